Background: an optimization exercise with open tools, aiming at small area, a short achievable clock period and few clock cycles. Do not read the settings as production practice.
Where RTL was checked, it was by simulation tests only, not by an equivalence proof against the original.
The runs stand in the order in which they began. Some may have run side by side, so a run need not build on the results above it, and the first need not be the original design.
The series may have gaps, and a smaller design here may also do less where the tests do not look.
The RTL of run 1 was laid out without a check of its function.
No activity file was given, so power comes from the tool's default toggle rates.

==> design.v <==
module rcu_tile_coder (
    input  wire        clk,
    input  wire        rst_n,
    input  wire        cfg_valid,
    output wire        cfg_ready,
    input  wire [5:0]  cfg_tw,
    input  wire [5:0]  cfg_th,
    input  wire        cfg_p2,
    input  wire        in_valid,
    output wire        in_ready,
    input  wire [24:0] in_data,
    output wire        out_valid,
    input  wire        out_ready,
    output wire [31:0] out_data,
    output wire        out_last,
    output wire [15:0] out_nbits
);
    localparam [1:0] S_IDLE  = 2'd0,
                     S_RUN   = 2'd1,
                     S_FLUSH = 2'd2;
    reg  [1:0]  state;
    reg  [5:0]  tw, th;
    reg         p2;
    reg  [4:0]  i, j;
    reg  signed [24:0] lbuf [0:63];
    reg  signed [24:0] ah1, ah2, bh1, bh2;
    reg  [22:0] ctx_a [0:3];
    reg  [6:0]  ctx_n [0:3];
    reg         run_active;
    reg  [5:0]  run_len;
    reg  [127:0] pk_buf;
    reg  [7:0]   pk_cnt;
    reg  [15:0]  nbits;
    wire [5:0]  p      = p2 ? 6'd2 : 6'd1;
    wire        sel    = p2 & i[0];
    wire [4:0]  j_d    = j + (p2 ? 5'd2 : 5'd1);
    wire signed [24:0] s = in_data;
    wire signed [24:0] a = p2 ? ah2 : ah1;
    wire signed [24:0] b = lbuf[{sel, j}];
    wire signed [24:0] c = p2 ? bh2 : bh1;
    wire signed [24:0] d = lbuf[{sel, j_d}];
    wire        top    = ({1'b0, i} < p);
    wire        left   = ({1'b0, j} < p);
    wire signed [26:0] a_x = a;
    wire signed [26:0] b_x = b;
    wire signed [26:0] c_x = c;
    wire signed [26:0] grad = a_x + b_x - c_x;
    wire signed [26:0] mn   = (a_x < b_x) ? a_x : b_x;
    wire signed [26:0] mx   = (a_x < b_x) ? b_x : a_x;
    wire signed [26:0] med  = (grad < mn) ? mn : ((grad > mx) ? mx : grad);
    reg  signed [26:0] pred;
    always @(*) begin
        if (top && left)
            pred = 27'sd0;
        else if (top)
            pred = a_x;
        else if (left)
            pred = b_x;
        else
            pred = med;
    end
    wire [1:0]  ctx   = p2 ? {i[0], j[0]} : 2'd0;
    wire [22:0] cur_a = ctx_a[ctx];
    wire [6:0]  cur_n = ctx_n[ctx];
    wire signed [27:0] e   = {{3{s[24]}}, s} - {pred[26], pred};
    wire        [28:0] m   = e[27] ? ({~e, 1'b1}) : {e, 1'b0};    
    wire        [27:0] abs_e = e[27] ? -e : e;
    wire        [15:0] e_clip = (abs_e > 28'd65535) ? 16'hFFFF : abs_e[15:0];
    reg  [4:0]  k;
    integer     kk;
    always @(*) begin
        k = 5'd24;
        for (kk = 24; kk >= 0; kk = kk - 1)
            if (({24'd0, cur_n} << kk) >= {8'd0, cur_a})
                k = kk[4:0];
    end
    wire [28:0] q    = m >> k;
    wire        esc  = (q >= 29'd24);
    reg  [63:0] reg_code;
    reg  [6:0]  reg_len;
    always @(*) begin
        if (esc) begin
            reg_code = {15'd0, 24'hFFFFFF, s};
            reg_len  = 7'd49;
        end else begin
            reg_code = (((64'd1 << q[4:0]) - 64'd1) << (k + 5'd1))
                     | ({35'd0, m} & ((64'd1 << k) - 64'd1));
            reg_len  = {2'd0, q[4:0]} + 7'd1 + {2'd0, k};
        end
    end
    wire        last_col  = ({1'b0, j} == tw - 6'd1);
    wire        last_row  = ({1'b0, i} == th - 6'd1);
    wire        run_start = !top && !left && ({1'b0, j} + p < tw) &&
                            (a == b) && (b == c) && (c == d);
    wire        in_run    = run_active || run_start;
    wire        run_hit   = in_run && (s == a);
    wire        run_end   = in_run && (!run_hit || last_col);
    wire [5:0]  run_r     = run_hit ? run_len + 6'd1 : run_len;
    wire [6:0]  eg_w  = {1'b0, run_r} + 7'd4;
    reg  [3:0]  eg_len;
    always @(*) begin
        if (eg_w[5])      eg_len = 4'd9;
        else if (eg_w[4]) eg_len = 4'd7;
        else if (eg_w[3]) eg_len = 4'd5;
        else              eg_len = 4'd3;
    end
    wire        use_reg = !run_hit;
    reg  [63:0] code;
    reg  [6:0]  code_len;
    always @(*) begin
        if (!in_run) begin
            code     = reg_code;
            code_len = reg_len;
        end else if (run_hit) begin
            code     = run_end ? {57'd0, eg_w} : 64'd0;
            code_len = run_end ? {3'd0, eg_len} : 7'd0;
        end else begin
            code     = ({57'd0, eg_w} << reg_len) | reg_code;
            code_len = {3'd0, eg_len} + reg_len;
        end
    end
    assign cfg_ready = (state == S_IDLE);
    assign in_ready  = (state == S_RUN) && (pk_cnt <= 8'd64);
    wire cfg_fire = cfg_valid && cfg_ready;
    wire in_fire  = in_valid && in_ready;
    assign out_valid = (pk_cnt >= 8'd32) || ((state == S_FLUSH) && (pk_cnt != 8'd0));
    assign out_last  = (state == S_FLUSH) && (pk_cnt <= 8'd32);
    assign out_data  = pk_buf[127:96];
    assign out_nbits = nbits;
    wire out_fire = out_valid && out_ready;
    wire [127:0] buf_pop = out_fire ? (pk_buf << 32) : pk_buf;
    wire [7:0]   cnt_pop = out_fire ? ((pk_cnt >= 8'd32) ? pk_cnt - 8'd32 : 8'd0) : pk_cnt;
    wire [7:0]   app_sh  = 8'd128 - cnt_pop - {1'b0, code_len};
    wire [127:0] buf_app = buf_pop | ({64'd0, code} << app_sh);
    integer n;
    always @(posedge clk) begin
        if (!rst_n) begin
            state      <= S_IDLE;
            tw         <= 6'd1;
            th         <= 6'd1;
            p2         <= 1'b0;
            i          <= 5'd0;
            j          <= 5'd0;
            ah1        <= 25'sd0;
            ah2        <= 25'sd0;
            bh1        <= 25'sd0;
            bh2        <= 25'sd0;
            run_active <= 1'b0;
            run_len    <= 6'd0;
            pk_buf     <= 128'd0;
            pk_cnt     <= 8'd0;
            nbits      <= 16'd0;
            for (n = 0; n < 4; n = n + 1) begin
                ctx_a[n] <= 23'd4;
                ctx_n[n] <= 7'd1;
            end
        end else begin
            case (state)
                S_IDLE: begin
                    if (cfg_fire) begin
                        tw         <= cfg_tw;
                        th         <= cfg_th;
                        p2         <= cfg_p2;
                        i          <= 5'd0;
                        j          <= 5'd0;
                        run_active <= 1'b0;
                        run_len    <= 6'd0;
                        nbits      <= 16'd0;
                        for (n = 0; n < 4; n = n + 1) begin
                            ctx_a[n] <= 23'd4;
                            ctx_n[n] <= 7'd1;
                        end
                        state <= S_RUN;
                    end
                end
                S_RUN: begin
                    pk_buf <= in_fire ? buf_app : buf_pop;
                    pk_cnt <= in_fire ? cnt_pop + {1'b0, code_len} : cnt_pop;
                    if (in_fire) begin
                        nbits <= nbits + {9'd0, code_len};
                        lbuf[{sel, j}] <= s;
                        ah2 <= ah1;
                        ah1 <= s;
                        bh2 <= bh1;
                        bh1 <= b;
                        if (use_reg) begin
                            if (cur_n == 7'd63) begin
                                ctx_a[ctx] <= (cur_a + {7'd0, e_clip} + 23'd1) >> 1;
                                ctx_n[ctx] <= 7'd32;
                            end else begin
                                ctx_a[ctx] <= cur_a + {7'd0, e_clip};
                                ctx_n[ctx] <= cur_n + 7'd1;
                            end
                        end
                        if (run_end || !in_run) begin
                            run_active <= 1'b0;
                            run_len    <= 6'd0;
                        end else begin
                            run_active <= 1'b1;
                            run_len    <= run_r;
                        end
                        if (last_col) begin
                            j <= 5'd0;
                            i <= i + 5'd1;
                            if (last_row)
                                state <= S_FLUSH;
                        end else begin
                            j <= j + 5'd1;
                        end
                    end
                end
                S_FLUSH: begin
                    pk_buf <= buf_pop;
                    pk_cnt <= cnt_pop;
                    if (out_fire && out_last)
                        state <= S_IDLE;
                end
                default: state <= S_IDLE;
            endcase
        end
    end
endmodule
==> run.sh <==
#!/bin/bash
# synth_recipe.tcl (not shown) runs the flow's synth.tcl, then flattens the netlist and writes it again
# the make line also repeats each setting of config.mk as NAME=value (left out here)
make -C /OpenROAD-flow-scripts/flow DESIGN_CONFIG=/design/flow/config.mk WORK_HOME=/design/flow/orfs CLKGATE_MAP_FILE= SYNTH_SCRIPT=/design/flow/synth_recipe.tcl finish
==> config.mk <==
export PLATFORM = sky130hd
export DESIGN_NAME = rcu_tile_coder
export DESIGN_NICKNAME = rcu_tile_coder
export VERILOG_FILES = /design/flow/design.v
export SDC_FILE = /design/flow/constraint.sdc
export NUM_CORES = 4
export LEC_CHECK = 0
export CAP_MARGIN = 20
export CORE_MARGIN = 2
export CORE_UTILIZATION = 40
export PLACE_DENSITY = 0.6
export SLEW_MARGIN = 20
==> constraint.sdc <==
create_clock -name core_clock -period 20.0 [get_ports {clk}]
set_input_delay 4.0000 -clock core_clock [delete_from_list [all_inputs] [get_ports {clk}]]
set_output_delay 4.0000 -clock core_clock [all_outputs]
set_load 0.01 [all_outputs]
==> results of run 1 <==
registers in the layout, indices dropped and copies added, names as in the netlist:
name,flops
run_active,1
run_len,6
th,6
ah1,25
j,5
lbuf,1600
bh1,25
bh2,25
state,2
i,5
ctx_a,92
ctx_n,28
ah2,25
tw,6
pk_cnt,8
p2,1
nbits,16
pk_buf,128
per-stage QoR:
stage	cell area [µm²]	setup TNS [ps]
detailed placement	145300	-431.9
floorplan	127100	0
global route	153200	-27.31
CTS	152800	0
finish	153200	0
global placement	145100	-825.3
cell usage in the layout (no fill, tap or decap), types with 77 or more instances in the layout:
| master | count |
|---|---|
| a211oi_1 | 219 |
| a21o_1 | 95 |
| a21oi_1 | 582 |
| a221o_1 | 77 |
| a221oi_1 | 176 |
| a22oi_1 | 148 |
| a31oi_1 | 125 |
| buf_4 | 1866 |
| clkbuf_16 | 225 |
| dfxtp_1 | 280 |
| edfxtp_1 | 1720 |
| ha_1 | 349 |
| inv_1 | 259 |
| mux2_2 | 181 |
| mux2i_1 | 448 |
| mux4_2 | 576 |
| nand2_1 | 1096 |
| nand2b_1 | 82 |
| nand3_1 | 242 |
| nand4_1 | 106 |
| nor2_1 | 794 |
| nor3_1 | 249 |
| o211ai_1 | 161 |
| o21ai_0 | 426 |
| o22ai_1 | 184 |
| xnor2_1 | 212 |
layout make-up:
class                           count  area share [%]
Clock inverter                    150           1.037
Timing Repair Buffer             2023           10.51
Clock buffer                      259           3.798
Tap cell                         4160           3.398
Sequential cell                  2004           37.44
Inverter                          281          0.7065
Multi-Input combinational cell   8272           43.08
Antenna cell                       21         0.03430
worst min-delay path, cell delays in order, from the launching register on:
cell,delay (ps)
dfxtp_1,320
nand2_1,50
a31oi_1,70
cells by family (layout without fill, tap and decap cells):
logic type               count (synthesis)  count (layout)  share of synthesized area [%]
buffers and inverters                 1144            2713                          3.860
AO/OA/AOI/OAI                         3197            3197                          17.90
other                                    0              21                              0
XOR/XNOR                               287             287                          2.000
multiplexers                          1211            1211                          15.40
adder cells (fa/ha/maj)                389             389                          4.028
AND/OR/NAND/NOR                       3188            3188                          11.69
flip-flops                            2004            2004                          45.12
Yosys cell counts, types with 51 or more instances:
| master | instances |
|---|---|
| a21oi_1 | 588 |
| o21a_1 | 67 |
| buf_1 | 98 |
| a221oi_1 | 179 |
| o21ai_0 | 429 |
| mux2_2 | 181 |
| a21o_1 | 95 |
| a22o_1 | 63 |
| xnor2_1 | 220 |
| nand2_1 | 1100 |
| buf_4 | 66 |
| o31ai_1 | 63 |
| o211ai_1 | 161 |
| nor3_1 | 257 |
| clkbuf_1 | 472 |
| a22oi_1 | 149 |
| mux4_2 | 576 |
| nand3_1 | 243 |
| nor2_1 | 867 |
| a221o_1 | 77 |
| ha_1 | 353 |
| o221ai_1 | 71 |
| edfxtp_1 | 1720 |
| nand2b_1 | 84 |
| a31oi_1 | 130 |
| inv_1 | 264 |
| nor4_1 | 84 |
| and3_1 | 70 |
| buf_2 | 214 |
| mux2i_1 | 452 |
| and2_1 | 72 |
| dfxtp_1 | 284 |
| xor2_1 | 65 |
| a211oi_1 | 222 |
| o22ai_1 | 188 |
| a2111oi_0 | 51 |
| nand4_1 | 106 |
metal layers:
metal	up-vias	part of all wire, %
li1	48050	-
met1	58430	36
met2	8518	44
met3	2001	12
met4	36	8.4
met5	-	0.037
path summary, 6_finish.rpt:
check,slack (ps),end,from
min reg2reg,440,pk_buf[33],pk_buf[1]
max,720,pk_buf[99],j[1]
max reg2reg,720,pk_buf[99],j[1]
min,440,pk_buf[33],pk_buf[1]
timing repair:
| action | CTS | global route |
|---|---|---|
| gates resized for setup | 1 | 46 |
| endpoints found under the setup margin | 7 | 178 |
| pin swaps | 0 | 8 |
| setup buffers | 0 | 12 |
| hold endpoints to repair | 0 | 0 |
==> summary.txt, run 1 <==
status complete, no violations; Max Cap Violations 0; Total Wirelength 635.3 mm; synth unique cells 132; M1 GR Usage 47.77%; largest net degree at the start of global routing 121; Tot GR Track Use 38.30%; Placer Congestion 1.040; Cell Count, Final, Fillers Out 17170; cells after synthesis 11420; row cnt 206; Min-Delay Path Depth 2; share of the synthesized area in the top cell type 40.65%; number of instances in the placed design 16730; Synth Register Bits 2004; Buf+Inv Stages, Crit Path 25; die width 567.6 µm; Worst Setup Slack, final 717.8 ps; worst-case clock buffer depth 4; Max Slew Vio Count 0; Most Used Layer, Global Route met2; Die ar. 322200 µm²; clock latency (worst-skew pair) 980 ps; clk sinks 2004; Hold-fix buffers, CTS 0; slowest CP cell a2111oi_1; syn_area_per_cell 11.13 µm²; Final Cycle Share 96.41%; Synth area leader edfxtp_1; GRT Residual Overflow 0; top cells by area, synth edfxtp_1, mux4_2, dfxtp_1; R2R cell count 97; WP depth 97; Ys Warns 1; Fmax 0.05186 GHz; most used cell, CP buf_4; clock root buffer clkbuf_16; Initial DRC Count 17970; post-synthesis sequential area ratio 45.12%; Worst setup SP type flop; routed length per placed instance 37.00 µm; Post-Syn Area 127100 µm²; vias in the first global route 113200; Hold Fails Final Rpt 0; area of the multi-input gates 66000 µm²; minimum clock period 19280 ps; asr flop ratio synth 0%; ys flop type edfxtp_1; die height 567.6 µm; Starting Density 40.27%; register area 57350 µm²; first-pass GRT wire length 883.2 mm; Required @ worst endpoint 20860 ps; crit-path leading delay family compound AO/OA/AOI/OAI gates; critical path arrival 20140 ps; first-pass detailed-route iteration total 6; Vias 117000; Worst Path Max Fanout 17; met3 Track Usage GR 9.655%; I/O Buffers 94; post-DP HPWL 459.4 mm; Worst Hold Class reg -> reg; Least-Margin Pin Slew 1348 ps; number of flops mapped to enable cells by yosys 1720; CP endpoint kind flop; H-tree depth 4; DRT antenna net count 0; area growth from synthesis to layout 20.57%; crit path kind reg -> reg; I/O pin count 95; final-layout fill cell count 28640; proportion of layout cells with a drive suffix above 1 26.02%; nets@finish 13240; Via density 6.816; Max-slew headroom 10.16%; max incr delay on CP 890 ps; global-route met2 utilization 58.26%; clock slew at reported path FFs 60 ps; utilization after layout 48.56%; CORE AREA 315500 µm²; initial antenna violation count 36; final worst clock skew 128.7 ps; Hold Slack 438.4 ps; # setup viols final 0; CTS buffer count 223; TritonCTS clock tree built; worst slack, placed -111.1 ps; Mapped Nets 11850; Residual DRC 0
Power of run 1 is left out: the tool's default activity adds up to more than one toggle a clock period on the data nets, which glitch-free logic cannot reach.
==> run 2, diff against run 1 <==
==> design.v (replaced) <==
module rcu_tile_coder (
    input  wire        clk,
    input  wire        rst_n,
    input  wire        cfg_valid,
    output wire        cfg_ready,
    input  wire [5:0]  cfg_tw,
    input  wire [5:0]  cfg_th,
    input  wire        cfg_p2,
    input  wire        in_valid,
    output wire        in_ready,
    input  wire [24:0] in_data,
    output wire        out_valid,
    input  wire        out_ready,
    output wire [31:0] out_data,
    output wire        out_last,
    output wire [15:0] out_nbits
);
    integer n;
    reg        ca_v, cp_v;
    reg [5:0]  ca_tw, ca_th, cp_tw, cp_th;
    reg        ca_p2, cp_p2;
    assign cfg_ready = ~cp_v;
    wire cfg_fire = cfg_valid & ~cp_v;
    wire stall;
    wire adv = ~stall;
    reg        v0;
    reg [24:0] x0;
    reg        isk_v;
    reg [24:0] isk_d;
    assign in_ready = ~isk_v;
    wire in_fire = in_valid & ~isk_v;
    wire s0_take = adv | ~v0;
    reg [4:0]  ci, cj;
    reg [5:0]  wp;
    wire [6:0] len7   = ca_p2 ? {ca_tw, 1'b0} : {1'b0, ca_tw};      
    wire       top0   = ca_p2 ? (ci[4:1] == 4'd0) : (ci == 5'd0);
    wire       left0  = ca_p2 ? (cj[4:1] == 4'd0) : (cj == 5'd0);
    wire [6:0] jp     = {2'b0, cj} + (ca_p2 ? 7'd2 : 7'd1);
    wire       runok0 = (jp < {1'b0, ca_tw});
    wire       lcol0  = ({1'b0, cj} == ca_tw - 6'd1);
    wire       lrow0  = ({1'b0, ci} == ca_th - 6'd1);
    wire       tlast0 = lcol0 & lrow0;
    wire [1:0] ctx0   = ca_p2 ? {ci[0], cj[0]} : 2'b00;
    wire [6:0] wpx    = {1'b0, wp} + 7'd1;
    wire [5:0] wp_nx  = (wpx == len7) ? 6'd0 : wpx[5:0];
    wire [6:0] rpx    = {1'b0, wp} + (ca_p2 ? 7'd2 : 7'd1);
    wire [6:0] rpw    = rpx - len7;
    wire [5:0] rp0    = (rpx >= len7) ? rpw[5:0] : rpx[5:0];
    wire go0 = adv & v0;             
    always @(posedge clk) begin
        if (!rst_n) begin
            v0    <= 1'b0;
            isk_v <= 1'b0;
        end else if (s0_take) begin
            v0    <= isk_v | in_fire;
            isk_v <= 1'b0;
        end else if (in_fire) begin
            isk_v <= 1'b1;
        end
        if (s0_take)
            x0 <= isk_v ? isk_d : in_data;
        if (!s0_take && in_fire)
            isk_d <= in_data;
    end
    always @(posedge clk) begin
        if (!rst_n) begin
            ca_v <= 1'b0;
            cp_v <= 1'b0;
            ci   <= 5'd0;
            cj   <= 5'd0;
            wp   <= 6'd0;
        end else begin
            if (!ca_v || (go0 && tlast0)) begin
                if (cp_v) begin
                    ca_v  <= 1'b1;
                    ca_tw <= cp_tw;
                    ca_th <= cp_th;
                    ca_p2 <= cp_p2;
                    cp_v  <= 1'b0;
                end else begin
                    ca_v  <= cfg_fire;
                    ca_tw <= cfg_tw;
                    ca_th <= cfg_th;
                    ca_p2 <= cfg_p2;
                end
            end else if (cfg_fire) begin
                cp_v  <= 1'b1;
                cp_tw <= cfg_tw;
                cp_th <= cfg_th;
                cp_p2 <= cfg_p2;
            end
            if (go0) begin
                if (tlast0) begin
                    ci <= 5'd0;
                    cj <= 5'd0;
                    wp <= 6'd0;
                end else begin
                    wp <= wp_nx;
                    if (lcol0) begin
                        cj <= 5'd0;
                        ci <= ci + 5'd1;
                    end else begin
                        cj <= cj + 5'd1;
                    end
                end
            end
        end
    end
    reg [24:0] lb [0:63];
    always @(posedge clk) begin
        for (n = 0; n < 64; n = n + 1)
            if (go0 && wp == n)
                lb[n] <= x0;
    end
    reg        v1;
    reg [24:0] s1;
    reg        top1, left1, runok1, lcol1, tlast1, p2_1;
    reg [1:0]  ctx1;
    reg [5:0]  rp1;
    always @(posedge clk) begin
        if (!rst_n)
            v1 <= 1'b0;
        else if (adv)
            v1 <= v0;
        if (adv) begin
            s1     <= x0;
            top1   <= top0;
            left1  <= left0;
            runok1 <= runok0;
            lcol1  <= lcol0;
            tlast1 <= tlast0;
            p2_1   <= ca_p2;
            ctx1   <= ctx0;
            rp1    <= rp0;
        end
    end
    reg [24:0] d1;
    always @(*) begin
        d1 = 25'd0;
        for (n = 0; n < 64; n = n + 1)
            if (rp1 == n)
                d1 = d1 | lb[n];
    end
    reg [24:0] ha1, ha2, hd1, hd2, hd3, hd4;
    wire go1 = adv & v1;
    always @(posedge clk) begin
        if (go1) begin
            ha1 <= s1;
            ha2 <= p2_1 ? ha1 : s1;
            hd1 <= d1;
            hd2 <= p2_1 ? hd1 : d1;
            hd3 <= hd2;
            hd4 <= p2_1 ? hd3 : hd2;
        end
    end
    wire signed [24:0] a = ha2;
    wire signed [24:0] b = hd2;
    wire signed [24:0] c = hd4;
    wire signed [24:0] d = d1;
    wire signed [24:0] s = s1;
    wire lt_ab = a < b;
    wire lt_ca = c < a;
    wire lt_ac = a < c;
    wire lt_cb = c < b;
    wire lt_bc = b < c;
    wire c_ge_mx = lt_ab ? ~lt_cb : ~lt_ca;      
    wire c_le_mn = lt_ab ? ~lt_ac : ~lt_bc;      
    wire [24:0] grad = a + b - c;                
    reg [24:0] pred;
    always @(*) begin
        if (top1 && left1)
            pred = 25'd0;
        else if (top1)
            pred = a;
        else if (left1)
            pred = b;
        else if (c_ge_mx)
            pred = lt_ab ? a : b;
        else if (c_le_mn)
            pred = lt_ab ? b : a;
        else
            pred = grad;
    end
    wire [25:0] e1 = {s[24], s} - {pred[24], pred};
    reg        run_act;
    reg [5:0]  run_len;
    wire run_start = ~top1 & ~left1 & runok1 & (a == b) & (b == c) & (c == d);
    wire in_run    = run_act | run_start;
    wire run_hit   = in_run & (s == a);
    wire run_end   = in_run & (~run_hit | lcol1);
    wire run_go    = in_run & run_hit & ~lcol1;
    wire [5:0] run_r = run_hit ? run_len + 6'd1 : run_len;
    always @(posedge clk) begin
        if (!rst_n) begin
            run_act <= 1'b0;
            run_len <= 6'd0;
        end else if (go1) begin
            run_act <= run_go;
            run_len <= run_go ? run_r : 6'd0;
        end
    end
    reg        v2;
    reg [25:0] e2;
    reg [24:0] s2;
    reg [1:0]  ctx2;
    reg        tlast2, hc2, he2;
    reg [5:0]  w2;
    always @(posedge clk) begin
        if (!rst_n)
            v2 <= 1'b0;
        else if (adv)
            v2 <= v1;
        if (adv) begin
            e2     <= e1;
            s2     <= s1;
            ctx2   <= ctx1;
            tlast2 <= tlast1;
            hc2    <= ~run_hit;
            he2    <= run_end;
            w2     <= run_r + 6'd4;
        end
    end
    reg [22:0] cam1 [0:3];
    reg [5:0]  cn   [0:3];
    wire        sgn  = e2[25];
    wire [25:0] m2   = {e2[24:0], 1'b0} ^ {26{sgn}};      
    wire [24:0] u2   = e2[24:0] ^ {25{sgn}};              
    wire        clip = (|u2[24:16]) | (sgn & (&u2[15:0]));
    wire [15:0] xe   = clip ? 16'hFFFF : u2[15:0];
    wire        xc   = sgn & ~clip;
    wire [22:0] ar   = cam1[ctx2];
    wire [5:0]  nr   = cn[ctx2];
    wire [22:0] asum = ar + {7'd0, xe} + {22'd0, xc};
    wire        halve = (nr == 6'd63);
    wire [22:0] anew = halve ? {1'b0, asum[22:1]} : asum;
    wire [5:0]  nnew = halve ? 6'd32 : nr + 6'd1;
    always @(posedge clk) begin
        if (!rst_n) begin
            for (n = 0; n < 4; n = n + 1) begin
                cam1[n] <= 23'd3;
                cn[n]   <= 6'd1;
            end
        end else if (adv && v2) begin
            if (tlast2) begin
                for (n = 0; n < 4; n = n + 1) begin
                    cam1[n] <= 23'd3;
                    cn[n]   <= 6'd1;
                end
            end else if (hc2) begin
                cam1[ctx2] <= anew;
                cn[ctx2]   <= nnew;
            end
        end
    end
    reg [23:0] tk;
    always @(*) begin
        for (n = 0; n < 24; n = n + 1)
            tk[n] = ((ar >> n) >= {17'd0, nr});
    end
    wire [24:0] koh = {tk, 1'b1} & ~{1'b0, tk};    
    reg  [4:0]  k2;
    reg         esc2;
    reg  [4:0]  q2;
    wire [29:0] m2p = {4'd0, m2};
    always @(*) begin
        k2 = 5'd0;
        esc2 = 1'b0;
        q2 = 5'd0;
        for (n = 0; n < 25; n = n + 1)
            if (koh[n]) begin
                k2   = k2 | n[4:0];
                esc2 = esc2 | ((m2 >> n) >= 26'd24);
                q2   = q2 | m2p[n +: 5];
            end
    end
    wire [5:0] l2 = esc2 ? 6'd49 : {1'b0, q2} + {1'b0, k2} + 6'd1;
    reg        v3;
    reg [24:0] pm3;       
    reg [4:0]  k3;        
    reg [5:0]  l3;
    reg        esc3, tlast3, hc3, he3;
    reg [5:0]  w3;
    always @(posedge clk) begin
        if (!rst_n) begin
            v3  <= 1'b0;
            he3 <= 1'b0;
            l3  <= 6'd1;
        end else if (adv) begin
            v3 <= v2;
            if (v2) begin
                he3 <= he2;
                l3  <= l2;
            end
        end
        if (adv && v2) begin
            pm3    <= esc2 ? s2 : {1'b0, m2[23:0]};
            k3     <= esc2 ? 5'd25 : k2;
            esc3   <= esc2;
            tlast3 <= tlast2;
            hc3    <= hc2;
            w3     <= w2;
        end
    end
    reg [48:0] code3;
    always @(*) begin
        for (n = 0; n < 49; n = n + 1) begin
            if (n < 25 && n < k3)
                code3[n] = pm3[n < 25 ? n : 0];
            else
                code3[n] = (n < l3) && !(n == k3 && !esc3);
        end
    end
    reg        eg_done;
    reg [47:0] acc;       
    reg [5:0]  fill;
    reg        flushing;
    reg [15:0] nb;
    reg        out_v, sk_v;
    reg [31:0] out_d, sk_d;
    reg        out_l, sk_l;
    reg [15:0] out_nb, sk_nb;
    wire        egp   = he3 & ~eg_done;
    wire [3:0]  eglen = w3[5] ? 4'd9 : w3[4] ? 4'd7 : w3[3] ? 4'd5 : 4'd3;
    wire [5:0]  plen  = egp ? {2'd0, eglen} : l3;
    wire [48:0] piece = egp ? {43'd0, w3} : code3;
    wire        hasp  = v3 & (he3 | hc3);
    wire        finp  = egp ? ~hc3 : 1'b1;           
    wire        tfin  = tlast3 & finp;               
    wire [6:0]  tot   = {1'b0, fill} + {1'b0, plen};
    wire        room  = ~sk_v;
    wire        accept = hasp & ~flushing & room & (tot <= 7'd80);
    wire        drain  = ~accept & room & (flushing | fill[5]);
    wire [6:0]  sa    = 7'd80 - tot;
    wire [79:0] shp   = {31'd0, piece & {49{accept}}} << sa;
    wire [79:0] win   = {acc, 32'd0} | shp;
    wire [6:0]  teff  = accept ? tot : {1'b0, fill};
    wire        ge32  = (teff >= 7'd32);
    wire        emit  = accept ? (ge32 | tfin) : drain;
    wire        wlast = accept ? (tfin & ~(teff > 7'd32)) : (flushing & ~(teff > 7'd32));
    wire [15:0] nbsum = nb + {10'd0, plen};
    wire [15:0] nbo   = accept ? nbsum : nb;
    wire [31:0] word  = win[79:48];
    wire [6:0]  tsub  = teff - 7'd32;
    assign stall = v3 & ~(~hasp | (accept & finp));
    always @(posedge clk) begin
        if (!rst_n) begin
            eg_done  <= 1'b0;
            acc      <= 48'd0;
            fill     <= 6'd0;
            flushing <= 1'b0;
            nb       <= 16'd0;
        end else begin
            if (accept)
                eg_done <= egp & hc3;
            if (emit) begin
                acc  <= win[47:0];
                fill <= ge32 ? tsub[5:0] : 6'd0;
            end else begin
                acc  <= win[79:32];
                fill <= teff[5:0];
            end
            if (accept && tfin && teff > 7'd32)
                flushing <= 1'b1;
            else if (emit && wlast)
                flushing <= 1'b0;
            if (emit && wlast)
                nb <= 16'd0;
            else if (accept)
                nb <= nbsum;
        end
    end
    always @(posedge clk) begin
        if (!rst_n) begin
            out_v <= 1'b0;
            sk_v  <= 1'b0;
        end else if (!out_v || out_ready) begin
            out_v <= sk_v | emit;
            sk_v  <= 1'b0;
        end else if (emit) begin
            sk_v  <= 1'b1;
        end
        if (!out_v || out_ready) begin
            if (sk_v) begin
                out_d  <= sk_d;
                out_l  <= sk_l;
                out_nb <= sk_nb;
            end else if (emit) begin
                out_d  <= word;
                out_l  <= wlast;
                out_nb <= nbo;
            end
        end else if (emit) begin
            sk_d  <= word;
            sk_l  <= wlast;
            sk_nb <= nbo;
        end
    end
    assign out_valid = out_v;
    assign out_data  = out_d;
    assign out_last  = out_l;
    assign out_nbits = out_nb;
endmodule
==> summary.txt, run 2 <==
Total Wirelength 432.8 mm (-32%); clock root buffer clkbuf_16; area growth from synthesis to layout 13.39%; total chip power 11.52 mW; row cnt 189 (-8.3%); I/O pin count 95 (unchanged); clock slew at reported path FFs 60 ps (about the same); H-tree depth 4 (unchanged); Final Cycle Share 38.51% (-58 points); Max Cap Violations 0 (unchanged); minimum clock period 7703 ps (-11580 ps); Regs by FF count lb: 1600 flops, cam1: 92 flops, acc: 48 flops; area share of fa/ha/maj cells after synthesis 4.260% (+0.23 points); Compound-Gate Fraction of Synth Area 12.36% (-5.5 points); Worst setup SP type flop; asr flop ratio synth 0% (unchanged); # setup viols final 0 (unchanged); post-synthesis simple-gate area fraction 12.14% (+0.44 points); worst-case clock buffer depth 4 (unchanged); number of flops mapped to enable cells by yosys 2180 (+27%); CTS buffer count 242 (+8.5%); Via density 6.666 (-2.2%); largest net degree at the start of global routing 107 (-12%); Synth Register Bits 2293 (+14%); routed length per placed instance 36.17 µm (-2.2%); main combinational cell family by area after synthesis compound AO/OA/AOI/OAI gates; first-pass detailed-route iteration total 7 (+1); clock latency (worst-skew pair) 980 ps (about the same); vias in the first global route 74910 (-34%); Leak 44.33 nW; CORE AREA 265300 µm² (-16%); critical path arrival 8460 ps (-11680 ps); unrepaired setup endpoints after global routing no; Post-CTS Setup Bufs 0 (unchanged); Initial DRC Count 14620 (-19%); I/O Buffers 94 (unchanged); first-pass GRT wire length 597.5 mm (-32%); Synth area leader edfxtp_1; Ys Warns 2 (+1); synth cell count leaders edfxtp_1, and3_1, nor2_1; Max-slew headroom 14.36% (+4.2 points); share of the synthesized area in the top cell type 61.27% (+21 points); Fmax 0.1298 GHz (+150%); die height 520.8 µm (-8.2%); wl on met1 153.1 mm (-33%); GRT Residual Overflow 0 (unchanged); initial antenna violation count 45 (+25%); Max Slew Vio Count 0 (unchanged); PostCTS Resize Cnt 0 (-1); commonest non-fill, non-tap cell in the layout edfxtp_1; Die ar. 271300 µm² (-16%); final worst clock skew 140.5 ps (+11.77 ps); Placer Congestion 0.9313 (-10%); status complete, no violations; clk sinks 2293 (+14%); cells after synthesis 8116 (-29%); proportion of layout cells with a drive suffix above 1 12.32% (-14 points); max reg flops 1600 (unchanged); Detail Route met3 WL 57.51 mm (-23%); post-DP HPWL 262.9 mm (-43%); most frequent cell after synthesis edfxtp_1; xor and xnor area share after synthesis 1.664% (-0.34 points); post-synthesis sequential area ratio 63.39% (+18 points); Residual DRC 0 (unchanged); post-route setup TNS 0 ps (unchanged); Required @ worst endpoint 20760 ps (-100 ps); Worst VDD drop 0.08773 mV; syn_area_per_cell 13.16 µm² (+18%); most frequent cells in the layout edfxtp_1, and3_1, nor2_1; Vias 79780 (-32%); Least-Margin Pin Slew 1280 ps (-67.68 ps); Worst Path Max Fanout 29 (+12); synth unique cells 97 (-27%); CP endpoint kind flop; die width 520.8 µm (-8.2%); crit path kind reg -> reg; met2 WL 189.7 mm (-32%); top cells by area, synth edfxtp_1, and3_1, ha_1; Tot GR Track Use 31.06% (-7.2 points); Worst Hold Class reg -> reg; mux cell area share after synthesis 3.282% (-12 points); PD cells 95.05 nW/µm²; TritonCTS clock tree built; Hold Fails Final Rpt 0 (unchanged); DRT antenna net count 0 (unchanged); ys flop type edfxtp_1; nets@finish 8608 (-35%); Mapped Nets 8503 (-28%); highest routed layer met5; Hold-fix buffers, CTS 0 (unchanged); Starting Density 40.27% (about the same); register with the most flip-flops lb; Post-Syn Area 106800 µm² (-16%)
-- run 2: metrics by stage --
step | cells | instance area (µm²) | setup WS (ps) | hold WS, ps | util [%]
final | 11970 | 121100 | 12300 | 366.6 | 45.66
after global placement | 11510 | 113400 | 12320 | 407.8 | 42.73
after CTS | 11940 | 121100 | 12310 | 366.2 | 45.63
after floorplan | 8116 | 106800 | 12290 | 400.3 | -
after detailed placement | 11510 | 113400 | 12330 | 408.9 | 42.73
after global routing | 11950 | 121100 | 11980 | 386.9 | 45.64
-- run 2: path summary, 6_finish.rpt --
| check | startpoint | endpoint | slack, ps | cells after the start |
|---|---|---|---|---|
| max | flop | l3[5] | 12300 | 22 |
| min | tlast1 | tlast2 | 370 | 0 |
| max reg2reg | flop | l3[5] | 12300 | 22 |
| min reg2reg | tlast1 | tlast2 | 370 | 0 |
-- run 2: worst max-delay path: stages, from the launching register on --
cell,delay (ps)
dfxtp_2,310
buf_4,500
mux4_2,660
inv_1,780
ha_1,380
a21o_1,160
a21o_1,170
a21o_1,180
a21o_1,180
a211oi_1,850
nor2_1,440
a221oi_1,390
a21oi_1,70
a211oi_1,780
o211ai_1,240
or2_2,340
ha_1,260
nor2b_1,120
o21ai_0,150
nand2b_1,110
a21o_1,190
a21oi_1,160
a31oi_1,90
-- run 2: final cells by class --
| cell class | count | area (µm²) |
|---|---|---|
| clock buffers | 294 | 6291 |
| repair buffers | 397 | 3273 |
| diodes | 24 | 60.06 |
| inverters | 280 | 1060 |
| well taps | 3533 | 4420 |
| fillers | 23610 | 144200 |
| multi-input cells | 5007 | 36900 |
| flip-flops and latches | 2293 | 67730 |
| clock inverters | 139 | 1414 |
-- run 2: where the power goes --
group | switching (mW) | internal (mW)
clock network | 1.95 | 2.54
registers | 0.103 | 5.35
logic | 1.10 | 0.474
total | 3.15 | 8.36
-- run 2: kinds of logic after synthesis --
| group | after synthesis |
|---|---|
| buffers and inverters | 816 |
| flip-flops | 2293 |
| AND/OR/NAND/NOR | 2406 |
| adder cells (fa/ha/maj) | 344 |
| multiplexers | 285 |
| XOR/XNOR | 203 |
| AO/OA/AOI/OAI | 1769 |
-- run 2: layer usage --
layer	vias up	global-route usage, %
met4	20	18.55
met5	-	0
met2	6370	47.43
met3	1566	8.517
li1	32280	-
met1	39550	39.47
Testbench counts for the RTL of run 2, summed over its fixed seeds: cycles 114,191.
==> run 3, diff against run 2 <==
==> design.v (replaced) <==
module rcu_tile_coder (
    input  wire        clk,
    input  wire        rst_n,
    input  wire        cfg_valid,
    output wire        cfg_ready,
    input  wire [5:0]  cfg_tw,
    input  wire [5:0]  cfg_th,
    input  wire        cfg_p2,
    input  wire        in_valid,
    output wire        in_ready,
    input  wire [24:0] in_data,
    output wire        out_valid,
    input  wire        out_ready,
    output wire [31:0] out_data,
    output wire        out_last,
    output wire [15:0] out_nbits
);
    integer n;
    reg        ca_v, cp_v;
    reg [5:0]  ca_tw, ca_th, cp_tw, cp_th;
    reg        ca_p2, cp_p2;
    reg        ca_tw1, cp_tw1;       
    reg rst_q;
    always @(posedge clk)
        rst_q <= rst_n;
    assign cfg_ready = ~cp_v & rst_q;
    wire cfg_fire = cfg_valid & ~cp_v & rst_q;
    reg  stall;
    wire stall_n;
    wire adv = ~stall;
    reg        v0;
    reg [24:0] x0;
    reg        isk_v;
    reg [24:0] isk_d;
    assign in_ready = ~isk_v & rst_q;
    wire in_fire = in_valid & ~isk_v & rst_q;
    wire s0_take = adv | ~v0;
    reg [4:0]  ci, cj;
    reg [5:0]  wp, rp;
    wire [6:0] len7   = ca_p2 ? {ca_tw, 1'b0} : {1'b0, ca_tw};      
    wire       top0   = ca_p2 ? (ci[4:1] == 4'd0) : (ci == 5'd0);
    wire       left0  = ca_p2 ? (cj[4:1] == 4'd0) : (cj == 5'd0);
    wire [6:0] jp     = {2'b0, cj} + (ca_p2 ? 7'd2 : 7'd1);
    wire       runok0 = (jp < {1'b0, ca_tw});
    wire       lcol0  = ({1'b0, cj} == ca_tw - 6'd1);
    wire       lrow0  = ({1'b0, ci} == ca_th - 6'd1);
    wire       tlast0 = lcol0 & lrow0;
    wire [1:0] ctx0   = ca_p2 ? {ci[0], cj[0]} : 2'b00;
    wire       tw1    = ca_tw1;
    wire [6:0] wpx    = {1'b0, wp} + 7'd1;
    wire [5:0] wp_nx  = (wpx == len7) ? 6'd0 : wpx[5:0];
    wire [6:0] rpx    = {1'b0, rp} + 7'd1;
    wire [5:0] rp_nx  = (rpx == len7) ? 6'd0 : rpx[5:0];
    wire [5:0] rp_cp  = cp_tw1 ? 6'd0 : (cp_p2 ? 6'd2 : 6'd1);
    wire go0 = adv & v0;             
    always @(posedge clk) begin
        if (!rst_q) begin
            v0    <= 1'b0;
            isk_v <= 1'b0;
        end else if (s0_take) begin
            v0    <= isk_v | in_fire;
            isk_v <= 1'b0;
        end else if (in_fire) begin
            isk_v <= 1'b1;
        end
        if (s0_take)
            x0 <= isk_v ? isk_d : in_data;
        if (!s0_take && in_fire)
            isk_d <= in_data;
    end
    always @(posedge clk) begin
        if (!rst_q) begin
            ca_v <= 1'b0;
            cp_v <= 1'b0;
            ci   <= 5'd0;
            cj   <= 5'd0;
            wp   <= 6'd0;
        end else begin
            if (cfg_fire) begin
                cp_v   <= 1'b1;
                cp_tw  <= cfg_tw;
                cp_th  <= cfg_th;
                cp_p2  <= cfg_p2;
                cp_tw1 <= (cfg_tw == 6'd1);
            end
            if (!ca_v || (go0 && tlast0)) begin
                ca_v   <= cp_v;
                ca_tw  <= cp_tw;
                ca_th  <= cp_th;
                ca_p2  <= cp_p2;
                ca_tw1 <= cp_tw1;
                rp     <= rp_cp;
                if (cp_v)
                    cp_v <= 1'b0;
            end else if (go0) begin
                rp <= rp_nx;
            end
            if (go0) begin
                if (tlast0) begin
                    ci <= 5'd0;
                    cj <= 5'd0;
                    wp <= 6'd0;
                end else begin
                    wp <= wp_nx;
                    if (lcol0) begin
                        cj <= 5'd0;
                        ci <= ci + 5'd1;
                    end else begin
                        cj <= cj + 5'd1;
                    end
                end
            end
        end
    end
    reg [24:0] lb [0:63];
    always @(posedge clk) begin
        for (n = 0; n < 64; n = n + 1)
            if (v0 && wp == n)           
                lb[n] <= x0;
    end
    reg [24:0] rd0;
    always @(*) begin
        rd0 = 25'd0;
        for (n = 0; n < 64; n = n + 1)
            if (rp == n)
                rd0 = rd0 | lb[n];
    end
    wire [24:0] d0 = tw1 ? x0 : rd0;
    reg [24:0] ha1, ha2, hd1, hd2, hd3, hd4;
    always @(posedge clk) begin
        if (go0) begin
            ha1 <= x0;
            ha2 <= ca_p2 ? ha1 : x0;
            hd1 <= d0;
            hd2 <= ca_p2 ? hd1 : d0;
            hd3 <= hd2;
            hd4 <= ca_p2 ? hd3 : hd2;
        end
    end
    wire signed [24:0] a = ha2;
    wire signed [24:0] b = hd2;
    wire signed [24:0] c = hd4;
    wire signed [24:0] d = d0;
    wire signed [24:0] s = x0;
    wire lt_ab = a < b;
    wire lt_ca = c < a;
    wire lt_ac = a < c;
    wire lt_cb = c < b;
    wire lt_bc = b < c;
    wire c_ge_mx = lt_ab ? ~lt_cb : ~lt_ca;      
    wire c_le_mn = lt_ab ? ~lt_ac : ~lt_bc;      
    wire [24:0] grad = a + b - c;                
    reg [24:0] pred0;
    always @(*) begin
        if (top0 && left0)
            pred0 = 25'd0;
        else if (top0)
            pred0 = a;
        else if (left0)
            pred0 = b;
        else if (c_ge_mx)
            pred0 = lt_ab ? a : b;
        else if (c_le_mn)
            pred0 = lt_ab ? b : a;
        else
            pred0 = grad;
    end
    wire rs0  = ~top0 & ~left0 & runok0 & (a == b) & (b == c) & (c == d);
    wire eqa0 = (s == a);
    reg        v1;
    reg [24:0] s1, pred1;
    reg        rs1, eqa1, lcol1, tlast1;
    reg [1:0]  ctx1;
    always @(posedge clk) begin
        if (!rst_q)
            v1 <= 1'b0;
        else if (adv)
            v1 <= v0;
        if (adv) begin
            s1     <= x0;
            pred1  <= pred0;
            rs1    <= rs0;
            eqa1   <= eqa0;
            lcol1  <= lcol0;
            tlast1 <= tlast0;
            ctx1   <= ctx0;
        end
    end
    wire [25:0] e1 = {s1[24], s1} - {pred1[24], pred1};
    wire [25:0] m1 = {e1[24:0], 1'b0} ^ {26{e1[25]}};      
    reg        run_act;
    reg [5:0]  run_len;
    wire go1       = adv & v1;
    wire in_run    = run_act | rs1;
    wire run_hit   = in_run & eqa1;
    wire run_end   = in_run & (~run_hit | lcol1);
    wire run_go    = in_run & run_hit & ~lcol1;
    wire [5:0] run_r = run_hit ? run_len + 6'd1 : run_len;
    always @(posedge clk) begin
        if (!rst_q) begin
            run_act <= 1'b0;
            run_len <= 6'd0;
        end else if (go1) begin
            run_act <= run_go;
            run_len <= run_go ? run_r : 6'd0;
        end
    end
    wire [24:0] u1   = m1[25:1];                           
    wire        clp1 = (|u1[24:16]) | (m1[0] & (&u1[15:0]));
    wire [15:0] ue1  = clp1 ? 16'hFFFF : u1[15:0];
    wire        uc1  = m1[0] & ~clp1;
    reg        v2;
    reg [25:0] m2;
    reg [24:0] s2;
    reg [15:0] ue2;
    reg        uc2;
    reg [1:0]  ctx2;
    reg        tlast2, hc2, he2;
    reg [5:0]  w2;
    always @(posedge clk) begin
        if (!rst_q)
            v2 <= 1'b0;
        else if (adv)
            v2 <= v1;
        if (adv) begin
            m2     <= m1;
            s2     <= s1;
            ue2    <= ue1;
            uc2    <= uc1;
            ctx2   <= ctx1;
            tlast2 <= tlast1;
            hc2    <= ~run_hit;
            he2    <= run_end;
            w2     <= run_r + 6'd4;
        end
    end
    reg [22:0] cam1 [0:3];
    reg [5:0]  cn   [0:3];
    reg  [22:0] ar;
    reg  [5:0]  nr;
    wire [22:0] asum = ar + {7'd0, ue2} + {22'd0, uc2};
    wire        halve = (nr == 6'd63);
    wire [22:0] anew = halve ? {1'b0, asum[22:1]} : asum;
    wire [5:0]  nnew = halve ? 6'd32 : nr + 6'd1;
    always @(posedge clk) begin
        if (!rst_q) begin
            for (n = 0; n < 4; n = n + 1) begin
                cam1[n] <= 23'd3;
                cn[n]   <= 6'd1;
            end
        end else if (adv && v2) begin
            if (tlast2) begin
                for (n = 0; n < 4; n = n + 1) begin
                    cam1[n] <= 23'd3;
                    cn[n]   <= 6'd1;
                end
            end else if (hc2) begin
                cam1[ctx2] <= anew;
                cn[ctx2]   <= nnew;
            end
        end
    end
    wire        byp = v2 & (tlast2 | (hc2 & (ctx2 == ctx1)));
    always @(posedge clk) begin
        if (adv) begin
            ar <= byp ? (tlast2 ? 23'd3 : anew) : cam1[ctx1];
            nr <= byp ? (tlast2 ? 6'd1 : nnew) : cn[ctx1];
        end
    end
    reg [23:0] tk;
    always @(*) begin
        for (n = 0; n < 24; n = n + 1)
            tk[n] = ((ar >> n) >= {17'd0, nr});
    end
    wire [24:0] koh = {tk, 1'b1} & ~{1'b0, tk};    
    reg  [4:0]  k2;
    reg         esc2;
    always @(*) begin
        k2 = 5'd0;
        esc2 = 1'b0;
        for (n = 0; n < 25; n = n + 1)
            if (koh[n]) begin
                k2   = k2 | n[4:0];
                esc2 = esc2 | ((m2 >> n) >= 26'd24);
            end
    end
    reg        vc;
    reg [25:0] pmc;       
    reg [4:0]  kc;
    reg        escc, tlastc, hcc, hec;
    reg [5:0]  wc;
    always @(posedge clk) begin
        if (!rst_q)
            vc <= 1'b0;
        else if (adv)
            vc <= v2;
        if (adv) begin
            pmc    <= esc2 ? {1'b0, s2} : m2;
            kc     <= k2;
            escc   <= esc2;
            tlastc <= tlast2;
            hcc    <= hc2;
            hec    <= he2;
            wc     <= w2;
        end
    end
    wire [29:0] pmp = {4'd0, pmc};
    reg  [4:0]  qc;
    always @(*) begin
        qc = 5'd0;
        for (n = 0; n < 25; n = n + 1)
            if (kc == n)
                qc = qc | pmp[n +: 5];
    end
    wire [5:0] qk     = {1'b0, qc} + {1'b0, kc};
    wire [5:0] lc     = escc ? 6'd49 : qk + 6'd1;
    wire [6:0] lsc    = escc ? 7'd31 : 7'd79 - {1'b0, qk};
    wire       bigc   = escc | (qk >= 6'd32);
    wire [3:0] eglenc = wc[5] ? 4'd9 : wc[4] ? 4'd7 : wc[3] ? 4'd5 : 4'd3;
    reg        v3;
    reg [24:0] pm3;       
    reg [4:0]  k3;        
    reg [5:0]  l3;
    reg [3:0]  el3;       
    reg [6:0]  ls3, els3;  
    reg        esc3, tlast3, hc3, he3, big3;
    reg [5:0]  w3;
    always @(posedge clk) begin
        if (!rst_q) begin
            v3  <= 1'b0;
            he3 <= 1'b0;
            l3  <= 6'd1;
            el3 <= 4'd3;
            ls3 <= 7'd79;
            els3 <= 7'd77;
        end else if (adv) begin
            v3 <= vc;
            if (vc) begin
                he3 <= hec;
                l3  <= lc;
                el3 <= eglenc;
                ls3 <= lsc;
                els3 <= 7'd80 - {3'd0, eglenc};
            end
        end
        if (adv && vc) begin
            pm3    <= pmc[24:0];
            k3     <= escc ? 5'd25 : kc;
            esc3   <= escc;
            big3   <= bigc;
            tlast3 <= tlastc;
            hc3    <= hcc;
            w3     <= wc;
        end
    end
    reg [48:0] code3;
    always @(*) begin
        for (n = 0; n < 49; n = n + 1) begin
            if (n < 25 && n < k3)
                code3[n] = pm3[n < 25 ? n : 0];
            else
                code3[n] = (n < l3) && !(n == k3 && !esc3);
        end
    end
    reg        eg_done;
    reg [47:0] acc;       
    reg [5:0]  fill;
    reg        flushing;
    reg [15:0] nb;
    reg        out_v, sk_v;
    reg [31:0] out_d, sk_d;
    reg        out_l, sk_l;
    reg [15:0] out_nb, sk_nb;
    wire        egp   = he3 & ~eg_done;
    wire [5:0]  plen  = egp ? {2'd0, el3} : l3;
    wire [48:0] piece = egp ? {43'd0, w3} : code3;
    wire        hasp  = v3 & (he3 | hc3);
    wire        finp  = egp ? ~hc3 : 1'b1;           
    wire        tfin  = tlast3 & finp;               
    wire [6:0]  tot_e = {1'b0, fill} + {3'b0, el3};
    wire [6:0]  tot_c = {1'b0, fill} + {1'b0, l3};
    wire [6:0]  tot   = egp ? tot_e : tot_c;
    wire        room  = ~sk_v;
    wire        accept = hasp & ~flushing & room & (~fill[5] | egp | ~big3);
    wire        drain  = ~accept & room & (flushing | fill[5]);
    wire [6:0]  sa_e  = els3 - {1'b0, fill};
    wire [6:0]  sa_c  = ls3 - {1'b0, fill};
    wire [6:0]  sa    = egp ? sa_e : sa_c;
    wire [79:0] shp   = {31'd0, piece & {49{accept}}} << sa;
    wire [79:0] win   = {acc, 32'd0} | shp;
    wire [6:0]  teff  = accept ? tot : {1'b0, fill};
    wire        ge32  = (teff >= 7'd32);
    wire        emit  = accept ? (ge32 | tfin) : drain;
    wire        wlast = accept ? (tfin & ~(teff > 7'd32)) : (flushing & ~(teff > 7'd32));
    wire [15:0] nbsum = nb + {10'd0, plen};
    wire [15:0] nbo   = accept ? nbsum : nb;
    wire [31:0] word  = win[79:48];
    wire [6:0]  tsub  = teff - 7'd32;
    wire        ld3       = adv & vc;
    wire        v3_n      = adv ? vc : v3;
    wire        he3_n     = ld3 ? hec : he3;
    wire        hc3_n     = ld3 ? hcc : hc3;
    wire        big3_n    = ld3 ? bigc : big3;
    wire        eg_done_n = accept ? (egp & hc3) : eg_done;
    wire [5:0]  fill_n    = emit ? (ge32 ? tsub[5:0] : 6'd0) : teff[5:0];
    wire        flush_n   = (accept && tfin && teff > 7'd32) ? 1'b1 :
                            (emit && wlast) ? 1'b0 : flushing;
    wire        sk_v_n    = (!out_v || out_ready) ? 1'b0 : (emit ? 1'b1 : sk_v);
    wire        egp_n     = he3_n & ~eg_done_n;
    wire        hasp_n    = v3_n & (he3_n | hc3_n);
    assign stall_n = hasp_n & (flush_n | sk_v_n | (fill_n[5] & ~egp_n & big3_n) | (egp_n & hc3_n));
    always @(posedge clk) begin
        if (!rst_q)
            stall <= 1'b0;
        else
            stall <= stall_n;
    end
    always @(posedge clk) begin
        if (!rst_q) begin
            eg_done  <= 1'b0;
            acc      <= 48'd0;
            fill     <= 6'd0;
            flushing <= 1'b0;
            nb       <= 16'd0;
        end else begin
            if (accept)
                eg_done <= egp & hc3;
            if (emit) begin
                acc  <= win[47:0];
                fill <= ge32 ? tsub[5:0] : 6'd0;
            end else begin
                acc  <= win[79:32];
                fill <= teff[5:0];
            end
            if (accept && tfin && teff > 7'd32)
                flushing <= 1'b1;
            else if (emit && wlast)
                flushing <= 1'b0;
            if (emit && wlast)
                nb <= 16'd0;
            else if (accept)
                nb <= nbsum;
        end
    end
    always @(posedge clk) begin
        if (!rst_q) begin
            out_v <= 1'b0;
            sk_v  <= 1'b0;
        end else if (!out_v || out_ready) begin
            out_v <= sk_v | emit;
            sk_v  <= 1'b0;
        end else if (emit) begin
            sk_v  <= 1'b1;
        end
        if (!out_v || out_ready) begin
            out_d  <= sk_v ? sk_d  : word;
            out_l  <= sk_v ? sk_l  : wlast;
            out_nb <= sk_v ? sk_nb : nbo;
        end else if (!sk_v) begin
            sk_d  <= word;
            sk_l  <= wlast;
            sk_nb <= nbo;
        end
    end
    assign out_valid = out_v & rst_q;    
    assign out_data  = out_d;
    assign out_last  = out_l;
    assign out_nbits = out_nb;
endmodule
==> summary.txt, run 3 <==
total chip power 11.70 mW (+1.6%); register area 71420 µm² (+5.5%); final-layout fill cell count 23830 (+0.93%); commonest non-fill, non-tap cell in the layout edfxtp_1; Regs by FF count lb: 1600 flops, cam1: 92 flops, acc: 48 flops; Starting Density 40.18% (-0.085 points); Hold Startpoint cp_tw[5]; Tot GR Track Use 29.36% (-1.7 points); initial antenna violation count 20 (-56%); Compound-Gate Fraction of Synth Area 13.61% (+1.2 points); die width 525.3 µm (+0.86%); asr flop ratio synth 0% (unchanged); post-DP HPWL 249.3 mm (-5.1%); Required @ worst endpoint 16000 ps (-4760 ps); Hold Slack 417.9 ps (+51.28 ps); Initial DRC Count 12800 (-12%); Residual DRC 0 (unchanged); Hold-fix buffers, CTS 0 (unchanged); Synth area leader edfxtp_1; vias in the first global route 73630 (-1.7%); number of flops mapped to enable cells by yosys 2293 (+5.2%); Worst VDD drop 0.08244 mV (-6.0%); Fmax 0.1476 GHz (+14%); synth cell count leaders edfxtp_1, a22oi_1, nor2_1; main combinational cell family by area after synthesis compound AO/OA/AOI/OAI gates; final worst clock skew 93.98 ps (-46.53 ps); status complete, no violations; routed length per placed instance 34.35 µm (-5.0%); xor and xnor area share after synthesis 1.587% (-0.077 points); synth unique cells 95 (-2.1%); # setup viols final 0 (unchanged); register with the most flip-flops lb; worst r2r dst rs1; clk sinks 2421 (+5.6%); area growth from synthesis to layout 14.02%; max reg flops 1600 (unchanged); Die ar. 276000 µm² (+1.7%); most frequent cell after synthesis edfxtp_1; worst path cell trace inv_2 > buf_4 > nor2_1 > clkdlybuf4s50_1; unrepaired setup endpoints after global routing no; worst slack, placed 13570 ps (+1240 ps); crit path kind reg -> out; CP endpoint kind primary output; slowest CP cell clkdlybuf4s50_1; largest net degree at the start of global routing 94 (-12%); worst-case clock buffer depth 4 (unchanged); Max-slew headroom 18.63% (+4.3 points); row cnt 191 (+1.1%); I/O pin count 95 (unchanged); WHS Endpoint ca_tw[5]; max incr delay on CP 600 ps (-250 ps); clock slew at reported path FFs 60 ps (about the same); CTS buffer count 272 (+12%); Placer Congestion 0.9364 (+0.55%); Total Wirelength 417.4 mm (-3.6%); area share of fa/ha/maj cells after synthesis 4.210% (-0.050 points); first-pass GRT wire length 575.9 mm (-3.6%); Mapped Nets 8531 (+0.33%); post-synthesis sequential area ratio 65.70% (+2.3 points); cells after synthesis 8143 (+0.33%); syn_area_per_cell 13.35 µm² (+1.4%); I/O Buffers 94 (unchanged); Post-CTS Setup Bufs 0 (unchanged); clock latency (worst-skew pair) 910 ps (-70 ps); Worst Hold Class reg -> reg; post-synthesis simple-gate area fraction 9.762% (-2.4 points); Max Cap Violations 0 (unchanged); first-pass detailed-route iteration total 6 (-1); ys flop type edfxtp_1; clock root buffer clkbuf_16; TritonCTS clock tree built; Ys Warns 2 (unchanged); CORE AREA 270500 µm² (+2.0%); nets@finish 8750 (+1.6%); most frequent cells in the layout edfxtp_1, a22oi_1, nand2_1; Hold Fails Final Rpt 0 (unchanged); Crit Reg-Reg Startpoint rp[4]; Final Cycle Share 33.88% (-4.6 points); share of the synthesized area in the top cell type 63.34% (+2.1 points); proportion of layout cells with a drive suffix above 1 12.00% (-0.32 points); Worst Path Max Fanout 15 (-48%); R2R setup slack 14090 ps (+1790 ps); PostCTS Resize Cnt 0 (unchanged); GRT Residual Overflow 0 (unchanged); Least-Margin Pin Slew 1221 ps (-59.40 ps); Max Slew Vio Count 0 (unchanged); utilization after layout 45.82% (+0.16 points); R2R cell count 11 (-50%); Leak 42.54 nW (-4.0%); area of the multi-input gates 35430 µm² (-4.0%); critical path arrival 2780 ps (-5680 ps); Synth Register Bits 2421 (+5.6%); top cells by area, synth edfxtp_1, a22oi_1, ha_1; minimum clock period 6777 ps (-926.2 ps); PD cells 94.42 nW/µm² (-0.67%); H-tree depth 5 (+1); Worst setup SP type flop; Min-Delay Path Depth 0 (unchanged); die height 525.3 µm (+0.86%); DRT antenna net count 0 (unchanged); Vias 78320 (-1.8%); Worst Setup Slack, final 13220 ps (+926.2 ps); Post-Syn Area 108700 µm² (+1.7%); mux cell area share after synthesis 2.568% (-0.71 points); Via density 6.446 (-3.3%); post-route setup TNS 0 ps (unchanged)
==> run 3: cell count changes in the layout (fill, tap and decap cells not counted), sizes merged, moves of 113 or more <==
cell / previous run / this run
a221oi: 166 / 41
a22oi: 66 / 683
nand2: 355 / 534
edfxtp: 2180 / 2293
and3: 779 / 118
a2111oi: 226 / 55
==> run 3: area by class of cell <==
| type | count | share of cell area [%] |
|---|---|---|
| Antenna cell | 11 | 0.02221 |
| Inverter | 313 | 0.9600 |
| Sequential cell | 2421 | 57.62 |
| Multi-Input combinational cell | 4985 | 28.58 |
| Clock inverter | 141 | 0.8984 |
| Timing Repair Buffer | 369 | 2.425 |
| Clock buffer | 341 | 5.888 |
| Tap cell | 3570 | 3.604 |
==> run 3: routing by layer <==
layer / vias to the layer above / wire, µm / track usage, %
li1: 32400 / - / -
met1: 38900 / 147200 / 36.86
met2: 5648 / 189800 / 46.63
met3: 1360 / 52570 / 7.123
met4: 14 / 27710 / 16.22
met5: - / 84 / 0
==> run 3: worst max-delay path by stage <==
| stage | from | cells after the start | to | slack [ps] |
|---|---|---|---|---|
| global route | rst_q | 4 | in_ready | 13180 |
| floorplan | out_ready | 4 | sk_v | 11440 |
| CTS | rst_q | 4 | in_ready | 13210 |
| detailed placement | out_ready | 6 | sk_v | 13570 |
| finish | rst_q | 4 | in_ready | 13220 |
| global placement | out_ready | 6 | sk_v | 13560 |
==> run 3: logic make-up (layout without fill, tap and decap cells) <==
logic type / Yosys count / in the layout
buffers and inverters: 737 / 1164
adders and majority gates: 347 / 347
muxes: 208 / 208
DFF: 2421 / 2421
AOI/OAI and AO/OA: 2073 / 2073
other: 0 / 11
xor gates and xnor gates: 197 / 197
and+or+nand+nor: 2160 / 2160
==> run 3: stage by stage <==
stage | std cells | cell area, µm²
detailed placement | 11660 | 115500
global route | 12140 | 123900
CTS | 12140 | 123900
floorplan | 8143 | 108700
global placement | 11660 | 115500
finish | 12150 | 123900
==> run 3: critical path: cells and delay by family (launching register included) <==
family / cells / cell delay (ps)
flops: 1 / 510
simple gates: 1 / 260
buf+inv: 3 / 1150
==> run 3: power by group <==
group | internal [mW] | switching (mW) | total, mW
sequential | 5.65 | 0.130 | 5.78
clock | 2.75 | 2.06 | 4.81
combinational | 0.390 | 0.724 | 1.11
total | 8.79 | 2.92 | 11.7
Testbench counts for the RTL of run 3, summed over its fixed seeds: cycles 114,207.
==> run 4, diff against run 3 <==
--- a/design.v
+++ b/design.v
@@ -24,6 +24,6 @@
     always @(posedge clk)
         rst_q <= rst_n;
-    assign cfg_ready = ~cp_v & rst_q;
-    wire cfg_fire = cfg_valid & ~cp_v & rst_q;
+    assign cfg_ready = ~cp_v;
+    wire cfg_fire = cfg_valid & ~cp_v;
     reg  stall;
     wire stall_n;
@@ -31,11 +31,12 @@
     reg        v0;
     reg [24:0] x0;
-    reg        isk_v;
-    reg [24:0] isk_d;
-    assign in_ready = ~isk_v & rst_q;
-    wire in_fire = in_valid & ~isk_v & rst_q;
+    reg        in_rdy;       
+    assign in_ready = in_rdy;
+    wire in_fire = in_valid & in_rdy;
     wire s0_take = adv | ~v0;
+    wire v0_n    = s0_take ? in_fire : v0;
     reg [4:0]  ci, cj;
     reg [5:0]  wp, rp;
+    reg [7:0]  rph, rpl;     
     wire [6:0] len7   = ca_p2 ? {ca_tw, 1'b0} : {1'b0, ca_tw};      
     wire       top0   = ca_p2 ? (ci[4:1] == 4'd0) : (ci == 5'd0);
@@ -56,16 +57,14 @@
     always @(posedge clk) begin
         if (!rst_q) begin
-            v0    <= 1'b0;
-            isk_v <= 1'b0;
-        end else if (s0_take) begin
-            v0    <= isk_v | in_fire;
-            isk_v <= 1'b0;
-        end else if (in_fire) begin
-            isk_v <= 1'b1;
+            v0     <= 1'b0;
+            in_rdy <= 1'b1;
+        end else begin
+            v0     <= v0_n;
+            in_rdy <= ~(stall_n & v0_n);
         end
+        if (!rst_n)
+            in_rdy <= 1'b0;
         if (s0_take)
-            x0 <= isk_v ? isk_d : in_data;
-        if (!s0_take && in_fire)
-            isk_d <= in_data;
+            x0 <= in_data;
     end
     always @(posedge clk) begin
@@ -91,8 +90,12 @@
                 ca_tw1 <= cp_tw1;
                 rp     <= rp_cp;
+                rph    <= 8'd1;
+                rpl    <= 8'd1 << rp_cp[2:0];
                 if (cp_v)
                     cp_v <= 1'b0;
             end else if (go0) begin
-                rp <= rp_nx;
+                rp  <= rp_nx;
+                rph <= 8'd1 << rp_nx[5:3];
+                rpl <= 8'd1 << rp_nx[2:0];
             end
             if (go0) begin
@@ -112,9 +115,11 @@
             end
         end
+        if (!rst_n)
+            cp_v <= 1'b1;
     end
     reg [24:0] lb [0:63];
     always @(posedge clk) begin
         for (n = 0; n < 64; n = n + 1)
-            if (v0 && wp == n)           
+            if (wp == n)         
                 lb[n] <= x0;
     end
@@ -123,5 +128,5 @@
         rd0 = 25'd0;
         for (n = 0; n < 64; n = n + 1)
-            if (rp == n)
+            if (rph[n >> 3] && rpl[n & 7])
                 rd0 = rd0 | lb[n];
     end
@@ -453,4 +458,6 @@
             sk_v  <= 1'b1;
         end
+        if (!rst_n)
+            out_v <= 1'b0;
         if (!out_v || out_ready) begin
             out_d  <= sk_v ? sk_d  : word;
@@ -463,5 +470,5 @@
         end
     end
-    assign out_valid = out_v & rst_q;    
+    assign out_valid = out_v;
     assign out_data  = out_d;
     assign out_last  = out_l;
==> summary.txt, run 4 <==
status complete, no violations; number of instances in the placed design 11540 (-1.0%); CTS buffer count 270 (-0.74%); asr flop ratio synth 0% (unchanged); WHS Endpoint w3[2]; post-route setup TNS 0 ps (unchanged); Ys Warns 2 (unchanged); first-pass GRT wire length 575.6 mm (about the same); Cell Count, Final, Fillers Out 12020 (-1.1%); Max Slew Vio Count 0 (unchanged); Worst Hold Class reg -> reg; Post-CTS Setup Bufs 0 (unchanged); post-synthesis sequential area ratio 65.47% (-0.23 points); CP endpoint kind primary output; clock latency (worst-skew pair) 910 ps (about the same); die height 525.2 µm (about the same); utilization after layout 45.72% (-0.10 points); R2R setup slack 14320 ps (+230 ps); Die ar. 275900 µm² (about the same); Residual DRC 0 (unchanged); post-DP HPWL 251.6 mm (+0.91%); nets@finish 8626 (-1.4%); Worst Path Max Fanout 3 (-12); Min-Delay Path Depth 0 (unchanged); R2R cell count 11 (unchanged); crit path kind reg -> out; cells after synthesis 8071 (-0.88%); Max-slew headroom 12.62% (-6.0 points); DRT antenna net count 0 (unchanged); Synth area leader edfxtp_1; H-tree depth 5 (unchanged); clk sinks 2412 (-0.37%); syn_area_per_cell 13.46 µm² (+0.86%); final worst clock skew 81.19 ps (-12.79 ps); crit-path leading delay family buffers and inverters; largest net degree at the start of global routing 91 (-3.2%); I/O pin count 95 (unchanged); synth cell count leaders edfxtp_1, nor2_1, nand2_1; Via density 6.510 (+1.0%); post-route design area 123700 µm² (-0.22%); worst path cell trace inv_1 > clkdlybuf4s50_1; share of the synthesized area in the top cell type 63.11% (-0.23 points); Crit Reg-Reg Startpoint rph[7]; PostCTS Resize Cnt 0 (unchanged); Worst setup SP type flop; critical path arrival 2020 ps (-760 ps); clock root buffer clkbuf_16; register with the most flip-flops lb; Placer Congestion 0.9221 (-1.5%); unrepaired setup endpoints after global routing no; synth unique cells 94 (-1.1%); Initial DRC Count 11920 (-6.9%); Regs by FF count lb: 1600 flops, cam1: 92 flops, acc: 48 flops; Max Cap Violations 0 (unchanged); Worst Setup Slack, final 13980 ps (+759.9 ps); Mapped Nets 8456 (-0.88%); CORE AREA 270500 µm² (unchanged); worst slack, placed 13650 ps (+79.00 ps); number of flops mapped to enable cells by yosys 2284 (-0.39%); I/O Buffers 94 (unchanged); Buf+Inv Stages, Crit Path 2 (-1); slowest CP cell clkdlybuf4s50_1; Vias 78230 (-0.12%); Fmax 0.1662 GHz (+13%); worst r2r dst rs1; top cells by area, synth edfxtp_1, ha_1, a22oi_1; Hold Fails Final Rpt 0 (unchanged); Hold Startpoint wc[2]; Leak 42.04 nW (-1.2%); max incr delay on CP 600 ps (about the same); Total Wirelength 414.8 mm (-0.62%); proportion of layout cells with a drive suffix above 1 11.29% (-0.71 points); commonest non-fill, non-tap cell in the layout edfxtp_1; minimum clock period 6017 ps (-759.9 ps); Final Cycle Share 30.08% (-3.8 points); Synth Register Bits 2412 (-0.37%); Tot GR Track Use 29.13% (-0.23 points); PD cells 95.83 nW/µm² (+1.5%); Starting Density 40.17% (about the same); # setup viols final 0 (unchanged); TritonCTS clock tree built; row cnt 191 (unchanged); ys flop type edfxtp_1; Required @ worst endpoint 16000 ps (about the same); initial antenna violation count 13 (-35%); DP Area 115100 µm² (-0.34%); Least-Margin Pin Slew 1299 ps (+78.14 ps); GRT Residual Overflow 0 (unchanged); Worst VDD drop 0.09321 mV (+13%); clock slew at reported path FFs 60 ps (about the same); vias in the first global route 74320 (+0.94%); first-pass detailed-route iteration total 7 (+1); routed length per placed instance 34.52 µm (+0.49%); Hold-fix buffers, CTS 0 (unchanged); die width 525.2 µm (about the same); Post-Syn Area 108700 µm² (about the same); max reg flops 1600 (unchanged); most frequent cell after synthesis edfxtp_1; most frequent cells in the layout edfxtp_1, nor2_1, nand2_1; worst-case clock buffer depth 4 (unchanged); area growth from synthesis to layout 13.80%
## run 4: per-layer routing
metal	routed length [µm]	GRT usage [%]
met2	190700	46.69
met1	149000	36.40
met3	47870	6.882
met4	27070	15.88
met5	143	0
## run 4: how the worst max path moves through the flow
stage | start | endpoint | cells after the start
2_1_floorplan | out_ready | out_d[0] | 2
3_3_place_gp | out_ready | out_v | 5
3_5_place_dp | out_ready | out_v | 5
4_1_cts | cp_v | cfg_ready | 2
5_1_grt | out_ready | out_v | 5
6_report | cp_v | cfg_ready | 2
## run 4: area by class of cell
type	instances	area, µm²
clock inverters	130	1296
inverters	314	1192
flip-flops and latches	2412	71150
repair buffers	367	3068
diodes	12	30.03
multi-input cells	4876	35260
fillers	23900	146900
clock buffers	335	7212
well taps	3570	4467
## run 4: cells by family after synthesis
| family | count (synthesis) | synth area share, % |
|---|---|---|
| buffers and inverters | 783 | 2.722 |
| xor gates and xnor gates | 207 | 1.668 |
| and+or+nand+nor | 1834 | 8.227 |
| adders and majority gates | 344 | 4.177 |
| DFF | 2412 | 65.47 |
| AOI/OAI and AO/OA | 2281 | 15.19 |
| muxes | 210 | 2.547 |
## run 4: power by group
| group | leakage (nW) | switching (mW) | internal (mW) | total, mW |
|---|---|---|---|---|
| clock network | 4.15 | 2.05 | 2.84 | 4.89 |
| logic | 15.5 | 0.804 | 0.406 | 1.21 |
| registers | 22.4 | 0.131 | 5.62 | 5.75 |
| total | 42.0 | 2.99 | 8.86 | 11.9 |
## run 4: per-stage QoR
step	total power, mW	hold WS (ps)
after detailed placement	7.030	405.7
after global placement	7.016	406.0
after global routing	12.16	420.5
final	11.85	412.3
after CTS	11.86	402.2
after floorplan	6.536	400.3
Testbench counts for the RTL of run 4, summed over its fixed seeds: cycles 114,207.
==> run 5, diff against run 4 <==
--- a/design.v
+++ b/design.v
@@ -150,9 +150,10 @@
     wire lt_ab = a < b;
     wire lt_ca = c < a;
-    wire lt_ac = a < c;
     wire lt_cb = c < b;
-    wire lt_bc = b < c;
-    wire c_ge_mx = lt_ab ? ~lt_cb : ~lt_ca;      
-    wire c_le_mn = lt_ab ? ~lt_ac : ~lt_bc;      
+    wire eq_ab = (a == b);
+    wire eq_ac = (a == c);
+    wire eq_bc = (b == c);
+    wire c_ge_mx = lt_ab ? ~lt_cb : ~lt_ca;                      
+    wire c_le_mn = lt_ab ? (lt_ca | eq_ac) : (lt_cb | eq_bc);    
     wire [24:0] grad = a + b - c;                
     reg [24:0] pred0;
@@ -171,8 +172,9 @@
             pred0 = grad;
     end
-    wire rs0  = ~top0 & ~left0 & runok0 & (a == b) & (b == c) & (c == d);
+    wire rs0  = ~top0 & ~left0 & runok0 & eq_ab & eq_bc & (c == d);
     wire eqa0 = (s == a);
     reg        v1;
-    reg [24:0] s1, pred1;
+    reg [24:0] pred1;
+    wire [24:0] s1 = ha1;    
     reg        rs1, eqa1, lcol1, tlast1;
     reg [1:0]  ctx1;
@@ -183,5 +185,4 @@
             v1 <= v0;
         if (adv) begin
-            s1     <= x0;
             pred1  <= pred0;
             rs1    <= rs0;
@@ -279,12 +280,15 @@
     end
     wire [24:0] koh = {tk, 1'b1} & ~{1'b0, tk};    
-    reg  [4:0]  k2;
+    reg  [4:0]  k2, q2;
     reg         esc2;
+    wire [29:0] m2p = {4'd0, m2};
     always @(*) begin
         k2 = 5'd0;
+        q2 = 5'd0;
         esc2 = 1'b0;
         for (n = 0; n < 25; n = n + 1)
             if (koh[n]) begin
                 k2   = k2 | n[4:0];
+                q2   = q2 | m2p[n +: 5];
                 esc2 = esc2 | ((m2 >> n) >= 26'd24);
             end
@@ -292,5 +296,5 @@
     reg        vc;
     reg [25:0] pmc;       
-    reg [4:0]  kc;
+    reg [4:0]  kc, qc;
     reg        escc, tlastc, hcc, hec;
     reg [5:0]  wc;
@@ -303,4 +307,5 @@
             pmc    <= esc2 ? {1'b0, s2} : m2;
             kc     <= k2;
+            qc     <= q2;
             escc   <= esc2;
             tlastc <= tlast2;
@@ -310,12 +315,4 @@
         end
     end
-    wire [29:0] pmp = {4'd0, pmc};
-    reg  [4:0]  qc;
-    always @(*) begin
-        qc = 5'd0;
-        for (n = 0; n < 25; n = n + 1)
-            if (kc == n)
-                qc = qc | pmp[n +: 5];
-    end
     wire [5:0] qk     = {1'b0, qc} + {1'b0, kc};
     wire [5:0] lc     = escc ? 6'd49 : qk + 6'd1;
@@ -323,11 +320,20 @@
     wire       bigc   = escc | (qk >= 6'd32);
     wire [3:0] eglenc = wc[5] ? 4'd9 : wc[4] ? 4'd7 : wc[3] ? 4'd5 : 4'd3;
+    wire [4:0] kkc = escc ? 5'd25 : kc;
+    reg [48:0] codec;
+    always @(*) begin
+        for (n = 0; n < 49; n = n + 1) begin
+            if (n < 25 && n < kkc)
+                codec[n] = pmc[n < 25 ? n : 0];
+            else
+                codec[n] = (n < lc) && !(n == kc && !escc);
+        end
+    end
     reg        v3;
-    reg [24:0] pm3;       
-    reg [4:0]  k3;        
+    reg [48:0] code3;
     reg [5:0]  l3;
     reg [3:0]  el3;       
     reg [6:0]  ls3, els3;  
-    reg        esc3, tlast3, hc3, he3, big3;
+    reg        tlast3, hc3, he3, big3;
     reg [5:0]  w3;
     always @(posedge clk) begin
@@ -350,7 +356,5 @@
         end
         if (adv && vc) begin
-            pm3    <= pmc[24:0];
-            k3     <= escc ? 5'd25 : kc;
-            esc3   <= escc;
+            code3  <= codec;
             big3   <= bigc;
             tlast3 <= tlastc;
@@ -359,13 +363,4 @@
         end
     end
-    reg [48:0] code3;
-    always @(*) begin
-        for (n = 0; n < 49; n = n + 1) begin
-            if (n < 25 && n < k3)
-                code3[n] = pm3[n < 25 ? n : 0];
-            else
-                code3[n] = (n < l3) && !(n == k3 && !esc3);
-        end
-    end
     reg        eg_done;
     reg [47:0] acc;       
==> flow/run.sh (new file) <==
#!/bin/bash
# The standard layout (standard.sh, unchanged synthesis and steps), with
# sky130_fd_sc_hd__buf_4 as the buffer that buffer_ports puts on every input
# and output port instead of the default cell. The make output goes to
# standard.log; each ORFS step keeps its own log under orfs/logs.
set -euo pipefail
bash standard.sh "BUFFER_PORTS_ARGS=-buffer_cell sky130_fd_sc_hd__buf_4" finish > standard.log 2>&1
==> standard.sh (new file) <==
#!/bin/bash
# synth_recipe.tcl (not shown) runs the flow's synth.tcl, then flattens the netlist and writes it again
# the make line also repeats each setting of config.mk as NAME=value (left out here)
make -C /OpenROAD-flow-scripts/flow DESIGN_CONFIG=/design/flow/config.mk WORK_HOME=/design/flow/orfs CLKGATE_MAP_FILE= SYNTH_SCRIPT=/design/flow/synth_recipe.tcl "${@:-finish}"
removed: run.sh
==> summary.txt, run 5 <==
status complete, no violations; clock slew at reported path FFs 60 ps (about the same); cells after synthesis 7753 (-3.9%); clock root buffer clkbuf_16; Ys Warns 2 (unchanged); Hold Fails Final Rpt 0 (unchanged); I/O Buffers 94 (unchanged); nets@finish 8333 (-3.4%); Most Used Layer, Global Route met2; Max Slew Vio Count 0 (unchanged); clk sinks 2409 (-0.12%); commonest non-fill, non-tap cell in the layout edfxtp_1; max reg flops 1600 (unchanged); Final Cycle Share 28.08% (-2.0 points); area share of fa/ha/maj cells after synthesis 4.260% (+0.083 points); Worst Setup Slack, final 14380 ps (+400.6 ps); Least-Margin Pin Slew 1147 ps (-152.2 ps); area growth from synthesis to layout 13.59%; R2R cell count 15 (+4); register area 71060 µm² (-0.12%); Residual DRC 0 (unchanged); Synth area leader edfxtp_1; CP endpoint kind primary output; Crit Reg-Reg Startpoint he3; share of the synthesized area in the top cell type 63.89% (+0.78 points); Initial DRC Count 13040 (+9.4%); register with the most flip-flops lb; # setup viols final 0 (unchanged); Required @ worst endpoint 16000 ps (about the same); Placer Congestion 0.9191 (-0.33%); final worst clock skew 99.14 ps (+17.96 ps); xor and xnor area share after synthesis 1.732% (+0.064 points); proportion of layout cells with a drive suffix above 1 12.66% (+1.4 points); Synth Register Bits 2409 (-0.12%); PD cells 94.91 nW/µm² (-0.96%); Worst Path Max Fanout 3 (unchanged); H-tree depth 5 (unchanged); CORE AREA 267200 µm² (-1.2%); synth unique cells 92 (-2.1%); Worst setup SP type flop; GRT Residual Overflow 0 (unchanged); I/O pin count 95 (unchanged); worst-case clock buffer depth 4 (unchanged); Hold Slack 409.8 ps (-2.550 ps); M1 GR Usage 38.92% (+2.5 points); Max-slew headroom 23.57% (+11 points); largest net degree at the start of global routing 83 (-8.8%); critical path arrival 1620 ps (-400 ps); DP Area 113400 µm² (-1.4%); unrepaired setup endpoints after global routing no; mux cell area share after synthesis 3.692% (+1.1 points); Min-Delay Path Depth 0 (unchanged); syn_area_per_cell 13.83 µm² (+2.7%); top cells by area, synth edfxtp_1, ha_1, a22oi_1; Die ar. 272200 µm² (-1.3%); first-pass detailed-route iteration total 9 (+2); Regs by FF count lb: 1600 flops, cam1: 92 flops, code3: 49 flops; Total Wirelength 404.4 mm (-2.5%); WHS Endpoint tlast2; ys flop type edfxtp_1; clock latency (worst-skew pair) 940 ps (+30 ps); most frequent cells in the layout edfxtp_1, nand2_1, a22oi_1; vias in the first global route 70940 (-4.6%); met3 Track Usage GR 7.584% (+0.70 points); worst slack, placed 14420 ps (+773.9 ps); DRT antenna net count 0 (unchanged); post-route setup TNS 0 ps (unchanged); die height 521.7 µm (-0.67%); main combinational cell family by area after synthesis compound AO/OA/AOI/OAI gates; Starting Density 40.12% (-0.048 points); Worst VDD drop 0.08064 mV (-13%); row cnt 190 (-0.52%); CTS buffer count 263 (-2.6%); Vias 75580 (-3.4%); Hold-fix buffers, CTS 0 (unchanged); Compound-Gate Fraction of Synth Area 13.86% (-1.3 points); post-route design area 121800 µm² (-1.5%); post-DP HPWL 248.2 mm (-1.4%); crit path kind reg -> out; global-route met2 utilization 44.55% (-2.1 points); PostCTS Resize Cnt 0 (unchanged); initial antenna violation count 22 (+9); worst r2r dst out_d[17]; Post-CTS Setup Bufs 0 (unchanged); TritonCTS clock tree built; final-layout fill cell count 23660 (-1.0%); post-synthesis sequential area ratio 66.28% (+0.81 points); Tot GR Track Use 28.92% (-0.21 points); post-synthesis simple-gate area fraction 7.591% (-0.64 points); Via density 6.457 (-0.82%); Post-Syn Area 107200 µm² (-1.3%); Mapped Nets 8141 (-3.7%); routed length per placed instance 34.55 µm (about the same); minimum clock period 5616 ps (-400.6 ps); first-pass GRT wire length 558.5 mm (-3.0%); Worst Hold Class reg -> reg; die width 521.7 µm (-0.67%); Fmax 0.1781 GHz (+7.1%); most frequent cell after synthesis edfxtp_1; Leak 41.94 nW (-0.24%); number of flops mapped to enable cells by yosys 2281 (-0.13%); area of the multi-input gates 34010 µm² (-3.5%); Max Cap Violations 0 (unchanged); synth cell count leaders edfxtp_1, nand2_1, nor2_1; R2R setup slack 14580 ps (+260 ps); total chip power 11.56 mW (-2.5%); asr flop ratio synth 0% (unchanged); Hold Startpoint tlast1
run 5: changes by cell type after synthesis, moves of 23 or more:
cell | previous run | this run
nor2_1 | 530 | 450
a22oi_1 | 358 | 413
clkbuf_1 | 404 | 361
mux2i_1 | 74 | 115
mux4_2 | 38 | 76
nand2_1 | 451 | 488
xor2_1 | 66 | 99
a22o_1 | 202 | 230
nand2b_1 | 79 | 51
xnor2_1 | 141 | 113
o211ai_1 | 57 | 31
o21ai_0 | 334 | 311
run 5: kinds of logic (layout without fill, tap and decap cells):
kind of cell             count (synthesis)  in the layout
multiplexers                           282            282
flip-flops                            2409           2409
XOR/XNOR                               212            212
AND/OR/NAND/NOR                       1694           1694
AO/OA/AOI/OAI                         2078           2078
adder cells (fa/ha/maj)                346            346
other                                    0              7
buffers and inverters                  732           1125
run 5: final cells by class:
type	count	share of cell area, %
sequential	2409	58.35
inverter	288	0.8979
clock inverter	136	1.075
tap	3552	3.649
clock buffer	330	5.758
multi-input combinational	4612	27.93
timing repair buffer	371	2.330
antenna	7	0.01438
run 5: where the power goes:
group	internal, mW	switching (mW)	leakage (nW)
clock network	2.72	2.06	4.04
registers	5.59	0.0964	22.3
logic	0.334	0.752	15.6
run 5: through the flow:
stage,util (%),instances
floorplan,-,7753
global route,45.57,11700
detailed placement,42.45,11230
global placement,42.45,11230
CTS,45.56,11700
finish,45.58,11710
run 5: how the worst max path moves through the flow:
stage	cells after the start	end	slack (ps)	from
finish	2	cfg_ready	14380	cp_v
global placement	4	sk_d[26]	14420	out_ready
CTS	2	cfg_ready	14350	cp_v
floorplan	7	ca_p2	11500	stall
global route	17	out_d[1]	14230	he3
detailed placement	4	sk_d[15]	14420	out_ready
run 5: metal layers:
layer	up-vias	routed length, µm
li1	31010	-
met1	38040	152800
met2	5466	179300
met3	1046	52140
met4	16	20020
met5	-	128
run 5: worst max-delay path, cell delays in order (launching register included):
cell and delay (ps):
dfxtp_1 300, inv_1 290, buf_4 200
Testbench counts for the RTL of run 5, summed over its fixed seeds: cycles 114,207.
==> run 6, diff against run 5 <==
==> run.sh (new file) <==
#!/bin/bash
# synth_recipe.tcl (not shown) runs the flow's synth.tcl, then flattens the netlist and writes it again
# the make line also repeats each setting of config.mk as NAME=value (left out here)
make -C /OpenROAD-flow-scripts/flow DESIGN_CONFIG=/design/flow/config.mk WORK_HOME=/design/flow/orfs CLKGATE_MAP_FILE= SYNTH_SCRIPT=/design/flow/synth_recipe.tcl finish
removed: flow/run.sh
removed: standard.sh
==> summary.txt, run 6 <==
PostCTS Resize Cnt 0 (unchanged); GRT Residual Overflow 0 (unchanged); Post-CTS Setup Bufs 0 (unchanged); first-pass GRT wire length 554.5 mm (-0.72%); post-route setup TNS 0 ps (unchanged); Vias 75740 (+0.21%); Hold Fails Final Rpt 0 (unchanged); Synth Register Bits 2409 (unchanged); PD cells 94.83 nW/µm² (about the same); Mapped Nets 8141 (unchanged); CP endpoint kind primary output; syn_area_per_cell 13.83 µm² (unchanged); Post-Syn Area 107200 µm² (unchanged); vias in the first global route 70900 (-0.062%); main combinational cell family by area after synthesis compound AO/OA/AOI/OAI gates; critical path arrival 1830 ps (+210 ps); die width 521.7 µm (unchanged); Via density 6.468 (+0.17%); clock slew at reported path FFs 70 ps (about the same); I/O Buffers 94 (unchanged); largest net degree at the start of global routing 85 (+2.4%); minimum clock period 5831 ps (+215.4 ps); unrepaired setup endpoints after global routing no; final worst clock skew 81.99 ps (-17.16 ps); Max Slew Vio Count 0 (unchanged); utilization after layout 45.69% (+0.11 points); most frequent cells in the layout edfxtp_1, nand2_1, a22oi_1; first-pass detailed-route iteration total 10 (+1); Synth area leader edfxtp_1; Required @ worst endpoint 16000 ps (about the same); asr flop ratio synth 0% (unchanged); proportion of layout cells with a drive suffix above 1 11.69% (-0.96 points); die height 521.7 µm (unchanged); max reg flops 1600 (unchanged); Die ar. 272200 µm² (unchanged); mux cell area share after synthesis 3.692% (unchanged); nets@finish 8335 (+0.024%); Worst Hold Class reg -> reg; clock latency (worst-skew pair) 950 ps (about the same); Initial DRC Count 13100 (+0.50%); post-synthesis sequential area ratio 66.28% (unchanged); Worst setup SP type flop; I/O pin count 95 (unchanged); initial antenna violation count 28 (+27%); final-layout fill cell count 23520 (-0.61%); Ys Warns 2 (unchanged); xor and xnor area share after synthesis 1.732% (unchanged); post-synthesis simple-gate area fraction 7.591% (unchanged); row cnt 190 (unchanged); Hold-fix buffers, CTS 0 (unchanged); crit path kind reg -> out; H-tree depth 5 (unchanged); top cells by area, synth edfxtp_1, ha_1, a22oi_1; number of flops mapped to enable cells by yosys 2281 (unchanged); Tot GR Track Use 28.71% (-0.21 points); Final Cycle Share 29.16% (+1.1 points); Starting Density 40.12% (unchanged); Compound-Gate Fraction of Synth Area 13.86% (unchanged); routed length per placed instance 34.29 µm (-0.75%); Total Wirelength 401.5 mm (-0.71%); ys flop type edfxtp_1; synth cell count leaders edfxtp_1, nand2_1, nor2_1; cells after synthesis 7753 (unchanged); DRT antenna net count 0 (unchanged); Leak 41.83 nW (-0.25%); Fmax 0.1715 GHz (-3.7%); worst-case clock buffer depth 4 (unchanged); Max Cap Violations 0 (unchanged); clk sinks 2409 (unchanged); CORE AREA 267200 µm² (unchanged); area growth from synthesis to layout 13.86%; Least-Margin Pin Slew 1187 ps (+40.75 ps); Regs by FF count lb: 1600 flops, cam1: 92 flops, code3: 49 flops; register with the most flip-flops lb; TritonCTS clock tree built; share of the synthesized area in the top cell type 63.89% (unchanged); clock root buffer clkbuf_16; status complete, no violations; post-DP HPWL 246.9 mm (-0.51%); commonest non-fill, non-tap cell in the layout edfxtp_1; Worst VDD drop 0.06708 mV (-17%); most frequent cell after synthesis edfxtp_1; # setup viols final 0 (unchanged); Max-slew headroom 20.12% (-3.4 points); area share of fa/ha/maj cells after synthesis 4.260% (unchanged); Residual DRC 0 (unchanged); CTS buffer count 264 (+0.38%); Placer Congestion 0.9305 (+1.2%); synth unique cells 92 (unchanged); Worst Path Max Fanout 3 (unchanged)
==> run 6: cell types whose count changed in the layout (fill, tap and decap cells not counted), sizes merged <==
cell | previous run | this run
buf | 370 | 278
clkdlybuf4s50 | 0 | 94
diode | 7 | 8
clkinv | 104 | 110
clkbuf | 330 | 327
clkdlybuf4s18 | 1 | 0
inv | 295 | 298
bufinv | 17 | 15
clkinvlp | 8 | 6
==> run 6: final cells by class <==
class	count	area [µm²]	share of cell area (%)
clock inverter	141	1470	1.204
antenna	8	20.02	0.01640
inverter	288	1095	0.8968
tap	3552	4444	3.641
sequential	2409	71060	58.21
clock buffer	327	6885	5.640
timing repair buffer	372	3085	2.528
multi-input combinational	4612	34010	27.86
==> run 6: path summary, 6_finish.rpt <==
kind	slack (ps)	cells past startpoint	endpoint	from
worst max-delay path	14170	2	cfg_ready	cp_v
worst min-delay path	410	0	tlast2	tlast1
worst max register to register	14310	13	rs1	rph[3]
worst min register to register	410	0	tlast2	tlast1
==> run 6: per-layer routing <==
metal,vias up,track usage (%),wire length [µm]
li1,31020,-,-
met1,38160,38.47,151800
met2,5484,43.97,178100
met3,1053,7.360,50510
met4,22,12.75,20690
met5,-,0,418
==> run 6: kinds of logic (layout without fill, tap and decap cells) <==
kind of cell | Yosys count | count (layout)
buf+inv | 732 | 1128
simple gates | 1694 | 1694
other cells | 0 | 8
flops | 2409 | 2409
fa+ha+maj | 346 | 346
mux | 282 | 282
compound gates | 2078 | 2078
xor+xnor | 212 | 212
==> run 6: per-stage QoR <==
| stage | hold WS, ps | total power, mW | std cells | setup WS (ps) | area, µm² |
|---|---|---|---|---|---|
| after floorplan | 400.3 | 6.384 | 7753 | 11500 | 107200 |
| after global placement | 404.0 | 6.821 | 11230 | 13980 | 113700 |
| after detailed placement | 406.2 | 6.833 | 11230 | 13940 | 113700 |
| after CTS | 407.2 | 11.57 | 11700 | 14110 | 122000 |
| after global routing | 423.4 | 11.84 | 11700 | 14010 | 122100 |
| final | 410.0 | 11.58 | 11710 | 14170 | 122100 |
==> run 6: report_power, final <==
| group | internal (mW) | total (mW) | switching, mW |
|---|---|---|---|
| clock network | 2.68 | 4.80 | 2.12 |
| registers | 5.59 | 5.70 | 0.103 |
| logic | 0.335 | 1.08 | 0.740 |
==> run 6: critical path, stage by stage (launching register included) <==
cell and delay [ps]:
dfxtp_1 310, inv_1 90, clkdlybuf4s50_1 540
==> run 7, diff against run 6 <==
--- a/design.v
+++ b/design.v
@@ -367,9 +367,9 @@
     reg [5:0]  fill;
     reg        flushing;
-    reg [15:0] nb;
+    reg [15:0] nb;        
+    reg        lastp;     
     reg        out_v, sk_v;
     reg [31:0] out_d, sk_d;
     reg        out_l, sk_l;
-    reg [15:0] out_nb, sk_nb;
     wire        egp   = he3 & ~eg_done;
     wire [5:0]  plen  = egp ? {2'd0, el3} : l3;
@@ -382,5 +382,5 @@
     wire [6:0]  tot   = egp ? tot_e : tot_c;
     wire        room  = ~sk_v;
-    wire        accept = hasp & ~flushing & room & (~fill[5] | egp | ~big3);
+    wire        accept = hasp & ~flushing & room & ~lastp & (~fill[5] | egp | ~big3);
     wire        drain  = ~accept & room & (flushing | fill[5]);
     wire [6:0]  sa_e  = els3 - {1'b0, fill};
@@ -394,5 +394,4 @@
     wire        wlast = accept ? (tfin & ~(teff > 7'd32)) : (flushing & ~(teff > 7'd32));
     wire [15:0] nbsum = nb + {10'd0, plen};
-    wire [15:0] nbo   = accept ? nbsum : nb;
     wire [31:0] word  = win[79:48];
     wire [6:0]  tsub  = teff - 7'd32;
@@ -409,5 +408,7 @@
     wire        egp_n     = he3_n & ~eg_done_n;
     wire        hasp_n    = v3_n & (he3_n | hc3_n);
-    assign stall_n = hasp_n & (flush_n | sk_v_n | (fill_n[5] & ~egp_n & big3_n) | (egp_n & hc3_n));
+    wire        ltake     = out_v & out_ready & out_l;     
+    wire        lastp_n   = (emit & wlast) | (lastp & ~ltake);
+    assign stall_n = hasp_n & (flush_n | sk_v_n | lastp_n | (fill_n[5] & ~egp_n & big3_n) | (egp_n & hc3_n));
     always @(posedge clk) begin
         if (!rst_q)
@@ -423,5 +424,7 @@
             flushing <= 1'b0;
             nb       <= 16'd0;
+            lastp    <= 1'b0;
         end else begin
+            lastp <= lastp_n;
             if (accept)
                 eg_done <= egp & hc3;
@@ -437,5 +440,5 @@
             else if (emit && wlast)
                 flushing <= 1'b0;
-            if (emit && wlast)
+            if (ltake)
                 nb <= 16'd0;
             else if (accept)
@@ -458,9 +461,7 @@
             out_d  <= sk_v ? sk_d  : word;
             out_l  <= sk_v ? sk_l  : wlast;
-            out_nb <= sk_v ? sk_nb : nbo;
         end else if (!sk_v) begin
             sk_d  <= word;
             sk_l  <= wlast;
-            sk_nb <= nbo;
         end
     end
@@ -468,4 +469,4 @@
     assign out_data  = out_d;
     assign out_last  = out_l;
-    assign out_nbits = out_nb;
+    assign out_nbits = nb;
 endmodule
--- a/config.mk
+++ b/config.mk
@@ -9,4 +9,6 @@
 export CORE_MARGIN = 2
 export CORE_UTILIZATION = 40
+export CTS_CLUSTER_DIAMETER = 60
+export CTS_CLUSTER_SIZE = 40
 export PLACE_DENSITY = 0.6
 export SLEW_MARGIN = 20
==> summary.txt, run 7 <==
Max Slew Vio Count 0 (unchanged); first-pass detailed-route iteration total 9 (-1); CORE AREA 264400 µm² (-1.1%); clk sinks 2378 (-1.3%); Hold-fix buffers, CTS 0 (unchanged); share of the synthesized area in the top cell type 63.69% (-0.20 points); GRT Residual Overflow 0 (unchanged); Total Wirelength 392.2 mm (-2.3%); die width 518.9 µm (-0.55%); Worst Hold Class reg -> reg; final worst clock skew 136.8 ps (+54.86 ps); Regs by FF count lb: 1600 flops, cam1: 92 flops, code3: 49 flops; Residual DRC 0 (unchanged); Worst Path Max Fanout 1 (-2); Vias 74250 (-2.0%); Tot GR Track Use 28.34% (-0.37 points); Die ar. 269200 µm² (-1.1%); most frequent cell after synthesis edfxtp_1; cells after synthesis 7712 (-0.53%); Placer Congestion 0.9153 (-1.6%); clock root buffer clkbuf_16; clock latency (worst-skew pair) 950 ps (about the same); Via density 6.465 (about the same); PostCTS Resize Cnt 0 (unchanged); Max-slew headroom 14.69% (-5.4 points); worst path cell trace clkdlybuf4s50_1; post-DP HPWL 241.9 mm (-2.0%); worst slack, placed 13890 ps (-55.60 ps); H-tree depth 4 (-1); Final Cycle Share 29.70% (+0.54 points); unrepaired setup endpoints after global routing no; Synth Register Bits 2378 (-1.3%); Max Cap Violations 0 (unchanged); Post-Syn Area 106000 µm² (-1.1%); status complete, no violations; proportion of layout cells with a drive suffix above 1 10.88% (-0.82 points); post-synthesis sequential area ratio 66.12% (-0.15 points); asr flop ratio synth 0% (unchanged); synth cell count leaders edfxtp_1, nand2_1, nor2_1; CP endpoint kind primary output; Initial DRC Count 12110 (-7.6%); number of flops mapped to enable cells by yosys 2249 (-1.4%); die height 518.9 µm (-0.55%); area growth from synthesis to layout 11.93%; DRT antenna net count 0 (unchanged); register with the most flip-flops lb; crit path kind reg -> out; worst-case clock buffer depth 3 (-1); post-route setup TNS 0 ps (unchanged); max incr delay on CP 590 ps (+50 ps); Worst VDD drop 0.1085 mV (+62%); max reg flops 1600 (unchanged); CTS buffer count 166 (-37%); ys flop type edfxtp_1; TritonCTS clock tree built; I/O pin count 95 (unchanged); vias in the first global route 69560 (-1.9%); minimum clock period 5939 ps (+107.9 ps); Buf+Inv Stages, Crit Path 1 (-1); critical path arrival 1940 ps (+110 ps); Post-CTS Setup Bufs 0 (unchanged); Worst Setup Slack, final 14060 ps (-107.9 ps); Ys Warns 2 (unchanged); slowest CP cell clkdlybuf4s50_1; Starting Density 40.11% (about the same); Least-Margin Pin Slew 1270 ps (+82.56 ps); largest net degree at the start of global routing 105 (+24%); top cells by area, synth edfxtp_1, ha_1, a22oi_1; final-layout fill cell count 23490 (-0.11%); routed length per placed instance 34.15 µm (-0.42%); utilization after layout 44.89% (-0.79 points); total chip power 10.48 mW (-9.5%); Synth area leader edfxtp_1; Hold Fails Final Rpt 0 (unchanged); Leak 39.91 nW (-4.6%); row cnt 189 (-0.53%); I/O Buffers 94 (unchanged); syn_area_per_cell 13.75 µm² (-0.57%); Mapped Nets 8100 (-0.50%); synth unique cells 90 (-2.2%); Fmax 0.1684 GHz (-1.8%); nets@finish 8186 (-1.8%); most frequent cells in the layout edfxtp_1, nand2_1, nor2_1; # setup viols final 0 (unchanged); commonest non-fill, non-tap cell in the layout edfxtp_1; Hold Slack 416.1 ps (+6.036 ps); clock slew at reported path FFs 80 ps (about the same); initial antenna violation count 16 (-43%); Required @ worst endpoint 16000 ps (about the same); first-pass GRT wire length 543.9 mm (-1.9%); Worst setup SP type flop; crit-path leading delay family buffers and inverters; PD cells 88.29 nW/µm² (-6.9%)
[run 7: changes by cell type after synthesis, moves of 11 or more]
cell	delta
o32a_1	+12
nor2_1	+32
o211ai_1	+23
buf_1	+11
mux4_2	-14
a22o_1	-26
a22oi_1	-37
edfxtp_1	-32
nand3_1	-29
mux2i_1	-32
a221oi_1	-14
a21oi_1	+12
a222oi_1	+32
o21ai_0	-24
[run 7: path summary, 6_finish.rpt]
kind                 endpoint     start  cells past startpoint  slack [ps]
setup / recovery  out_data[6]  out_d[6]                      1       14060
hold reg to reg         wc[0]     w2[0]                      0         420
hold / removal          wc[0]     w2[0]                      0         420
setup reg to reg          rs1    rph[4]                     12       14370
[run 7: area by class of cell]
type	count	area [µm²]	area share (%)
flip-flops and latches	2378	70120	59.08
multi-input cells	4600	33780	28.46
well taps	3533	4420	3.725
clock buffers	171	4194	3.534
repair buffers	373	3093	2.606
clock inverters	141	1988	1.675
inverters	279	1060	0.8929
diodes	10	25.02	0.02108
[run 7: stage by stage]
stage	instances	cell area, µm²
after floorplan	7712	106000
after global placement	11160	112400
after detailed placement	11160	112400
after CTS	11470	118600
after global routing	11480	118700
final	11490	118700
[run 7: cells by family (layout without fill, tap and decap cells)]
kind of cell | after synthesis | count (layout) | share of synthesized area [%]
xor gates and xnor gates | 206 | 206 | 1.701
buffers and inverters | 734 | 964 | 2.638
AOI/OAI and AO/OA | 2121 | 2121 | 14.48
other | 0 | 10 | 0
and+or+nand+nor | 1695 | 1695 | 7.660
DFF | 2378 | 2378 | 66.12
adders and majority gates | 347 | 347 | 4.316
muxes | 231 | 231 | 3.081
[run 7: routing by layer]
| layer | track usage [%] | part of all wire (%) |
|---|---|---|
| met4 | 12.65 | 5.3 |
| met2 | 43.99 | 45 |
| met1 | 37.44 | 37 |
| met3 | 7.206 | 13 |
| met5 | 0.3378 | 0.042 |
[run 7: where the power goes]
part	internal (mW)	switching (mW)
clock	1.77	2.05
sequential	5.51	0.0934
combinational	0.328	0.719
Testbench counts for the RTL of run 7, summed over its fixed seeds: cycles 114,327.
==> run 8, diff against run 7 <==
--- a/design.v
+++ b/design.v
@@ -17,5 +17,7 @@
 );
     integer n;
-    reg        ca_v, cp_v;
+    reg        ca_v;
+    reg        cp_rdy;       
+    wire       cp_v = ~cp_rdy;
     reg [5:0]  ca_tw, ca_th, cp_tw, cp_th;
     reg        ca_p2, cp_p2;
@@ -24,6 +26,6 @@
     always @(posedge clk)
         rst_q <= rst_n;
-    assign cfg_ready = ~cp_v;
-    wire cfg_fire = cfg_valid & ~cp_v;
+    assign cfg_ready = cp_rdy;
+    wire cfg_fire = cfg_valid & cp_rdy;
     reg  stall;
     wire stall_n;
@@ -71,5 +73,5 @@
         if (!rst_q) begin
             ca_v <= 1'b0;
-            cp_v <= 1'b0;
+            cp_rdy <= 1'b1;
             ci   <= 5'd0;
             cj   <= 5'd0;
@@ -77,5 +79,5 @@
         end else begin
             if (cfg_fire) begin
-                cp_v   <= 1'b1;
+                cp_rdy <= 1'b0;
                 cp_tw  <= cfg_tw;
                 cp_th  <= cfg_th;
@@ -93,5 +95,5 @@
                 rpl    <= 8'd1 << rp_cp[2:0];
                 if (cp_v)
-                    cp_v <= 1'b0;
+                    cp_rdy <= 1'b1;
             end else if (go0) begin
                 rp  <= rp_nx;
@@ -116,5 +118,5 @@
         end
         if (!rst_n)
-            cp_v <= 1'b1;
+            cp_rdy <= 1'b0;
     end
     reg [24:0] lb [0:63];
@@ -372,5 +374,6 @@
     reg [31:0] out_d, sk_d;
     reg        out_l, sk_l;
-    wire        egp   = he3 & ~eg_done;
+    reg         egp_q;
+    wire        egp   = egp_q;                       
     wire [5:0]  plen  = egp ? {2'd0, el3} : l3;
     wire [48:0] piece = egp ? {43'd0, w3} : code3;
@@ -425,5 +428,7 @@
             nb       <= 16'd0;
             lastp    <= 1'b0;
+            egp_q    <= 1'b0;
         end else begin
+            egp_q <= egp_n;
             lastp <= lastp_n;
             if (accept)
==> flow/run.sh (new file) <==
#!/bin/bash
# The standard layout (standard.sh, unchanged synthesis and steps), with
# sky130_fd_sc_hd__buf_4 as the buffer that buffer_ports puts on every input
# and output port instead of the default cell. The make output goes to
# standard.log; each ORFS step keeps its own log under orfs/logs.
set -euo pipefail
bash standard.sh "BUFFER_PORTS_ARGS=-buffer_cell sky130_fd_sc_hd__buf_4" finish > standard.log 2>&1
==> standard.sh (new file) <==
#!/bin/bash
# synth_recipe.tcl (not shown) runs the flow's synth.tcl, then flattens the netlist and writes it again
# the make line also repeats each setting of config.mk as NAME=value (left out here)
make -C /OpenROAD-flow-scripts/flow DESIGN_CONFIG=/design/flow/config.mk WORK_HOME=/design/flow/orfs CLKGATE_MAP_FILE= SYNTH_SCRIPT=/design/flow/synth_recipe.tcl "${@:-finish}"
--- a/config.mk
+++ b/config.mk
@@ -9,6 +9,4 @@
 export CORE_MARGIN = 2
 export CORE_UTILIZATION = 40
-export CTS_CLUSTER_DIAMETER = 60
-export CTS_CLUSTER_SIZE = 40
 export PLACE_DENSITY = 0.6
 export SLEW_MARGIN = 20
removed: run.sh
==> summary.txt, run 8 <==
status complete, no violations; worst-case clock buffer depth 4 (+1); minimum clock period 5479 ps (-460.7 ps); Mapped Nets 8142 (+0.52%); Max Slew Vio Count 0 (unchanged); Hold-fix buffers, CTS 0 (unchanged); Placer Congestion 0.9072 (-0.88%); proportion of layout cells with a drive suffix above 1 12.03% (+1.1 points); GRT Residual Overflow 0 (unchanged); Worst setup SP type flop; WP depth 1 (unchanged); slowest CP cell dfxtp_1; largest net degree at the start of global routing 150 (+43%); Worst Hold Class reg -> reg; clock latency (worst-skew pair) 950 ps (about the same); Starting Density 40.30% (+0.20 points); Crit Reg-Reg Startpoint rph[4]; Via density 6.387 (-1.2%); syn_area_per_cell 13.67 µm² (-0.61%); die width 518.8 µm (about the same); first-pass GRT wire length 541.6 mm (-0.42%); Synth area leader edfxtp_1; vias in the first global route 70110 (+0.79%); Max-slew headroom 17.87% (+3.2 points); I/O Buffers 94 (unchanged); Final Cycle Share 27.39% (-2.3 points); DRT antenna net count 0 (unchanged); # setup viols final 0 (unchanged); initial antenna violation count 20 (+4); Hold Fails Final Rpt 0 (unchanged); Synth Register Bits 2379 (+0.042%); DP Area 111900 µm² (-0.47%); synth cell count leaders edfxtp_1, nand2_1, nor2_1; Post-CTS Setup Bufs 0 (unchanged); share of the synthesized area in the top cell type 63.72% (about the same); max incr delay on CP 370 ps (-220 ps); unrepaired setup endpoints after global routing no; post-synthesis sequential area ratio 66.17% (about the same); most frequent cell after synthesis edfxtp_1; nets@finish 8275 (+1.1%); Worst Path Max Fanout 4 (+3); clock root buffer clkbuf_16; Max Cap Violations 0 (unchanged); Regs by FF count lb: 1600 flops, cam1: 92 flops, code3: 49 flops; row cnt 188 (-0.53%); critical path arrival 1480 ps (-460 ps); Residual DRC 0 (unchanged); utilization after layout 45.53% (+0.64 points); Hold Startpoint cp_th[4]; commonest non-fill, non-tap cell in the layout edfxtp_1; CP endpoint kind primary output; Worst Setup SP cp_rdy; final-layout fill cell count 23370 (-0.53%); Required @ worst endpoint 16000 ps (about the same); Post-Syn Area 106000 µm² (about the same); crit-path leading delay family flip-flops; H-tree depth 4 (unchanged); Min-Delay Path Depth 0 (unchanged); number of flops mapped to enable cells by yosys 2249 (unchanged); crit path kind reg -> out; worst path cell trace buf_4; clk sinks 2379 (+0.042%); die height 518.8 µm (about the same); max reg flops 1600 (unchanged); PostCTS Resize Cnt 0 (unchanged); cells after synthesis 7756 (+0.57%); Tot GR Track Use 28.14% (-0.19 points); post-DP HPWL 235.1 mm (-2.8%); ys flop type edfxtp_1; synth unique cells 93 (+3.3%); post-route setup TNS 0 ps (unchanged); first-pass detailed-route iteration total 9 (unchanged); most frequent cells in the layout edfxtp_1, nand2_1, a22oi_1; final worst clock skew 108.1 ps (-28.75 ps); Vias 74050 (-0.27%); routed length per placed instance 33.73 µm (-1.2%); Total Wirelength 391.1 mm (-0.27%); R2R cell count 11 (-1); Least-Margin Pin Slew 1229 ps (-40.51 ps); clock slew at reported path FFs 60 ps (-20 ps); post-route design area 119700 µm² (+0.89%); Cell Count, Final, Fillers Out 11590 (+0.95%); PD cells 93.87 nW/µm² (+6.3%); Leak 40.92 nW (+2.5%); Die ar. 269100 µm² (about the same); Buf+Inv Stages, Crit Path 1 (unchanged); TritonCTS clock tree built; register with the most flip-flops lb; Initial DRC Count 12290 (+1.5%); Worst VDD drop 0.08034 mV (-26%); CORE AREA 263000 µm² (-0.53%); asr flop ratio synth 0% (unchanged); area growth from synthesis to layout 12.97%; number of instances in the placed design 11160 (-0.036%); Fmax 0.1825 GHz (+8.4%); I/O pin count 95 (unchanged); CTS buffer count 247 (+49%); top cells by area, synth edfxtp_1, ha_1, a22oi_1; Ys Warns 2 (unchanged)
[run 8: cell count changes in the layout (fill, tap and decap cells not counted), sizes merged, moves of 34 or more]
cell	before	now
clkbuf	173	307
clkdlybuf4s50	94	0
a22oi	376	449
buf	277	338
a22o	204	153
o22ai	84	119
inv	331	297
[run 8: through the flow]
| stage | setup WS [ps] | hold slack (ps) | power (mW) |
|---|---|---|---|
| after floorplan | 11410 | 400.3 | 6.301 |
| after global placement | 14120 | 406.1 | 6.707 |
| final | 14520 | 418.6 | 11.24 |
| after global routing | 14450 | 426.7 | 11.50 |
| after detailed placement | 14200 | 405.2 | 6.721 |
| after CTS | 14460 | 419.8 | 11.23 |
[run 8: layout make-up]
type / count / area (µm²) / area share, %
sequential: 2379 / 70140 / 58.58
multi-input combinational: 4633 / 33630 / 28.09
clock buffer: 307 / 6480 / 5.412
tap: 3515 / 4398 / 3.673
timing repair buffer: 338 / 2638 / 2.203
clock inverter: 127 / 1339 / 1.118
inverter: 290 / 1101 / 0.9195
antenna: 5 / 12.51 / 0.01045
[run 8: power breakdown]
part | total [mW] | internal (mW) | switching [mW]
Sequential | 5.62 | 5.52 | 0.101
Combinational | 1.03 | 0.323 | 0.705
Clock | 4.59 | 2.62 | 1.97
[run 8: kinds of logic after synthesis]
group	share of synthesized area, %
compound gates	13.81
fa+ha+maj	4.285
buf+inv	2.701
flops	66.17
mux	3.430
xor+xnor	1.768
simple gates	7.836
[run 8: routing by layer]
| layer | vias up | global-route usage (%) | share of wire [%] |
|---|---|---|---|
| met3 | 1151 | 6.116 | 12 |
| met5 | - | 0 | 0.0069 |
| met2 | 5110 | 44.94 | 46 |
| li1 | 30740 | - | - |
| met4 | 4 | 14.45 | 6.3 |
| met1 | 37040 | 36.04 | 36 |
[run 8: path summary, 6_finish.rpt]
path                to  slack [ps]
min           ca_th[4]         420
max          cfg_ready       14520
min reg2reg   ca_th[4]         420
max reg2reg        rs1       14540
Testbench counts for the RTL of run 8, summed over its fixed seeds: cycles 114,327.
==> run 9, diff against run 8 <==
--- a/design.v
+++ b/design.v
@@ -214,13 +214,7 @@
         end
     end
-    wire [24:0] u1   = m1[25:1];                           
-    wire        clp1 = (|u1[24:16]) | (m1[0] & (&u1[15:0]));
-    wire [15:0] ue1  = clp1 ? 16'hFFFF : u1[15:0];
-    wire        uc1  = m1[0] & ~clp1;
     reg        v2;
     reg [25:0] m2;
     reg [24:0] s2;
-    reg [15:0] ue2;
-    reg        uc2;
     reg [1:0]  ctx2;
     reg        tlast2, hc2, he2;
@@ -234,6 +228,4 @@
             m2     <= m1;
             s2     <= s1;
-            ue2    <= ue1;
-            uc2    <= uc1;
             ctx2   <= ctx1;
             tlast2 <= tlast1;
@@ -243,4 +235,8 @@
         end
     end
+    wire [24:0] u2   = m2[25:1];                           
+    wire        clp2 = (|u2[24:16]) | (m2[0] & (&u2[15:0]));
+    wire [15:0] ue2  = clp2 ? 16'hFFFF : u2[15:0];
+    wire        uc2  = m2[0] & ~clp2;
     reg [22:0] cam1 [0:3];
     reg [5:0]  cn   [0:3];
--- a/config.mk
+++ b/config.mk
@@ -9,4 +9,6 @@
 export CORE_MARGIN = 2
 export CORE_UTILIZATION = 40
+export CTS_CLUSTER_DIAMETER = 60
+export CTS_CLUSTER_SIZE = 30
 export PLACE_DENSITY = 0.6
 export SLEW_MARGIN = 20
==> summary.txt, run 9 <==
status complete, no violations; share of the synthesized area in the top cell type 63.39% (-0.32 points); final worst clock skew 122.5 ps (+14.39 ps); asr flop ratio synth 0% (unchanged); Residual DRC 0 (unchanged); most frequent cell after synthesis edfxtp_1; worst slack, placed 14460 ps (+252.7 ps); worst-case clock buffer depth 4 (unchanged); nets@finish 8186 (-1.1%); die width 518.1 µm (-0.12%); Detail Route met3 WL 46.40 mm (+1.8%); vias in the first global route 70220 (+0.16%); row cnt 188 (unchanged); Post-Syn Area 105700 µm² (-0.25%); Placer Congestion 0.9499 (+4.7%); Mapped Nets 8091 (-0.63%); Fmax 0.1809 GHz (-0.87%); Hold Fails Final Rpt 0 (unchanged); highest routed layer met5; Cell Count, Final, Fillers Out 11450 (-1.2%); total chip power 10.53 mW (-6.3%); Required @ worst endpoint 20710 ps (+4710 ps); Least-Margin Pin Slew 1197 ps (-32.80 ps); register with the most flip-flops lb; Worst VDD drop 0.1089 mV (+36%); critical path arrival 6230 ps (+4750 ps); Final Cycle Share 27.63% (+0.24 points); clock slew at reported path FFs 100 ps (+40 ps); # setup viols final 0 (unchanged); Die ar. 268400 µm² (-0.25%); post-route design area 117900 µm² (-1.5%); largest net degree at the start of global routing 81 (-46%); post-synthesis sequential area ratio 65.86% (-0.32 points); synth unique cells 107 (+15%); clock latency (worst-skew pair) 950 ps (about the same); CP endpoint kind flop; die height 518.1 µm (-0.12%); unrepaired setup endpoints after global routing no; most frequent cells in the layout edfxtp_1, a22oi_1, nand2_1; routed length per placed instance 34.70 µm (+2.9%); clk sinks 2362 (-0.71%); Worst Setup Slack, final 14470 ps (-48.20 ps); Vias 73980 (-0.089%); synth cell count leaders edfxtp_1, a22oi_1, nand2_1; top cells by area, synth edfxtp_1, ha_1, a22oi_1; Worst Path Max Fanout 11 (+7); Starting Density 40.27% (about the same); first-pass GRT wire length 551.4 mm (+1.8%); PD cells 89.35 nW/µm² (-4.8%); CORE AREA 262500 µm² (-0.18%); H-tree depth 4 (unchanged); Hold-fix buffers, CTS 0 (unchanged); TritonCTS clock tree built; Tot GR Track Use 28.74% (+0.60 points); crit path kind reg -> reg; Post-CTS Setup Bufs 0 (unchanged); post-route setup TNS 0 ps (unchanged); Synth Register Bits 2362 (-0.71%); minimum clock period 5527 ps (+48.20 ps); proportion of layout cells with a drive suffix above 1 12.27% (+0.24 points); final-layout fill cell count 23390 (+0.090%); ys flop type edfxtp_1; Ys Warns 2 (unchanged); Initial DRC Count 11910 (-3.1%); register area 69630 µm² (-0.72%); Max Slew Vio Count 0 (unchanged); wl on met1 142.4 mm (+0.33%); I/O pin count 95 (unchanged); CTS buffer count 168 (-32%); Max-slew headroom 19.94% (+2.1 points); first-pass detailed-route iteration total 8 (-1); syn_area_per_cell 13.73 µm² (+0.44%); met2 WL 182.4 mm (+1.9%); area of the multi-input gates 33730 µm² (+0.28%); number of flops mapped to enable cells by yosys 2232 (-0.76%); cells after synthesis 7703 (-0.68%); initial antenna violation count 12 (-40%); clock root buffer clkbuf_16; Worst setup SP type flop; PostCTS Resize Cnt 0 (unchanged); number of instances in the placed design 11140 (-0.11%); Synth area leader edfxtp_1; Leak 40.51 nW (-1.0%); Worst Hold Class reg -> reg; area growth from synthesis to layout 11.52%; utilization after layout 44.91% (-0.62 points); post-DP HPWL 245.0 mm (+4.2%); DRT antenna net count 0 (unchanged); Via density 6.460 (+1.1%); GRT Residual Overflow 0 (unchanged); I/O Buffers 94 (unchanged); Regs by FF count lb: 1600 flops, cam1: 92 flops, code3: 49 flops; Total Wirelength 397.4 mm (+1.6%); Max Cap Violations 0 (unchanged); max reg flops 1600 (unchanged); Hold Slack 419.7 ps (+1.111 ps); DP Area 111800 µm² (-0.13%); commonest non-fill, non-tap cell in the layout edfxtp_1
[run 9: changes by cell type after synthesis, moves of 25 or more]
cell / previous run / this run
nor2_1: 483 / 420
nand2_1: 515 / 453
a21oi_1: 353 / 319
buf_1: 87 / 53
o22ai_1: 119 / 89
buf_2: 0 / 28
nand3_1: 153 / 181
mux2i_1: 112 / 137
[run 9: kinds of logic (layout without fill, tap and decap cells)]
| logic type | Yosys count | after routing | share of synthesized area (%) |
|---|---|---|---|
| mux | 280 | 280 | 3.463 |
| buf+inv | 751 | 972 | 2.866 |
| compound gates | 2050 | 2050 | 13.91 |
| simple gates | 1698 | 1698 | 7.800 |
| xor+xnor | 215 | 215 | 1.781 |
| flops | 2362 | 2362 | 65.86 |
| fa+ha+maj | 347 | 347 | 4.329 |
| other cells | 0 | 14 | 0 |
[run 9: cell type report]
| cell class | count | share of cell area, % |
|---|---|---|
| Clock buffer | 174 | 3.647 |
| Sequential cell | 2362 | 59.06 |
| Antenna cell | 14 | 0.02971 |
| Tap cell | 3515 | 3.730 |
| Timing Repair Buffer | 369 | 2.405 |
| Clock inverter | 122 | 1.540 |
| Multi-Input combinational cell | 4590 | 28.60 |
| Inverter | 307 | 0.9858 |
[run 9: critical path: stages (launching register included)]
cell and delay (ps):
edfxtp_1 770, and2_1 500, buf_4 340, a2111oi_0 890
nand3_1 140, or4_1 660, o32ai_2 720, xnor2_1 130
nor4_1 430, nand2_1 70, or4_1 480, nor4_2 160
[run 9: worst paths after layout]
check | from | end | slack (ps) | cells past startpoint
hold reg to reg | wc[0] | w3[0] | 420 | 0
setup / recovery | rpl[3] | rs1 | 14470 | 11
setup reg to reg | rpl[3] | rs1 | 14470 | 11
hold / removal | wc[0] | w3[0] | 420 | 0
[run 9: per-layer routing]
layer / track usage (%) / up-vias
li1: - / 30440
met1: 36.19 / 37170
met2: 45.90 / 5167
met3: 6.639 / 1198
met4: 15.69 / 6
met5: 0 / -
[run 9: where the power goes]
part           internal [mW]  leakage, nW  switching [mW]  total, mW
combinational          0.338         15.7           0.753       1.09
sequential              5.48         21.9           0.102       5.58
clock                   1.80         2.94            2.07       3.86
total                   7.61         40.5            2.92       10.5
Testbench counts for the RTL of run 9, summed over its fixed seeds: cycles 114,327.
==> run 10, diff against run 9 <==
--- a/design.v
+++ b/design.v
@@ -31,11 +31,9 @@
     wire stall_n;
     wire adv = ~stall;
-    reg        v0;
-    reg [24:0] x0;
     reg        in_rdy;       
     assign in_ready = in_rdy;
     wire in_fire = in_valid & in_rdy;
-    wire s0_take = adv | ~v0;
-    wire v0_n    = s0_take ? in_fire : v0;
+    wire        v0 = in_fire;
+    wire [24:0] x0 = in_data;
     reg [4:0]  ci, cj;
     reg [5:0]  wp, rp;
@@ -57,16 +55,15 @@
     wire [5:0] rp_cp  = cp_tw1 ? 6'd0 : (cp_p2 ? 6'd2 : 6'd1);
     wire go0 = adv & v0;             
+    wire vac0   = ~ca_v | (go0 & tlast0);           
+    wire ca_v_n = vac0 ? cp_v : ca_v;
+    wire [5:0] rp_tk = (~ca_v | tlast0) ? rp_cp : rp_nx;
+    wire       rp_en = ~ca_v | go0;
     always @(posedge clk) begin
-        if (!rst_q) begin
-            v0     <= 1'b0;
-            in_rdy <= 1'b1;
-        end else begin
-            v0     <= v0_n;
-            in_rdy <= ~(stall_n & v0_n);
-        end
+        if (!rst_q)
+            in_rdy <= 1'b0;
+        else
+            in_rdy <= ~stall_n & ca_v_n;
         if (!rst_n)
             in_rdy <= 1'b0;
-        if (s0_take)
-            x0 <= in_data;
     end
     always @(posedge clk) begin
@@ -85,5 +82,5 @@
                 cp_tw1 <= (cfg_tw == 6'd1);
             end
-            if (!ca_v || (go0 && tlast0)) begin
+            if (vac0) begin
                 ca_v   <= cp_v;
                 ca_tw  <= cp_tw;
@@ -91,13 +88,11 @@
                 ca_p2  <= cp_p2;
                 ca_tw1 <= cp_tw1;
-                rp     <= rp_cp;
-                rph    <= 8'd1;
-                rpl    <= 8'd1 << rp_cp[2:0];
                 if (cp_v)
                     cp_rdy <= 1'b1;
-            end else if (go0) begin
-                rp  <= rp_nx;
-                rph <= 8'd1 << rp_nx[5:3];
-                rpl <= 8'd1 << rp_nx[2:0];
+            end
+            if (rp_en) begin
+                rp  <= rp_tk;
+                rph <= 8'd1 << rp_tk[5:3];
+                rpl <= 8'd1 << rp_tk[2:0];
             end
             if (go0) begin
@@ -174,5 +169,5 @@
             pred0 = grad;
     end
-    wire rs0  = ~top0 & ~left0 & runok0 & eq_ab & eq_bc & (c == d);
+    wire rs0  = ~top0 & ~left0 & runok0 & eq_ab & eq_bc;
     wire eqa0 = (s == a);
     reg        v1;
@@ -200,5 +195,5 @@
     reg [5:0]  run_len;
     wire go1       = adv & v1;
-    wire in_run    = run_act | rs1;
+    wire in_run    = run_act | (rs1 & (hd1 == hd3));
     wire run_hit   = in_run & eqa1;
     wire run_end   = in_run & (~run_hit | lcol1);
--- a/config.mk
+++ b/config.mk
@@ -9,6 +9,4 @@
 export CORE_MARGIN = 2
 export CORE_UTILIZATION = 40
-export CTS_CLUSTER_DIAMETER = 60
-export CTS_CLUSTER_SIZE = 30
 export PLACE_DENSITY = 0.6
 export SLEW_MARGIN = 20
==> summary.txt, run 10 <==
status complete, no violations; Worst VDD drop 0.09741 mV (-11%); post-synthesis sequential area ratio 66.40% (+0.54 points); TritonCTS clock tree built; Max-slew headroom 8.872% (-11 points); Vias 73740 (-0.33%); register with the most flip-flops lb; worst-case clock buffer depth 3 (-1); clock slew at reported path FFs 60 ps (-40 ps); Placer Congestion 0.9248 (-2.6%); Fmax 0.1567 GHz (-13%); H-tree depth 4 (unchanged); worst path cell trace buf_4 > nand3_1 > inv_6 > buf_4; Hold Fails Final Rpt 0 (unchanged); final worst clock skew 108.9 ps (-13.60 ps); row cnt 186 (-1.1%); Synth Register Bits 2336 (-1.1%); synth unique cells 103 (-3.7%); Final Cycle Share 31.91% (+4.3 points); syn_area_per_cell 13.73 µm² (about the same); GRT Residual Overflow 0 (unchanged); # setup viols final 0 (unchanged); Worst setup SP type input pin; Worst Hold Class reg -> reg; initial antenna violation count 19 (+7); Post-CTS Setup Bufs 0 (unchanged); CTS buffer count 235 (+40%); unrepaired setup endpoints after global routing no; I/O pin count 95 (unchanged); clock latency (worst-skew pair) 940 ps (about the same); Max Cap Violations 0 (unchanged); clk sinks 2336 (-1.1%); Ys Warns 2 (unchanged); number of flops mapped to enable cells by yosys 2207 (-1.1%); Leak 40.00 nW (-1.3%); PD cells 93.59 nW/µm² (+4.7%); critical path arrival 6850 ps (+620 ps); area growth from synthesis to layout 13.04%; DRT antenna net count 0 (unchanged); Mapped Nets 7941 (-1.9%); Initial DRC Count 12120 (+1.8%); Starting Density 40.29% (about the same); asr flop ratio synth 0% (unchanged); synth cell count leaders edfxtp_1, a22oi_1, nand2_1; Via density 6.537 (+1.2%); most used cell, CP buf_4; Hold Slack 417.3 ps (-2.445 ps); PostCTS Resize Cnt 0 (unchanged); routed length per placed instance 35.60 µm (+2.6%); CP endpoint kind flop; Max Slew Vio Count 0 (unchanged); largest net degree at the start of global routing 136 (+68%); post-route setup TNS 0 ps (unchanged); minimum clock period 6382 ps (+855.1 ps); proportion of layout cells with a drive suffix above 1 12.48% (+0.21 points); Required @ worst endpoint 20460 ps (-250 ps); most frequent cell after synthesis edfxtp_1; clock root buffer clkbuf_16; max incr delay on CP 920 ps (+30 ps); vias in the first global route 68410 (-2.6%); post-DP HPWL 236.7 mm (-3.4%); share of the synthesized area in the top cell type 63.91% (+0.51 points); Regs by FF count lb: 1600 flops, cam1: 92 flops, code3: 49 flops; first-pass detailed-route iteration total 7 (-1); nets@finish 8066 (-1.5%); crit path kind in -> reg; die width 513.2 µm (-0.95%); ys flop type edfxtp_1; Residual DRC 0 (unchanged); first-pass GRT wire length 548.9 mm (-0.44%); Hold-fix buffers, CTS 0 (unchanged); Tot GR Track Use 29.76% (+1.0 points); Total Wirelength 401.5 mm (+1.0%); cells after synthesis 7553 (-1.9%); Buf+Inv Stages, Crit Path 3 (+2); Synth area leader edfxtp_1; commonest non-fill, non-tap cell in the layout edfxtp_1; Die ar. 263400 µm² (-1.9%); die height 513.2 µm (-0.95%); slowest CP cell inv_6; I/O Buffers 94 (unchanged); CORE AREA 257400 µm² (-2.0%); Least-Margin Pin Slew 1356 ps (+159.1 ps); crit-path leading delay family buffers and inverters; Post-Syn Area 103700 µm² (-1.9%); most frequent cells in the layout edfxtp_1, a22oi_1, nand2_1; Worst Path Max Fanout 82 (+71); top cells by area, synth edfxtp_1, ha_1, a22oi_1; max reg flops 1600 (unchanged)
[run 10: cell types whose count changed in the layout (fill, tap and decap cells not counted), sizes merged, moves of 26 or more]
cell,change
a221oi,+69
clkinv,+70
and3,-26
a222oi,-49
clkbuf,+116
o22ai,-36
nand4,+40
a22oi,+35
inv,-82
a21oi,-37
buf,-52
[run 10: layout make-up]
| type | count | area (µm²) |
|---|---|---|
| inverter | 283 | 1072 |
| antenna | 11 | 27.53 |
| sequential | 2336 | 68860 |
| clock buffer | 290 | 6177 |
| tap | 3384 | 4234 |
| fill | 22690 | 140200 |
| clock inverter | 154 | 1603 |
| timing repair buffer | 316 | 2402 |
| multi-input combinational | 4506 | 32860 |
[run 10: final timing paths]
path	slack, ps	to	from	cells past startpoint
setup / recovery	13620	hd4[20]	in_valid	4
hold / removal	420	wc[3]	w2[3]	0
setup reg to reg	14180	cam1[0][18]	m2[24]	15
hold reg to reg	420	wc[3]	w2[3]	0
[run 10: metal layers]
layer | track usage [%] | vias to the layer above | routed length, µm | share of wire, %
met1 | 38.54 | 37010 | 144600 | 36
met4 | 16.18 | 12 | 27420 | 6.8
met5 | 0.2557 | - | 157 | 0.039
met2 | 45.73 | 5490 | 177400 | 44
li1 | - | 29900 | - | -
met3 | 7.606 | 1336 | 51950 | 13
[run 10: cell families after synthesis]
| kind of cell | Yosys count | share of synthesized area [%] |
|---|---|---|
| buffers and inverters | 711 | 2.628 |
| xor gates and xnor gates | 215 | 1.816 |
| and+or+nand+nor | 1717 | 8.003 |
| muxes | 286 | 3.481 |
| DFF | 2336 | 66.40 |
| adders and majority gates | 346 | 4.404 |
| AOI/OAI and AO/OA | 1942 | 13.27 |
[run 10: report_power, final]
| group | internal, mW | leakage (nW) | switching, mW |
|---|---|---|---|
| Clock | 2.48 | 3.76 | 1.98 |
| Sequential | 5.42 | 21.5 | 0.0964 |
| Combinational | 0.312 | 14.7 | 0.692 |
| Total | 8.20 | 40.0 | 2.77 |
[run 10: per-stage QoR]
stage	instance area [µm²]	setup WS [ps]	instances	util (%)	power, mW
final	117200	13620	11280	45.55	10.97
after global routing	117200	13590	11270	45.54	11.23
after CTS	117100	13820	11270	45.51	10.95
after detailed placement	109400	12900	10820	42.49	6.580
after global placement	109300	12980	10820	42.48	6.567
after floorplan	103700	10750	7553	-	6.135
Testbench counts for the RTL of run 10, summed over its fixed seeds: cycles 114,327.
==> run 11, diff against run 10 <==
--- a/design.v
+++ b/design.v
@@ -31,9 +31,11 @@
     wire stall_n;
     wire adv = ~stall;
+    reg        v0;
+    reg [24:0] x0;
     reg        in_rdy;       
     assign in_ready = in_rdy;
     wire in_fire = in_valid & in_rdy;
-    wire        v0 = in_fire;
-    wire [24:0] x0 = in_data;
+    wire s0_take = adv | ~v0;
+    wire v0_n    = s0_take ? in_fire : v0;
     reg [4:0]  ci, cj;
     reg [5:0]  wp, rp;
@@ -55,15 +57,16 @@
     wire [5:0] rp_cp  = cp_tw1 ? 6'd0 : (cp_p2 ? 6'd2 : 6'd1);
     wire go0 = adv & v0;             
-    wire vac0   = ~ca_v | (go0 & tlast0);           
-    wire ca_v_n = vac0 ? cp_v : ca_v;
-    wire [5:0] rp_tk = (~ca_v | tlast0) ? rp_cp : rp_nx;
-    wire       rp_en = ~ca_v | go0;
     always @(posedge clk) begin
-        if (!rst_q)
-            in_rdy <= 1'b0;
-        else
-            in_rdy <= ~stall_n & ca_v_n;
+        if (!rst_q) begin
+            v0     <= 1'b0;
+            in_rdy <= 1'b1;
+        end else begin
+            v0     <= v0_n;
+            in_rdy <= ~(stall_n & v0_n);
+        end
         if (!rst_n)
             in_rdy <= 1'b0;
+        if (s0_take)
+            x0 <= in_data;
     end
     always @(posedge clk) begin
@@ -82,5 +85,5 @@
                 cp_tw1 <= (cfg_tw == 6'd1);
             end
-            if (vac0) begin
+            if (!ca_v || (go0 && tlast0)) begin
                 ca_v   <= cp_v;
                 ca_tw  <= cp_tw;
@@ -88,11 +91,13 @@
                 ca_p2  <= cp_p2;
                 ca_tw1 <= cp_tw1;
+                rp     <= rp_cp;
+                rph    <= 8'd1;
+                rpl    <= 8'd1 << rp_cp[2:0];
                 if (cp_v)
                     cp_rdy <= 1'b1;
-            end
-            if (rp_en) begin
-                rp  <= rp_tk;
-                rph <= 8'd1 << rp_tk[5:3];
-                rpl <= 8'd1 << rp_tk[2:0];
+            end else if (go0) begin
+                rp  <= rp_nx;
+                rph <= 8'd1 << rp_nx[5:3];
+                rpl <= 8'd1 << rp_nx[2:0];
             end
             if (go0) begin
@@ -209,7 +214,13 @@
         end
     end
+    wire [24:0] u1   = m1[25:1];                           
+    wire        clp1 = (|u1[24:16]) | (m1[0] & (&u1[15:0]));
+    wire [15:0] ue1  = clp1 ? 16'hFFFF : u1[15:0];
+    wire        uc1  = m1[0] & ~clp1;
     reg        v2;
     reg [25:0] m2;
     reg [24:0] s2;
+    reg [15:0] ue2;
+    reg        uc2;
     reg [1:0]  ctx2;
     reg        tlast2, hc2, he2;
@@ -223,4 +234,6 @@
             m2     <= m1;
             s2     <= s1;
+            ue2    <= ue1;
+            uc2    <= uc1;
             ctx2   <= ctx1;
             tlast2 <= tlast1;
@@ -230,8 +243,4 @@
         end
     end
-    wire [24:0] u2   = m2[25:1];                           
-    wire        clp2 = (|u2[24:16]) | (m2[0] & (&u2[15:0]));
-    wire [15:0] ue2  = clp2 ? 16'hFFFF : u2[15:0];
-    wire        uc2  = m2[0] & ~clp2;
     reg [22:0] cam1 [0:3];
     reg [5:0]  cn   [0:3];
==> summary.txt, run 11 <==
post-DP HPWL 251.0 mm (+6.0%); I/O pin count 95 (unchanged); Buf+Inv Stages, Crit Path 1 (-2); PostCTS Resize Cnt 0 (unchanged); met2 WL 184.0 mm (+3.7%); Hold Fails Final Rpt 0 (unchanged); DP Area 111400 µm² (+1.9%); Tot GR Track Use 29.89% (+0.13 points); Leak 41.13 nW (+2.8%); cells after synthesis 7608 (+0.73%); first-pass GRT wire length 557.1 mm (+1.5%); synth cell count leaders edfxtp_1, a22oi_1, nor2_1; Mapped Nets 7994 (+0.67%); final worst clock skew 79.18 ps (-29.71 ps); top cells by area, synth edfxtp_1, ha_1, a22oi_1; proportion of layout cells with a drive suffix above 1 13.28% (+0.80 points); Final Cycle Share 28.30% (-3.6 points); Min-Delay Path Depth 0 (unchanged); Vias 74110 (+0.50%); synth unique cells 97 (-5.8%); die height 517.0 µm (+0.75%); H-tree depth 5 (+1); die width 517.0 µm (+0.75%); number of flops mapped to enable cells by yosys 2249 (+1.9%); Cell Count, Final, Fillers Out 11510 (+2.0%); vias in the first global route 69360 (+1.4%); DRT antenna net count 0 (unchanged); TritonCTS clock tree built; Residual DRC 0 (unchanged); Max Slew Vio Count 0 (unchanged); crit path kind reg -> out; max reg flops 1600 (unchanged); CTS buffer count 274 (+17%); Hold Slack 416.3 ps (-0.9930 ps); Hold Startpoint cp_th[3]; Post-CTS Setup Bufs 0 (unchanged); minimum clock period 5660 ps (-721.5 ps); row cnt 188 (+1.1%); first-pass detailed-route iteration total 9 (+2); WHS Endpoint ca_th[3]; Via density 6.439 (-1.5%); number of instances in the placed design 11040 (+1.9%); max incr delay on CP 540 ps (-380 ps); routed length per placed instance 35.50 µm (-0.27%); most frequent cell after synthesis edfxtp_1; Initial DRC Count 12000 (-1.0%); post-route design area 119900 µm² (+2.3%); # setup viols final 0 (unchanged); Worst Setup Slack, final 14340 ps (+721.5 ps); register with the most flip-flops lb; post-route setup TNS 0 ps (unchanged); worst path cell trace buf_4; status complete, no violations; Detail Route met3 WL 50.94 mm (-2.0%); Synth area leader edfxtp_1; worst r2r dst out_d[24]; Die ar. 267300 µm² (+1.5%); cell-internal power 8.685 mW (+5.9%); Worst Hold Class reg -> reg; Crit Reg-Reg Startpoint egp_q; Worst VDD drop 0.1103 mV (+13%); Placer Congestion 0.9520 (+2.9%); Ys Warns 2 (unchanged); Starting Density 40.18% (-0.11 points); CP endpoint kind primary output; GRT Residual Overflow 0 (unchanged); area growth from synthesis to layout 13.91%; Max-slew headroom 12.28% (+3.4 points); clk sinks 2379 (+1.8%); area of the multi-input gates 33230 µm² (+1.1%); unrepaired setup endpoints after global routing no; ys flop type edfxtp_1; clock slew at reported path FFs 50 ps (about the same); Hold-fix buffers, CTS 0 (unchanged); R2R cell count 13 (-2); Regs by FF count lb: 1600 flops, cam1: 92 flops, code3: 49 flops; asr flop ratio synth 0% (unchanged); critical path arrival 1660 ps (-5190 ps); Post-Syn Area 105300 µm² (+1.5%); share of the synthesized area in the top cell type 64.14% (+0.24 points); I/O Buffers 94 (unchanged); crit-path leading delay family flip-flops; PD cells 95.58 nW/µm² (+2.1%); total chip power 11.46 mW (+4.5%); clock root buffer clkbuf_16; final-layout fill cell count 23160 (+2.1%); commonest non-fill, non-tap cell in the layout edfxtp_1; CORE AREA 262000 µm² (+1.8%); Reg power frac 49.0% (-1.3 points); Worst Path Max Fanout 4 (-95%); clock latency (worst-skew pair) 970 ps (+30 ps); register area 70140 µm² (+1.9%); Least-Margin Pin Slew 1304 ps (-51.87 ps); Required @ worst endpoint 16000 ps (-4460 ps); syn_area_per_cell 13.84 µm² (+0.79%); wl on met1 145.5 mm (+0.60%); utilization after layout 45.77% (+0.22 points); worst slack, placed 13980 ps (+1078 ps); Synth Register Bits 2379 (+1.8%); nets@finish 8184 (+1.5%); initial antenna violation count 19 (unchanged); largest net degree at the start of global routing 87 (-36%); Fmax 0.1767 GHz (+13%); Worst setup SP type flop; clock share of power 42.6% (+2.0 points); post-synthesis sequential area ratio 66.62% (+0.22 points); R2R setup slack 14350 ps (+170 ps); highest routed layer met5; sw frac 24.24% (-0.98 points); worst-case clock buffer depth 4 (+1); slowest CP cell dfxtp_1; logic gate share of total power 8.5% (-0.6 points); Max Cap Violations 0 (unchanged); most frequent cells in the layout edfxtp_1, a22oi_1, nand2_1; Switch Pwr 2.778 mW (+0.43%); Total Wirelength 408.6 mm (+1.8%)
==> run 11: cell types whose count changed after synthesis, moves of 27 or more <==
cell and change:
a211oi_1 -27, edfxtp_1 +42, nor2_1 +30, nor4_1 +28, o21ai_0 -32, o22ai_1 -36
==> run 11: worst register-to-register path, cell delays in order, from the launching register on <==
cell and delay (ps):
dfxtp_1 490, buf_4 350, mux2_2 410, fa_4 550, a21o_1 190, a21oi_1 460, nor3_1 180, or3_1 620
nor2_1 770, buf_4 290, nand2_1 430, nor3_1 340, or4_1 260, mux2_2 200
==> run 11: area by class of cell <==
cell class	count	area share [%]
clock inverters	126	1.057
diodes	10	0.02086
well taps	3515	3.667
inverters	286	0.9055
repair buffers	340	2.143
clock buffers	336	6.015
multi-input cells	4517	27.71
flip-flops and latches	2379	58.48
==> run 11: per-layer routing <==
metal,vias up,track usage (%)
met5,-,0
met1,37200,37.45
met3,1275,8.264
met4,18,16.89
met2,5296,46.62
li1,30310,-
==> run 11: worst max path at each step <==
stage | cells after the start | startpoint | end
floorplan | 5 | stall | ca_p2
CTS | 1 | cp_rdy | cfg_ready
finish | 1 | cp_rdy | cfg_ready
global placement | 8 | out_ready | in_rdy
global route | 13 | egp_q | out_d[24]
detailed placement | 8 | out_ready | in_rdy
==> run 11: power by group through the flow <==
stage | logic [mW] | registers [mW] | clock network [mW]
CTS | 0.938 | 5.61 | 4.90
floorplan | 0.570 | 5.68 | 0
detailed placement | 0.933 | 5.72 | 0
global placement | 0.922 | 5.71 | 0
finish | 0.970 | 5.61 | 4.88
global route | 1.02 | 5.62 | 5.08
==> run 11: cells by family after synthesis <==
kind of cell	share of synthesized area, %
flops	66.62
compound gates	12.90
simple gates	8.224
buf+inv	2.566
fa+ha+maj	4.333
mux	3.620
xor+xnor	1.739
Testbench counts for the RTL of run 11, summed over its fixed seeds: cycles 114,327.
==> run 12, diff against run 11 <==
--- a/config.mk
+++ b/config.mk
@@ -8,5 +8,5 @@
 export CAP_MARGIN = 20
 export CORE_MARGIN = 2
-export CORE_UTILIZATION = 40
-export PLACE_DENSITY = 0.6
+export CORE_UTILIZATION = 55
+export PLACE_DENSITY = 0.72
 export SLEW_MARGIN = 20
==> summary.txt, run 12 <==
status complete, no violations; synth cell count leaders edfxtp_1, a22oi_1, nor2_1; Synth Register Bits 2379 (unchanged); Post-Syn Area 105300 µm² (unchanged); # setup viols final 0 (unchanged); Total Wirelength 379.9 mm (-7.0%); Hold-fix buffers, CTS 0 (unchanged); crit path kind reg -> out; max reg flops 1600 (unchanged); WP depth 1 (unchanged); post-route setup TNS 0 ps (unchanged); CP endpoint kind primary output; Max Slew Vio Count 0 (unchanged); global-route met2 utilization 57.74% (+11 points); Max-slew headroom 16.34% (+4.1 points); worst path cell trace buf_4; number of flops mapped to enable cells by yosys 2249 (unchanged); Worst Hold Class reg -> reg; Required @ worst endpoint 16000 ps (about the same); syn_area_per_cell 13.84 µm² (unchanged); routed length per placed instance 36.30 µm (+2.2%); Worst setup SP type flop; Hold Fails Final Rpt 0 (unchanged); ys flop type edfxtp_1; Die ar. 194900 µm² (-27%); Worst Setup SP cp_rdy; DRT antenna net count 0 (unchanged); asr flop ratio synth 0% (unchanged); slowest CP cell dfxtp_1; Worst Path Max Fanout 4 (unchanged); Starting Density 55.36% (+15 points); area growth from synthesis to layout 11.96%; row cnt 160 (-15%); Regs by FF count lb: 1600 flops, cam1: 92 flops, code3: 49 flops; R2R cell count 13 (unchanged); synth unique cells 97 (unchanged); proportion of layout cells with a drive suffix above 1 12.81% (-0.46 points); worst r2r dst sk_d[24]; final worst clock skew 115.4 ps (+36.23 ps); GRT Residual Overflow 0 (unchanged); H-tree depth 4 (-1); Initial DRC Count 13460 (+12%); vias in the first global route 69300 (-0.088%); worst-case clock buffer depth 3 (-1); Most Used Layer, Global Route met2; commonest non-fill, non-tap cell in the layout edfxtp_1; Tot GR Track Use 38.32% (+8.4 points); Final Cycle Share 27.23% (-1.1 points); max incr delay on CP 430 ps (-110 ps); Mapped Nets 7994 (unchanged); Post-CTS Setup Bufs 0 (unchanged); Fmax 0.1836 GHz (+3.9%); Ys Warns 2 (unchanged); Vias 74650 (+0.73%); post-DP HPWL 227.3 mm (-9.5%); post-synthesis sequential area ratio 66.62% (unchanged); Buf+Inv Stages, Crit Path 1 (unchanged); initial antenna violation count 18 (-1); clock slew at reported path FFs 60 ps (about the same); first-pass GRT wire length 521.5 mm (-6.4%); total chip power 11.09 mW (-3.2%); most frequent cells in the layout edfxtp_1, a22oi_1, nand2_1; utilization after layout 61.98% (+16 points); share of the synthesized area in the top cell type 64.14% (unchanged); clock latency (worst-skew pair) 940 ps (-30 ps); Max Cap Violations 0 (unchanged); I/O pin count 95 (unchanged); Least-Margin Pin Slew 1255 ps (-48.90 ps); Placer Congestion 0.9463 (-0.60%); cells after synthesis 7608 (unchanged); TritonCTS clock tree built; register with the most flip-flops lb; worst setup path endpoint cfg_ready; most frequent cell after synthesis edfxtp_1; M1 GR Usage 47.36% (+9.9 points); worst slack, placed 13840 ps (-138.8 ps); critical path arrival 1450 ps (-210 ps); Leak 40.67 nW (-1.1%); crit-path leading delay family flip-flops; die width 441.5 µm (-15%); PostCTS Resize Cnt 0 (unchanged); met3 Track Usage GR 13.18% (+4.9 points); top cells by area, synth edfxtp_1, ha_1, a22oi_1; minimum clock period 5446 ps (-214.8 ps); Residual DRC 0 (unchanged); first-pass detailed-route iteration total 7 (-2); CORE AREA 190200 µm² (-27%); Crit Reg-Reg Startpoint egp_q; nets@finish 8126 (-0.71%); R2R setup slack 14610 ps (+260 ps); Synth area leader edfxtp_1; die height 441.5 µm (-15%); Worst Setup Slack, final 14550 ps (+214.8 ps); unrepaired setup endpoints after global routing no; clock root buffer clkbuf_16; CTS buffer count 231 (-16%); largest net degree at the start of global routing 104 (+20%); clk sinks 2379 (unchanged); Via density 7.132 (+11%); Worst VDD drop 0.08965 mV (-19%); PD cells 94.10 nW/µm² (-1.5%); I/O Buffers 94 (unchanged)
[run 12: kinds of logic (layout without fill, tap and decap cells)]
kind of cell	Yosys count	after routing	share of synthesized area [%]
XOR/XNOR	209	209	1.739
adder cells (fa/ha/maj)	346	346	4.333
buffers and inverters	712	1048	2.566
flip-flops	2379	2379	66.62
other	0	12	0
AND/OR/NAND/NOR	1777	1777	8.224
multiplexers	283	283	3.620
AO/OA/AOI/OAI	1902	1902	12.90
[run 12: worst min-delay path by stage]
stage	from	to	slack, ps	cells past startpoint
floorplan	cp_th[0]	ca_th[0]	400	0
global placement	w2[2]	wc[2]	400	0
detailed placement	tlastc	tlast3	410	0
CTS	tlastc	tlast3	420	0
global route	w2[5]	wc[5]	420	0
finish	tlastc	tlast3	420	0
[run 12: final cells by class]
class                      count  area [µm²]
clock inverter               165        1893
clock buffer                 272        5964
fill                       13990       72310
multi-input combinational   4517       33180
tap                         2511        3142
timing repair buffer         325        2437
antenna                       12       30.03
sequential                  2379       70140
inverter                     286        1086
[run 12: power by group]
group | switching (mW) | total [mW] | leakage, nW | internal (mW)
combinational | 0.669 | 0.972 | 15.0 | 0.303
clock | 1.98 | 4.51 | 3.78 | 2.53
sequential | 0.0958 | 5.61 | 21.9 | 5.52
total | 2.75 | 11.1 | 40.7 | 8.35
[run 12: stage by stage]
stage / hold WS (ps) / instances / area [µm²]
floorplan: 400.3 / 7608 / 105300
global placement: 403.5 / 10010 / 109900
detailed placement: 405.2 / 10020 / 109900
CTS: 418.7 / 10450 / 117800
global route: 421.9 / 10460 / 117800
finish: 416.4 / 10470 / 117900
[run 12: routing by layer]
layer	share of wire, %	wire [µm]
met1	33	125200
met2	44	166200
met3	15	57380
met4	8.1	30940
met5	0.057	217
==> run 13, diff against run 12 <==
--- a/design.v
+++ b/design.v
@@ -19,5 +19,6 @@
     reg        ca_v;
     reg        cp_rdy;       
-    wire       cp_v = ~cp_rdy;
+    reg        cp_bsy;       
+    wire       cp_v = cp_bsy;
     reg [5:0]  ca_tw, ca_th, cp_tw, cp_th;
     reg        ca_p2, cp_p2;
@@ -27,5 +28,5 @@
         rst_q <= rst_n;
     assign cfg_ready = cp_rdy;
-    wire cfg_fire = cfg_valid & cp_rdy;
+    wire cfg_fire = cfg_valid & ~cp_bsy;
     reg  stall;
     wire stall_n;
@@ -34,6 +35,7 @@
     reg [24:0] x0;
     reg        in_rdy;       
+    reg        in_bsy;       
     assign in_ready = in_rdy;
-    wire in_fire = in_valid & in_rdy;
+    wire in_fire = in_valid & ~in_bsy;
     wire s0_take = adv | ~v0;
     wire v0_n    = s0_take ? in_fire : v0;
@@ -61,10 +63,14 @@
             v0     <= 1'b0;
             in_rdy <= 1'b1;
+            in_bsy <= 1'b0;
         end else begin
             v0     <= v0_n;
             in_rdy <= ~(stall_n & v0_n);
+            in_bsy <= stall_n & v0_n;
         end
-        if (!rst_n)
+        if (!rst_n) begin
             in_rdy <= 1'b0;
+            in_bsy <= 1'b1;
+        end
         if (s0_take)
             x0 <= in_data;
@@ -74,4 +80,5 @@
             ca_v <= 1'b0;
             cp_rdy <= 1'b1;
+            cp_bsy <= 1'b0;
             ci   <= 5'd0;
             cj   <= 5'd0;
@@ -80,4 +87,5 @@
             if (cfg_fire) begin
                 cp_rdy <= 1'b0;
+                cp_bsy <= 1'b1;
                 cp_tw  <= cfg_tw;
                 cp_th  <= cfg_th;
@@ -94,6 +102,8 @@
                 rph    <= 8'd1;
                 rpl    <= 8'd1 << rp_cp[2:0];
-                if (cp_v)
+                if (cp_v) begin
                     cp_rdy <= 1'b1;
+                    cp_bsy <= 1'b0;
+                end
             end else if (go0) begin
                 rp  <= rp_nx;
@@ -117,6 +127,8 @@
             end
         end
-        if (!rst_n)
+        if (!rst_n) begin
             cp_rdy <= 1'b0;
+            cp_bsy <= 1'b1;
+        end
     end
     reg [24:0] lb [0:63];
@@ -371,5 +383,6 @@
     reg [15:0] nb;        
     reg        lastp;     
-    reg        out_v, sk_v;
+    reg        out_v, sk_v;      
+    reg        out_nv;           
     reg [31:0] out_d, sk_d;
     reg        out_l, sk_l;
@@ -408,8 +421,8 @@
     wire        flush_n   = (accept && tfin && teff > 7'd32) ? 1'b1 :
                             (emit && wlast) ? 1'b0 : flushing;
-    wire        sk_v_n    = (!out_v || out_ready) ? 1'b0 : (emit ? 1'b1 : sk_v);
+    wire        sk_v_n    = (out_nv || out_ready) ? 1'b0 : (emit ? 1'b1 : sk_v);
     wire        egp_n     = he3_n & ~eg_done_n;
     wire        hasp_n    = v3_n & (he3_n | hc3_n);
-    wire        ltake     = out_v & out_ready & out_l;     
+    wire        ltake     = ~out_nv & out_ready & out_l;   
     wire        lastp_n   = (emit & wlast) | (lastp & ~ltake);
     assign stall_n = hasp_n & (flush_n | sk_v_n | lastp_n | (fill_n[5] & ~egp_n & big3_n) | (egp_n & hc3_n));
@@ -453,15 +466,19 @@
     always @(posedge clk) begin
         if (!rst_q) begin
-            out_v <= 1'b0;
-            sk_v  <= 1'b0;
-        end else if (!out_v || out_ready) begin
-            out_v <= sk_v | emit;
+            out_v  <= 1'b0;
+            out_nv <= 1'b1;
+            sk_v   <= 1'b0;
+        end else if (out_nv || out_ready) begin
+            out_v  <= sk_v | emit;
+            out_nv <= ~(sk_v | emit);
             sk_v  <= 1'b0;
         end else if (emit) begin
             sk_v  <= 1'b1;
         end
-        if (!rst_n)
-            out_v <= 1'b0;
-        if (!out_v || out_ready) begin
+        if (!rst_n) begin
+            out_v  <= 1'b0;
+            out_nv <= 1'b1;
+        end
+        if (out_nv || out_ready) begin
             out_d  <= sk_v ? sk_d  : word;
             out_l  <= sk_v ? sk_l  : wlast;
==> summary.txt, run 13 <==
ys flop type edfxtp_1; Vias 74460 (-0.26%); clock latency (worst-skew pair) 930 ps (about the same); Leak 40.52 nW (-0.36%); R2R cell count 14 (+1); I/O Buffers 94 (unchanged); DP Area 109900 µm² (about the same); Die ar. 194700 µm² (-0.15%); CORE AREA 190000 µm² (-0.11%); Max-slew headroom 17.19% (+0.85 points); slowest CP cell dfxtp_1; WP depth 1 (unchanged); TritonCTS clock tree built; critical path arrival 1460 ps (about the same); Final Cycle Share 27.31% (+0.082 points); die width 441.2 µm (about the same); register with the most flip-flops lb; Worst Path Max Fanout 6 (+2); H-tree depth 4 (unchanged); PD cells 96.40 nW/µm² (+2.4%); synth cell count leaders edfxtp_1, a22oi_1, nor2_1; highest routed layer met5; Mapped Nets 7972 (-0.28%); worst-case clock buffer depth 3 (unchanged); Buf+Inv Stages, Crit Path 1 (unchanged); Worst VDD drop 0.08816 mV (-1.7%); asr flop ratio synth 0% (unchanged); nets@finish 8119 (-0.086%); max incr delay on CP 430 ps (about the same); PostCTS Resize Cnt 0 (unchanged); Max Cap Violations 0 (unchanged); cells after synthesis 7584 (-0.32%); clk sinks 2382 (+0.13%); Worst Hold Class reg -> reg; synth unique cells 94 (-3.1%); most frequent cell after synthesis edfxtp_1; Least-Margin Pin Slew 1232 ps (-23.01 ps); post-route setup TNS 0 ps (unchanged); GRT Residual Overflow 0 (unchanged); status complete, no violations; post-synthesis sequential area ratio 66.77% (+0.16 points); first-pass detailed-route iteration total 9 (+2); minimum clock period 5462 ps (+16.50 ps); Post-CTS Setup Bufs 0 (unchanged); routed length per placed instance 35.81 µm (-1.3%); final worst clock skew 126.7 ps (+11.32 ps); Tot GR Track Use 37.89% (-0.43 points); most frequent cells in the layout edfxtp_1, a22oi_1, nand2_1; Total Wirelength 374.4 mm (-1.4%); Hold-fix buffers, CTS 0 (unchanged); max reg flops 1600 (unchanged); number of flops mapped to enable cells by yosys 2249 (unchanged); top cells by area, synth edfxtp_1, a22oi_1, ha_1; unrepaired setup endpoints after global routing no; Starting Density 55.34% (about the same); crit-path leading delay family flip-flops; first-pass GRT wire length 517.7 mm (-0.74%); DRT antenna net count 0 (unchanged); vias in the first global route 69850 (+0.79%); Ys Warns 2 (unchanged); Min-Delay Path Depth 0 (unchanged); Residual DRC 0 (unchanged); Hold Fails Final Rpt 0 (unchanged); Initial DRC Count 13260 (-1.5%); Max Slew Vio Count 0 (unchanged); Required @ worst endpoint 16000 ps (about the same); Worst setup SP type flop; largest net degree at the start of global routing 135 (+30%); CTS buffer count 229 (-0.87%); Placer Congestion 0.9692 (+2.4%); worst path cell trace buf_4; Synth area leader edfxtp_1; Fmax 0.1831 GHz (-0.30%); Detail Route met3 WL 56.97 mm (-0.71%); die height 441.2 µm (about the same); Via density 7.122 (-0.14%); post-route design area 117800 µm² (about the same); share of the synthesized area in the top cell type 64.24% (+0.097 points); post-DP HPWL 219.7 mm (-3.3%); Regs by FF count lb: 1600 flops, cam1: 92 flops, code3: 49 flops; clock slew at reported path FFs 60 ps (about the same); I/O pin count 95 (unchanged); crit path kind reg -> out; Synth Register Bits 2382 (+0.13%); area growth from synthesis to layout 12.03% (about the same); proportion of layout cells with a drive suffix above 1 13.13% (+0.31 points); clock root buffer clkbuf_16; syn_area_per_cell 13.86 µm² (+0.17%); initial antenna violation count 16 (-2); row cnt 160 (unchanged); CP endpoint kind primary output; wl on met1 122.5 mm (-2.2%); # setup viols final 0 (unchanged); met2 WL 163.2 mm (-1.8%); Post-Syn Area 105100 µm² (-0.15%); commonest non-fill, non-tap cell in the layout edfxtp_1
run 13: cell count changes in the layout (fill, tap and decap cells not counted), sizes merged, moves of 17 or more:
cell / previous run / this run
a211oi: 42 / 60
nor4: 77 / 60
o22ai: 17 / 45
nor2: 465 / 447
or2: 19 / 40
nand2b: 61 / 36
mux2i: 134 / 100
a22oi: 500 / 532
run 13: cell type report:
cell class,instances,area [µm²]
clock inverter,158,1869
multi-input combinational,4489,32900
sequential,2382,70200
timing repair buffer,342,2580
fill,13950,72210
tap,2511,3142
inverter,287,1090
antenna,13,32.53
clock buffer,273,5957
run 13: worst paths after layout:
path	start	to	slack, ps
max	nb[10]	out_nbits[10]	14540
max reg2reg	egp_q	acc[17]	14790
min reg2reg	w2[2]	wc[2]	340
min	w2[2]	wc[2]	340
run 13: report_power, final:
part	leakage [nW]	internal, mW	switching [mW]
sequential	22.0	5.56	0.141
clock	3.79	2.53	1.97
combinational	14.7	0.377	0.772
total	40.5	8.47	2.89
run 13: cell families after synthesis:
family,synth area share (%)
compound gates,13.20
xor+xnor,1.803
fa+ha+maj,4.354
buf+inv,2.608
flops,66.77
mux,3.280
simple gates,7.985
run 13: metrics by stage:
step / setup WS (ps) / utilization, % / power [mW] / hold WS [ps] / std cells
2_1_floorplan: 11350 / - / 6.465 / 400.3 / 7584
3_3_place_gp: 14430 / 57.81 / 6.874 / 403.5 / 10010
3_5_place_dp: 14370 / 57.82 / 6.897 / 404.5 / 10010
4_1_cts: 14490 / 61.94 / 11.30 / 346.3 / 10440
5_1_grt: 14460 / 61.98 / 11.61 / 354.6 / 10440
6_report: 14540 / 61.99 / 11.35 / 340.7 / 10460
run 13: metal layers:
| metal | up-vias | track usage [%] |
|---|---|---|
| met2 | 6499 | 56.64 |
| met1 | 36090 | 46.32 |
| met5 | - | 0.3421 |
| met4 | 24 | 25.72 |
| li1 | 30160 | - |
| met3 | 1690 | 13.45 |
Testbench counts for the RTL of run 13, summed over its fixed seeds: cycles 114,327.

re-timing with driven ports:
In the flow no input, the clock included, has a driving cell. The finished layouts below were timed again as built, in two steps.
Step 1, drivers: a clkbuf_16 drives clk and a buf_2 each remaining input, both assumed.
Step 2 moves the port delays by t, midway between the first and last clock arrival at a register: inputs arrive t later, outputs are due t later. That takes back most of the time a late clock gives input paths.
Slacks: ideal ports / drivers / drivers and shift; pairs: ideal ports / drivers.
run	t, ns	slack for setup (ns)	hold slack, ns
run 1	1.030	0.718 / 0.718 / 0.718	0.438 / 0.438 / 0.438
run 2	1.004	12.297 / 12.297 / 12.297	0.367 / 0.367 / 0.367
run 3	0.958	13.224 / 13.127 / 13.195	0.418 / 0.418 / 0.418
run 4	0.960	13.983 / 13.882 / 13.264	0.412 / 0.412 / 0.412
run 5	0.981	14.384 / 14.287 / 14.370	0.410 / 0.410 / 0.410
run 6	0.992	14.169 / 14.075 / 13.825	0.410 / 0.410 / 0.410
run 7	0.970	14.061 / 13.963 / 13.913	0.416 / 0.416 / 0.416
run 8	0.994	14.521 / 14.424 / 14.219	0.419 / 0.419 / 0.419
run 9	0.983	14.473 / 14.396 / 14.435	0.420 / 0.420 / 0.420
run 10	0.973	13.618 / 13.682 / 12.709	0.417 / 0.417 / 0.417
run 11	1.030	14.340 / 14.247 / 13.964	0.416 / 0.416 / 0.416
run 12	0.985	14.554 / 14.462 / 13.794	0.416 / 0.416 / 0.416
run 13	0.962	14.538 / 14.447 / 14.342	0.341 / 0.341 / 0.341
After both steps setup and hold are still met in every run listed. The setup slack of run 10, which loses most, moves by +0.064 ns with the drivers and by -0.909 ns with both steps.
